From an optimization exercise on the open Yosys and OpenROAD flow, aimed at small area; shortcuts taken in it are not production practice. At most, simulation tests tie the RTL to the original design; equivalence was not proved. The runs stand in the order in which they began. Some may have run side by side, so a run need not build on the results above it, and the first need not be the original design. The series may have gaps, and a smaller design here may also do less where the tests do not look. Only the layout flow was run in runs 1, 6 and 7; the RTL was not checked for function there. Power and IR drop assume default switching activity. No driver is modelled on the clock port, so clocking that relies on it looks cheaper here than on a real chip.

File: flow/design.v
module tg_rx (
    input             clk,
    input             rst,
    input             cfg_ok,
    input      [15:0] own_unit,
    input      [15:0] src_rel,
    input      [15:0] src_zs,
    input      [15:0] src_den,
    input      [4:0]  seq_win,
    input             ms_tick,
    input             in_valid,
    input      [7:0]  in_data,
    input             in_last,
    input             in_net,
    output reg        out_valid,
    output reg [3:0]  out_code,
    output reg [1:0]  out_stream,
    output reg        out_net,
    output reg        out_open,
    output reg        out_match,
    output reg        out_mismatch,
    output reg        out_single,
    output reg [31:0] out_seq,
    output reg [23:0] out_pl,
    output     [2:0]  synced,
    output     [2:0]  pair_open,
    output reg [2:0]  tmo_single
);
    localparam [3:0] C_OK     = 4'h0,
                     C_CRC    = 4'h1,
                     C_FORMAT = 4'h2,
                     C_ADDR   = 4'h3,
                     C_STREAM = 4'h4,
                     C_BEHIND = 4'h5,
                     C_AHEAD  = 4'h6,
                     C_LATE   = 4'h7;
    reg [7:0]  fbuf [0:31];
    reg [5:0]  cnt;           
    reg [31:0] crc;           
    reg        ev_pend;       
    reg        ev_len_ok;
    reg        ev_net;
    function [31:0] crc32c_byte;
        input [31:0] c;
        input [7:0]  d;
        integer k;
        reg [31:0] r;
        begin
            r = c ^ {24'd0, d};
            for (k = 0; k < 8; k = k + 1)
                r = r[0] ? ((r >> 1) ^ 32'h82F63B78) : (r >> 1);
            crc32c_byte = r;
        end
    endfunction
    always @(posedge clk) begin
        if (in_valid && cnt < 6'd32)
            fbuf[cnt[4:0]] <= in_data;
        if (in_valid && cnt == 6'd0)
            crc <= crc32c_byte(32'hFFFFFFFF, in_data);
        else if (in_valid && cnt < 6'd28)
            crc <= crc32c_byte(crc, in_data);
    end
    always @(posedge clk) begin
        if (rst) begin
            cnt     <= 6'd0;
            ev_pend <= 1'b0;
        end else begin
            ev_pend <= in_valid && in_last;
            if (in_valid) begin
                if (in_last)
                    cnt <= 6'd0;
                else if (cnt != 6'd33)
                    cnt <= cnt + 6'd1;
            end
        end
        if (in_valid && in_last) begin
            ev_len_ok <= (cnt == 6'd31);
            ev_net    <= in_net;
        end
    end
    wire [15:0] f_src  = {fbuf[0], fbuf[1]};
    wire [15:0] f_dst  = {fbuf[2], fbuf[3]};
    wire [7:0]  f_type = fbuf[4];
    wire [7:0]  f_fmt  = fbuf[5];
    wire [15:0] f_rsv  = {fbuf[6], fbuf[7]};
    wire [31:0] f_seq  = {fbuf[8], fbuf[9], fbuf[10], fbuf[11]};
    wire [31:0] f_crc  = {fbuf[28], fbuf[29], fbuf[30], fbuf[31]};
    reg [223:0] f_body;       
    integer b;
    always @* begin
        for (b = 0; b < 28; b = b + 1)
            f_body[8*b +: 8] = fbuf[b];
    end
    wire type_known = (f_type == 8'd1) || (f_type == 8'd2) || (f_type == 8'd3);
    wire [1:0] st   = f_type[1:0];           
    wire [1:0] si   = st - 2'd1;             
    reg [15:0] src_cfg;
    always @* begin
        case (f_type)
            8'd1:    src_cfg = src_rel;
            8'd2:    src_cfg = src_zs;
            8'd3:    src_cfg = src_den;
            default: src_cfg = 16'd0;
        endcase
    end
    reg         syn   [0:2];
    reg         have  [0:2];    
    reg         popen [0:2];
    reg         pnet  [0:2];
    reg [4:0]   ptmr  [0:2];    
    reg [9:0]   utmr  [0:2];    
    reg [31:0]  sseq  [0:2];    
    reg [223:0] img   [0:2];    
    assign synced    = {syn[2], syn[1], syn[0]};
    assign pair_open = {popen[2], popen[1], popen[0]};
    reg [3:0]  v_code;
    reg [1:0]  v_stream;
    reg        v_open, v_complete;
    reg [31:0] d;
    always @* begin
        v_code     = C_OK;
        v_stream   = type_known ? st : 2'd0;
        v_open     = 1'b0;
        v_complete = 1'b0;
        d          = f_seq - sseq[si];
        if (!ev_len_ok) begin
            v_code   = C_FORMAT;
            v_stream = 2'd0;
        end else if (~crc != f_crc) begin
            v_code   = C_CRC;
            v_stream = 2'd0;
        end else if (f_fmt != 8'h01 || f_rsv != 16'h0000) begin
            v_code = C_FORMAT;
        end else if (!(f_dst == own_unit || f_dst == 16'hFFFF) || f_src == own_unit) begin
            v_code = C_ADDR;
        end else if (!cfg_ok || !type_known || src_cfg == 16'd0 || src_cfg != f_src) begin
            v_code = C_STREAM;
        end else if (syn[si]) begin
            if (d == 32'd0) begin
                if (popen[si] && pnet[si] != ev_net)
                    v_complete = 1'b1;
                else
                    v_code = C_LATE;
            end else if (d <= {27'd0, seq_win}) begin
                v_open = 1'b1;
            end else if (!d[31]) begin
                v_code = C_AHEAD;
            end else begin
                v_code = C_BEHIND;
            end
        end else begin
            if (popen[si] && f_seq == sseq[si]) begin
                if (pnet[si] != ev_net)
                    v_complete = 1'b1;
                else
                    v_code = C_LATE;
            end else if (!popen[si] && have[si] && f_seq == sseq[si]) begin
                v_code = C_LATE;
            end else begin
                v_open = 1'b1;
            end
        end
    end
    wire v_match = (img[si] == f_body);
    wire ev_take = ev_pend && (v_open || v_complete);    
    integer i;
    always @(posedge clk) begin
        if (rst) begin
            out_valid    <= 1'b0;
            out_open     <= 1'b0;
            out_match    <= 1'b0;
            out_mismatch <= 1'b0;
            out_single   <= 1'b0;
            tmo_single   <= 3'b000;
            for (i = 0; i < 3; i = i + 1) begin
                syn[i]   <= 1'b0;
                have[i]  <= 1'b0;
                popen[i] <= 1'b0;
            end
        end else begin
            out_valid    <= ev_pend;
            out_open     <= ev_pend && v_open;
            out_match    <= ev_pend && v_complete && v_match;
            out_mismatch <= ev_pend && v_complete && !v_match;
            out_single   <= ev_pend && v_open && popen[si];
            tmo_single   <= 3'b000;
            for (i = 0; i < 3; i = i + 1) begin
                if (ev_take && si == i[1:0]) begin
                    if (v_open) begin
                        popen[i] <= 1'b1;
                        have[i]  <= 1'b1;
                    end else begin
                        popen[i] <= 1'b0;
                        if (v_match)
                            syn[i] <= 1'b1;
                    end
                end else if (ms_tick) begin
                    if (popen[i] && ptmr[i] == 5'd23) begin
                        popen[i]      <= 1'b0;
                        tmo_single[i] <= 1'b1;
                    end
                    if (syn[i] && utmr[i] == 10'd999)
                        syn[i] <= 1'b0;
                end
            end
        end
    end
    always @(posedge clk) begin
        for (i = 0; i < 3; i = i + 1) begin
            if (ev_take && si == i[1:0]) begin
                utmr[i] <= 10'd0;
                if (v_open) begin
                    pnet[i] <= ev_net;
                    ptmr[i] <= 5'd0;
                    sseq[i] <= f_seq;
                    img[i]  <= f_body;
                end
            end else if (ms_tick) begin
                if (popen[i] && ptmr[i] != 5'd23)
                    ptmr[i] <= ptmr[i] + 5'd1;
                if (syn[i] && utmr[i] != 10'd999)
                    utmr[i] <= utmr[i] + 10'd1;
            end
        end
    end
    always @(posedge clk) begin
        if (ev_pend) begin
            out_code   <= v_code;
            out_stream <= v_stream;
            out_net    <= ev_net;
            out_seq    <= f_seq;
            out_pl     <= {fbuf[16], fbuf[17], fbuf[18]};
        end
    end
endmodule
File: flow/run.sh
#!/bin/bash
# synth_recipe.tcl (not shown) runs the flow's synth.tcl, then flattens the netlist and writes it again
# the make line also repeats each setting of config.mk as NAME=value (left out here)
make -C /OpenROAD-flow-scripts/flow DESIGN_CONFIG=/design/flow/config.mk WORK_HOME=/design/flow/orfs CLKGATE_MAP_FILE= SYNTH_SCRIPT=/design/flow/synth_recipe.tcl finish
File: flow/config.mk
export PLATFORM = sky130hd
export DESIGN_NAME = tg_rx
export DESIGN_NICKNAME = tg_rx
export VERILOG_FILES = /design/flow/design.v
export SDC_FILE = /design/flow/constraint.sdc
export NUM_CORES = 4
export LEC_CHECK = 0
export CAP_MARGIN = 20
export CORE_MARGIN = 2
export CORE_UTILIZATION = 40
export PLACE_DENSITY = 0.6
export SLEW_MARGIN = 20
File: flow/constraint.sdc
create_clock -name core_clock -period 10.0 [get_ports {clk}]
set_input_delay 2.0000 -clock core_clock [delete_from_list [all_inputs] [get_ports {clk}]]
set_output_delay 2.0000 -clock core_clock [all_outputs]
set_load 0.01 [all_outputs]
==> results of run 1 <==
[per-stage QoR]
step / worst slack [ps] / util [%]
after floorplan: 420.9 / -
after global placement: 2768 / 43.04
after detailed placement: 2780 / 43.05
after CTS: 2735 / 46.16
after global routing: 2097 / 46.16
final: 2755 / 46.17
[cells in the mapped netlist (54+ instances only)]
master,n
nor4_1,65
nand4_1,75
mux2i_1,239
xnor2_1,189
nand2_1,146
edfxtp_1,1042
mux2_2,61
a21oi_1,247
dfxtp_1,54
nor2_1,397
o21ai_0,61
xor2_1,160
[kinds of logic (layout without fill, tap and decap cells)]
family                   Yosys count  count (layout)  synth area share (%)
adder cells (fa/ha/maj)           48              48                 1.281
XOR/XNOR                         349             349                 6.441
buffers and inverters            169             459                 1.745
multiplexers                     317             317                 7.003
other                              1               5              0.007902
AND/OR/NAND/NOR                  893             893                 8.962
AO/OA/AOI/OAI                    485             485                 6.349
flip-flops                      1096            1096                 68.21
[layer usage]
metal,routed length [microns],part of all wire (%),vias to the layer above,GRT usage (%)
met5,0,0,-,0
met4,3933,2.8,0,6.861
met3,10270,7.4,174,3.997
met2,61780,45,1114,34.10
met1,62180,45,14780,32.77
li1,-,-,13110,-
[critical path: stages (launching register included)]
cell and delay [ps]:
edfxtp_1 450, buf_12 570, nor2_1 110, a21oi_1 150
ha_1 180, inv_1 60, fa_1 450, a211oi_1 390
o21ai_0 230, a221oi_1 670, o2111ai_1 280, xor2_1 200
nor3_1 200, nand4_1 440, o41ai_1 750, nand3_1 290
clkinvlp_4 550, buf_12 690
[final cells by class]
cell class	count	area (sq um)
Fill cell	10410	63470
Sequential cell	1096	32370
Multi-Input combinational cell	2093	14300
Clock buffer	138	2960
Timing Repair Buffer	209	2008
Tap cell	1536	1922
Clock inverter	71	708.2
Inverter	41	167.7
Antenna cell	4	10.01
[state kept, by name, indices dropped and copies added, names as in the netlist, 2 cells and up]
signal	flops
fbuf	256
syn	3
tmo_single	3
have	3
out_code	3
cnt	6
popen	3
out_seq	32
crc	32
ptmr	15
out_stream	2
out_pl	24
utmr	30
img	672
pnet	3
[worst paths after layout]
kind                       to        from  slack (ps)  cells past startpoint
hold / removal        have[0]     have[0]         450                      2
setup reg to reg  img[1][134]  fbuf[4][1]        2750                     17
hold reg to reg       have[0]     have[0]         450                      2
setup / recovery  img[1][134]  fbuf[4][1]        2750                     17
[power groups by stage]
| stage | Clock, mW | Combinational [mW] | Sequential, mW |
|---|---|---|---|
| after floorplan | 0 | 1.21 | 5.31 |
| after global routing | 4.42 | 1.73 | 5.26 |
| after CTS | 4.23 | 1.58 | 5.26 |
| after global placement | 0 | 1.58 | 5.36 |
| final | 4.16 | 1.58 | 5.26 |
| after detailed placement | 0 | 1.56 | 5.36 |
==> impl_metrics.csv, run 1 <==
group,metric,value,unit
run_status,status,"complete, no violations",
timing,hold_viol,0,
place,place_area,0.05077,sq mm
finish,final_layout_size_suffix_gt1_share,8.882,%
timing,clock_skew,36.90,ps
power,p_int,8.244,mW
timing,max-slew-margin-rel,15.25,%
synthesis,syn-cell-area,0.04746,sq mm
worst_setup_path,critPathMaxFanout,141,
detailed_routing,vias,29180,
detailed_routing,ant_nets,0,
cts,cts_tree,"built",
timing,timing.fmax,138.0,MHz
synthesis,ys_types,83,
worst_setup_path,endpoint_kind,"register",
power,ir_drop,0.0002337,V
floorplan,num_rows,126,
detailed_routing,avgRoutedWirePerCell,26.63,microns
cts,cts_max_level,3,
cts,cts-buffers-inserted,111,
synthesis,syn_area_per_cell,14.13,sq um
global_routing,gr-total-overflow,0,
floorplan,core-area,0.1179,sq mm
synthesis,seq_area_frac_synth,68.21,%
worst_setup_path,worstPathArrival,7560,ps
finish,final_common_cell,"edfxtp_1",
cts,clk_pin_slew_worst_paths,60,ps
synthesis,synth_edf_count,1042,
detailed_routing,vias_per_cell,5.624,
place,io_buffers,159,
timing,tightest_slew,1260,ps
floorplan,dieWidth,348.4,microns
global_routing,track_usage,22.43,%
global_routing,antenna_found_initial,6,
timing,setup_viol,0,
timing,holdWs,450.3,ps
worst_hold_path,min_path_type,"reg -> reg",
synthesis,ys_ff_latch,1096,
worst_setup_path,crit_type,"reg -> reg",
power,power,11.01,mW
run,maxCapViolations,0,
synthesis,netlist_top_cells_area,"edfxtp_1, mux2i_1, xnor2_1, nor2_1, xor2_1",
floorplan,die-area,0.1214,sq mm
finish,mostFrequentLayoutCells,"edfxtp_1, nor2_1, a21oi_1",
power,clockPowerShare,37.8,%
detailed_routing,drt-initial-drc-count,3223,
synthesis,netlist.area_leader.share,65.93,%
global_routing,grt_max_degree,142,
place,place_inst,4975,
finish,final_nets,3684,
synthesis,synth_top_cell_by_area,"edfxtp_1",
finish,syn2layout_area_growth,14.73,%
synthesis,synth_flop_cell,"edfxtp_1",
synthesis,async_flop_share,0,%
place,gp_congestion,0.9557,
timing,rsz0062_at_grt,"false",
power,switchingPower,2.765,mW
power,p_leak,18.05,nW
cts,cts-root-buf,"clkbuf_16",
timing,fin_crit,7245,ps
cts,clk_latency,720,ps
power,pwr-share-seq,47.8,%
cts,cts_sinks,1096,
synthesis,synthCells,3358,
power,combPwrFrac,14.4,%
finish,post-route-cell-area,0.05445,sq mm
power,powerDensity,202.2,mW/mm^2
timing,post-route-period-util,72.45,%
detailed_routing,drc,0,
timing,finalSetupTns,0,ps
timing,drv_slew,0,
cts,post_cts_buffers,0,
floorplan,initial_core_util,40.24,%
place,dpl.hpwl,92650,microns
cts,cts_buffer_depth,3,
floorplan,die_y,348.4,microns
detailed_routing,firstDrtPassIters,5,
global_routing,grt_pass1_vias,27630,
cts,cts_resized,0,
detailed_routing,wl,138200,microns
cts,ctsHoldBuffers,0,
power,switching_share,25.11,%
finish,instances_no_fill,5188,
worst_setup_path,startpoint_type,"register",
global_routing,grt_pass1_wl,197300,microns
worst_setup_path,cp_data_required_time,10320,ps
floorplan,io_pins,161,
synthesis,synth.yosys.warnings,9,
==> inputs of run 2 (changes only) <==
==> flow/design.v (replaced) <==
module tg_rx (
    input             clk,
    input             rst,
    input             cfg_ok,
    input      [15:0] own_unit,
    input      [15:0] src_rel,
    input      [15:0] src_zs,
    input      [15:0] src_den,
    input      [4:0]  seq_win,
    input             ms_tick,
    input             in_valid,
    input      [7:0]  in_data,
    input             in_last,
    input             in_net,
    output reg        out_valid,
    output reg [3:0]  out_code,
    output reg [1:0]  out_stream,
    output reg        out_net,
    output reg        out_open,
    output reg        out_match,
    output reg        out_mismatch,
    output reg        out_single,
    output     [31:0] out_seq,
    output     [23:0] out_pl,
    output     [2:0]  synced,
    output     [2:0]  pair_open,
    output reg [2:0]  tmo_single
);
    localparam [3:0] C_OK     = 4'h0,
                     C_CRC    = 4'h1,
                     C_FORMAT = 4'h2,
                     C_ADDR   = 4'h3,
                     C_STREAM = 4'h4,
                     C_BEHIND = 4'h5,
                     C_AHEAD  = 4'h6,
                     C_LATE   = 4'h7;
    localparam [9:0] T_PAIR = 10'h204,    
                     T_SYNC = 10'h2B2;    
    reg [5:0]  cnt;           
    reg [31:0] crc;           
    reg        crc_ok;        
    reg        s_own, s_rel, s_zs, s_den;    
    reg        d_own, d_ff;   
    reg        fmt_ok;        
    reg [1:0]  typ;           
    reg [31:0] fseq;          
    reg [95:0] body;          
    reg        ev_pend;       
    reg        ev_len_ok;
    reg        ev_net;
    function [31:0] crc32c_byte;
        input [31:0] c;
        input [7:0]  d;
        integer k;
        reg [31:0] r;
        begin
            r = c ^ {24'd0, d};
            for (k = 0; k < 8; k = k + 1)
                r = r[0] ? ((r >> 1) ^ 32'h82F63B78) : (r >> 1);
            crc32c_byte = r;
        end
    endfunction
    wire hi = ~cnt[0];
    reg [7:0] crc_b;
    always @* begin
        case (cnt[1:0])
            2'd0: crc_b = crc[31:24];
            2'd1: crc_b = crc[23:16];
            2'd2: crc_b = crc[15:8];
            default: crc_b = crc[7:0];
        endcase
    end
    always @(posedge clk) begin
        if (in_valid && cnt < 6'd28)
            crc <= crc32c_byte(crc | {32{cnt == 6'd0}}, in_data);
        if (in_valid && cnt[5:2] == 4'd7)
            crc_ok <= (crc_ok || cnt[1:0] == 2'd0) && (in_data == ~crc_b);
        if (in_valid && cnt[5:1] == 5'd0) begin
            s_own <= (s_own || hi) && (in_data == (hi ? own_unit[15:8] : own_unit[7:0]));
            s_rel <= (s_rel || hi) && (in_data == (hi ? src_rel[15:8]  : src_rel[7:0]));
            s_zs  <= (s_zs  || hi) && (in_data == (hi ? src_zs[15:8]   : src_zs[7:0]));
            s_den <= (s_den || hi) && (in_data == (hi ? src_den[15:8]  : src_den[7:0]));
        end
        if (in_valid && cnt[5:1] == 5'd1) begin
            d_own <= (d_own || hi) && (in_data == (hi ? own_unit[15:8] : own_unit[7:0]));
            d_ff  <= (d_ff  || hi) && (in_data == 8'hFF);
        end
        if (in_valid && cnt == 6'd4)
            typ <= (in_data[7:2] == 6'd0) ? in_data[1:0] : 2'd0;
        if (in_valid && cnt == 6'd5)
            fmt_ok <= (in_data == 8'h01);
        if (in_valid && cnt[5:1] == 5'd3)
            fmt_ok <= fmt_ok && (in_data == 8'h00);
        if (in_valid && cnt[5:2] == 4'd2)
            fseq <= {fseq[23:0], in_data};
        if (in_valid && cnt >= 6'd12 && cnt < 6'd24)
            body <= {body[87:0], in_data};
    end
    always @(posedge clk) begin
        if (rst) begin
            cnt     <= 6'd0;
            ev_pend <= 1'b0;
        end else begin
            ev_pend <= in_valid && in_last;
            if (in_valid) begin
                if (in_last)
                    cnt <= 6'd0;
                else if (cnt != 6'd32)
                    cnt <= cnt + 6'd1;
            end
        end
        ev_len_ok <= (cnt == 6'd31);
        ev_net    <= in_net;
    end
    assign out_seq = fseq;
    assign out_pl  = body[63:40];
    reg         syn   [0:2];
    reg         have  [0:2];    
    reg         popen [0:2];
    reg         pnet  [0:2];
    reg [9:0]   tmr   [0:2];    
    reg [31:0]  sseq  [0:2];    
    reg [128:0] img   [0:2];    
    assign synced    = {syn[2], syn[1], syn[0]};
    assign pair_open = {popen[2], popen[1], popen[0]};
    wire [128:0] cur = {d_ff, body, crc};
    wire h1 = (typ == 2'd1);
    wire h2 = (typ == 2'd2);
    wire h3 = (typ == 2'd3);
    wire         c_syn   = (h1 & syn[0])   | (h2 & syn[1])   | (h3 & syn[2]);
    wire         c_popen = (h1 & popen[0]) | (h2 & popen[1]) | (h3 & popen[2]);
    wire         c_have  = (h1 & have[0])  | (h2 & have[1])  | (h3 & have[2]);
    wire         c_pnet  = (h1 & pnet[0])  | (h2 & pnet[1])  | (h3 & pnet[2]);
    wire [31:0]  c_sseq  = ({32{h1}} & sseq[0]) | ({32{h2}} & sseq[1]) | ({32{h3}} & sseq[2]);
    wire [128:0] c_img   = ({129{h1}} & img[0]) | ({129{h2}} & img[1]) | ({129{h3}} & img[2]);
    wire len_ok = ev_len_ok;
    wire addr_ok = (d_own | d_ff) & ~s_own;
    wire str_ok = cfg_ok & ((h1 & s_rel & (src_rel != 16'd0)) |
                            (h2 & s_zs  & (src_zs  != 16'd0)) |
                            (h3 & s_den & (src_den != 16'd0)));
    wire [31:0] d    = fseq - c_sseq;
    wire        zero = (d == 32'd0);
    wire        in_w = (d[31:5] == 27'd0) && (d[4:0] <= seq_win);
    wire        other_net = (c_pnet != ev_net);
    reg [3:0] v_code;
    reg [1:0] v_stream;
    reg       v_open, v_complete;
    always @* begin
        v_code     = C_OK;
        v_stream   = typ;
        v_open     = 1'b0;
        v_complete = 1'b0;
        if (!len_ok) begin
            v_code   = C_FORMAT;
            v_stream = 2'd0;
        end else if (!crc_ok) begin
            v_code   = C_CRC;
            v_stream = 2'd0;
        end else if (!fmt_ok) begin
            v_code = C_FORMAT;
        end else if (!addr_ok) begin
            v_code = C_ADDR;
        end else if (!str_ok) begin
            v_code = C_STREAM;
        end else if (c_syn) begin
            if (zero) begin
                if (c_popen && other_net)
                    v_complete = 1'b1;
                else
                    v_code = C_LATE;
            end else if (in_w) begin
                v_open = 1'b1;
            end else if (!d[31]) begin
                v_code = C_AHEAD;
            end else begin
                v_code = C_BEHIND;
            end
        end else begin
            if (c_popen && zero) begin
                if (other_net)
                    v_complete = 1'b1;
                else
                    v_code = C_LATE;
            end else if (!c_popen && c_have && zero) begin
                v_code = C_LATE;
            end else begin
                v_open = 1'b1;
            end
        end
    end
    wire v_match = (c_img == cur);
    wire ev_open     = ev_pend && v_open;
    wire ev_complete = ev_pend && v_complete;
    wire [2:0] hs = {h3, h2, h1};
    integer i;
    always @(posedge clk) begin
        if (rst) begin
            out_valid    <= 1'b0;
            out_open     <= 1'b0;
            out_match    <= 1'b0;
            out_mismatch <= 1'b0;
            out_single   <= 1'b0;
            tmo_single   <= 3'b000;
            for (i = 0; i < 3; i = i + 1) begin
                syn[i]   <= 1'b0;
                have[i]  <= 1'b0;
                popen[i] <= 1'b0;
            end
        end else begin
            out_valid    <= ev_pend;
            out_open     <= ev_open;
            out_match    <= ev_complete && v_match;
            out_mismatch <= ev_complete && !v_match;
            out_single   <= ev_open && c_popen;
            tmo_single   <= 3'b000;
            for (i = 0; i < 3; i = i + 1) begin
                if (hs[i] && ev_open) begin
                    popen[i] <= 1'b1;
                    have[i]  <= 1'b1;
                end else if (hs[i] && ev_complete) begin
                    popen[i] <= 1'b0;
                    if (v_match)
                        syn[i] <= 1'b1;
                end else if (ms_tick) begin
                    if (popen[i] && tmr[i] == T_PAIR) begin
                        popen[i]      <= 1'b0;
                        tmo_single[i] <= 1'b1;
                    end
                    if (syn[i] && tmr[i] == T_SYNC)
                        syn[i] <= 1'b0;
                end
            end
        end
    end
    always @(posedge clk) begin
        for (i = 0; i < 3; i = i + 1) begin
            if (hs[i] && (ev_open || ev_complete)) begin
                tmr[i] <= 10'd0;
                if (v_open) begin
                    pnet[i] <= ev_net;
                    sseq[i] <= fseq;
                    img[i]  <= cur;
                end
            end else if (ms_tick && (popen[i] || syn[i])) begin
                tmr[i] <= {tmr[i][8:0], ~(tmr[i][9] ^ tmr[i][6])};
            end
        end
    end
    always @(posedge clk) begin
        out_code   <= v_code;
        out_stream <= v_stream;
        out_net    <= ev_net;
    end
endmodule
==> run 2 against run 1 <==
Against the previous run: critical path type unchanged; still clean on timing, DRC and antenna; largest cell class unchanged; via count shrank 34%; flip-flop and latch count shrank 378; wire length shrank 42%; worst hold slack gained 6.2 ps; count of clock-buffer cells in the layout shrank 44; synthesized area shrank 32%; global-route usage shrank 3.7 points; sequential power shrank 32%; cell count shrank 33%.
==> impl_metrics.csv, run 2 <==
group,metric,value,unit
floorplan,io_pins,161,
synthesis,synth_top_cell_by_area,"edfxtp_1",
synthesis,seq_area_frac_synth,64.45,%
finish,final_common_cell,"edfxtp_1",
cts,cts_resized,0,
detailed_routing,drc,0,
detailed_routing,avgRoutedWirePerCell,22.80,microns
floorplan,initial_core_util,40.40,%
worst_setup_path,worstPathArrival,7930,ps
worst_setup_path,critical_path.cell_chain,"buf_4 > nor2b_4 > a22o_1 > ha_1 > inv_1 > fa_1 > a211oi_2 > o21ai_2 > a222oi_1 > nor4_1 > or4_1 > a22oi_1 > or4b_4 > nor4b_4 > a2bb2oi_1 > nor2_4 > buf_12",
finish,mostFrequentLayoutCells,"edfxtp_1, xnor2_1, mux2_2",
synthesis,synth.most_common_cell,"edfxtp_1",
timing,timing.fmax,130.3,MHz
place,io_buffers,159,
detailed_routing,firstDrtPassIters,6,
worst_setup_path,endpoint_kind,"register",
synthesis,ys_ff_latch,718,
detailed_routing,wl,79590,microns
global_routing,gr-total-overflow,0,
worst_hold_path,worstHoldEndpoint,"out_net",
synthesis,syn-cell-area,0.03249,sq mm
timing,fin_crit,7675,ps
worst_setup_path,reg2reg_from,"typ[0]",
cts,cts_buffer_depth,3,
synthesis,netlist_top_cells_area,"edfxtp_1, mux2_2, xnor2_1, dfxtp_1, a22oi_1",
worst_setup_path,critPathSlowestCell,"nor2b_4",
cts,post_cts_buffers,0,
worst_setup_path,timing.rr.end,"img[2][10]",
cts,cts_sinks,718,
cts,cts-buffers-inserted,76,
global_routing,grt_pass1_wl,119300,microns
timing,clock_skew,28.22,ps
finish,final_nets,2497,
power,powerDensity,190.4,mW/mm^2
floorplan,num_rows,104,
detailed_routing,ant_nets,0,
worst_setup_path,critPathMaxFanout,75,
synthesis,netlist.area_leader.share,60.63,%
cts,cts_tree,"built",
worst_setup_path,cp_data_required_time,10260,ps
worst_setup_path,startpoint_type,"register",
synthesis,synthCells,2245,
timing,max-slew-margin-rel,23.62,%
synthesis,syn_area_per_cell,14.47,sq um
place,dpl.hpwl,51410,microns
finish,nFillCells,7044,
place,gp_congestion,0.9039,
global_routing,antenna_found_initial,1,
place,place_area,0.03503,sq mm
power,p_leak,12.49,nW
worst_setup_path,reg2reg_depth,17,
finish,regArea,0.02094,sq mm
synthesis,synth.yosys.warnings,8,
power,ir_drop,0.0001331,V
finish,largest-register,"img",
worst_hold_path,holdPathStages,0,
worst_setup_path,critical_path.startpoint,"typ[0]",
cts,clk_latency,630,ps
synthesis,async_flop_share,0,%
timing,hold_viol,0,
timing,drv_slew,0,
run_status,status,"complete, no violations",
global_routing,grt_max_degree,140,
run,maxCapViolations,0,
cts,cts_max_level,3,
synthesis,synth_common_cells,"edfxtp_1, xnor2_1, mux2_2",
worst_setup_path,r2r_slack,2320,ps
cts,cts-root-buf,"clkbuf_16",
detailed_routing,vias,19220,
timing,holdWs,456.5,ps
floorplan,die_y,289.0,microns
floorplan,core-area,0.08042,sq mm
floorplan,dieWidth,289.0,microns
floorplan,die-area,0.08352,sq mm
timing,setup_viol,0,
finish,syn2layout_area_growth,15.29,%
global_routing,track_usage,18.72,%
finish,post-route-cell-area,0.03746,sq mm
timing,tightest_slew,1146,ps
worst_setup_path,critPathTopFamily,"simple AND/OR/NAND/NOR gates",
detailed_routing,drt-initial-drc-count,1561,
worst_setup_path,crit_type,"reg -> reg",
synthesis,synth_flop_cell,"edfxtp_1",
finish,largest_reg_flops,387,
finish,multi_input_area,0.01068,sq mm
finish,final_layout_size_suffix_gt1_share,15.39,%
worst_hold_path,min_path_type,"reg -> reg",
timing,post-route-period-util,76.75,%
worst_setup_path,crit_buf_inv,3,
cts,ctsHoldBuffers,0,
synthesis,ys_types,88,
worst_hold_path,hp-start,"ev_net",
synthesis,synth_edf_count,656,
cts,clk_pin_slew_worst_paths,60,ps
worst_setup_path,critPathMaxStageDelay,860,ps
global_routing,grt_pass1_vias,19180,
detailed_routing,vias_per_cell,5.507,
timing,rsz0062_at_grt,"false",
[run 2: how the worst max path moves through the flow]
stage                  to  cells past startpoint  slack (ps)
2_1_floorplan   img[1][0]                     20        -450
3_3_place_gp   img[1][66]                     17        2460
3_5_place_dp   img[1][74]                     17        2290
4_1_cts        sseq[1][3]                     17        2290
5_1_grt        img[1][58]                     17        1810
6_report       img[2][10]                     17        2320
[run 2: final cells by class]
class                      instances  area share (%)
tap                             1060           3.541
timing repair buffer             194           5.271
clock buffer                      94           5.311
sequential                       718           55.90
multi-input combinational       1352           28.52
inverter                          29          0.2906
antenna                            1        0.006680
clock inverter                    43           1.159
[run 2: logic make-up after synthesis]
family	count (synthesis)	share of synthesized area (%)
AOI/OAI and AO/OA	418	9.323
and+or+nand+nor	381	6.331
other	1	0.01154
adders and majority gates	42	1.640
DFF	718	64.45
muxes	229	7.679
buffers and inverters	175	2.854
xor gates and xnor gates	281	7.713
[run 2: where the power goes]
group          internal [mW]  switching, mW
clock network           1.58           1.19
logic                  0.377          0.398
registers               3.43          0.161
[run 2: metal layers]
layer / GRT usage (%) / wire length [microns]
met5: 0 / 12
met4: 5.541 / 1788
met3: 3.102 / 4275
met2: 29.89 / 37960
met1: 26.31 / 35560
[run 2: stage by stage]
stage	power (mW)	setup TNS, ps	worst slack (ps)	std cells	util, %
2_1_floorplan	4.157	-215660	-447.3	2245	-
3_3_place_gp	4.409	0	2457	3352	43.53
3_5_place_dp	4.425	0	2291	3353	43.56
4_1_cts	7.195	0	2291	3490	46.58
5_1_grt	7.380	0	1813	3490	46.58
6_report	7.132	0	2325	3491	46.58
==> inputs of run 3 (changes only) <==
--- a/flow/config.mk
+++ b/flow/config.mk
@@ -6,7 +6,9 @@
 export NUM_CORES = 4
 export LEC_CHECK = 0
+export ABC_AREA = 1
 export CAP_MARGIN = 20
 export CORE_MARGIN = 2
 export CORE_UTILIZATION = 40
+export CTS_BUF_LIST = sky130_fd_sc_hd__clkbuf_4
 export PLACE_DENSITY = 0.6
 export SLEW_MARGIN = 20
==> run 3 against run 2 <==
Against the previous run: still clean on timing, DRC and antenna; clock skew grew 59 ps; count of clock-buffer cells in the layout grew 162; largest cell class unchanged; fmax grew 7.9%; critical path depth grew 10; synthesized area grew 1.0%.
==> impl_metrics.csv, run 3 <==
group,metric,value,unit
worst_setup_path,critPathSlowestCell,"inv_8",
timing,finalSetupTns,0,ps
worst_setup_path,crit_buf_inv,6,
power,powerDensity,186.2,mW/mm^2
place,io_buffers,159,
worst_hold_path,hp-start,"tmr[2][0]",
global_routing,grt_pass1_wl,128100,microns
detailed_routing,avgRoutedWirePerCell,18.33,microns
worst_setup_path,critPathMaxFanout,122,
timing,drv_slew,0,
place,place_inst,4241,
synthesis,synth_comb_area_leader,"simple AND/OR/NAND/NOR gates",
worst_setup_path,startpoint_type,"register",
timing,hold_viol,0,
global_routing,grt_max_degree,123,
synthesis,seq_area_frac_synth,63.79,%
detailed_routing,ant_nets,0,
finish,final_common_cell,"nand2_1",
synthesis,synth.area.mux_share,0.2134,%
worst_setup_path,r2r_slack,2890,ps
global_routing,antenna_found_initial,3,
cts,cts_resized,0,
detailed_routing,firstDrtPassIters,5,
cts,cts_sinks,718,
cts,clk_pin_slew_worst_paths,60,ps
finish,utilization,46.13,%
worst_setup_path,cp_common_cell,"nand2_1",
cts,ctsHoldBuffers,0,
run_status,status,"complete, no violations",
synthesis,synthXorXnorAreaFrac,5.908,%
synthesis,synth_top_cell_by_area,"edfxtp_1",
synthesis,syn_area_per_cell,10.59,sq um
cts,cts_tree,"built",
synthesis,yosys.area_share.adder,1.624,%
synthesis,synth.yosys.warnings,8,
worst_hold_path,holdPathStages,2,
place,gp_congestion,0.9423,
worst_setup_path,cp_data_required_time,10580,ps
floorplan,core-area,0.08172,sq mm
run,maxCapViolations,0,
finish,final_layout_size_suffix_gt1_share,10.06,%
finish,final_nets,3479,
worst_setup_path,critPathTopFamily,"simple AND/OR/NAND/NOR gates",
finish,largest_reg_flops,387,
synthesis,synthSimpleGateAreaFrac,18.94,%
cts,cts-buffers-inserted,180,
synthesis,synth_edf_count,656,
timing,fin_crit,7113,ps
finish,nFillCells,7601,
finish,largest-register,"img",
global_routing,grt_pass1_vias,22060,
worst_setup_path,crit_type,"reg -> reg",
timing,clock_skew,87.00,ps
power,power,7.018,mW
timing,post-route-period-util,71.13,%
cts,cts-root-buf,"clkbuf_4",
cts,post_cts_buffers,0,
worst_setup_path,reg2reg_depth,27,
floorplan,io_pins,161,
synthesis,ys_ff_latch,718,
place,dpl.hpwl,54710,microns
finish,mostFrequentLayoutCells,"nand2_1, edfxtp_1, inv_1",
cts,cts_buffer_depth,3,
timing,setup_viol,0,
worst_setup_path,timing.rr.end,"img[1][41]",
detailed_routing,drt-initial-drc-count,1799,
worst_setup_path,critPathMaxStageDelay,740,ps
worst_setup_path,endpoint_kind,"register",
synthesis,synth.most_common_cell,"nand2_1",
synthesis,ys_types,53,
timing,rsz0062_at_grt,"false",
finish,syn2layout_area_growth,14.84,%
worst_setup_path,worstPathArrival,7700,ps
detailed_routing,wl,83440,microns
timing,fin_ws,2887,ps
power,ir_drop,0.0001161,V
worst_hold_path,worstHoldEndpoint,"tmr[2][0]",
floorplan,initial_core_util,40.17,%
worst_hold_path,min_path_type,"reg -> reg",
synthesis,synthCells,3100,
synthesis,async_flop_share,0,%
synthesis,netlist.area_leader.share,60.01,%
synthesis,syn-cell-area,0.03283,sq mm
cts,cts_max_level,4,
detailed_routing,drc,0,
synthesis,synth_common_cells,"nand2_1, edfxtp_1, inv_1",
floorplan,num_rows,105,
finish,regArea,0.02094,sq mm
timing,timing.fmax,140.6,MHz
floorplan,dieWidth,290.5,microns
detailed_routing,vias_per_cell,5.006,
worst_setup_path,reg2reg_from,"typ[1]",
worst_setup_path,cp.depth,27,
timing,tightest_slew,1185,ps
synthesis,synth-compound-area-share,4.227,%
detailed_routing,vias,22780,
synthesis,netlist_top_cells_area,"edfxtp_1, nand2_1, dfxtp_1, inv_1, xor2_1",
power,p_leak,14.50,nW
place,place_ws,3002,ps
floorplan,die_y,290.5,microns
global_routing,gr-total-overflow,0,
global_routing,track_usage,19.61,%
finish,multi_input_area,0.01019,sq mm
finish,instances_no_fill,4551,
timing,max-slew-margin-rel,20.16,%
floorplan,die-area,0.08437,sq mm
synthesis,synth_flop_cell,"edfxtp_1",
cts,clk_latency,1010,ps
## run 3: area by class of cell
cell class	count	area share, %
well taps	1070	3.551
multi-input cells	1957	27.02
diodes	3	0.01991
flip-flops and latches	718	55.55
repair buffers	182	4.713
inverters	314	3.216
clock buffers	256	5.098
clock inverters	51	0.8331
## run 3: worst max path at each step
| stage | startpoint | endpoint | slack [ps] |
|---|---|---|---|
| after floorplan | typ[0] | img[0][0] | 2170 |
| after global placement | typ[1] | img[1][65] | 3050 |
| after detailed placement | typ[1] | img[0][80] | 3000 |
| after CTS | typ[1] | img[2][25] | 2950 |
| after global routing | typ[0] | img[1][41] | 2370 |
| final | typ[1] | img[1][41] | 2890 |
## run 3: cells by family (layout without fill, tap and decap cells)
logic type	count (synthesis)	count (layout)
compound gates	231	231
mux	7	7
buf+inv	425	803
other cells	1	4
flops	718	718
xor+xnor	200	200
fa+ha+maj	42	42
simple gates	1476	1476
## run 3: power breakdown
part / switching, mW / internal, mW / total, mW
clock: 1.18 / 1.26 / 2.43
combinational: 0.610 / 0.390 / 1.00
sequential: 0.109 / 3.47 / 3.58
## run 3: routing by layer
layer  wire length [microns]  up-vias  global-route usage (%)  share of wire (%)
met4                    1940        0                   6.369                2.3
met2                   39540      649                   31.67                 47
li1                        -    11100                       -                  -
met3                    4259      138                   3.778                5.1
met5                       0        -                       0                  0
met1                   37690    10890                   26.69                 45
## run 3: worst min-delay path: stages (launching register included)
cell and delay (ps):
dfxtp_1 310, nand2_1 60, a21oi_1 50
## run 3: stage by stage
stage	hold slack [ps]	instance area (sq um)
after floorplan	378.1	32830
after global placement	452.3	35450
after detailed placement	448.9	35450
after CTS	462.4	37690
after global routing	475.8	37690
final	465.4	37700
==> inputs of run 4 (changes only) <==
--- a/flow/config.mk
+++ b/flow/config.mk
@@ -6,9 +6,9 @@
 export NUM_CORES = 4
 export LEC_CHECK = 0
-export ABC_AREA = 1
 export CAP_MARGIN = 20
 export CORE_MARGIN = 2
 export CORE_UTILIZATION = 40
-export CTS_BUF_LIST = sky130_fd_sc_hd__clkbuf_4
+export CTS_CLUSTER_DIAMETER = 60
+export CTS_CLUSTER_SIZE = 24
 export PLACE_DENSITY = 0.6
 export SLEW_MARGIN = 20
==> run 4 against run 3 <==
Against the previous run: still clean; synthesized cell count shrank 28%; first-iteration DRC count is 14% lower; sequential power is essentially flat; sequential share of layout area rose by 1.2 points; clock power fell by 6%; critical path depth fell by 10; cell count is 24% lower; fmax down 7.4%; clock skew fell by 39 ps; synthesized area is 1.0% lower; core utilization down 0.25 points; largest power group unchanged.
==> impl_metrics.csv, run 4 <==
group,metric,value,unit
timing,drv_slew,0,
finish,regArea,0.02094,sq mm
synthesis,syn_area_per_cell,14.47,sq um
synthesis,synth.yosys.warnings,8,
detailed_routing,wl,79130,microns
synthesis,async_flop_share,0,%
timing,setup_viol,0,
worst_hold_path,min_path_type,"reg -> reg",
cts,clk_latency,640,ps
finish,nFillCells,7041,
cts,cts_tree,"built",
run,maxCapViolations,0,
worst_setup_path,critPathMaxFanout,75,
synthesis,syn-cell-area,0.03249,sq mm
timing,post-route-period-util,76.80,%
global_routing,grt_max_degree,140,
finish,final_common_cell,"edfxtp_1",
place,gp_congestion,0.9039,
floorplan,core-area,0.08042,sq mm
place,place_ws,2291,ps
timing,clock_skew,47.98,ps
floorplan,io_pins,161,
worst_setup_path,reg2reg_depth,17,
cts,ctsHoldBuffers,0,
synthesis,ys_types,88,
detailed_routing,drc,0,
finish,utilization,45.88,%
power,power,6.643,mW
detailed_routing,avgRoutedWirePerCell,22.93,microns
synthesis,ys_ff_latch,718,
worst_setup_path,critical_path.startpoint,"typ[0]",
global_routing,grt_pass1_wl,118400,microns
cts,post_cts_buffers,0,
global_routing,track_usage,18.45,%
cts,cts_buffer_depth,3,
worst_setup_path,cp_data_required_time,10260,ps
worst_setup_path,critPathTopFamily,"simple AND/OR/NAND/NOR gates",
detailed_routing,vias_per_cell,5.529,
synthesis,synth_common_cells,"edfxtp_1, xnor2_1, mux2_2",
cts,cts_sinks,718,
worst_setup_path,cp.depth,17,
worst_setup_path,reg2reg_from,"typ[0]",
finish,syn2layout_area_growth,13.55,%
cts,cts-buffers-inserted,52,
synthesis,synth_flop_cell,"edfxtp_1",
worst_setup_path,worstPathArrival,7940,ps
detailed_routing,ant_nets,0,
floorplan,die-area,0.08352,sq mm
worst_setup_path,crit_buf_inv,3,
timing,hold_viol,0,
power,powerDensity,180.1,mW/mm^2
power,p_leak,12.22,nW
synthesis,synth.most_common_cell,"edfxtp_1",
worst_setup_path,endpoint_kind,"register",
worst_setup_path,r2r_slack,2320,ps
finish,multi_input_area,0.01068,sq mm
run_status,status,"complete, no violations",
synthesis,netlist_top_cells_area,"edfxtp_1, mux2_2, xnor2_1, dfxtp_1, a22oi_1",
global_routing,grt_pass1_vias,18910,
detailed_routing,firstDrtPassIters,6,
place,io_buffers,159,
worst_setup_path,critPathSlowestCell,"nor2b_4",
worst_setup_path,critical_path.cell_chain,"buf_4 > nor2b_4 > a22o_1 > ha_1 > inv_1 > fa_1 > a211oi_2 > o21ai_2 > a222oi_1 > nor4_1 > or4_1 > a22oi_1 > or4b_4 > nor4b_4 > a2bb2oi_1 > nor2_4 > buf_12",
worst_setup_path,critPathMaxStageDelay,840,ps
floorplan,dieWidth,289.0,microns
detailed_routing,vias,19080,
finish,largest-register,"img",
synthesis,seq_area_frac_synth,64.45,%
worst_setup_path,endpoint,"img[2][30]",
finish,antennaDiodeCount,0,
cts,cts_max_level,2,
cts,cts_resized,0,
place,dpl.hpwl,51410,microns
finish,final_nets,2473,
worst_setup_path,startpoint_type,"register",
timing,rsz0062_at_grt,"false",
timing,fin_ws,2320,ps
timing,max-slew-margin-rel,24.77,%
timing,timing.fmax,130.2,MHz
floorplan,num_rows,104,
finish,mostFrequentLayoutCells,"edfxtp_1, xnor2_1, mux2_2",
global_routing,gr-total-overflow,0,
synthesis,synthCells,2245,
finish,largest_reg_flops,387,
timing,fin_crit,7680,ps
finish,final_layout_size_suffix_gt1_share,15.27,%
cts,clk_pin_slew_worst_paths,90,ps
detailed_routing,drt-initial-drc-count,1544,
synthesis,synth_top_cell_by_area,"edfxtp_1",
floorplan,die_y,289.0,microns
worst_setup_path,timing.rr.end,"img[2][30]",
floorplan,initial_core_util,40.40,%
power,ir_drop,0.0001962,V
global_routing,antenna_found_initial,0,
synthesis,synth_edf_count,656,
synthesis,netlist.area_leader.share,60.63,%
timing,tightest_slew,1120,ps
worst_setup_path,crit_type,"reg -> reg",
cts,cts-root-buf,"clkbuf_16",
run 4: cell count changes in the layout (fill, tap and decap cells not counted), sizes merged, moves of 79 or more:
cell / change
nand2: -877
a22oi: +160
nor2: -79
xnor2: +134
clkbuf: -200
nand3: -186
inv: -276
mux2: +162
run 4: cell families (layout without fill, tap and decap cells):
group / Yosys count / count (layout) / synth area share [%]
AND/OR/NAND/NOR: 381 / 381 / 6.331
XOR/XNOR: 281 / 281 / 7.713
multiplexers: 229 / 229 / 7.679
adder cells (fa/ha/maj): 42 / 42 / 1.640
buffers and inverters: 175 / 321 / 2.854
other: 1 / 1 / 0.01154
flip-flops: 718 / 718 / 64.45
AO/OA/AOI/OAI: 418 / 418 / 9.323
run 4: cell type report:
class / instances / share of cell area (%)
clock inverter: 42 / 1.418
inverter: 29 / 0.2950
tap: 1060 / 3.595
multi-input combinational: 1352 / 28.96
sequential: 718 / 56.76
clock buffer: 56 / 3.625
timing repair buffer: 194 / 5.352
run 4: power by group:
| part | switching (mW) | total, mW | internal, mW | leakage [nW] |
|---|---|---|---|---|
| clock | 1.20 | 2.29 | 1.09 | 0.904 |
| combinational | 0.397 | 0.774 | 0.377 | 4.89 |
| sequential | 0.163 | 3.58 | 3.42 | 6.42 |
run 4: how the worst min path moves through the flow:
stage / depth (start not counted) / endpoint / startpoint
finish: 0 / out_net / ev_net
global route: 0 / out_net / ev_net
detailed placement: 0 / out_net / ev_net
floorplan: 0 / out_net / ev_net
CTS: 0 / out_net / ev_net
global placement: 0 / out_net / ev_net
run 4: metal layers:
| metal | global-route usage [%] | routed length (microns) |
|---|---|---|
| met1 | 26.26 | 35910 |
| met3 | 2.866 | 3688 |
| met2 | 29.77 | 37890 |
| met4 | 4.330 | 1633 |
| met5 | 0 | 0 |
run 4: through the flow:
| stage | hold slack, ps | setup TNS [ps] | cells | cell area (sq um) |
|---|---|---|---|---|
| after floorplan | 379.0 | -215660 | 2245 | 32500 |
| after global placement | 436.1 | 0 | 3352 | 35010 |
| after detailed placement | 450.2 | 0 | 3353 | 35030 |
| after CTS | 462.2 | 0 | 3451 | 36890 |
| after global routing | 472.3 | 0 | 3451 | 36890 |
| final | 464.0 | 0 | 3451 | 36890 |
==> inputs of run 5 (changes only) <==
--- a/flow/config.mk
+++ b/flow/config.mk
@@ -9,6 +9,6 @@
 export CORE_MARGIN = 2
 export CORE_UTILIZATION = 40
-export CTS_CLUSTER_DIAMETER = 60
-export CTS_CLUSTER_SIZE = 24
+export CTS_CLUSTER_DIAMETER = 80
+export CTS_CLUSTER_SIZE = 32
 export PLACE_DENSITY = 0.6
 export SLEW_MARGIN = 20
==> run 5 against run 4 <==
Against the previous run: still clean; cell area shrank 1.9%; sequential power about the same; die area unchanged; sequential share of layout area grew 1.1 points; core utilization shrank 0.88 points; via count decreased by 0.93%; wire length shrank 0.75%; non-clock buffer count unchanged; count of clock-buffer cells in the layout fell by 20; critical path type unchanged.
==> impl_metrics.csv, run 5 <==
group,metric,value,unit
run_status,status,"complete, no violations",
cts,clk_pin_slew_worst_paths,110,ps
worst_hold_path,holdPathStages,0,
synthesis,netlist.area_leader.share,60.63,%
synthesis,ys_types,88,
worst_hold_path,min_path_type,"reg -> reg",
detailed_routing,avgRoutedWirePerCell,23.03,microns
synthesis,syn_area_per_cell,14.47,sq um
synthesis,syn-cell-area,0.03249,sq mm
power,power,6.079,mW
synthesis,synth-compound-area-share,9.323,%
power,pwr-share-seq,58.9,%
timing,holdWs,463.0,ps
detailed_routing,firstDrtPassIters,5,
detailed_routing,wl,78530,microns
synthesis,synth_top_cell_by_area,"edfxtp_1",
power,powerDensity,168.0,mW/mm^2
synthesis,synthCells,2245,
detailed_routing,vias,18900,
finish,final_layout_size_suffix_gt1_share,13.83,%
finish,syn2layout_area_growth,11.38,%
cts,cts_sinks,718,
timing,fin_crit,7693,ps
worst_setup_path,crit_type,"reg -> reg",
cts,cts_buffer_depth,3,
finish,antennaDiodeCount,0,
timing,max-slew-margin-rel,24.57,%
synthesis,synthSimpleGateAreaFrac,6.331,%
worst_setup_path,reg2reg_depth,17,
timing,hold_viol,0,
detailed_routing,drc,0,
worst_setup_path,startpoint_type,"register",
floorplan,die_y,289.0,microns
place,place_area,0.03503,sq mm
power,switching_share,26.02,%
cts,cts_tree,"built",
cts,cts-root-buf,"clkbuf_16",
timing,tightest_slew,1123,ps
worst_setup_path,critPathMaxFanout,75,
finish,utilization,45.00,%
power,p_leak,11.87,nW
place,dpl.hpwl,51410,microns
finish,post-route-cell-area,0.03619,sq mm
cts,post_cts_buffers,0,
timing,post-route-period-util,76.93,%
cts,cts_resized,0,
global_routing,grt_max_degree,140,
timing,setup_viol,0,
synthesis,synth_edf_count,656,
timing,timing.fmax,130.0,MHz
worst_setup_path,endpoint_kind,"register",
floorplan,initial_core_util,40.40,%
floorplan,die-area,0.08352,sq mm
global_routing,grt_pass1_wl,117500,microns
detailed_routing,vias_per_cell,5.543,
synthesis,yosys.area_share.adder,1.640,%
finish,final_common_cell,"edfxtp_1",
synthesis,synth_flop_cell,"edfxtp_1",
global_routing,grt_pass1_vias,18690,
finish,largest-register,"img",
synthesis,synth.area.mux_share,7.679,%
cts,cts_max_level,2,
synthesis,ys_ff_latch,718,
synthesis,synth.yosys.warnings,8,
worst_setup_path,worstPathArrival,7940,ps
global_routing,gr-total-overflow,0,
synthesis,netlist_top_cells_area,"edfxtp_1, mux2_2, xnor2_1, dfxtp_1, a22oi_1",
detailed_routing,ant_nets,0,
floorplan,core-area,0.08042,sq mm
power,ir_drop,0.0001594,V
synthesis,async_flop_share,0,%
place,place_ws,2291,ps
timing,rsz0062_at_grt,"false",
place,io_buffers,159,
timing,finalSetupTns,0,ps
timing,fin_ws,2307,ps
synthesis,synthXorXnorAreaFrac,7.713,%
synthesis,synth_comb_area_leader,"compound AO/OA/AOI/OAI gates",
run,maxCapViolations,0,
place,gp_congestion,0.9039,
power,switchingPower,1.582,mW
power,clockPowerShare,28.3,%
power,p_int,4.497,mW
floorplan,num_rows,104,
floorplan,dieWidth,289.0,microns
synthesis,synth_common_cells,"edfxtp_1, xnor2_1, mux2_2",
cts,clk_latency,610,ps
finish,largest_reg_flops,387,
finish,instances_no_fill,3410,
timing,drv_slew,0,
synthesis,synth.most_common_cell,"edfxtp_1",
finish,mostFrequentLayoutCells,"edfxtp_1, xnor2_1, mux2_2",
synthesis,seq_area_frac_synth,64.45,%
global_routing,track_usage,18.35,%
cts,ctsHoldBuffers,0,
timing,clock_skew,46.20,ps
worst_setup_path,cp_data_required_time,10250,ps
detailed_routing,drt-initial-drc-count,1489,
global_routing,antenna_found_initial,1,
place,place_inst,3353,
cts,cts-buffers-inserted,34,
floorplan,io_pins,161,
power,combPwrFrac,12.7,%
finish,final_nets,2455,
## run 5: cell count changes in the layout (fill, tap and decap cells not counted), sizes merged
cell / before / now
clkbuf: 56 / 36
clkinv: 23 / 10
clkinvlp: 1 / 0
inv: 46 / 39
## run 5: critical path, cell delays in order, from the launching register on
cell and delay (ps):
edfxtp_1 340, buf_4 540, nor2b_4 840, a22o_1 280
ha_1 160, inv_1 50, fa_1 460, a211oi_2 320
o21ai_2 150, a222oi_1 440, nor4_1 110, or4_1 480
a22oi_1 260, or4b_4 550, nor4b_4 600, a2bb2oi_1 380
nor2_4 780, buf_12 470
## run 5: layout make-up
class | instances | area, sq um
inverter | 29 | 108.9
tap | 1060 | 1326
multi-input combinational | 1352 | 10680
clock buffer | 36 | 858.3
timing repair buffer | 194 | 1974
fill | 7109 | 44230
clock inverter | 21 | 296.5
sequential | 718 | 20940
## run 5: kinds of logic (layout without fill, tap and decap cells)
family	count (synthesis)	after routing
muxes	229	229
AOI/OAI and AO/OA	418	418
xor gates and xnor gates	281	281
buffers and inverters	175	280
adders and majority gates	42	42
DFF	718	718
other	1	1
and+or+nand+nor	381	381
## run 5: final timing paths
check	endpoint	start	slack, ps
max	img[2][5]	typ[0]	2310
min	out_net	ev_net	460
max reg2reg	img[2][5]	typ[0]	2310
min reg2reg	out_net	ev_net	460
## run 5: power by group through the flow
stage / Clock (mW) / Combinational [mW] / Sequential (mW)
5_1_grt: 1.86 / 0.842 / 3.60
3_3_place_gp: 0 / 0.763 / 3.65
6_report: 1.72 / 0.774 / 3.58
2_1_floorplan: 0 / 0.597 / 3.56
4_1_cts: 1.78 / 0.776 / 3.58
3_5_place_dp: 0 / 0.772 / 3.65
## run 5: layer usage
metal  part of all wire, %  wire [microns]  track usage (%)  vias to the layer above
met1                    46           35810            26.19                     9608
met4                   2.0            1534            4.485                        2
met3                   4.5            3570            2.472                       73
met5                 0.015              12                0                        -
li1                      -               -                -                     8762
met2                    48           37600            29.71                      458
==> inputs of run 6 (changes only) <==
--- a/flow/design.v
+++ b/flow/design.v
@@ -43,5 +43,5 @@
     reg        d_own, d_ff;   
     reg        fmt_ok;        
-    reg [1:0]  typ;           
+    reg        h1, h2, h3;    
     reg [31:0] fseq;          
     reg [95:0] body;          
@@ -86,6 +86,9 @@
             d_ff  <= (d_ff  || hi) && (in_data == 8'hFF);
         end
-        if (in_valid && cnt == 6'd4)
-            typ <= (in_data[7:2] == 6'd0) ? in_data[1:0] : 2'd0;
+        if (in_valid && cnt == 6'd4) begin
+            h1 <= (in_data == 8'd1);
+            h2 <= (in_data == 8'd2);
+            h3 <= (in_data == 8'd3);
+        end
         if (in_valid && cnt == 6'd5)
             fmt_ok <= (in_data == 8'h01);
@@ -125,7 +128,5 @@
     assign pair_open = {popen[2], popen[1], popen[0]};
     wire [128:0] cur = {d_ff, body, crc};
-    wire h1 = (typ == 2'd1);
-    wire h2 = (typ == 2'd2);
-    wire h3 = (typ == 2'd3);
+    wire [1:0] typ = {h2 | h3, h1 | h3};
     wire         c_syn   = (h1 & syn[0])   | (h2 & syn[1])   | (h3 & syn[2]);
     wire         c_popen = (h1 & popen[0]) | (h2 & popen[1]) | (h3 & popen[2]);
==> run 6 against run 5 <==
Against the previous run: still clean; global-route usage rose by 1.5 points; combinational power fell by 9.6%; critical path depth rose by 1; synthesized cell count fell by 7.8%; register-to-register slack improved by 500 ps; cell area fell by 4.6%; cell count fell by 6.0%; die area fell by 5.3%; count of clock-buffer cells in the layout rose by 2; critical path type unchanged.
==> impl_metrics.csv, run 6 <==
group,metric,value,unit
finish,syn2layout_area_growth,12.36,%
synthesis,synth_edf_count,657,
timing,drv_slew,0,
floorplan,die_y,281.2,microns
finish,largest-register,"img",
place,io_buffers,159,
worst_hold_path,min_path_type,"reg -> reg",
timing,finalSetupTns,0,ps
detailed_routing,drt-initial-drc-count,2405,
worst_hold_path,holdPathStages,2,
floorplan,io_pins,161,
detailed_routing,firstDrtPassIters,9,
synthesis,ys_types,82,
cts,post_cts_buffers,0,
synthesis,synth_common_cells,"edfxtp_1, a222oi_1, xnor2_1",
worst_setup_path,reg2reg_from,"h2",
synthesis,ys_ff_latch,719,
synthesis,synth.yosys.warnings,8,
worst_setup_path,timing.rr.end,"img[1][92]",
timing,clock_skew,49.24,ps
run_status,status,"complete, no violations",
power,p_leak,11.02,nW
floorplan,core-area,0.07608,sq mm
synthesis,synth.most_common_cell,"edfxtp_1",
global_routing,antenna_found_initial,1,
detailed_routing,vias_per_cell,5.805,
floorplan,initial_core_util,40.41,%
global_routing,track_usage,19.80,%
floorplan,dieWidth,281.2,microns
worst_setup_path,startpoint_type,"register",
finish,antennaDiodeCount,0,
place,gp_congestion,0.9337,
synthesis,async_flop_share,0,%
timing,holdWs,458.6,ps
cts,cts-buffers-inserted,36,
worst_setup_path,r2r_slack,2810,ps
finish,mostFrequentLayoutCells,"edfxtp_1, a222oi_1, clkdlybuf4s50_1",
worst_setup_path,critPathMaxFanout,80,
detailed_routing,ant_nets,0,
synthesis,netlist.area_leader.share,64.18,%
synthesis,synth_flop_cell,"edfxtp_1",
worst_setup_path,reg2reg_depth,18,
synthesis,seq_area_frac_synth,68.21,%
floorplan,num_rows,101,
timing,timing.fmax,139.1,MHz
detailed_routing,avgRoutedWirePerCell,24.95,microns
place,place_ws,2947,ps
power,powerDensity,177.8,mW/mm^2
synthesis,synth_top_cell_by_area,"edfxtp_1",
detailed_routing,wl,80030,microns
cts,clk_pin_slew_worst_paths,110,ps
cts,clk_latency,620,ps
worst_setup_path,cp_data_required_time,10290,ps
cts,ctsHoldBuffers,0,
timing,fin_ws,2809,ps
timing,fin_crit,7191,ps
cts,cts-root-buf,"clkbuf_16",
floorplan,die-area,0.07909,sq mm
finish,final_nets,2279,
power,ir_drop,0.0001910,V
place,dpl.hpwl,53270,microns
global_routing,grt_max_degree,135,
synthesis,syn_area_per_cell,14.84,sq um
timing,rsz0062_at_grt,"false",
cts,cts_buffer_depth,3,
worst_setup_path,worstPathArrival,7480,ps
worst_hold_path,hp-start,"have[0]",
cts,cts_sinks,719,
detailed_routing,drc,0,
place,place_inst,3145,
finish,instances_no_fill,3207,
finish,nFillCells,6746,
worst_setup_path,crit_type,"reg -> reg",
cts,cts_resized,0,
worst_hold_path,worstHoldEndpoint,"have[0]",
timing,setup_viol,0,
synthesis,synthCells,2071,
power,power,6.142,mW
timing,max-slew-margin-rel,28.16,%
synthesis,syn-cell-area,0.03074,sq mm
timing,hold_viol,0,
global_routing,grt_pass1_wl,118100,microns
run,maxCapViolations,0,
global_routing,gr-total-overflow,0,
finish,final_layout_size_suffix_gt1_share,5.926,%
cts,cts_tree,"built",
synthesis,netlist_top_cells_area,"edfxtp_1, a222oi_1, xnor2_1, dfxtp_1, xor2_1",
detailed_routing,vias,18620,
timing,post-route-period-util,71.91,%
finish,final_common_cell,"edfxtp_1",
cts,cts_max_level,2,
timing,tightest_slew,1078,ps
global_routing,grt_pass1_vias,18250,
finish,largest_reg_flops,387,
worst_setup_path,endpoint_kind,"register",
-- run 6: how the worst max path moves through the flow --
stage | startpoint | end | slack, ps | depth (start not counted)
3_3_place_gp | h2 | img[0][41] | 3050 | 18
5_1_grt | h2 | img[1][92] | 2360 | 18
2_1_floorplan | h2 | img[0][0] | 2010 | 17
3_5_place_dp | h2 | img[0][62] | 2950 | 18
6_report | h2 | img[1][92] | 2810 | 18
4_1_cts | h2 | img[1][86] | 2870 | 18
-- run 6: report_power, final --
group,internal [mW],total [mW],switching (mW)
clock,0.773,1.84,1.06
combinational,0.342,0.700,0.358
sequential,3.43,3.61,0.180
-- run 6: cell families (layout without fill, tap and decap cells) --
family | Yosys count | after routing | share of synthesized area, %
AO/OA/AOI/OAI | 422 | 422 | 10.88
XOR/XNOR | 275 | 275 | 8.103
adder cells (fa/ha/maj) | 42 | 42 | 1.734
buffers and inverters | 185 | 291 | 2.711
flip-flops | 719 | 719 | 68.21
multiplexers | 57 | 57 | 1.864
other | 1 | 1 | 0.01220
AND/OR/NAND/NOR | 370 | 370 | 6.479
-- run 6: metrics by stage --
step / utilization, % / cell area [sq um]
after floorplan: - / 30740
after global placement: 43.68 / 33230
after detailed placement: 43.68 / 33230
after CTS: 45.40 / 34540
after global routing: 45.40 / 34540
final: 45.40 / 34540
-- run 6: cell type report --
type	instances	area (sq um)	share of cell area, %
Timing Repair Buffer	191	1857	5.375
Clock buffer	38	918.4	2.659
Sequential cell	719	20970	60.71
Tap cell	1030	1289	3.731
Inverter	38	157.7	0.4564
Clock inverter	24	394.1	1.141
Multi-Input combinational cell	1167	8955	25.92
-- run 6: routing by layer --
layer | share of wire [%] | wire length, microns | GRT usage [%]
met2 | 48 | 38700 | 32.52
met5 | 0 | 0 | 0
met3 | 6.0 | 4789 | 2.211
met4 | 2.6 | 2100 | 5.701
met1 | 43 | 34440 | 27.80
-- run 6: critical path, stage by stage, from the launching register on --
cell and delay (ps):
edfxtp_1 940, buf_4 510, a222oi_1 170, inv_1 110
ha_1 150, inv_1 60, fa_1 450, a211oi_1 350
o21ai_1 190, a22oi_1 300, nand3_1 230, a21oi_1 370
o2111ai_1 140, nor4_1 390, and4_1 320, a31oi_1 190
o31ai_1 810, inv_6 460, buf_4 510
==> inputs of run 7 (changes only) <==
==> flow/flow/run.sh (new file) <==
#!/bin/bash
# The standard layout (standard.sh, unchanged synthesis, floorplan, power grid and
# routing), with three layout knobs that ORFS reads from the environment:
#  - the port buffers are the smallest buffer cell instead of the one buffer_ports picks;
#  - clock tree: sink clusters of up to 32 flip-flops within 80 um, no dummy loads;
#  - after global routing, non-critical cells are downsized (repair_timing -recover_power).
# make's output goes to standard.log; each ORFS step keeps its own log under orfs/logs/.
set -euo pipefail
export BUFFER_PORTS_ARGS="-buffer_cell sky130_fd_sc_hd__buf_1"
export CTS_ARGS="-sink_clustering_enable -repair_clock_nets -sink_clustering_size 32 -sink_clustering_max_diameter 80 -dont_use_dummy_load"
export RECOVER_POWER=100
bash standard.sh > standard.log 2>&1
==> flow/standard.sh (new file) <==
#!/bin/bash
# synth_recipe.tcl (not shown) runs the flow's synth.tcl, then flattens the netlist and writes it again
# the make line also repeats each setting of config.mk as NAME=value (left out here)
make -C /OpenROAD-flow-scripts/flow DESIGN_CONFIG=/design/flow/config.mk WORK_HOME=/design/flow/orfs CLKGATE_MAP_FILE= SYNTH_SCRIPT=/design/flow/synth_recipe.tcl "${@:-finish}"
--- a/flow/config.mk
+++ b/flow/config.mk
@@ -9,6 +9,4 @@
 export CORE_MARGIN = 2
 export CORE_UTILIZATION = 40
-export CTS_CLUSTER_DIAMETER = 80
-export CTS_CLUSTER_SIZE = 32
 export PLACE_DENSITY = 0.6
 export SLEW_MARGIN = 20
removed: flow/run.sh
==> run 7 against run 6 <==
Against the previous run: critical endpoint is now img[1][21]; worst setup slack got worse by 790 ps; the layout now fails its checks (capacitance limit, slew limit); clock skew increased by 47 ps; first-iteration DRC count decreased by 3.6%; power decreased by 5.6%; highest routed layer unchanged; synthesized cell count unchanged; critical path depth decreased by 4; count of clock-buffer cells in the layout decreased by 1; register-to-register slack got worse by 790 ps.
==> impl_metrics.csv, run 7 <==
group,metric,value,unit
finish,final_nets,2276,
global_routing,grt_max_degree,115,
global_routing,grt_pass1_wl,115000,microns
power,p_int,4.395,mW
finish,largest-register,"img",
synthesis,seq_area_frac_synth,68.21,%
worst_setup_path,critPathTopFamily,"compound AO/OA/AOI/OAI gates",
timing,max-slew-margin-rel,-213.3,%
place,dpl.hpwl,50200,microns
detailed_routing,vias_per_cell,5.854,
global_routing,gr-total-overflow,0,
place,io_buffers,159,
power,switching_share,24.16,%
synthesis,synth_top_cell_by_area,"edfxtp_1",
floorplan,die_y,281.2,microns
worst_setup_path,crit_buf_inv,3,
worst_setup_path,timing.rr.end,"img[1][21]",
synthesis,syn-cell-area,0.03074,sq mm
synthesis,netlist.area_leader.share,64.18,%
cts,cts_max_level,2,
cts,cts_tree,"built",
global_routing,track_usage,19.10,%
worst_setup_path,endpoint_kind,"register",
finish,antennaDiodeCount,0,
synthesis,synth.most_common_cell,"edfxtp_1",
power,combPwrFrac,11.2,%
worst_setup_path,crit_type,"reg -> reg",
power,clockPowerShare,26.6,%
worst_setup_path,worstPathArrival,7920,ps
worst_setup_path,critPathMaxStageDelay,1050,ps
timing,fin_ws,2019,ps
floorplan,num_rows,101,
timing,setup_viol,0,
run_status,status,"finished with violations",
power,p_leak,10.32,nW
detailed_routing,drt-initial-drc-count,2318,
global_routing,antenna_found_initial,0,
power,pwr-share-seq,62.1,%
finish,mostFrequentLayoutCells,"edfxtp_1, a222oi_1, buf_1",
run,maxCapViolations,13,
synthesis,ys_types,82,
cts,cts_buffer_depth,3,
cts,cts-root-buf,"clkbuf_16",
worst_setup_path,startpoint_type,"register",
worst_setup_path,r2r_slack,2020,ps
cts,post_cts_buffers,0,
global_routing,grt_pass1_vias,18000,
place,gp_congestion,0.8907,
timing,finalSetupTns,0,ps
finish,syn2layout_area_growth,7.285,%
cts,ctsHoldBuffers,0,
worst_setup_path,critPathSlowestCell,"clkbuf_2",
finish,final_layout_size_suffix_gt1_share,3.585,%
cts,cts_resized,0,
timing,hold_viol,0,
power,switchingPower,1.400,mW
detailed_routing,drc,0,
worst_setup_path,reg2reg_depth,14,
detailed_routing,wl,77520,microns
power,ir_drop,0.0001193,V
detailed_routing,vias,18600,
synthesis,synth_edf_count,657,
run_status,so_faults,"capacitance limit, slew limit",
synthesis,synth_common_cells,"edfxtp_1, a222oi_1, xnor2_1",
worst_setup_path,cp.depth,14,
detailed_routing,avgRoutedWirePerCell,24.39,microns
synthesis,netlist_top_cells_area,"edfxtp_1, a222oi_1, xnor2_1, dfxtp_1, xor2_1",
finish,final_common_cell,"edfxtp_1",
place,place_area,0.03222,sq mm
timing,tightest_slew,4700,ps
detailed_routing,ant_nets,0,
timing,drv_slew,554,
timing,fin_crit,7981,ps
synthesis,synthCells,2071,
worst_hold_path,min_path_type,"reg -> reg",
floorplan,io_pins,161,
cts,cts-buffers-inserted,37,
synthesis,async_flop_share,0,%
worst_setup_path,reg2reg_from,"h2",
synthesis,ys_ff_latch,719,
timing,post-route-period-util,79.81,%
floorplan,die-area,0.07909,sq mm
worst_hold_path,hp-start,"ev_pend",
floorplan,initial_core_util,40.41,%
power,powerDensity,175.7,mW/mm^2
finish,nFillCells,6903,
cts,cts_sinks,719,
timing,clock_skew,96.28,ps
finish,post-route-cell-area,0.03298,sq mm
place,place_ws,3270,ps
worst_hold_path,worstHoldEndpoint,"out_valid",
timing,rsz0062_at_grt,"false",
cts,clk_latency,630,ps
finish,largest_reg_flops,387,
worst_hold_path,holdPathStages,1,
floorplan,dieWidth,281.2,microns
cts,clk_pin_slew_worst_paths,110,ps
timing,timing.fmax,125.3,MHz
synthesis,synth_flop_cell,"edfxtp_1",
floorplan,core-area,0.07608,sq mm
worst_setup_path,cp_data_required_time,9940,ps
detailed_routing,firstDrtPassIters,7,
worst_setup_path,critical_path.cell_chain,"buf_4 > a222oi_1 > ha_1 > a21oi_1 > o21ai_0 > o311ai_0 > nor4b_1 > nand4b_1 > nor4_1 > and4_1 > a31oi_1 > o31ai_1 > inv_6 > clkbuf_2",
synthesis,synth.yosys.warnings,8,
synthesis,syn_area_per_cell,14.84,sq um
finish,utilization,43.35,%
worst_setup_path,critPathMaxFanout,61,
-- run 7: routing by layer --
| metal | track usage (%) | part of all wire [%] | vias to the layer above |
|---|---|---|---|
| met5 | 0 | 0 | - |
| met3 | 2.078 | 6.0 | 88 |
| met2 | 31.11 | 48 | 655 |
| met4 | 4.023 | 1.8 | 0 |
| met1 | 27.69 | 44 | 9521 |
| li1 | - | - | 8340 |
-- run 7: cell families (layout without fill, tap and decap cells) --
family / Yosys count / in the layout / synth area share [%]
xor gates and xnor gates: 275 / 275 / 8.103
other: 1 / 1 / 0.01220
DFF: 719 / 719 / 68.21
adders and majority gates: 42 / 42 / 1.734
buffers and inverters: 185 / 262 / 2.711
muxes: 57 / 57 / 1.864
and+or+nand+nor: 370 / 370 / 6.479
AOI/OAI and AO/OA: 422 / 422 / 10.88
-- run 7: stage by stage --
| step | std cells | total power [mW] | hold WS (ps) |
|---|---|---|---|
| after global routing | 3178 | 6.011 | 442.3 |
| after global placement | 3141 | 4.335 | 437.6 |
| after CTS | 3178 | 5.883 | 419.2 |
| after floorplan | 2071 | 4.117 | 379.0 |
| final | 3178 | 5.796 | 421.9 |
| after detailed placement | 3141 | 4.350 | 439.5 |
-- run 7: worst register-to-register path: cells and delay by family (launching register included) --
family	cells	cell delay [ps]
adder cells (fa/ha/maj)	1	440
flip-flops	1	780
buffers and inverters	3	2100
AO/OA/AOI/OAI	6	2650
AND/OR/NAND/NOR	4	1310
-- run 7: cell type report --
cell class	count	area [sq um]	share of cell area, %
Sequential cell	719	20970	63.58
Clock buffer	37	925.9	2.807
Multi-Input combinational cell	1167	8859	26.86
Timing Repair Buffer	187	780.7	2.367
Inverter	38	157.7	0.4780
Tap cell	1030	1289	3.907
-- run 7: worst max path at each step --
stage / startpoint / endpoint / slack, ps
2_1_floorplan: h2 / img[0][0] / 2010
3_3_place_gp: h1 / img[1][2] / 3420
3_5_place_dp: h2 / img[1][2] / 3270
4_1_cts: h2 / img[0][123] / 3200
5_1_grt: h2 / img[1][21] / 1570
6_report: h2 / img[1][21] / 2020
-- run 7: power groups by stage --
stage	clock, mW	sequential (mW)	combinational (mW)
6_report	1.54	3.60	0.651
5_1_grt	1.69	3.61	0.711
4_1_cts	1.60	3.60	0.683
3_5_place_dp	0	3.67	0.679
3_3_place_gp	0	3.67	0.669
2_1_floorplan	0	3.57	0.551
==> inputs of run 8 (changes only) <==
--- a/flow/design.v
+++ b/flow/design.v
@@ -140,7 +140,19 @@
                             (h2 & s_zs  & (src_zs  != 16'd0)) |
                             (h3 & s_den & (src_den != 16'd0)));
-    wire [31:0] d    = fseq - c_sseq;
-    wire        zero = (d == 32'd0);
-    wire        in_w = (d[31:5] == 27'd0) && (d[4:0] <= seq_win);
+    wire [31:0] x    = fseq ^ c_sseq;
+    wire [5:0]  lo   = {1'b0, fseq[4:0]} - {1'b0, c_sseq[4:0]};
+    wire        e_hi = (x[31:5] == 27'd0);
+    reg  [26:0] pc;                       
+    integer j;
+    always @* begin
+        pc[0] = 1'b1;
+        for (j = 1; j < 27; j = j + 1)
+            pc[j] = pc[j-1] & c_sseq[j+4];
+    end
+    wire        i_hi = (x[31:5] == pc);   
+    wire        zero = e_hi && (lo == 6'd0);
+    wire        in_w = (lo[5] ? i_hi : e_hi) && (lo[4:0] <= seq_win);
+    wire        b31  = (fseq[30:0] < c_sseq[30:0]);
+    wire [31:0] d    = {x[31] ^ b31, 31'd0};
     wire        other_net = (c_pnet != ev_net);
     reg [3:0] v_code;
==> flow/run.sh (new file) <==
#!/bin/bash
# synth_recipe.tcl (not shown) runs the flow's synth.tcl, then flattens the netlist and writes it again
# the make line also repeats each setting of config.mk as NAME=value (left out here)
make -C /OpenROAD-flow-scripts/flow DESIGN_CONFIG=/design/flow/config.mk WORK_HOME=/design/flow/orfs CLKGATE_MAP_FILE= SYNTH_SCRIPT=/design/flow/synth_recipe.tcl finish
--- a/flow/config.mk
+++ b/flow/config.mk
@@ -9,4 +9,6 @@
 export CORE_MARGIN = 2
 export CORE_UTILIZATION = 40
+export CTS_CLUSTER_DIAMETER = 80
+export CTS_CLUSTER_SIZE = 32
 export PLACE_DENSITY = 0.6
 export SLEW_MARGIN = 20
removed: flow/flow/run.sh
removed: flow/standard.sh
==> run 8 against run 7 <==
Against the previous run: now clean on timing, DRC and antenna; worst hold slack better by 26 ps; register-to-register slack better by 2300 ps; clock power up 3%; worst setup slack better by 2300 ps; cell area up 0.64%; global-route usage down 1.1 points; core utilization up 2.0 points; sequential power about the same; fmax up 40%; critical path depth up 4; non-clock buffer count unchanged; via count down 8.6%; critical endpoint is now img[2][84].
==> impl_metrics.csv, run 8 <==
group,metric,value,unit
timing,fin_ws,4291,ps
power,powerDensity,176.5,mW/mm^2
floorplan,die_y,276.6,microns
cts,cts_max_level,1,
place,place_ws,3984,ps
run_status,status,"complete, no violations",
power,power,5.857,mW
synthesis,synth_edf_count,657,
power,pwr-share-seq,61.3,%
timing,hold_viol,0,
power,clockPowerShare,27.0,%
place,io_buffers,159,
synthesis,synth_flop_cell,"edfxtp_1",
worst_setup_path,startpoint_type,"register",
detailed_routing,avgRoutedWirePerCell,24.06,microns
timing,finalSetupTns,0,ps
synthesis,syn-cell-area,0.02972,sq mm
finish,final_common_cell,"edfxtp_1",
run,maxCapViolations,0,
worst_setup_path,endpoint_kind,"register",
floorplan,core-area,0.07321,sq mm
synthesis,synth_top_cell_by_area,"edfxtp_1",
synthesis,ys_ff_latch,719,
finish,utilization,45.34,%
cts,ctsHoldBuffers,0,
worst_hold_path,min_path_type,"reg -> reg",
worst_setup_path,crit_type,"reg -> reg",
global_routing,grt_pass1_vias,16690,
timing,clock_skew,46.18,ps
power,switchingPower,1.458,mW
timing,drv_slew,0,
floorplan,num_rows,99,
synthesis,synth_common_cells,"edfxtp_1, xnor2_1, a222oi_1",
finish,syn2layout_area_growth,11.67,%
cts,clk_latency,650,ps
timing,post-route-period-util,57.09,%
cts,cts_resized,0,
cts,cts-root-buf,"clkbuf_16",
global_routing,track_usage,18.03,%
timing,fin_crit,5709,ps
place,gp_congestion,0.8178,
global_routing,grt_pass1_wl,106600,microns
synthesis,synth.most_common_cell,"edfxtp_1",
detailed_routing,vias_per_cell,5.736,
power,p_leak,10.47,nW
detailed_routing,ant_nets,0,
power,p_int,4.400,mW
cts,cts_sinks,719,
timing,tightest_slew,1150,ps
finish,largest_reg_flops,387,
synthesis,netlist.area_leader.share,66.38,%
worst_setup_path,cp_data_required_time,10260,ps
global_routing,antenna_found_initial,3,
place,place_inst,2914,
finish,final_layout_size_suffix_gt1_share,5.689,%
detailed_routing,wl,71320,microns
synthesis,netlist_top_cells_area,"edfxtp_1, a222oi_1, xnor2_1, dfxtp_1, xor2_1",
floorplan,dieWidth,276.6,microns
detailed_routing,drc,0,
cts,cts-buffers-inserted,30,
finish,mostFrequentLayoutCells,"edfxtp_1, xnor2_1, a222oi_1",
cts,cts_tree,"built",
synthesis,async_flop_share,0,%
worst_setup_path,worstPathArrival,5970,ps
synthesis,ys_types,72,
power,combPwrFrac,11.8,%
finish,final_nets,2114,
timing,timing.fmax,175.2,MHz
floorplan,initial_core_util,40.60,%
finish,instances_no_fill,2965,
synthesis,seq_area_frac_synth,70.55,%
cts,post_cts_buffers,0,
timing,max-slew-margin-rel,23.33,%
global_routing,grt_max_degree,163,
cts,clk_pin_slew_worst_paths,100,ps
floorplan,die-area,0.07650,sq mm
power,switching_share,24.89,%
finish,largest-register,"img",
timing,setup_viol,0,
detailed_routing,firstDrtPassIters,9,
floorplan,io_pins,161,
synthesis,syn_area_per_cell,15.70,sq um
timing,rsz0062_at_grt,"false",
detailed_routing,vias,17010,
detailed_routing,drt-initial-drc-count,2193,
cts,cts_buffer_depth,3,
power,ir_drop,0.0001673,V
worst_setup_path,critPathMaxFanout,162,
synthesis,synth.yosys.warnings,8,
global_routing,gr-total-overflow,0,
place,dpl.hpwl,43490,microns
synthesis,synthCells,1893,
run 8: final timing paths:
path                             start    endpoint  slack (ps)  cells after the start
worst max register to register      h1  img[2][84]        4290                     18
worst min register to register  ev_net     out_net         450                      0
worst min-delay path            ev_net     out_net         450                      0
worst max-delay path                h1  img[2][84]        4290                     18
run 8: critical path, stage by stage, from the launching register on:
cell	delay [ps]
edfxtp_1	450
buf_4	350
a222oi_1	400
inv_1	80
ha_1	230
fa_1	440
nor2b_1	130
o21a_1	130
o21ai_0	90
and2_1	160
ha_1	290
mux2i_1	200
a21oi_1	90
nor4b_1	330
nand4_1	150
nor4b_2	360
o21ba_2	340
and2_4	200
buf_12	650
run 8: kinds of logic after synthesis:
kind of cell | share of synthesized area (%)
other | 0.01262
multiplexers | 2.067
AND/OR/NAND/NOR | 6.302
flip-flops | 70.55
AO/OA/AOI/OAI | 8.503
XOR/XNOR | 8.264
buffers and inverters | 2.463
adder cells (fa/ha/maj) | 1.835
run 8: routing by layer:
layer | vias to the layer above | global-route usage, % | part of all wire, %
li1 | 7673 | - | -
met1 | 8627 | 25.84 | 44
met3 | 76 | 2.362 | 6.4
met2 | 629 | 29.14 | 48
met4 | 2 | 4.484 | 2.5
met5 | - | 0 | 0.018
run 8: final cells by class:
cell class / count / area [sq um]
clock buffers: 31 / 754.5
inverters: 23 / 86.33
well taps: 959 / 1200
clock inverters: 18 / 252.7
multi-input cells: 1026 / 8045
fillers: 6280 / 40010
repair buffers: 187 / 1877
flip-flops and latches: 719 / 20970
diodes: 2 / 5.005
run 8: power groups by stage:
stage	combinational [mW]	sequential, mW	clock [mW]
after global placement	0.686	3.65	0
after floorplan	0.545	3.56	0
final	0.690	3.59	1.58
after global routing	0.753	3.60	1.71
after CTS	0.700	3.59	1.62
after detailed placement	0.695	3.66	0
run 8: per-stage QoR:
stage / instance area (sq um) / hold WS [ps]
floorplan: 29720 / 379.0
global placement: 32180 / 439.8
detailed placement: 32180 / 438.6
CTS: 33190 / 453.3
global route: 33190 / 455.0
finish: 33190 / 448.3
==> inputs of run 9 (changes only) <==
==> flow/flow/run.sh (new file) <==
#!/bin/bash
# The standard layout (standard.sh, unchanged synthesis, floorplan, power grid and
# routing), with two layout knobs that ORFS reads from the environment:
#  - the port buffers are the smallest buffer cell instead of the one buffer_ports picks;
#  - clock tree: sink clusters of up to 32 flip-flops within 80 um, no dummy loads;
# make's output goes to standard.log; each ORFS step keeps its own log under orfs/logs/.
set -euo pipefail
export BUFFER_PORTS_ARGS="-buffer_cell sky130_fd_sc_hd__buf_1"
export CTS_ARGS="-sink_clustering_enable -repair_clock_nets -sink_clustering_size 32 -sink_clustering_max_diameter 80 -dont_use_dummy_load"
bash standard.sh > standard.log 2>&1
==> flow/standard.sh (new file) <==
#!/bin/bash
# synth_recipe.tcl (not shown) runs the flow's synth.tcl, then flattens the netlist and writes it again
# the make line also repeats each setting of config.mk as NAME=value (left out here)
make -C /OpenROAD-flow-scripts/flow DESIGN_CONFIG=/design/flow/config.mk WORK_HOME=/design/flow/orfs CLKGATE_MAP_FILE= SYNTH_SCRIPT=/design/flow/synth_recipe.tcl "${@:-finish}"
--- a/flow/config.mk
+++ b/flow/config.mk
@@ -9,6 +9,4 @@
 export CORE_MARGIN = 2
 export CORE_UTILIZATION = 40
-export CTS_CLUSTER_DIAMETER = 80
-export CTS_CLUSTER_SIZE = 32
 export PLACE_DENSITY = 0.6
 export SLEW_MARGIN = 20
removed: flow/run.sh
==> run 9 against run 8 <==
Against the previous run: register-to-register slack got worse by 530 ps; sequential power about the same; clock skew increased by 24 ps; critical path type unchanged.
==> impl_metrics.csv, run 9 <==
group,metric,value,unit
place,place_inst,2917,
detailed_routing,vias,16910,
floorplan,dieWidth,276.6,microns
timing,tightest_slew,1081,ps
timing,clock_skew,70.32,ps
cts,cts-root-buf,"clkbuf_16",
detailed_routing,drt-initial-drc-count,2322,
finish,final_nets,2118,
synthesis,seq_area_frac_synth,70.55,%
run_status,status,"complete, no violations",
synthesis,synth_common_cells,"edfxtp_1, xnor2_1, a222oi_1",
timing,fin_crit,6234,ps
global_routing,track_usage,18.06,%
power,switching_share,24.25,%
timing,rsz0062_at_grt,"false",
cts,cts_buffer_depth,3,
floorplan,io_pins,161,
power,p_leak,9.945,nW
power,clockPowerShare,24.8,%
place,gp_congestion,0.8382,
timing,hold_viol,0,
worst_setup_path,endpoint_kind,"register",
detailed_routing,firstDrtPassIters,6,
synthesis,synth_flop_cell,"edfxtp_1",
power,pwr-share-seq,63.3,%
timing,max-slew-margin-rel,27.94,%
synthesis,synth_edf_count,657,
place,io_buffers,159,
cts,cts-buffers-inserted,31,
power,powerDensity,177.5,mW/mm^2
timing,post-route-period-util,62.34,%
detailed_routing,drc,0,
power,combPwrFrac,12.0,%
floorplan,die_y,276.6,microns
worst_setup_path,critPathMaxFanout,70,
worst_setup_path,worstPathArrival,6470,ps
timing,drv_slew,0,
synthesis,ys_ff_latch,719,
finish,antennaDiodeCount,0,
floorplan,die-area,0.07650,sq mm
cts,cts_max_level,1,
cts,cts_sinks,719,
synthesis,synth_top_cell_by_area,"edfxtp_1",
finish,largest_reg_flops,387,
synthesis,synth.yosys.warnings,8,
worst_setup_path,r2r_slack,3770,ps
floorplan,num_rows,99,
detailed_routing,avgRoutedWirePerCell,24.19,microns
synthesis,netlist.area_leader.share,66.38,%
power,switchingPower,1.375,mW
synthesis,synth.most_common_cell,"edfxtp_1",
detailed_routing,vias_per_cell,5.737,
timing,timing.fmax,160.4,MHz
finish,mostFrequentLayoutCells,"edfxtp_1, xnor2_1, a222oi_1",
global_routing,grt_max_degree,139,
cts,clk_pin_slew_worst_paths,100,ps
synthesis,ys_types,72,
cts,ctsHoldBuffers,0,
worst_hold_path,min_path_type,"reg -> reg",
worst_setup_path,startpoint_type,"register",
finish,largest-register,"img",
finish,final_common_cell,"edfxtp_1",
global_routing,antenna_found_initial,3,
timing,holdWs,449.2,ps
power,p_int,4.296,mW
run,maxCapViolations,0,
synthesis,netlist_top_cells_area,"edfxtp_1, a222oi_1, xnor2_1, dfxtp_1, xor2_1",
floorplan,core-area,0.07321,sq mm
finish,syn2layout_area_growth,7.480,%
timing,finalSetupTns,0,ps
detailed_routing,wl,71310,microns
cts,cts_resized,0,
finish,instances_no_fill,2948,
global_routing,gr-total-overflow,0,
synthesis,syn-cell-area,0.02972,sq mm
global_routing,grt_pass1_wl,106200,microns
synthesis,async_flop_share,0,%
floorplan,initial_core_util,40.60,%
detailed_routing,ant_nets,0,
synthesis,synthCells,1893,
timing,setup_viol,0,
global_routing,grt_pass1_vias,16370,
synthesis,syn_area_per_cell,15.70,sq um
worst_setup_path,crit_type,"reg -> reg",
power,ir_drop,0.0001372,V
cts,clk_latency,660,ps
cts,cts_tree,"built",
cts,post_cts_buffers,0,
worst_setup_path,cp_data_required_time,10240,ps
place,dpl.hpwl,44930,microns
finish,final_layout_size_suffix_gt1_share,5.028,%
[run 9: cell counts after synthesis]
Identical to the previous run, type by type.
[run 9: power groups by stage]
| stage | clock (mW) | combinational [mW] | sequential, mW |
|---|---|---|---|
| final | 1.40 | 0.678 | 3.59 |
| after global routing | 1.54 | 0.737 | 3.60 |
| after CTS | 1.44 | 0.684 | 3.59 |
| after detailed placement | 0 | 0.680 | 3.66 |
| after global placement | 0 | 0.668 | 3.65 |
| after floorplan | 0 | 0.545 | 3.56 |
[run 9: cells by family after synthesis]
kind of cell | synth area share [%]
compound gates | 8.503
xor+xnor | 8.264
fa+ha+maj | 1.835
buf+inv | 2.463
flops | 70.55
mux | 2.067
other cells | 0.01262
simple gates | 6.302
[run 9: critical path, stage by stage (launching register included)]
cell and delay, ps:
edfxtp_1 370, buf_4 340, a222oi_1 410, inv_1 80, ha_1 220, fa_1 430
nor2b_1 130, o21a_1 120, o21ai_0 90, and2_1 160, ha_1 310, mux2i_1 180
a21oi_1 90, nor4b_1 310, nand4_1 140, nor4b_2 360, o21ba_2 330, and2_4 890
buf_4 750
[run 9: area by class of cell]
type	count	area (sq um)
Clock buffer	31	775.7
Fill cell	6447	41260
Inverter	23	86.33
Multi-Input combinational cell	1026	8045
Sequential cell	719	20970
Tap cell	959	1200
Timing Repair Buffer	190	867.1
[run 9: per-stage QoR]
stage               worst slack (ps)  power, mW  instance area (sq um)  util (%)
floorplan                       1226      4.107                  29720         -
global placement                3738      4.319                  31170     42.58
detailed placement              3722      4.337                  31170     42.58
CTS                             3696      5.713                  31940     43.64
global route                    3235      5.878                  31950     43.64
finish                          3766      5.672                  31950     43.64
[run 9: layer usage]
metal	track usage [%]	wire length [microns]	up-vias
li1	-	-	7640
met1	25.79	30520	8515
met2	29.24	33710	669
met3	2.582	5532	88
met4	4.288	1538	0
met5	0	0	-
[run 9: path summary, 6_finish.rpt]
path,depth (start not counted),to,startpoint
max reg2reg,18,img[1][30],h2
min reg2reg,0,out_net,ev_net
max,18,img[1][30],h2
min,0,out_net,ev_net
==> inputs of run 10 (changes only) <==
--- a/flow/design.v
+++ b/flow/design.v
@@ -46,4 +46,6 @@
     reg [31:0] fseq;          
     reg [95:0] body;          
+    reg        b_eq;          
+    reg [95:0] ring [0:2];    
     reg        ev_pend;       
     reg        ev_len_ok;
@@ -62,4 +64,11 @@
     endfunction
     wire hi = ~cnt[0];
+    reg [3:0]  mv_left;
+    reg [2:0]  mv_s;
+    reg        mv_copy;
+    wire       mv_xfer = (mv_left != 4'd0) && mv_copy;
+    wire       in_body = in_valid && cnt >= 6'd12 && cnt < 6'd24;    
+    wire [7:0] top = ({8{h1}} & ring[0][95:88]) | ({8{h2}} & ring[1][95:88]) |
+                     ({8{h3}} & ring[2][95:88]);
     reg [7:0] crc_b;
     always @* begin
@@ -97,6 +106,8 @@
         if (in_valid && cnt[5:2] == 4'd2)
             fseq <= {fseq[23:0], in_data};
-        if (in_valid && cnt >= 6'd12 && cnt < 6'd24)
+        if (in_body || ev_pend || mv_xfer)
             body <= {body[87:0], in_data};
+        if (in_body)
+            b_eq <= (b_eq || cnt == 6'd12) && (in_data == top);
     end
     always @(posedge clk) begin
@@ -117,5 +128,5 @@
     end
     assign out_seq = fseq;
-    assign out_pl  = body[63:40];
+    assign out_pl  = body[71:48];      
     reg         syn   [0:2];
     reg         have  [0:2];    
@@ -124,8 +135,8 @@
     reg [9:0]   tmr   [0:2];    
     reg [31:0]  sseq  [0:2];    
-    reg [128:0] img   [0:2];    
+    reg [32:0]  img   [0:2];    
     assign synced    = {syn[2], syn[1], syn[0]};
     assign pair_open = {popen[2], popen[1], popen[0]};
-    wire [128:0] cur = {d_ff, body, crc};
+    wire [32:0] cur = {d_ff, crc};
     wire [1:0] typ = {h2 | h3, h1 | h3};
     wire         c_syn   = (h1 & syn[0])   | (h2 & syn[1])   | (h3 & syn[2]);
@@ -134,5 +145,5 @@
     wire         c_pnet  = (h1 & pnet[0])  | (h2 & pnet[1])  | (h3 & pnet[2]);
     wire [31:0]  c_sseq  = ({32{h1}} & sseq[0]) | ({32{h2}} & sseq[1]) | ({32{h3}} & sseq[2]);
-    wire [128:0] c_img   = ({129{h1}} & img[0]) | ({129{h2}} & img[1]) | ({129{h3}} & img[2]);
+    wire [32:0]  c_img   = ({33{h1}} & img[0]) | ({33{h2}} & img[1]) | ({33{h3}} & img[2]);
     wire len_ok = ev_len_ok;
     wire addr_ok = (d_own | d_ff) & ~s_own;
@@ -202,5 +213,5 @@
         end
     end
-    wire v_match = (c_img == cur);
+    wire v_match = (c_img == cur) && b_eq;
     wire ev_open     = ev_pend && v_open;
     wire ev_complete = ev_pend && v_complete;
@@ -253,5 +264,5 @@
                     pnet[i] <= ev_net;
                     sseq[i] <= fseq;
-                    img[i]  <= cur;
+                    img[i]  <= cur;    
                 end
             end else if (ms_tick && (popen[i] || syn[i])) begin
@@ -265,3 +276,29 @@
         out_net    <= ev_net;
     end
+    always @(posedge clk) begin
+        if (rst) begin
+            mv_left <= 4'd0;
+        end else if (ev_open) begin
+            mv_left <= 4'd11;
+            mv_s    <= {h3, h2, h1};
+            mv_copy <= 1'b1;
+        end else if (in_valid && in_last && cnt >= 6'd12 && cnt < 6'd23) begin
+            mv_left <= 4'd7 - cnt[3:0];
+            mv_s    <= {h3, h2, h1};
+            mv_copy <= 1'b0;
+        end else if (mv_left != 4'd0) begin
+            mv_left <= mv_left - 4'd1;
+        end
+    end
+    integer r;
+    always @(posedge clk) begin
+        for (r = 0; r < 3; r = r + 1) begin
+            if (ev_open && hs[r])
+                ring[r] <= {ring[r][87:0], body[95:88]};
+            else if (mv_left != 4'd0 && mv_s[r])
+                ring[r] <= {ring[r][87:0], mv_copy ? body[95:88] : ring[r][95:88]};
+            else if (in_body && hs[r])
+                ring[r] <= {ring[r][87:0], ring[r][95:88]};
+        end
+    end
 endmodule
==> run 10 against run 9 <==
Against the previous run: via count is 7.9% lower; largest power group unchanged; synthesized area is 3.1% lower; global-route usage is 1.6 points lower.
==> impl_metrics.csv, run 10 <==
group,metric,value,unit
worst_setup_path,reg2reg_from,"h2",
detailed_routing,avgRoutedWirePerCell,21.72,microns
finish,nFillCells,6358,
detailed_routing,vias,15570,
synthesis,netlist.area_leader.share,69.01,%
synthesis,syn-cell-area,0.02881,sq mm
synthesis,seq_area_frac_synth,73.59,%
detailed_routing,ant_nets,0,
global_routing,grt_pass1_wl,93610,microns
floorplan,initial_core_util,40.37,%
synthesis,synth_common_cells,"edfxtp_1, xnor2_1, nor2_1",
global_routing,gr-total-overflow,0,
worst_setup_path,crit_type,"reg -> reg",
place,dpl.hpwl,41320,microns
cts,cts_max_level,2,
global_routing,antenna_found_initial,4,
finish,mostFrequentLayoutCells,"edfxtp_1, buf_1, xnor2_1",
finish,syn2layout_area_growth,8.652,%
synthesis,syn_area_per_cell,16.18,sq um
run_status,status,"complete, no violations",
timing,max-slew-margin-rel,28.57,%
detailed_routing,vias_per_cell,5.460,
worst_hold_path,hp-start,"ring[2][58]",
timing,post-route-period-util,65.99,%
cts,cts_sinks,728,
power,powerDensity,216.2,mW/mm^2
power,p_leak,10.19,nW
cts,clk_latency,590,ps
synthesis,ys_types,78,
cts,cts_resized,0,
worst_setup_path,critical_path.startpoint,"h2",
detailed_routing,firstDrtPassIters,8,
floorplan,die_y,272.4,microns
cts,post_cts_buffers,0,
synthesis,synth.yosys.warnings,9,
floorplan,io_pins,161,
cts,ctsHoldBuffers,0,
timing,finalSetupTns,0,ps
finish,final_common_cell,"edfxtp_1",
global_routing,grt_max_degree,97,
worst_setup_path,critPathSlowestCell,"a211oi_4",
timing,setup_viol,0,
floorplan,die-area,0.07418,sq mm
finish,antennaDiodeCount,0,
worst_setup_path,critPathMaxFanout,66,
global_routing,grt_pass1_vias,15380,
detailed_routing,wl,61940,microns
place,io_buffers,159,
timing,hold_viol,0,
floorplan,dieWidth,272.4,microns
finish,instances_no_fill,2852,
timing,fin_crit,6599,ps
worst_hold_path,min_path_type,"reg -> reg",
cts,cts-root-buf,"clkbuf_16",
cts,cts_buffer_depth,3,
finish,largest_reg_flops,288,
detailed_routing,drt-initial-drc-count,1759,
synthesis,synth.most_common_cell,"edfxtp_1",
timing,tightest_slew,1071,ps
place,gp_congestion,0.8777,
worst_setup_path,cp_data_required_time,10310,ps
worst_setup_path,critPathMaxStageDelay,870,ps
timing,rsz0062_at_grt,"false",
worst_setup_path,endpoint_kind,"register",
synthesis,synth_edf_count,662,
global_routing,track_usage,16.45,%
power,ir_drop,0.0001253,V
floorplan,core-area,0.07136,sq mm
finish,final_nets,2032,
synthesis,netlist_top_cells_area,"edfxtp_1, dfxtp_1, xnor2_1, a222oi_1, mux2i_1",
cts,clk_pin_slew_worst_paths,100,ps
place,place_inst,2815,
synthesis,synth_flop_cell,"edfxtp_1",
timing,clock_skew,76.61,ps
finish,final_layout_size_suffix_gt1_share,5.889,%
cts,cts_tree,"built",
synthesis,async_flop_share,0,%
timing,timing.fmax,151.5,MHz
timing,drv_slew,0,
finish,largest-register,"ring",
worst_setup_path,critical_path.cell_chain,"buf_4 > a222oi_1 > ha_1 > xor2_1 > nor2_1 > or4b_1 > a222oi_1 > nand4_1 > or3_4 > a211oi_4 > buf_4 > a31o_1 > mux2_1",
synthesis,synth_top_cell_by_area,"edfxtp_1",
cts,cts-buffers-inserted,34,
synthesis,ys_ff_latch,728,
run,maxCapViolations,0,
worst_setup_path,worstPathArrival,6910,ps
detailed_routing,drc,0,
synthesis,synthCells,1780,
floorplan,num_rows,98,
worst_setup_path,startpoint_type,"register",
finish,utilization,43.86,%
-- run 10: changes by cell type in the layout (fill, tap and decap cells not counted), sizes merged, moves of 6 or more --
cell and change:
a222oi -88, xnor2 -43, xor2 -34, mux2 +23, a21o +17, inv +17, nand3 +12, nand4 -9
nor2 -8, o21ai +7, nor4 -6
-- run 10: kinds of logic after synthesis --
logic type               share of synthesized area [%]
AND/OR/NAND/NOR                                  6.372
multiplexers                                     3.205
AO/OA/AOI/OAI                                    6.502
XOR/XNOR                                         6.015
buffers and inverters                            2.363
adder cells (fa/ha/maj)                          1.937
flip-flops                                       73.59
other                                          0.01302
-- run 10: metal layers --
metal	global-route usage, %	wire length, microns	up-vias
met1	22.98	27710	7811
met5	0	0	-
met4	6.883	2415	0
met2	25.84	28330	549
li1	-	-	7088
met3	2.363	3493	124
-- run 10: layout make-up --
cell class                 instances  area (sq um)  share of cell area [%]
clock buffer                      34         850.8                   2.718
inverter                          40         150.1                  0.4797
multi-input combinational        909          6997                   22.35
sequential                       728         21200                   67.74
tap                              950          1189                   3.798
timing repair buffer             191         912.1                   2.914
-- run 10: final timing paths --
kind              slack, ps           to  cells past startpoint
setup reg to reg       3400   ring[2][7]                     13
hold reg to reg         360  ring[2][66]                      0
hold / removal          360  ring[2][66]                      0
setup / recovery       3400   ring[2][7]                     13
-- run 10: power by group --
| part | switching (mW) | leakage (nW) | total [mW] | internal, mW |
|---|---|---|---|---|
| registers | 0.284 | 6.65 | 4.29 | 4.00 |
| logic | 0.585 | 3.13 | 1.00 | 0.416 |
| clock network | 0.865 | 0.419 | 1.48 | 0.614 |
-- run 10: stage by stage --
step / area [sq um] / worst slack (ps) / total power [mW] / hold slack [ps]
2_1_floorplan: 28810 / 1919 / 5.000 / 379.0
3_3_place_gp: 30330 / 3620 / 5.303 / 400.3
3_5_place_dp: 30370 / 3498 / 5.339 / 404.5
4_1_cts: 31220 / 3454 / 6.819 / 366.4
5_1_grt: 31300 / 3046 / 7.059 / 368.9
6_report: 31300 / 3401 / 6.767 / 363.1
-- run 10: critical path, delay by kind of cell (launching register included) --
family	cells	cell delay, ps
compound gates	4	2010
xor+xnor	1	180
simple gates	4	1280
buf+inv	2	1230
mux	1	360
flops	1	830
fa+ha+maj	1	410
==> inputs of run 11 (changes only) <==
--- a/flow/design.v
+++ b/flow/design.v
@@ -45,4 +45,5 @@
     reg        h1, h2, h3;    
     reg [31:0] fseq;          
+    reg        sq_e, sq_i, sq_q, sq_l, sq_x;
     reg [95:0] body;          
     reg        b_eq;          
@@ -80,4 +81,22 @@
         endcase
     end
+    reg [31:0]  sseq  [0:2];    
+    wire [31:0]  c_sseq  = ({32{h1}} & sseq[0]) | ({32{h2}} & sseq[1]) | ({32{h3}} & sseq[2]);
+    reg [7:0] s_b;
+    always @* begin
+        case (cnt[1:0])
+            2'd0: s_b = c_sseq[31:24];
+            2'd1: s_b = c_sseq[23:16];
+            2'd2: s_b = c_sseq[15:8];
+            default: s_b = c_sseq[7:0];
+        endcase
+    end
+    wire [7:0] b_dif  = in_data - s_b;
+    wire       b_eq7  = (in_data[6:0] == s_b[6:0]);
+    wire       b_eq8  = b_eq7 && (in_data[7] == s_b[7]);
+    wire       b_lt7  = (in_data[6:0] < s_b[6:0]);
+    wire       b_lt8  = (in_data < s_b);
+    wire       b_one  = (in_data == s_b + 8'd1) && (s_b != 8'hFF);
+    wire       b_wrap = (in_data == 8'h00) && (s_b == 8'hFF);
     always @(posedge clk) begin
         if (in_valid && cnt < 6'd28)
@@ -106,4 +125,23 @@
         if (in_valid && cnt[5:2] == 4'd2)
             fseq <= {fseq[23:0], in_data};
+        if (in_valid && cnt[5:2] == 4'd2) begin
+            if (cnt[1:0] == 2'd0) begin
+                sq_e <= b_eq8;
+                sq_i <= b_one || b_wrap;
+                sq_q <= b_eq7;
+                sq_l <= b_lt7;
+                sq_x <= in_data[7] ^ s_b[7];
+            end else if (cnt[1:0] != 2'd3) begin
+                sq_e <= sq_e && b_eq8;
+                sq_i <= (sq_e && b_one) || (sq_i && b_wrap);
+                sq_q <= sq_q && b_eq8;
+                sq_l <= sq_l || (sq_q && b_lt8);
+            end else begin
+                sq_e <= sq_e && b_eq8;
+                sq_i <= ((sq_e && !b_lt8) || (sq_i && b_lt8)) &&
+                        (b_dif[7:5] == 3'd0) && (b_dif[4:0] != 5'd0) && (b_dif[4:0] <= seq_win);
+                sq_l <= sq_x ^ (sq_l || (sq_q && b_lt8));
+            end
+        end
         if (in_body || ev_pend || mv_xfer)
             body <= {body[87:0], in_data};
@@ -134,5 +172,4 @@
     reg         pnet  [0:2];
     reg [9:0]   tmr   [0:2];    
-    reg [31:0]  sseq  [0:2];    
     reg [32:0]  img   [0:2];    
     assign synced    = {syn[2], syn[1], syn[0]};
@@ -144,5 +181,4 @@
     wire         c_have  = (h1 & have[0])  | (h2 & have[1])  | (h3 & have[2]);
     wire         c_pnet  = (h1 & pnet[0])  | (h2 & pnet[1])  | (h3 & pnet[2]);
-    wire [31:0]  c_sseq  = ({32{h1}} & sseq[0]) | ({32{h2}} & sseq[1]) | ({32{h3}} & sseq[2]);
     wire [32:0]  c_img   = ({33{h1}} & img[0]) | ({33{h2}} & img[1]) | ({33{h3}} & img[2]);
     wire len_ok = ev_len_ok;
@@ -151,19 +187,7 @@
                             (h2 & s_zs  & (src_zs  != 16'd0)) |
                             (h3 & s_den & (src_den != 16'd0)));
-    wire [31:0] x    = fseq ^ c_sseq;
-    wire [5:0]  lo   = {1'b0, fseq[4:0]} - {1'b0, c_sseq[4:0]};
-    wire        e_hi = (x[31:5] == 27'd0);
-    reg  [26:0] pc;                       
-    integer j;
-    always @* begin
-        pc[0] = 1'b1;
-        for (j = 1; j < 27; j = j + 1)
-            pc[j] = pc[j-1] & c_sseq[j+4];
-    end
-    wire        i_hi = (x[31:5] == pc);   
-    wire        zero = e_hi && (lo == 6'd0);
-    wire        in_w = (lo[5] ? i_hi : e_hi) && (lo[4:0] <= seq_win);
-    wire        b31  = (fseq[30:0] < c_sseq[30:0]);
-    wire [31:0] d    = {x[31] ^ b31, 31'd0};
+    wire        zero = sq_e;
+    wire        in_w = sq_i;
+    wire [31:0] d    = {sq_l, 31'd0};
     wire        other_net = (c_pnet != ev_net);
     reg [3:0] v_code;
==> run 11 against run 10 <==
Against the previous run: still clean; register-to-register slack gained 1700 ps; combinational power grew 6%; sequential share of layout area grew 1.7 points; clock power is essentially flat; core utilization grew 0.073 points; highest routed layer unchanged.
==> impl_metrics.csv, run 11 <==
group,metric,value,unit
timing,hold_viol,0,
synthesis,ys_types,65,
synthesis,synthCells,1713,
global_routing,grt_max_degree,97,
power,p_leak,9.874,nW
floorplan,dieWidth,269.8,microns
synthesis,synth_common_cells,"edfxtp_1, xnor2_1, nor2_1",
detailed_routing,drc,0,
timing,max-slew-margin-rel,30.68,%
cts,cts_sinks,733,
cts,post_cts_buffers,0,
finish,utilization,43.93,%
place,io_buffers,159,
worst_setup_path,critPathMaxStageDelay,850,ps
synthesis,seq_area_frac_synth,75.53,%
power,power,7.033,mW
detailed_routing,wl,60380,microns
worst_setup_path,cp_data_required_time,10430,ps
detailed_routing,avgRoutedWirePerCell,21.72,microns
timing,finalSetupTns,0,ps
power,powerDensity,228.6,mW/mm^2
synthesis,synth_top_cell_by_area,"edfxtp_1",
synthesis,synth_edf_count,667,
worst_setup_path,worstPathArrival,5620,ps
cts,ctsHoldBuffers,0,
worst_hold_path,min_path_type,"reg -> reg",
timing,post-route-period-util,51.92,%
timing,holdWs,373.1,ps
floorplan,core-area,0.07003,sq mm
global_routing,track_usage,16.18,%
cts,cts-root-buf,"clkbuf_16",
cts,clk_latency,590,ps
detailed_routing,ant_nets,0,
worst_setup_path,cp_common_cell,"o21ai_0",
global_routing,grt_pass1_vias,14600,
timing,timing.fmax,192.6,MHz
detailed_routing,vias_per_cell,5.367,
worst_setup_path,endpoint_kind,"register",
synthesis,ys_ff_latch,733,
cts,clk_pin_slew_worst_paths,110,ps
cts,cts_tree,"built",
finish,mostFrequentLayoutCells,"edfxtp_1, buf_1, xnor2_1",
floorplan,initial_core_util,40.36,%
synthesis,syn_area_per_cell,16.50,sq um
place,dpl.hpwl,39480,microns
cts,cts-buffers-inserted,35,
synthesis,synth_flop_cell,"edfxtp_1",
global_routing,grt_pass1_wl,89850,microns
worst_setup_path,critical_path.cell_chain,"buf_1 > nor4_1 > a41oi_1 > a311oi_1 > nand2b_1 > or3_1 > or2_2 > inv_1 > nand2_1 > inv_2 > buf_4 > o21ai_0 > o21ai_0 > nor2b_1",
floorplan,die-area,0.07281,sq mm
synthesis,netlist.area_leader.share,70.86,%
timing,fin_crit,5192,ps
synthesis,netlist_top_cells_area,"edfxtp_1, dfxtp_1, xnor2_1, a222oi_1, mux2i_1",
run_status,status,"complete, no violations",
floorplan,die_y,269.8,microns
worst_hold_path,hp-start,"body[31]",
synthesis,synth.most_common_cell,"edfxtp_1",
finish,final_common_cell,"edfxtp_1",
cts,cts_buffer_depth,3,
worst_setup_path,startpoint_type,"input port",
detailed_routing,vias,14920,
synthesis,async_flop_share,0,%
finish,final_layout_size_suffix_gt1_share,6.960,%
power,ir_drop,0.0001062,V
detailed_routing,firstDrtPassIters,9,
cts,cts_resized,0,
finish,largest-register,"ring",
timing,clock_skew,107.9,ps
finish,final_nets,1944,
timing,rsz0062_at_grt,"false",
worst_setup_path,critPathSlowestCell,"nor4_1",
timing,drv_slew,0,
cts,cts_max_level,2,
global_routing,antenna_found_initial,0,
timing,setup_viol,0,
detailed_routing,drt-initial-drc-count,1435,
place,gp_congestion,0.8425,
finish,syn2layout_area_growth,8.844,%
timing,tightest_slew,1040,ps
worst_setup_path,reg2reg_from,"cnt[0]",
global_routing,gr-total-overflow,0,
synthesis,synth.yosys.warnings,9,
floorplan,num_rows,97,
finish,largest_reg_flops,288,
floorplan,io_pins,161,
worst_setup_path,critPathMaxFanout,68,
synthesis,syn-cell-area,0.02827,sq mm
run,maxCapViolations,0,
worst_setup_path,critical_path.startpoint,"src_den[8]",
worst_setup_path,crit_type,"in -> reg",
run 11: final cells by class:
cell class / count / area [sq um]
timing repair buffer: 191 / 899.6
inverter: 34 / 127.6
sequential: 733 / 21350
tap: 940 / 1176
multi-input combinational: 846 / 6332
antenna: 1 / 2.502
clock buffer: 35 / 875.8
fill: 6128 / 39260
run 11: kinds of logic after synthesis:
group,count (synthesis),share of synthesized area [%]
AO/OA/AOI/OAI,227,6.033
XOR/XNOR,196,6.671
AND/OR/NAND/NOR,318,5.560
adder cells (fa/ha/maj),20,0.8765
flip-flops,733,75.53
other,1,0.01327
multiplexers,84,3.085
buffers and inverters,134,2.227
run 11: worst paths after layout:
path              slack, ps       end  cells after the start
setup / recovery       4810    syn[1]                     14
hold / removal          370  body[39]                      0
setup reg to reg       5130      sq_i                     17
hold reg to reg         370  body[39]                      0
run 11: where the power goes:
group          internal (mW)  leakage (nW)  total, mW  switching, mW
combinational          0.436          2.71       1.06          0.627
clock                  0.630         0.431       1.50          0.866
sequential              4.15          6.73       4.47          0.319
total                   5.22          9.87       7.03           1.81
run 11: critical path: cells and delay by family:
family | cells | cell delay, ps
and+or+nand+nor | 6 | 1750
AOI/OAI and AO/OA | 4 | 1200
buffers and inverters | 4 | 670
run 11: per-layer routing:
metal  global-route usage (%)  part of all wire (%)
met2                    26.31                    48
met1                    21.99                    43
met4                    5.585                   3.2
met5                        0                     0
met3                    2.881                   6.1
run 11: metrics by stage:
stage	instance area [sq um]	std cells	setup WS, ps
after floorplan	28270	1713	3719
after global placement	29800	2741	4561
after detailed placement	29800	2741	4339
after CTS	30680	2776	4897
after global routing	30760	2779	4450
final	30770	2780	4808
==> inputs of run 12 (changes only) <==
--- a/flow/flow/run.sh
+++ b/flow/flow/run.sh
@@ -7,4 +7,4 @@
 set -euo pipefail
 export BUFFER_PORTS_ARGS="-buffer_cell sky130_fd_sc_hd__buf_1"
-export CTS_ARGS="-sink_clustering_enable -repair_clock_nets -sink_clustering_size 32 -sink_clustering_max_diameter 80 -dont_use_dummy_load"
+export CTS_ARGS="-sink_clustering_enable -repair_clock_nets -buf_list sky130_fd_sc_hd__clkbuf_8 -sink_clustering_size 20 -sink_clustering_max_diameter 60 -dont_use_dummy_load"
 bash standard.sh > standard.log 2>&1
==> run 12 against run 11 <==
Against the previous run: synthesized cell count stayed put; critical path depth stayed put; synthesized area stayed put; power is 3.0% lower; critical endpoint unchanged.
==> impl_metrics.csv, run 12 <==
group,metric,value,unit
power,combPwrFrac,15.6,%
power,p_int,5.021,mW
synthesis,synth_common_cells,"edfxtp_1, xnor2_1, nor2_1",
power,power,6.818,mW
timing,post-route-period-util,50.69,%
synthesis,seq_area_frac_synth,75.53,%
worst_setup_path,reg2reg_from,"cnt[0]",
timing,setup_viol,0,
power,p_leak,9.788,nW
run_status,status,"complete, no violations",
worst_setup_path,cp_common_cell,"o21ai_0",
synthesis,synth.yosys.warnings,9,
cts,cts_buffer_depth,3,
worst_setup_path,critical_path.startpoint,"src_den[8]",
timing,fin_crit,5069,ps
detailed_routing,vias,14920,
finish,largest_reg_flops,288,
finish,mostFrequentLayoutCells,"edfxtp_1, buf_1, xnor2_1",
synthesis,async_flop_share,0,%
global_routing,gr-total-overflow,0,
detailed_routing,wl_met3,3990,microns
finish,final_common_cell,"edfxtp_1",
timing,hold_viol,0,
synthesis,ys_types,65,
cts,cts-root-buf,"clkbuf_8",
finish,final_layout_size_suffix_gt1_share,7.613,%
detailed_routing,drt-initial-drc-count,1411,
worst_hold_path,hp-start,"body[4]",
power,pwr-share-seq,65.6,%
cts,cts_resized,0,
finish,nFillCells,6152,
global_routing,antenna_found_initial,2,
synthesis,synth_flop_cell,"edfxtp_1",
timing,max-slew-margin-rel,29.53,%
place,dpl.hpwl,39480,microns
detailed_routing,avgRoutedWirePerCell,21.69,microns
detailed_routing,firstDrtPassIters,8,
timing,rsz0062_at_grt,"false",
synthesis,ys_ff_latch,733,
power,switching_share,26.35,%
place,io_buffers,159,
worst_setup_path,crit_type,"in -> reg",
cts,ctsHoldBuffers,0,
timing,drv_slew,0,
finish,final_nets,1957,
global_routing,grt_pass1_wl,90030,microns
global_routing,grt_max_degree,97,
worst_setup_path,critPathMaxStageDelay,810,ps
worst_setup_path,critical_path.cell_chain,"buf_1 > nor4_1 > a41oi_1 > a311oi_1 > nand2b_1 > or3_1 > or2_2 > inv_1 > nand2_1 > inv_2 > buf_4 > o21ai_0 > o21ai_0 > nor2b_1",
detailed_routing,wl,60660,microns
floorplan,die_y,269.8,microns
finish,regArea,0.02135,sq mm
timing,finalSetupTns,0,ps
finish,largest-register,"ring",
place,place_area,0.02980,sq mm
worst_hold_path,min_path_type,"reg -> reg",
synthesis,netlist.area_leader.share,70.86,%
global_routing,track_usage,16.23,%
detailed_routing,drc,0,
floorplan,io_pins,161,
worst_setup_path,cp_data_required_time,10500,ps
detailed_routing,top_layer_used,"met5",
worst_setup_path,startpoint_type,"input port",
finish,syn2layout_area_growth,8.110,%
floorplan,die-area,0.07281,sq mm
worst_setup_path,critPathMaxFanout,68,
synthesis,syn_area_per_cell,16.50,sq um
detailed_routing,met2_wirelength,28570,microns
worst_setup_path,endpoint_kind,"register",
timing,clock_skew,148.8,ps
detailed_routing,ant_nets,0,
floorplan,core-area,0.07003,sq mm
place,gp_congestion,0.8425,
detailed_routing,met1_length,26130,microns
finish,multi_input_area,0.006332,sq mm
finish,utilization,43.64,%
cts,cts_tree,"built",
synthesis,synthCells,1713,
floorplan,dieWidth,269.8,microns
detailed_routing,vias_per_cell,5.337,
cts,clk_latency,710,ps
power,powerDensity,223.1,mW/mm^2
floorplan,initial_core_util,40.36,%
synthesis,synth_top_cell_by_area,"edfxtp_1",
floorplan,num_rows,97,
power,clockPowerShare,18.8,%
cts,cts-buffers-inserted,48,
synthesis,netlist_top_cells_area,"edfxtp_1, dfxtp_1, xnor2_1, a222oi_1, mux2i_1",
cts,post_cts_buffers,0,
timing,tightest_slew,1057,ps
worst_setup_path,critPathSlowestCell,"nor4_1",
run,maxCapViolations,0,
power,ir_drop,0.0001072,V
worst_setup_path,worstPathArrival,5570,ps
power,switchingPower,1.797,mW
cts,cts_max_level,2,
timing,holdWs,344.0,ps
cts,cts_sinks,733,
synthesis,synth_edf_count,667,
finish,post-route-cell-area,0.03056,sq mm
synthesis,syn-cell-area,0.02827,sq mm
global_routing,grt_pass1_vias,14670,
synthesis,synth.most_common_cell,"edfxtp_1",
cts,clk_pin_slew_worst_paths,110,ps
timing,timing.fmax,197.3,MHz
[run 12: cell types whose count changed in the layout (fill, tap and decap cells not counted)]
cell,change
clkbuf_16,-35
diode_2,+3
clkbuf_8,+48
[run 12: stage by stage]
step           std cells  setup slack, ps
6_report            2796             4931
5_1_grt             2794             4536
4_1_cts             2789             4985
3_5_place_dp        2741             4339
3_3_place_gp        2741             4561
2_1_floorplan       1713             3719
[run 12: logic make-up after synthesis]
family          count (synthesis)  synth area share, %
other cells                     1              0.01327
mux                            84                3.085
buf+inv                       134                2.227
xor+xnor                      196                6.671
compound gates                227                6.033
simple gates                  318                5.560
fa+ha+maj                      20               0.8765
flops                         733                75.53
[run 12: worst max-delay path: cells and delay by family]
family	cells	cell delay, ps
buffers and inverters	4	670
AO/OA/AOI/OAI	4	1180
AND/OR/NAND/NOR	6	1700
[run 12: power groups by stage]
| stage | Combinational, mW | Sequential [mW] | Clock (mW) |
|---|---|---|---|
| floorplan | 0.859 | 4.40 | 0 |
| global placement | 1.02 | 4.53 | 0 |
| detailed placement | 1.04 | 4.55 | 0 |
| CTS | 1.05 | 4.49 | 1.34 |
| global route | 1.16 | 4.53 | 1.44 |
| finish | 1.06 | 4.47 | 1.28 |
[run 12: area by class of cell]
type / instances / share of cell area, %
clock buffers: 48 / 2.162
inverters: 34 / 0.4176
multi-input cells: 846 / 20.72
repair buffers: 191 / 2.944
flip-flops and latches: 733 / 69.87
well taps: 940 / 3.849
diodes: 4 / 0.03276
[run 12: final timing paths]
| path | end | slack, ps | depth (start not counted) |
|---|---|---|---|
| max | syn[1] | 4930 | 14 |
| min | body[12] | 340 | 0 |
| max reg2reg | sq_i | 5120 | 17 |
| min reg2reg | body[12] | 340 | 0 |
[run 12: per-layer routing]
layer / GRT usage (%) / vias to the layer above
li1: - / 6822
met1: 21.95 / 7496
met2: 26.24 / 490
met3: 3.227 / 111
met4: 5.643 / 2
met5: 0 / -
==> inputs of run 13 (changes only) <==
--- a/flow/flow/run.sh
+++ b/flow/flow/run.sh
@@ -7,4 +7,4 @@
 set -euo pipefail
 export BUFFER_PORTS_ARGS="-buffer_cell sky130_fd_sc_hd__buf_1"
-export CTS_ARGS="-sink_clustering_enable -repair_clock_nets -buf_list sky130_fd_sc_hd__clkbuf_8 -sink_clustering_size 20 -sink_clustering_max_diameter 60 -dont_use_dummy_load"
+export CTS_ARGS="-sink_clustering_enable -repair_clock_nets -sink_clustering_size 40 -sink_clustering_max_diameter 70 -dont_use_dummy_load"
 bash standard.sh > standard.log 2>&1
==> run 13 against run 12 <==
Against the previous run: worst hold slack gained 30 ps; global-route usage hardly changed; clock power grew 21%; die area unchanged; combinational power hardly changed; critical path depth did not move; sequential power about the same; core utilization is 0.40 points higher; non-clock buffer count is the same; critical path type unchanged; largest power group unchanged.
==> impl_metrics.csv, run 13 <==
group,metric,value,unit
synthesis,ys_ff_latch,733,
timing,clock_skew,107.3,ps
worst_setup_path,critical_path.cell_chain,"buf_1 > nor4_1 > a41oi_1 > a311oi_1 > nand2b_1 > or3_1 > or2_2 > inv_1 > nand2_1 > inv_2 > buf_4 > o21ai_0 > o21ai_0 > nor2b_1",
detailed_routing,wl,60290,microns
synthesis,synth_common_cells,"edfxtp_1, xnor2_1, nor2_1",
synthesis,netlist.area_leader.share,70.86,%
cts,cts-root-buf,"clkbuf_16",
timing,drv_slew,0,
detailed_routing,drc,0,
timing,max-slew-margin-rel,30.04,%
synthesis,synth_edf_count,667,
detailed_routing,drt-initial-drc-count,1343,
worst_setup_path,critPathMaxStageDelay,880,ps
worst_setup_path,worstPathArrival,5610,ps
synthesis,ys_types,65,
global_routing,track_usage,16.19,%
synthesis,seq_area_frac_synth,75.53,%
finish,mostFrequentLayoutCells,"edfxtp_1, buf_1, xnor2_1",
synthesis,syn-cell-area,0.02827,sq mm
finish,syn2layout_area_growth,9.101,%
global_routing,antenna_found_initial,0,
timing,post-route-period-util,51.81,%
synthesis,synth.yosys.warnings,9,
floorplan,initial_core_util,40.36,%
floorplan,dieWidth,269.8,microns
floorplan,die_y,269.8,microns
floorplan,core-area,0.07003,sq mm
cts,post_cts_buffers,0,
cts,cts_max_level,2,
finish,antennaDiodeCount,0,
cts,clk_latency,600,ps
place,gp_congestion,0.8425,
power,p_leak,9.911,nW
timing,tightest_slew,1040,ps
detailed_routing,avgRoutedWirePerCell,21.67,microns
worst_hold_path,min_path_type,"reg -> reg",
cts,ctsHoldBuffers,0,
power,ir_drop,0.0001313,V
timing,rsz0062_at_grt,"false",
cts,cts_sinks,733,
worst_setup_path,cp_data_required_time,10430,ps
timing,timing.fmax,193.0,MHz
worst_setup_path,cp_common_cell,"o21ai_0",
timing,fin_crit,5181,ps
synthesis,synth_flop_cell,"edfxtp_1",
timing,hold_viol,0,
finish,largest_reg_flops,288,
worst_setup_path,critPathMaxFanout,68,
cts,cts_buffer_depth,3,
synthesis,yosys.area_share.adder,0.8765,%
timing,fin_ws,4819,ps
worst_setup_path,critPathSlowestCell,"nor4_1",
finish,largest-register,"ring",
power,power,7.086,mW
global_routing,grt_pass1_wl,89950,microns
floorplan,num_rows,97,
floorplan,io_pins,161,
place,io_buffers,159,
global_routing,grt_pass1_vias,14590,
global_routing,gr-total-overflow,0,
detailed_routing,vias,14940,
worst_setup_path,startpoint_type,"input port",
worst_setup_path,crit_buf_inv,4,
synthesis,synthSimpleGateAreaFrac,5.560,%
synthesis,synthCells,1713,
synthesis,synth_top_cell_by_area,"edfxtp_1",
run_status,status,"complete, no violations",
finish,nFillCells,6114,
detailed_routing,firstDrtPassIters,7,
finish,final_nets,1947,
detailed_routing,vias_per_cell,5.369,
synthesis,synth.most_common_cell,"edfxtp_1",
synthesis,synth.area.mux_share,3.085,%
synthesis,netlist_top_cells_area,"edfxtp_1, dfxtp_1, xnor2_1, a222oi_1, mux2i_1",
cts,cts_resized,0,
finish,instances_no_fill,2782,
worst_setup_path,r2r_slack,5120,ps
synthesis,async_flop_share,0,%
run,maxCapViolations,0,
place,place_ws,4339,ps
place,place_inst,2741,
global_routing,grt_max_degree,97,
finish,final_common_cell,"edfxtp_1",
worst_setup_path,critPathTopFamily,"simple AND/OR/NAND/NOR gates",
timing,setup_viol,0,
worst_setup_path,endpoint_kind,"register",
synthesis,synthXorXnorAreaFrac,6.671,%
synthesis,synth-compound-area-share,6.033,%
finish,final_layout_size_suffix_gt1_share,7.112,%
cts,cts-buffers-inserted,38,
timing,finalSetupTns,0,ps
cts,cts_tree,"built",
cts,clk_pin_slew_worst_paths,90,ps
synthesis,syn_area_per_cell,16.50,sq um
place,dpl.hpwl,39480,microns
finish,utilization,44.04,%
detailed_routing,ant_nets,0,
power,powerDensity,229.8,mW/mm^2
worst_setup_path,crit_type,"in -> reg",
synthesis,synth_comb_area_leader,"XOR/XNOR gates",
floorplan,die-area,0.07281,sq mm
run 13: path summary, 6_finish.rpt:
path	startpoint	endpoint	cells after the start
setup / recovery	src_den[8]	syn[1]	14
hold reg to reg	body[12]	body[20]	0
setup reg to reg	cnt[0]	sq_i	17
hold / removal	body[12]	body[20]	0
run 13: worst register-to-register path, stage by stage, from the launching register on:
cell      delay (ps)
dfxtp_2          660
inv_1            200
ha_1             420
inv_1            420
o221ai_1         220
o21ai_0          470
xor2_1           190
ha_1             240
a41oi_1          160
o21ai_0          200
a31oi_1          340
xnor2_1          200
ha_1             290
and3_1           190
a31oi_1          160
nor4_1            70
o211ai_1         100
nand3_1           90
run 13: cells by family after synthesis:
group	Yosys count
DFF	733
and+or+nand+nor	318
AOI/OAI and AO/OA	227
xor gates and xnor gates	196
buffers and inverters	134
muxes	84
adders and majority gates	20
other	1
run 13: power by group:
group	internal, mW	switching (mW)
clock network	0.679	0.871
logic	0.436	0.625
registers	4.16	0.319
run 13: through the flow:
step | cell area, sq um | hold slack, ps
after CTS | 30760 | 371.9
after detailed placement | 29800 | 404.5
after global placement | 29800 | 400.3
after floorplan | 28270 | 379.0
final | 30840 | 373.8
after global routing | 30840 | 380.4
run 13: layout make-up:
cell class / instances / area, sq um / share of cell area, %
flip-flops and latches: 733 / 21350 / 69.24
multi-input cells: 846 / 6332 / 20.53
well taps: 940 / 1176 / 3.814
clock buffers: 38 / 950.9 / 3.084
repair buffers: 191 / 899.6 / 2.917
inverters: 34 / 127.6 / 0.4138
run 13: per-layer routing:
metal,global-route usage [%],routed length [microns],vias up
met3,3.067,3806,100
met1,21.95,26050,7538
met2,26.36,28620,486
li1,-,-,6813
met5,0,0,-
met4,5.322,1817,0
==> inputs of run 14 (changes only) <==
--- a/flow/flow/run.sh
+++ b/flow/flow/run.sh
@@ -7,4 +7,4 @@
 set -euo pipefail
 export BUFFER_PORTS_ARGS="-buffer_cell sky130_fd_sc_hd__buf_1"
-export CTS_ARGS="-sink_clustering_enable -repair_clock_nets -sink_clustering_size 40 -sink_clustering_max_diameter 70 -dont_use_dummy_load"
+export CTS_ARGS="-sink_clustering_enable -repair_clock_nets -buf_list sky130_fd_sc_hd__clkbuf_4 -sink_clustering_size 10 -sink_clustering_max_diameter 40 -dont_use_dummy_load"
 bash standard.sh > standard.log 2>&1
==> run 14 against run 13 <==
Against the previous run: global-route usage is 0.37 points higher; clock power is about 10% lower; critical endpoint unchanged; flip-flop and latch count stayed put; critical path depth stayed put; die area stayed put; cell count is 2.6% higher; worst setup slack better by 210 ps; sequential share of layout area is 0.33 points higher; first-iteration DRC count stayed put; worst hold slack worse by 37 ps; cell area is 0.48% lower; still clean on timing, DRC and antenna.
==> impl_metrics.csv, run 14 <==
group,metric,value,unit
run_status,status,"complete, no violations",
power,ir_drop,0.00009256,V
timing,max-slew-margin-rel,30.80,%
detailed_routing,drt-initial-drc-count,1343,
finish,nFillCells,6192,
timing,drv_slew,0,
worst_setup_path,startpoint_type,"input port",
cts,cts_max_level,3,
place,place_ws,4339,ps
synthesis,netlist_top_cells_area,"edfxtp_1, dfxtp_1, xnor2_1, a222oi_1, mux2i_1",
detailed_routing,avgRoutedWirePerCell,21.51,microns
floorplan,core-area,0.07003,sq mm
power,clockPowerShare,20.0,%
global_routing,grt_pass1_vias,15190,
floorplan,dieWidth,269.8,microns
detailed_routing,drc,0,
cts,cts-buffers-inserted,106,
synthesis,ys_types,65,
detailed_routing,ant_nets,0,
timing,tightest_slew,1038,ps
power,switching_share,26.71,%
place,gp_congestion,0.8425,
worst_setup_path,worstPathArrival,5660,ps
cts,cts_sinks,733,
place,place_area,0.02980,sq mm
place,io_buffers,159,
global_routing,track_usage,16.56,%
global_routing,grt_pass1_wl,91660,microns
cts,ctsHoldBuffers,0,
worst_setup_path,endpoint_kind,"register",
synthesis,synth_top_cell_by_area,"edfxtp_1",
timing,timing.fmax,201.0,MHz
finish,final_common_cell,"edfxtp_1",
synthesis,synthCells,1713,
detailed_routing,wl,61360,microns
timing,post-route-period-util,49.74,%
floorplan,initial_core_util,40.36,%
cts,post_cts_buffers,0,
finish,largest-register,"ring",
cts,cts_tree,"built",
finish,instances_no_fill,2853,
timing,clock_skew,154.1,ps
place,place_inst,2741,
timing,fin_ws,5026,ps
run,maxCapViolations,0,
synthesis,synth.yosys.warnings,9,
worst_hold_path,min_path_type,"reg -> reg",
power,powerDensity,225.6,mW/mm^2
finish,post-route-cell-area,0.03069,sq mm
floorplan,die_y,269.8,microns
cts,cts-root-buf,"clkbuf_4",
cts,cts_resized,0,
synthesis,synth_common_cells,"edfxtp_1, xnor2_1, nor2_1",
finish,largest_reg_flops,288,
finish,utilization,43.83,%
synthesis,async_flop_share,0,%
global_routing,gr-total-overflow,0,
detailed_routing,vias,15280,
global_routing,grt_max_degree,97,
synthesis,syn_area_per_cell,16.50,sq um
synthesis,ys_ff_latch,733,
cts,clk_pin_slew_worst_paths,110,ps
floorplan,die-area,0.07281,sq mm
power,switchingPower,1.849,mW
power,pwr-share-seq,64.6,%
timing,finalSetupTns,0,ps
worst_setup_path,cp_data_required_time,10690,ps
detailed_routing,vias_per_cell,5.355,
cts,clk_latency,890,ps
worst_setup_path,crit_type,"in -> reg",
synthesis,synth_edf_count,667,
synthesis,synth_flop_cell,"edfxtp_1",
cts,cts_buffer_depth,3,
synthesis,seq_area_frac_synth,75.53,%
floorplan,io_pins,161,
detailed_routing,firstDrtPassIters,6,
timing,fin_crit,4974,ps
timing,setup_viol,0,
synthesis,synth.most_common_cell,"edfxtp_1",
finish,final_nets,2015,
power,p_int,5.075,mW
power,p_leak,9.931,nW
worst_setup_path,critPathMaxFanout,68,
finish,syn2layout_area_growth,8.579,%
global_routing,antenna_found_initial,1,
power,combPwrFrac,15.4,%
finish,mostFrequentLayoutCells,"edfxtp_1, buf_1, xnor2_1",
synthesis,netlist.area_leader.share,70.86,%
timing,hold_viol,0,
finish,final_layout_size_suffix_gt1_share,10.42,%
place,dpl.hpwl,39480,microns
synthesis,syn-cell-area,0.02827,sq mm
timing,rsz0062_at_grt,"false",
floorplan,num_rows,97,
[run 14: power by group through the flow]
stage	Sequential, mW	Clock (mW)	Combinational (mW)
after CTS	4.49	1.46	1.05
final	4.47	1.39	1.06
after detailed placement	4.55	0	1.04
after floorplan	4.40	0	0.859
after global placement	4.53	0	1.02
after global routing	4.53	1.57	1.16
[run 14: kinds of logic (layout without fill, tap and decap cells)]
logic type                 count (synthesis)  after routing  share of synthesized area [%]
AOI/OAI and AO/OA                        227            227                          6.033
xor gates and xnor gates                 196            196                          6.671
DFF                                      733            733                          75.53
muxes                                     84             84                          3.085
and+or+nand+nor                          318            318                          5.560
adders and majority gates                 20             20                         0.8765
buffers and inverters                    134            331                          2.227
other                                      1              4                        0.01327
[run 14: final cells by class]
class / count / area (sq um) / area share (%)
antenna: 3 / 7.507 / 0.02446
clock buffer: 106 / 795.8 / 2.593
inverter: 34 / 127.6 / 0.4158
multi-input combinational: 846 / 6332 / 20.63
sequential: 733 / 21350 / 69.57
tap: 940 / 1176 / 3.832
timing repair buffer: 191 / 899.6 / 2.931
[run 14: stage by stage]
| stage | hold slack, ps | power (mW) |
|---|---|---|
| floorplan | 379.0 | 5.261 |
| global placement | 400.3 | 5.545 |
| detailed placement | 404.5 | 5.596 |
| CTS | 343.1 | 6.993 |
| global route | 346.7 | 7.265 |
| finish | 336.7 | 6.924 |
[run 14: final timing paths]
check,slack [ps],cells after the start,from,to
max,5030,14,src_den[8],syn[1]
min,340,0,ring[0][47],ring[0][55]
max reg2reg,5080,17,cnt[0],sq_i
min reg2reg,340,0,ring[0][47],ring[0][55]
[run 14: routing by layer]
metal  wire length [microns]  global-route usage, %  vias up
met4                    1998                  7.149        0
met1                   26290                  21.94     7605
met2                   28770                  26.30      573
li1                        -                      -     6977
met5                       0                      0        -
met3                    4297                  3.734      123
[run 14: worst max-delay path, stage by stage]
cell and delay [ps]:
buf_1 100, nor4_1 850, a41oi_1 370, a311oi_1 460
nand2b_1 230, or3_1 160, or2_2 210, inv_1 130
nand2_1 160, inv_2 40, buf_4 420, o21ai_0 270
o21ai_0 110, nor2b_1 140
==> inputs of run 15 (changes only) <==
--- a/flow/flow/run.sh
+++ b/flow/flow/run.sh
@@ -7,4 +7,4 @@
 set -euo pipefail
 export BUFFER_PORTS_ARGS="-buffer_cell sky130_fd_sc_hd__buf_1"
-export CTS_ARGS="-sink_clustering_enable -repair_clock_nets -buf_list sky130_fd_sc_hd__clkbuf_4 -sink_clustering_size 10 -sink_clustering_max_diameter 40 -dont_use_dummy_load"
+export CTS_ARGS="-sink_clustering_enable -repair_clock_nets -buf_list sky130_fd_sc_hd__clkbuf_8 -sink_clustering_size 18 -sink_clustering_max_diameter 50 -dont_use_dummy_load"
 bash standard.sh > standard.log 2>&1
==> run 15 against run 14 <==
Against the previous run: wire length is essentially flat; count of clock-buffer cells in the layout shrank 35; cell area grew 0.56%; global-route usage is essentially flat; synthesized cell count is the same; cell count shrank 1.3%; non-clock buffer count is the same; die area is the same.
==> impl_metrics.csv, run 15 <==
group,metric,value,unit
run_status,status,"complete, no violations",
finish,mostFrequentLayoutCells,"edfxtp_1, buf_1, xnor2_1",
synthesis,synth_top_cell_by_area,"edfxtp_1",
synthesis,netlist.area_leader.share,70.86,%
synthesis,synth_flop_cell,"edfxtp_1",
global_routing,grt_max_degree,97,
cts,cts_sinks,733,
timing,tightest_slew,1059,ps
synthesis,synthCells,1713,
worst_setup_path,startpoint_type,"input port",
timing,drv_slew,0,
synthesis,syn_area_per_cell,16.50,sq um
timing,max-slew-margin-rel,28.76,%
cts,clk_latency,700,ps
timing,post-route-period-util,51.68,%
worst_hold_path,min_path_type,"reg -> reg",
worst_setup_path,crit_type,"in -> reg",
synthesis,ys_types,65,
cts,cts_resized,0,
floorplan,io_pins,161,
power,switching_share,26.24,%
cts,ctsHoldBuffers,0,
cts,cts_buffer_depth,3,
place,dpl.hpwl,39480,microns
synthesis,async_flop_share,0,%
timing,setup_viol,0,
detailed_routing,drc,0,
synthesis,synth_edf_count,667,
synthesis,syn-cell-area,0.02827,sq mm
cts,cts-root-buf,"clkbuf_8",
power,combPwrFrac,15.0,%
global_routing,gr-total-overflow,0,
power,p_int,5.225,mW
global_routing,track_usage,16.52,%
worst_setup_path,cp_common_cell,"o21ai_0",
worst_setup_path,critical_path.cell_chain,"buf_1 > nor4_1 > a41oi_1 > a311oi_1 > nand2b_1 > or3_1 > or2_2 > inv_1 > nand2_1 > inv_2 > buf_4 > o21ai_0 > o21ai_0 > nor2b_1",
timing,timing.fmax,193.5,MHz
power,power,7.083,mW
timing,hold_viol,0,
cts,cts-buffers-inserted,71,
power,pwr-share-seq,63.2,%
worst_setup_path,cp_data_required_time,10490,ps
power,switchingPower,1.859,mW
timing,fin_crit,5168,ps
worst_setup_path,critPathMaxFanout,68,
synthesis,ys_ff_latch,733,
cts,cts_max_level,3,
cts,cts_tree,"built",
synthesis,netlist_top_cells_area,"edfxtp_1, dfxtp_1, xnor2_1, a222oi_1, mux2i_1",
detailed_routing,vias,15150,
power,powerDensity,229.5,mW/mm^2
detailed_routing,ant_nets,0,
detailed_routing,firstDrtPassIters,9,
timing,rsz0062_at_grt,"false",
cts,clk_pin_slew_worst_paths,90,ps
worst_setup_path,critPathSlowestCell,"nor4_1",
detailed_routing,drt-initial-drc-count,1304,
global_routing,grt_pass1_wl,91340,microns
floorplan,initial_core_util,40.36,%
detailed_routing,vias_per_cell,5.378,
synthesis,synth_common_cells,"edfxtp_1, xnor2_1, nor2_1",
place,gp_congestion,0.8425,
place,io_buffers,159,
timing,clock_skew,127.5,ps
power,p_leak,9.950,nW
power,ir_drop,0.0001220,V
global_routing,antenna_found_initial,1,
worst_setup_path,critPathMaxStageDelay,900,ps
floorplan,die-area,0.07281,sq mm
synthesis,seq_area_frac_synth,75.53,%
finish,syn2layout_area_growth,9.185,%
synthesis,synth.yosys.warnings,9,
detailed_routing,avgRoutedWirePerCell,21.78,microns
cts,post_cts_buffers,0,
detailed_routing,wl,61360,microns
finish,final_layout_size_suffix_gt1_share,8.747,%
finish,largest_reg_flops,288,
worst_setup_path,worstPathArrival,5660,ps
synthesis,synth.most_common_cell,"edfxtp_1",
finish,final_nets,1980,
run,maxCapViolations,0,
global_routing,grt_pass1_vias,14930,
floorplan,core-area,0.07003,sq mm
floorplan,num_rows,97,
timing,finalSetupTns,0,ps
finish,largest-register,"ring",
floorplan,die_y,269.8,microns
floorplan,dieWidth,269.8,microns
power,clockPowerShare,21.8,%
finish,final_common_cell,"edfxtp_1",
worst_setup_path,endpoint_kind,"register",
-- run 15: cell types whose count changed in the layout (fill, tap and decap cells not counted) --
cell / before / now
clkbuf_4: 106 / 0
clkbuf_8: 0 / 71
buf_12: 0 / 1
buf_16: 3 / 2
diode_2: 3 / 2
-- run 15: power groups by stage --
stage / registers (mW) / clock network (mW) / logic (mW)
2_1_floorplan: 4.40 / 0 / 0.859
3_3_place_gp: 4.53 / 0 / 1.02
3_5_place_dp: 4.55 / 0 / 1.04
4_1_cts: 4.49 / 1.61 / 1.05
5_1_grt: 4.54 / 1.71 / 1.16
6_report: 4.48 / 1.54 / 1.06
-- run 15: critical path, delay by kind of cell --
family,cells,cell delay [ps]
compound gates,4,1200
buf+inv,4,670
simple gates,6,1790
-- run 15: area by class of cell --
type	count	area, sq um
clock buffers	71	977.2
multi-input cells	846	6332
fillers	6121	39170
repair buffers	191	892.1
diodes	2	5.005
inverters	34	127.6
flip-flops and latches	733	21350
well taps	940	1176
-- run 15: path summary, 6_finish.rpt --
check                                 from           to  slack [ps]  cells after the start
worst min register to register  ring[1][4]  ring[1][12]         360                      0
worst max register to register      cnt[0]         sq_i        5110                     17
worst min-delay path            ring[1][4]  ring[1][12]         360                      0
worst max-delay path            src_den[8]       syn[1]        4830                     14
-- run 15: metal layers --
metal	wire length, microns	part of all wire (%)	global-route usage (%)	vias up
li1	-	-	-	6866
met1	26250	43	22.13	7615
met2	29070	47	26.51	562
met3	4274	7.0	3.512	106
met4	1771	2.9	6.272	0
met5	0	0	0	-
-- run 15: cells by family after synthesis --
| kind of cell | share of synthesized area (%) |
|---|---|
| compound gates | 6.033 |
| xor+xnor | 6.671 |
| fa+ha+maj | 0.8765 |
| buf+inv | 2.227 |
| flops | 75.53 |
| mux | 3.085 |
| other cells | 0.01327 |
| simple gates | 5.560 |
-- run 15: metrics by stage --
stage          hold WS (ps)  worst slack, ps  instance area, sq um  utilization (%)  instances
2_1_floorplan         379.0             3719                 28270                -       1713
3_3_place_gp          400.3             4561                 29800            42.55       2741
3_5_place_dp          404.5             4339                 29800            42.56       2741
4_1_cts               360.2             4986                 30780            43.96       2812
5_1_grt               370.6             4516                 30860            44.07       2816
6_report              361.4             4832                 30860            44.07       2817
==> inputs of run 16 (changes only) <==
--- a/flow/flow/run.sh
+++ b/flow/flow/run.sh
@@ -7,4 +7,5 @@
 set -euo pipefail
 export BUFFER_PORTS_ARGS="-buffer_cell sky130_fd_sc_hd__buf_1"
-export CTS_ARGS="-sink_clustering_enable -repair_clock_nets -buf_list sky130_fd_sc_hd__clkbuf_8 -sink_clustering_size 18 -sink_clustering_max_diameter 50 -dont_use_dummy_load"
+export CTS_ARGS="-sink_clustering_enable -repair_clock_nets -sink_clustering_size 32 -sink_clustering_max_diameter 80 -dont_use_dummy_load"
+export REMOVE_ABC_BUFFERS=1
 bash standard.sh > standard.log 2>&1
==> run 16 against run 15 <==
Against the previous run: count of clock-buffer cells in the layout fell by 35; largest cell class unchanged; die area unchanged; cell count shrank 1.2%; flip-flop and latch count unchanged; register-to-register slack lost 420 ps; sequential share of layout area up 0.16 points; clock power about the same; synthesized area is the same; non-clock buffer count rose by 1; sequential power barely moved; first-iteration DRC count is 21% higher.
==> impl_metrics.csv, run 16 <==
group,metric,value,unit
timing,post-route-period-util,53.10,%
worst_hold_path,hp-start,"body[29]",
worst_hold_path,min_path_type,"reg -> reg",
finish,largest_reg_flops,288,
worst_setup_path,reg2reg_from,"cnt[0]",
finish,multi_input_area,0.006327,sq mm
floorplan,initial_core_util,40.36,%
floorplan,io_pins,161,
timing,setup_viol,0,
worst_setup_path,startpoint_type,"register",
worst_setup_path,critPathMaxFanout,49,
detailed_routing,vias_per_cell,5.362,
place,io_buffers,159,
cts,clk_latency,590,ps
global_routing,gr-total-overflow,0,
worst_setup_path,reg2reg_depth,18,
cts,post_cts_buffers,0,
timing,finalSetupTns,0,ps
cts,ctsHoldBuffers,0,
detailed_routing,wl,60680,microns
synthesis,ys_types,65,
synthesis,synth.most_common_cell,"edfxtp_1",
synthesis,synth_edf_count,667,
timing,max-slew-margin-rel,29.49,%
synthesis,async_flop_share,0,%
worst_hold_path,holdPathStages,0,
detailed_routing,avgRoutedWirePerCell,21.81,microns
cts,cts_resized,0,
power,power,7.064,mW
cts,cts_tree,"built",
power,ir_drop,0.0001324,V
synthesis,seq_area_frac_synth,75.53,%
power,p_leak,9.889,nW
floorplan,num_rows,97,
synthesis,synth_top_cell_by_area,"edfxtp_1",
worst_setup_path,critical_path.startpoint,"cnt[0]",
synthesis,syn-cell-area,0.02827,sq mm
worst_setup_path,cp_data_required_time,10320,ps
cts,cts_buffer_depth,3,
global_routing,track_usage,16.22,%
timing,hold_viol,0,
floorplan,die_y,269.8,microns
synthesis,synth.yosys.warnings,9,
worst_setup_path,r2r_slack,4690,ps
finish,mostFrequentLayoutCells,"edfxtp_1, buf_1, xnor2_1",
finish,syn2layout_area_growth,8.937,%
detailed_routing,drt-initial-drc-count,1583,
detailed_routing,ant_nets,0,
timing,drv_slew,0,
worst_hold_path,worstHoldEndpoint,"body[37]",
global_routing,grt_pass1_vias,14510,
run_status,status,"complete, no violations",
timing,rsz0062_at_grt,"false",
finish,final_layout_size_suffix_gt1_share,6.953,%
cts,cts_sinks,733,
place,dpl.hpwl,38970,microns
timing,tightest_slew,1058,ps
floorplan,core-area,0.07003,sq mm
cts,cts-buffers-inserted,36,
floorplan,dieWidth,269.8,microns
finish,utilization,43.97,%
finish,nFillCells,6142,
place,gp_congestion,0.8427,
finish,instances_no_fill,2782,
global_routing,grt_pass1_wl,90380,microns
finish,largest-register,"ring",
timing,timing.fmax,188.3,MHz
synthesis,ys_ff_latch,733,
detailed_routing,drc,0,
place,place_inst,2742,
synthesis,netlist.area_leader.share,70.86,%
finish,regArea,0.02135,sq mm
detailed_routing,firstDrtPassIters,6,
global_routing,grt_max_degree,97,
cts,cts-root-buf,"clkbuf_16",
timing,fin_crit,5310,ps
cts,clk_pin_slew_worst_paths,100,ps
synthesis,synthCells,1713,
synthesis,synth_common_cells,"edfxtp_1, xnor2_1, nor2_1",
synthesis,netlist_top_cells_area,"edfxtp_1, dfxtp_1, xnor2_1, a222oi_1, mux2i_1",
detailed_routing,vias,14920,
synthesis,syn_area_per_cell,16.50,sq um
worst_setup_path,timing.rr.end,"sq_i",
power,powerDensity,229.4,mW/mm^2
run,maxCapViolations,0,
worst_setup_path,endpoint_kind,"register",
finish,final_common_cell,"edfxtp_1",
synthesis,synth_flop_cell,"edfxtp_1",
worst_setup_path,crit_type,"reg -> reg",
timing,clock_skew,87.50,ps
finish,final_nets,1946,
floorplan,die-area,0.07281,sq mm
timing,holdWs,375.3,ps
global_routing,antenna_found_initial,2,
worst_setup_path,worstPathArrival,5630,ps
cts,cts_max_level,2,
==> run 16: cell counts after synthesis <==
No cell type changed its count.
==> run 16: through the flow <==
| step | cell area [sq um] | worst slack (ps) |
|---|---|---|
| floorplan | 27760 | 3720 |
| global placement | 29810 | 4397 |
| detailed placement | 29810 | 4318 |
| CTS | 30710 | 4713 |
| global route | 30790 | 4447 |
| finish | 30790 | 4690 |
==> run 16: worst max-delay path by stage <==
stage	depth (start not counted)	to	slack (ps)
2_1_floorplan	3	sq_q	3720
3_3_place_gp	14	syn[1]	4400
3_5_place_dp	14	syn[1]	4320
4_1_cts	18	sq_i	4710
5_1_grt	20	sq_i	4450
6_report	18	sq_i	4690
==> run 16: cell type report <==
type / instances / share of cell area [%]
antenna: 1 / 0.008127
clock buffer: 36 / 2.926
inverter: 34 / 0.4145
multi-input combinational: 846 / 20.55
sequential: 733 / 69.34
tap: 940 / 3.820
timing repair buffer: 192 / 2.942
==> run 16: cells by family (layout without fill, tap and decap cells) <==
| family | count (synthesis) | after routing | share of synthesized area, % |
|---|---|---|---|
| flops | 733 | 733 | 75.53 |
| compound gates | 227 | 227 | 6.033 |
| simple gates | 318 | 318 | 5.560 |
| other cells | 1 | 2 | 0.01327 |
| buf+inv | 134 | 262 | 2.227 |
| fa+ha+maj | 20 | 20 | 0.8765 |
| xor+xnor | 196 | 196 | 6.671 |
| mux | 84 | 84 | 3.085 |
==> run 16: critical path: stages (launching register included) <==
cell and delay [ps]:
dfxtp_2 320, buf_4 570, inv_1 220, ha_1 460
inv_1 400, o221ai_1 230, o21ai_0 570, xor2_1 180
ha_1 250, a41oi_1 160, o21ai_0 200, a31oi_1 330
xnor2_1 200, ha_1 280, and3_1 190, a31oi_1 210
nor4_1 80, o211ai_1 100, nand3_1 90
==> run 16: power breakdown <==
group	internal, mW	total [mW]	leakage [nW]	switching (mW)
clock network	0.647	1.52	0.444	0.874
registers	4.15	4.48	6.73	0.323
logic	0.435	1.07	2.72	0.630
==> run 16: layer usage <==
metal  wire [microns]  vias up  track usage (%)
li1                 -     6807                -
met1            25930     7556            21.88
met2            29550      469            27.16
met3             3379       83            2.223
met4             1806        2            5.409
met5               15        -                0
==> inputs of run 17 (changes only) <==
--- a/flow/flow/run.sh
+++ b/flow/flow/run.sh
@@ -7,5 +7,4 @@
 set -euo pipefail
 export BUFFER_PORTS_ARGS="-buffer_cell sky130_fd_sc_hd__buf_1"
-export CTS_ARGS="-sink_clustering_enable -repair_clock_nets -sink_clustering_size 32 -sink_clustering_max_diameter 80 -dont_use_dummy_load"
-export REMOVE_ABC_BUFFERS=1
+export CTS_ARGS="-sink_clustering_enable -repair_clock_nets -sink_clustering_size 32 -sink_clustering_max_diameter 120 -dont_use_dummy_load"
 bash standard.sh > standard.log 2>&1
==> run 17 against run 16 <==
Against the previous run: first-iteration DRC count fell by 7.1%; core utilization shrank 0.33 points; sequential share of layout area increased by 0.52 points; global-route usage fell by 0.22 points; synthesized area unchanged; sequential power about the same; wire length shrank 0.74%; critical endpoint is now syn[1]; largest cell class unchanged; largest power group unchanged; highest routed layer is now met4.
==> impl_metrics.csv, run 17 <==
group,metric,value,unit
cts,post_cts_buffers,0,
global_routing,gr-total-overflow,0,
finish,mostFrequentLayoutCells,"edfxtp_1, buf_1, xnor2_1",
timing,setup_viol,0,
worst_setup_path,crit_type,"in -> reg",
finish,largest_reg_flops,288,
synthesis,synth-compound-area-share,6.033,%
synthesis,synthCells,1713,
synthesis,synth_edf_count,667,
synthesis,yosys.area_share.adder,0.8765,%
cts,ctsHoldBuffers,0,
synthesis,syn_area_per_cell,16.50,sq um
finish,syn2layout_area_growth,8.127,%
timing,timing.fmax,193.8,MHz
synthesis,synth_top_cell_by_area,"edfxtp_1",
finish,nFillCells,6151,
run_status,status,"complete, no violations",
timing,drv_slew,0,
floorplan,core-area,0.07003,sq mm
floorplan,die-area,0.07281,sq mm
finish,regArea,0.02135,sq mm
worst_setup_path,endpoint_kind,"register",
global_routing,grt_pass1_vias,14530,
cts,clk_pin_slew_worst_paths,120,ps
floorplan,dieWidth,269.8,microns
global_routing,grt_pass1_wl,89520,microns
timing,max-slew-margin-rel,30.13,%
global_routing,antenna_found_initial,0,
detailed_routing,wl,60230,microns
synthesis,netlist_top_cells_area,"edfxtp_1, dfxtp_1, xnor2_1, a222oi_1, mux2i_1",
synthesis,synth.yosys.warnings,9,
global_routing,track_usage,16.00,%
synthesis,synth_flop_cell,"edfxtp_1",
floorplan,num_rows,97,
synthesis,seq_area_frac_synth,75.53,%
detailed_routing,drt-initial-drc-count,1470,
synthesis,ys_ff_latch,733,
detailed_routing,drc,0,
synthesis,synth_common_cells,"edfxtp_1, xnor2_1, nor2_1",
finish,final_common_cell,"edfxtp_1",
timing,finalSetupTns,0,ps
worst_setup_path,startpoint_type,"input port",
cts,cts_buffer_depth,3,
finish,largest-register,"ring",
cts,cts_max_level,1,
synthesis,ys_types,65,
timing,tightest_slew,1048,ps
worst_setup_path,worstPathArrival,5630,ps
synthesis,synth_comb_area_leader,"XOR/XNOR gates",
synthesis,synth.most_common_cell,"edfxtp_1",
timing,rsz0062_at_grt,"false",
worst_setup_path,critPathMaxFanout,68,
power,powerDensity,224.3,mW/mm^2
timing,hold_viol,0,
detailed_routing,avgRoutedWirePerCell,21.74,microns
finish,antennaDiodeCount,0,
place,dpl.hpwl,39480,microns
cts,cts-buffers-inserted,27,
finish,final_layout_size_suffix_gt1_share,6.554,%
detailed_routing,firstDrtPassIters,8,
power,ir_drop,0.0001354,V
floorplan,initial_core_util,40.36,%
detailed_routing,vias,14880,
floorplan,die_y,269.8,microns
finish,final_nets,1936,
synthesis,async_flop_share,0,%
synthesis,syn-cell-area,0.02827,sq mm
synthesis,synth.area.mux_share,3.085,%
run,maxCapViolations,0,
synthesis,synthSimpleGateAreaFrac,5.560,%
synthesis,netlist.area_leader.share,70.86,%
cts,cts-root-buf,"clkbuf_16",
timing,clock_skew,126.5,ps
detailed_routing,vias_per_cell,5.370,
timing,fin_crit,5160,ps
place,io_buffers,159,
detailed_routing,ant_nets,0,
cts,clk_latency,640,ps
worst_hold_path,min_path_type,"reg -> reg",
cts,cts_sinks,733,
synthesis,synthXorXnorAreaFrac,6.671,%
place,gp_congestion,0.8425,
cts,cts_tree,"built",
power,p_leak,9.776,nW
worst_setup_path,cp_data_required_time,10470,ps
finish,multi_input_area,0.006332,sq mm
cts,cts_resized,0,
floorplan,io_pins,161,
timing,holdWs,370.2,ps
timing,post-route-period-util,51.60,%
global_routing,grt_max_degree,97,
## run 17: cell types whose count changed in the layout (fill, tap and decap cells not counted)
| cell | before | now |
|---|---|---|
| clkbuf_16 | 36 | 27 |
| a2111oi_2 | 0 | 1 |
| diode_2 | 1 | 0 |
| clkbuf_2 | 1 | 2 |
| a2111oi_1 | 1 | 0 |
| buf_1 | 158 | 157 |
| buf_4 | 30 | 29 |
## run 17: path summary, 6_finish.rpt
path	slack (ps)	cells after the start	to	startpoint
worst max-delay path	4840	14	syn[1]	src_den[8]
worst min-delay path	370	0	ring[1][12]	ring[1][4]
worst max register to register	5090	19	sq_i	cnt[0]
worst min register to register	370	0	ring[1][12]	ring[1][4]
## run 17: kinds of logic (layout without fill, tap and decap cells)
kind of cell               Yosys count  count (layout)
muxes                               84              84
buffers and inverters              134             252
and+or+nand+nor                    318             318
other                                1               1
AOI/OAI and AO/OA                  227             227
xor gates and xnor gates           196             196
DFF                                733             733
adders and majority gates           20              20
## run 17: power by group
group	switching [mW]	internal (mW)
clock	0.832	0.487
combinational	0.627	0.436
sequential	0.320	4.15
total	1.78	5.08
## run 17: stage by stage
stage               instances  setup slack (ps)  cell area, sq um  power [mW]  utilization, %
finish                   2771              4840             30560       6.856           43.64
global route             2771              4474             30560       7.152           43.64
CTS                      2768              4940             30480       6.908           43.53
detailed placement       2741              4339             29800       5.596           42.56
global placement         2741              4561             29800       5.545           42.55
floorplan                1713              3719             28270       5.261               -
## run 17: critical path, stage by stage
cell      delay [ps]
buf_1            110
nor4_1           850
a41oi_1          360
a311oi_1         440
nand2b_1         230
or3_1            160
or2_2            210
inv_1            130
nand2_1          160
inv_2             40
buf_4            410
o21ai_0          270
o21ai_0          110
nor2b_1          140
## run 17: layer usage
layer / GRT usage [%] / part of all wire [%] / wire length (microns) / up-vias
met3: 2.374 / 5.6 / 3360 / 84
met4: 4.708 / 2.6 / 1590 / 0
met5: 0 / 0 / 0 / -
met1: 22.07 / 44 / 26500 / 7556
li1: - / - / - / 6782
met2: 26.39 / 48 / 28770 / 457
## run 17: area by class of cell
type                    instances  share of cell area (%)
flip-flops and latches        733                   69.86
multi-input cells             846                   20.72
well taps                     940                   3.848
repair buffers                191                   2.943
clock buffers                  27                   2.211
inverters                      34                  0.4176
==> inputs of run 18 (changes only) <==
--- a/flow/flow/run.sh
+++ b/flow/flow/run.sh
@@ -7,4 +7,4 @@
 set -euo pipefail
 export BUFFER_PORTS_ARGS="-buffer_cell sky130_fd_sc_hd__buf_1"
-export CTS_ARGS="-sink_clustering_enable -repair_clock_nets -sink_clustering_size 32 -sink_clustering_max_diameter 120 -dont_use_dummy_load"
+export CTS_ARGS="-sink_clustering_enable -repair_clock_nets -buf_list sky130_fd_sc_hd__clkbuf_8 -sink_clustering_size 16 -sink_clustering_max_diameter 80 -dont_use_dummy_load"
 bash standard.sh > standard.log 2>&1
==> run 18 against run 17 <==
Against the previous run: cell count up 0.94%; worst hold slack worse by 46 ps; die area unchanged; critical path type unchanged; sequential share of layout area down 0.097 points; via count up 1.0%.
==> impl_metrics.csv, run 18 <==
group,metric,value,unit
finish,final_layout_size_suffix_gt1_share,7.813,%
worst_setup_path,r2r_slack,5120,ps
worst_setup_path,cp_data_required_time,10510,ps
timing,setup_viol,0,
finish,largest_reg_flops,288,
cts,cts_buffer_depth,3,
timing,fin_ws,4933,ps
power,powerDensity,224.4,mW/mm^2
place,io_buffers,159,
worst_setup_path,cp_common_cell,"o21ai_0",
detailed_routing,ant_nets,0,
worst_setup_path,endpoint_kind,"register",
synthesis,synth.most_common_cell,"edfxtp_1",
synthesis,netlist_top_cells_area,"edfxtp_1, dfxtp_1, xnor2_1, a222oi_1, mux2i_1",
detailed_routing,firstDrtPassIters,8,
worst_setup_path,critPathSlowestCell,"nor4_1",
worst_setup_path,crit_type,"in -> reg",
power,ir_drop,0.0001314,V
finish,final_common_cell,"edfxtp_1",
synthesis,synth_top_cell_by_area,"edfxtp_1",
worst_hold_path,hp-start,"ring[1][4]",
floorplan,num_rows,97,
detailed_routing,vias,15030,
finish,mostFrequentLayoutCells,"edfxtp_1, buf_1, xnor2_1",
finish,nFillCells,6145,
worst_setup_path,critical_path.cell_chain,"buf_1 > nor4_1 > a41oi_1 > a311oi_1 > nand2b_1 > or3_1 > or2_2 > inv_1 > nand2_1 > inv_2 > buf_4 > o21ai_0 > o21ai_0 > nor2b_1",
floorplan,dieWidth,269.8,microns
cts,clk_latency,720,ps
cts,cts-root-buf,"clkbuf_8",
global_routing,grt_util_met2,26.32,%
global_routing,track_usage,16.30,%
global_routing,gr-total-overflow,0,
timing,timing.fmax,197.4,MHz
synthesis,ys_types,65,
timing,post-route-period-util,50.67,%
floorplan,io_pins,161,
worst_setup_path,worstPathArrival,5580,ps
timing,finalSetupTns,0,ps
timing,drv_slew,0,
finish,multi_input_area,0.006332,sq mm
run_status,status,"complete, no violations",
global_routing,met3_usage,3.227,%
power,p_leak,9.817,nW
cts,ctsHoldBuffers,0,
timing,clock_skew,144.0,ps
cts,cts_tree,"built",
worst_setup_path,crit_buf_inv,4,
worst_hold_path,min_path_type,"reg -> reg",
cts,cts_sinks,733,
synthesis,netlist.area_leader.share,70.86,%
finish,final_nets,1961,
synthesis,ys_ff_latch,733,
worst_setup_path,critPathMaxStageDelay,810,ps
place,gp_congestion,0.8425,
worst_setup_path,critPathMaxFanout,68,
worst_hold_path,worstHoldEndpoint,"ring[1][12]",
synthesis,synthCells,1713,
detailed_routing,wl,61020,microns
detailed_routing,vias_per_cell,5.375,
timing,holdWs,324.2,ps
run,maxCapViolations,0,
detailed_routing,avgRoutedWirePerCell,21.82,microns
floorplan,core-area,0.07003,sq mm
worst_setup_path,timing.rr.end,"sq_i",
worst_setup_path,reg2reg_from,"cnt[0]",
worst_setup_path,reg2reg_depth,19,
place,place_ws,4339,ps
timing,hold_viol,0,
worst_hold_path,holdPathStages,0,
global_routing,grt-busiest-layer,"met2",
floorplan,initial_core_util,40.36,%
synthesis,syn_area_per_cell,16.50,sq um
cts,cts_max_level,2,
synthesis,synth_common_cells,"edfxtp_1, xnor2_1, nor2_1",
detailed_routing,drt-initial-drc-count,1394,
cts,clk_pin_slew_worst_paths,100,ps
cts,cts_resized,0,
synthesis,syn-cell-area,0.02827,sq mm
timing,max-slew-margin-rel,29.91,%
synthesis,async_flop_share,0,%
timing,tightest_slew,1051,ps
finish,regArea,0.02135,sq mm
cts,post_cts_buffers,0,
timing,fin_crit,5067,ps
worst_setup_path,startpoint_type,"input port",
global_routing,grt_max_degree,97,
global_routing,grt_use_met1,22.01,%
cts,cts-buffers-inserted,52,
global_routing,antenna_found_initial,2,
timing,rsz0062_at_grt,"false",
synthesis,seq_area_frac_synth,75.53,%
worst_setup_path,critPathTopFamily,"simple AND/OR/NAND/NOR gates",
global_routing,grt_pass1_vias,14800,
global_routing,grt_pass1_wl,90550,microns
finish,syn2layout_area_growth,8.278,%
synthesis,synth.yosys.warnings,9,
synthesis,synth_flop_cell,"edfxtp_1",
finish,largest-register,"ring",
detailed_routing,drc,0,
synthesis,synth_edf_count,667,
floorplan,die_y,269.8,microns
place,dpl.hpwl,39480,microns
floorplan,die-area,0.07281,sq mm
==> run 18: layout make-up <==
class | count | share of cell area [%]
clock buffer | 52 | 2.338
multi-input combinational | 846 | 20.69
sequential | 733 | 69.76
timing repair buffer | 191 | 2.939
inverter | 34 | 0.4170
tap | 940 | 3.843
antenna | 1 | 0.008176
==> run 18: where the power goes <==
| group | switching (mW) | total, mW | internal (mW) |
|---|---|---|---|
| registers | 0.320 | 4.47 | 4.15 |
| clock network | 0.868 | 1.33 | 0.465 |
| logic | 0.625 | 1.06 | 0.436 |
| total | 1.81 | 6.87 | 5.06 |
==> run 18: cells by family (layout without fill, tap and decap cells) <==
kind of cell | Yosys count | after routing | share of synthesized area (%)
AOI/OAI and AO/OA | 227 | 227 | 6.033
xor gates and xnor gates | 196 | 196 | 6.671
adders and majority gates | 20 | 20 | 0.8765
buffers and inverters | 134 | 277 | 2.227
DFF | 733 | 733 | 75.53
muxes | 84 | 84 | 3.085
other | 1 | 2 | 0.01327
and+or+nand+nor | 318 | 318 | 5.560
==> run 18: routing by layer <==
layer | vias up | part of all wire, %
met5 | - | 0.021
met3 | 110 | 6.0
li1 | 6825 | -
met2 | 486 | 47
met4 | 2 | 3.3
met1 | 7610 | 44
==> run 18: worst max-delay path by stage <==
stage	start	end	slack (ps)	depth (start not counted)
2_1_floorplan	in_valid	sq_q	3720	3
3_3_place_gp	src_den[8]	syn[1]	4560	14
3_5_place_dp	src_den[1]	syn[1]	4340	14
4_1_cts	src_den[8]	syn[1]	5000	14
5_1_grt	src_den[8]	syn[1]	4530	14
6_report	src_den[8]	syn[1]	4930	14
==> run 18: stage by stage <==
step	util [%]	instances	power, mW	instance area, sq um
2_1_floorplan	-	1713	5.261	28270
3_3_place_gp	42.55	2741	5.545	29800
3_5_place_dp	42.56	2741	5.596	29800
4_1_cts	43.58	2793	6.934	30520
5_1_grt	43.70	2797	7.181	30610
6_report	43.70	2797	6.869	30610
==> inputs of run 19 (changes only) <==
--- a/flow/flow/run.sh
+++ b/flow/flow/run.sh
@@ -7,4 +7,4 @@
 set -euo pipefail
 export BUFFER_PORTS_ARGS="-buffer_cell sky130_fd_sc_hd__buf_1"
-export CTS_ARGS="-sink_clustering_enable -repair_clock_nets -buf_list sky130_fd_sc_hd__clkbuf_8 -sink_clustering_size 16 -sink_clustering_max_diameter 80 -dont_use_dummy_load"
+export CTS_ARGS="-sink_clustering_enable -repair_clock_nets -buf_list sky130_fd_sc_hd__clkbuf_8 -sink_clustering_size 16 -sink_clustering_max_diameter 150 -dont_use_dummy_load"
 bash standard.sh > standard.log 2>&1
==> run 19 against run 18 <==
Against the previous run: first-iteration DRC count down 7.9%; count of clock-buffer cells in the layout unchanged; worst setup slack worse by 95 ps; critical endpoint unchanged.
==> impl_metrics.csv, run 19 <==
group,metric,value,unit
run_status,status,"complete, no violations",
cts,cts_resized,0,
cts,ctsHoldBuffers,0,
finish,utilization,43.71,%
timing,fin_crit,5162,ps
global_routing,grt_max_degree,97,
worst_setup_path,crit_type,"in -> reg",
cts,cts-root-buf,"clkbuf_8",
worst_hold_path,min_path_type,"reg -> reg",
cts,cts_max_level,2,
cts,clk_pin_slew_worst_paths,110,ps
power,p_leak,9.817,nW
cts,cts_buffer_depth,3,
floorplan,initial_core_util,40.36,%
place,io_buffers,159,
synthesis,ys_types,65,
synthesis,synth_common_cells,"edfxtp_1, xnor2_1, nor2_1",
timing,fin_ws,4838,ps
detailed_routing,vias_per_cell,5.368,
finish,mostFrequentLayoutCells,"edfxtp_1, buf_1, xnor2_1",
synthesis,synth_flop_cell,"edfxtp_1",
global_routing,antenna_found_initial,2,
synthesis,synth.yosys.warnings,9,
power,power,6.878,mW
finish,final_nets,1961,
synthesis,netlist_top_cells_area,"edfxtp_1, dfxtp_1, xnor2_1, a222oi_1, mux2i_1",
timing,max-slew-margin-rel,28.92,%
detailed_routing,drt-initial-drc-count,1284,
finish,largest-register,"ring",
floorplan,die_y,269.8,microns
global_routing,gr-total-overflow,0,
global_routing,grt_pass1_wl,90840,microns
timing,post-route-period-util,51.62,%
place,place_inst,2741,
floorplan,dieWidth,269.8,microns
finish,syn2layout_area_growth,8.286,%
synthesis,synth_edf_count,667,
cts,post_cts_buffers,0,
finish,final_common_cell,"edfxtp_1",
floorplan,core-area,0.07003,sq mm
timing,finalSetupTns,0,ps
cts,cts-buffers-inserted,52,
worst_setup_path,worstPathArrival,5680,ps
synthesis,synthCells,1713,
cts,cts_tree,"built",
timing,timing.fmax,193.7,MHz
synthesis,seq_area_frac_synth,75.53,%
synthesis,async_flop_share,0,%
floorplan,io_pins,161,
cts,clk_latency,720,ps
detailed_routing,avgRoutedWirePerCell,21.86,microns
timing,tightest_slew,1056,ps
synthesis,synth.most_common_cell,"edfxtp_1",
run,maxCapViolations,0,
timing,hold_viol,0,
global_routing,track_usage,16.38,%
place,place_ws,4339,ps
synthesis,synth_top_cell_by_area,"edfxtp_1",
detailed_routing,drc,0,
floorplan,num_rows,97,
synthesis,netlist.area_leader.share,70.86,%
synthesis,syn_area_per_cell,16.50,sq um
floorplan,die-area,0.07281,sq mm
finish,instances_no_fill,2798,
worst_setup_path,startpoint_type,"input port",
finish,largest_reg_flops,288,
power,ir_drop,0.0001281,V
worst_setup_path,cp_data_required_time,10520,ps
detailed_routing,ant_nets,0,
place,dpl.hpwl,39480,microns
place,gp_congestion,0.8425,
timing,clock_skew,123.8,ps
worst_setup_path,critPathMaxFanout,68,
worst_setup_path,endpoint_kind,"register",
synthesis,ys_ff_latch,733,
timing,drv_slew,0,
detailed_routing,vias,15020,
detailed_routing,firstDrtPassIters,8,
finish,final_layout_size_suffix_gt1_share,7.813,%
cts,cts_sinks,733,
global_routing,grt_pass1_vias,14760,
detailed_routing,wl,61160,microns
power,powerDensity,224.7,mW/mm^2
timing,rsz0062_at_grt,"false",
timing,setup_viol,0,
synthesis,syn-cell-area,0.02827,sq mm
-- run 19: cell types whose count changed in the layout (fill, tap and decap cells not counted) --
cell / delta
diode_2: +1
-- run 19: logic make-up after synthesis --
group,after synthesis,synth area share [%]
xor+xnor,196,6.671
buf+inv,134,2.227
flops,733,75.53
compound gates,227,6.033
simple gates,318,5.560
other cells,1,0.01327
fa+ha+maj,20,0.8765
mux,84,3.085
-- run 19: path summary, 6_finish.rpt --
| check | from | end | slack [ps] | cells past startpoint |
|---|---|---|---|---|
| min | ring[1][4] | ring[1][12] | 330 | 0 |
| max | src_den[8] | syn[1] | 4840 | 14 |
| min reg2reg | ring[1][4] | ring[1][12] | 330 | 0 |
| max reg2reg | cnt[0] | sq_i | 5120 | 17 |
-- run 19: report_power, final --
group	leakage (nW)	total (mW)	internal (mW)	switching [mW]
registers	6.73	4.47	4.15	0.320
logic	2.71	1.06	0.436	0.625
clock network	0.374	1.34	0.465	0.877
-- run 19: area by class of cell --
type	count	area, sq um
Fill cell	6139	39420
Sequential cell	733	21350
Multi-Input combinational cell	846	6332
Tap cell	940	1176
Inverter	34	127.6
Antenna cell	2	5.005
Timing Repair Buffer	191	899.6
Clock buffer	52	715.7
-- run 19: routing by layer --
layer  track usage [%]  share of wire, %
met5                 0             0.021
met4             5.687               3.2
met3             3.361               6.4
met2             26.43                47
met1             22.11                43
-- run 19: through the flow --
| stage | hold WS [ps] | instance area (sq um) |
|---|---|---|
| after floorplan | 379.0 | 28270 |
| after global placement | 400.3 | 29800 |
| after detailed placement | 404.5 | 29800 |
| after CTS | 323.6 | 30520 |
| after global routing | 328.9 | 30610 |
| final | 333.5 | 30610 |
-- run 19: worst max-delay path: stages --
cell and delay (ps):
buf_1 110, nor4_1 890, a41oi_1 360, a311oi_1 450, nand2b_1 230, or3_1 160, or2_2 210, inv_1 130
nand2_1 160, inv_2 40, buf_4 400, o21ai_0 270, o21ai_0 110, nor2b_1 140
==> inputs of run 20 (changes only) <==
--- a/flow/flow/run.sh
+++ b/flow/flow/run.sh
@@ -7,4 +7,4 @@
 set -euo pipefail
 export BUFFER_PORTS_ARGS="-buffer_cell sky130_fd_sc_hd__buf_1"
-export CTS_ARGS="-sink_clustering_enable -repair_clock_nets -buf_list sky130_fd_sc_hd__clkbuf_8 -sink_clustering_size 16 -sink_clustering_max_diameter 150 -dont_use_dummy_load"
+export CTS_ARGS="-sink_clustering_enable -repair_clock_nets -buf_list sky130_fd_sc_hd__clkbuf_8 -sink_clustering_size 16 -sink_clustering_max_diameter 80 -dont_use_dummy_load"
 bash standard.sh > standard.log 2>&1
--- a/flow/config.mk
+++ b/flow/config.mk
@@ -8,5 +8,5 @@
 export CAP_MARGIN = 20
 export CORE_MARGIN = 2
-export CORE_UTILIZATION = 40
-export PLACE_DENSITY = 0.6
+export CORE_UTILIZATION = 55
+export PLACE_DENSITY = 0.7
 export SLEW_MARGIN = 20
==> run 20 against run 19 <==
Against the previous run: fmax grew 4.6%; wire length shrank 5.1%; still clean on timing, DRC and antenna; largest cell class unchanged; critical endpoint is now sq_i; global-route usage grew 5.3 points.
==> impl_metrics.csv, run 20 <==
group,metric,value,unit
run_status,status,"complete, no violations",
floorplan,die-area,0.05322,sq mm
place,gp_congestion,0.8631,
worst_setup_path,cp.depth,17,
timing,clock_skew,80.70,ps
synthesis,netlist_top_cells_area,"edfxtp_1, dfxtp_1, xnor2_1, a222oi_1, mux2i_1",
synthesis,syn_area_per_cell,16.50,sq um
synthesis,synth.yosys.warnings,9,
timing,max-slew-margin-rel,26.39,%
worst_setup_path,critPathMaxStageDelay,530,ps
worst_setup_path,endpoint_kind,"register",
global_routing,grt_pass1_vias,14680,
synthesis,async_flop_share,0,%
cts,clk_latency,690,ps
worst_setup_path,cp_data_required_time,10420,ps
detailed_routing,wl,58020,microns
place,io_buffers,159,
floorplan,dieWidth,230.7,microns
timing,timing.fmax,202.7,MHz
finish,final_nets,1959,
power,power,6.847,mW
cts,clk_pin_slew_worst_paths,100,ps
synthesis,ys_ff_latch,733,
detailed_routing,drc,0,
synthesis,synth_flop_cell,"edfxtp_1",
detailed_routing,drt-initial-drc-count,1678,
finish,nFillCells,3901,
worst_hold_path,hp-start,"ring[0][33]",
global_routing,antenna_found_initial,3,
timing,fin_ws,5065,ps
cts,cts_sinks,733,
place,dpl.hpwl,36080,microns
worst_setup_path,critPathMaxFanout,10,
worst_setup_path,endpoint,"sq_i",
timing,tightest_slew,1101,ps
global_routing,grt_max_degree,97,
worst_setup_path,critical_path.cell_chain,"inv_1 > ha_1 > inv_1 > o221ai_1 > o21ai_0 > xor2_1 > ha_1 > a41oi_1 > o21ai_0 > a31oi_1 > xnor2_1 > ha_1 > and3_1 > a31oi_1 > nor4_1 > o211ai_1 > nand3_1",
synthesis,synthCells,1713,
worst_setup_path,crit_type,"reg -> reg",
finish,mostFrequentLayoutCells,"edfxtp_1, buf_1, xnor2_1",
worst_setup_path,worstPathArrival,5350,ps
place,place_area,0.02947,sq mm
global_routing,grt_pass1_wl,87160,microns
finish,final_common_cell,"edfxtp_1",
detailed_routing,avgRoutedWirePerCell,22.88,microns
finish,post-route-cell-area,0.03025,sq mm
cts,cts_buffer_depth,3,
finish,syn2layout_area_growth,7.012,%
cts,ctsHoldBuffers,0,
floorplan,num_rows,83,
timing,setup_viol,0,
worst_setup_path,crit_buf_inv,2,
worst_setup_path,reg2reg_depth,17,
power,p_leak,9.799,nW
floorplan,initial_core_util,55.32,%
cts,cts-buffers-inserted,51,
global_routing,gr-total-overflow,0,
cts,post_cts_buffers,0,
worst_setup_path,timing.rr.end,"sq_i",
detailed_routing,vias,15070,
power,powerDensity,226.4,mW/mm^2
synthesis,netlist.area_leader.share,70.86,%
detailed_routing,ant_nets,0,
worst_setup_path,critPathSlowestCell,"o21ai_0",
global_routing,track_usage,21.70,%
worst_setup_path,cp_common_cell,"ha_1",
timing,drv_slew,0,
synthesis,synth_common_cells,"edfxtp_1, xnor2_1, nor2_1",
synthesis,synth_edf_count,667,
cts,cts_max_level,2,
cts,cts_resized,0,
finish,regArea,0.02135,sq mm
floorplan,io_pins,161,
cts,cts-root-buf,"clkbuf_8",
timing,hold_viol,0,
synthesis,synth.most_common_cell,"edfxtp_1",
finish,multi_input_area,0.006327,sq mm
timing,finalSetupTns,0,ps
worst_setup_path,critical_path.startpoint,"cnt[1]",
floorplan,core-area,0.05109,sq mm
synthesis,seq_area_frac_synth,75.53,%
run,maxCapViolations,0,
power,ir_drop,0.0001390,V
worst_setup_path,critPathTopFamily,"compound AO/OA/AOI/OAI gates",
synthesis,ys_types,65,
worst_setup_path,startpoint_type,"register",
finish,final_layout_size_suffix_gt1_share,7.605,%
synthesis,synth_top_cell_by_area,"edfxtp_1",
place,place_ws,4390,ps
timing,post-route-period-util,49.35,%
detailed_routing,firstDrtPassIters,8,
floorplan,die_y,230.7,microns
cts,cts_tree,"built",
timing,rsz0062_at_grt,"false",
worst_hold_path,min_path_type,"reg -> reg",
worst_setup_path,r2r_slack,5070,ps
finish,largest-register,"ring",
finish,largest_reg_flops,288,
detailed_routing,vias_per_cell,5.941,
worst_setup_path,reg2reg_from,"cnt[1]",
synthesis,syn-cell-area,0.02827,sq mm
timing,fin_crit,4935,ps
[run 20: cell count changes in the layout (fill, tap and decap cells not counted)]
| cell | before | now |
|---|---|---|
| a2111oi_2 | 1 | 0 |
| buf_16 | 3 | 2 |
| buf_12 | 0 | 1 |
| buf_4 | 29 | 28 |
| a2111oi_1 | 0 | 1 |
| clkbuf_8 | 52 | 51 |
| buf_1 | 157 | 158 |
| clkbuf_2 | 2 | 1 |
[run 20: area by class of cell]
class | count | share of cell area [%]
Clock buffer | 51 | 2.321
Antenna cell | 2 | 0.01655
Timing Repair Buffer | 190 | 2.920
Sequential cell | 733 | 70.59
Multi-Input combinational cell | 846 | 20.92
Tap cell | 680 | 2.813
Inverter | 34 | 0.4219
[run 20: logic make-up (layout without fill, tap and decap cells)]
family                     after synthesis  count (layout)  synth area share (%)
adders and majority gates               20              20                0.8765
and+or+nand+nor                        318             318                 5.560
AOI/OAI and AO/OA                      227             227                 6.033
DFF                                    733             733                 75.53
other                                    1               3               0.01327
muxes                                   84              84                 3.085
xor gates and xnor gates               196             196                 6.671
buffers and inverters                  134             275                 2.227
[run 20: routing by layer]
layer / global-route usage, % / part of all wire [%] / routed length (microns)
met5: 0 / 0 / 0
met2: 34.70 / 48 / 27760
met4: 7.460 / 3.0 / 1734
met3: 3.471 / 6.9 / 3990
met1: 30.63 / 42 / 24530
[run 20: per-stage QoR]
| step | hold WS, ps | utilization [%] | std cells |
|---|---|---|---|
| 2_1_floorplan | 379.0 | - | 1713 |
| 3_3_place_gp | 400.4 | 57.67 | 2480 |
| 3_5_place_dp | 404.5 | 57.67 | 2480 |
| 4_1_cts | 373.3 | 59.04 | 2531 |
| 5_1_grt | 394.8 | 59.20 | 2535 |
| 6_report | 386.7 | 59.20 | 2536 |
[run 20: how the worst min path moves through the flow]
stage / end / cells past startpoint
after global routing: ring[0][64] / 0
after floorplan: out_net / 0
after CTS: ring[0][41] / 0
final: ring[0][41] / 0
after global placement: body[92] / 0
after detailed placement: body[17] / 0
[run 20: worst reg2reg max path: stages (launching register included)]
cell and delay (ps):
dfxtp_1 520, inv_1 190, ha_1 440, inv_1 450, o221ai_1 200, o21ai_0 530
xor2_1 180, ha_1 240, a41oi_1 160, o21ai_0 230, a31oi_1 380, xnor2_1 190
ha_1 270, and3_1 190, a31oi_1 220, nor4_1 80, o211ai_1 100, nand3_1 90
[run 20: report_power, final]
group,switching (mW),internal (mW),leakage (nW)
Combinational,0.623,0.433,2.70
Clock,0.859,0.457,0.367
Sequential,0.319,4.16,6.73
==> inputs of run 21 (changes only) <==
--- a/flow/flow/run.sh
+++ b/flow/flow/run.sh
@@ -3,5 +3,6 @@
 # routing), with two layout knobs that ORFS reads from the environment:
 #  - the port buffers are the smallest buffer cell instead of the one buffer_ports picks;
-#  - clock tree: sink clusters of up to 32 flip-flops within 80 um, no dummy loads;
+#  - clock tree: clkbuf_8 buffers, sink clusters of up to 16 flip-flops within 80 um,
+#    no dummy loads;
 # make's output goes to standard.log; each ORFS step keeps its own log under orfs/logs/.
 set -euo pipefail
==> run 21 against run 20 <==
Against the previous run: cell count unchanged; still clean; synthesized area unchanged; first-iteration DRC count unchanged; combinational power about the same; via count unchanged; sequential share of layout area unchanged; highest routed layer unchanged; critical path type unchanged; core utilization unchanged; fmax unchanged.
==> impl_metrics.csv, run 21 <==
group,metric,value,unit
run_status,status,"complete, no violations",
place,dpl.hpwl,36080,microns
cts,cts_buffer_depth,3,
synthesis,synth.most_common_cell,"edfxtp_1",
worst_hold_path,worstHoldEndpoint,"ring[0][41]",
global_routing,track_usage,21.70,%
synthesis,syn-cell-area,0.02827,sq mm
worst_setup_path,reg2reg_from,"cnt[1]",
power,ir_drop,0.0001390,V
worst_setup_path,crit_buf_inv,2,
run,maxCapViolations,0,
worst_setup_path,worstPathArrival,5350,ps
timing,timing.fmax,202.7,MHz
detailed_routing,drc,0,
floorplan,die-area,0.05322,sq mm
finish,largest_reg_flops,288,
worst_hold_path,hp-start,"ring[0][33]",
timing,setup_viol,0,
worst_setup_path,critPathMaxFanout,10,
detailed_routing,vias_per_cell,5.941,
worst_setup_path,cp_common_cell,"ha_1",
floorplan,core-area,0.05109,sq mm
worst_hold_path,min_path_type,"reg -> reg",
power,switchingPower,1.801,mW
global_routing,antenna_found_initial,3,
timing,post-route-period-util,49.35,%
timing,drv_slew,0,
worst_setup_path,startpoint_type,"register",
floorplan,io_pins,161,
power,powerDensity,226.4,mW/mm^2
timing,fin_ws,5065,ps
synthesis,ys_types,65,
timing,rsz0062_at_grt,"false",
worst_setup_path,cp_data_required_time,10420,ps
power,pwr-share-seq,65.4,%
cts,cts-buffers-inserted,51,
global_routing,grt_pass1_vias,14680,
worst_setup_path,critPathTopFamily,"compound AO/OA/AOI/OAI gates",
detailed_routing,avgRoutedWirePerCell,22.88,microns
power,combPwrFrac,15.4,%
detailed_routing,drt-initial-drc-count,1678,
cts,cts_sinks,733,
worst_setup_path,crit_type,"reg -> reg",
worst_setup_path,r2r_slack,5070,ps
place,io_buffers,159,
power,p_leak,9.799,nW
worst_setup_path,reg2reg_depth,17,
worst_setup_path,critPathMaxStageDelay,530,ps
synthesis,synth_common_cells,"edfxtp_1, xnor2_1, nor2_1",
detailed_routing,vias,15070,
synthesis,synth.yosys.warnings,9,
synthesis,netlist.area_leader.share,70.86,%
synthesis,netlist_top_cells_area,"edfxtp_1, dfxtp_1, xnor2_1, a222oi_1, mux2i_1",
global_routing,gr-total-overflow,0,
timing,tightest_slew,1101,ps
detailed_routing,ant_nets,0,
floorplan,initial_core_util,55.32,%
worst_setup_path,critical_path.cell_chain,"inv_1 > ha_1 > inv_1 > o221ai_1 > o21ai_0 > xor2_1 > ha_1 > a41oi_1 > o21ai_0 > a31oi_1 > xnor2_1 > ha_1 > and3_1 > a31oi_1 > nor4_1 > o211ai_1 > nand3_1",
synthesis,seq_area_frac_synth,75.53,%
cts,cts_tree,"built",
timing,hold_viol,0,
synthesis,synthCells,1713,
synthesis,synth_flop_cell,"edfxtp_1",
detailed_routing,wl,58020,microns
synthesis,async_flop_share,0,%
cts,cts-root-buf,"clkbuf_8",
power,switching_share,26.31,%
timing,finalSetupTns,0,ps
cts,ctsHoldBuffers,0,
cts,post_cts_buffers,0,
power,clockPowerShare,19.2,%
cts,cts_max_level,2,
finish,largest-register,"ring",
floorplan,num_rows,83,
power,p_int,5.045,mW
synthesis,syn_area_per_cell,16.50,sq um
timing,fin_crit,4935,ps
global_routing,grt_pass1_wl,87160,microns
finish,final_nets,1959,
timing,clock_skew,80.70,ps
synthesis,synth_edf_count,667,
place,place_ws,4390,ps
finish,final_common_cell,"edfxtp_1",
worst_setup_path,timing.rr.end,"sq_i",
finish,syn2layout_area_growth,7.012,%
worst_hold_path,holdPathStages,0,
synthesis,ys_ff_latch,733,
place,gp_congestion,0.8631,
global_routing,grt_max_degree,97,
cts,clk_latency,690,ps
detailed_routing,firstDrtPassIters,8,
worst_setup_path,endpoint_kind,"register",
finish,mostFrequentLayoutCells,"edfxtp_1, buf_1, xnor2_1",
worst_setup_path,critPathSlowestCell,"o21ai_0",
floorplan,die_y,230.7,microns
finish,final_layout_size_suffix_gt1_share,7.605,%
cts,clk_pin_slew_worst_paths,100,ps
synthesis,synth_top_cell_by_area,"edfxtp_1",
cts,cts_resized,0,
timing,max-slew-margin-rel,26.39,%
floorplan,dieWidth,230.7,microns
run 21: cell counts in the layout (fill, tap and decap cells not counted):
No cell type changed its count.
run 21: area by class of cell:
class	instances	area, sq um
clock buffer	51	701.9
multi-input combinational	846	6327
antenna	2	5.005
fill	3901	20850
timing repair buffer	190	883.3
inverter	34	127.6
sequential	733	21350
tap	680	850.8
run 21: how the worst max path moves through the flow:
stage | start | slack [ps] | cells after the start | endpoint
2_1_floorplan | in_valid | 3720 | 3 | sq_q
3_3_place_gp | src_den[4] | 4550 | 14 | syn[1]
3_5_place_dp | src_den[1] | 4390 | 14 | syn[1]
4_1_cts | src_den[1] | 5100 | 14 | syn[1]
5_1_grt | cnt[1] | 4510 | 17 | sq_i
6_report | cnt[1] | 5070 | 17 | sq_i
run 21: kinds of logic after synthesis:
group	share of synthesized area [%]
AOI/OAI and AO/OA	6.033
and+or+nand+nor	5.560
DFF	75.53
adders and majority gates	0.8765
other	0.01327
xor gates and xnor gates	6.671
buffers and inverters	2.227
muxes	3.085
run 21: per-stage QoR:
stage	power (mW)	util (%)	std cells	instance area [sq um]	hold WS (ps)
6_report	6.847	59.20	2536	30250	386.7
3_3_place_gp	5.529	57.67	2480	29470	400.4
5_1_grt	7.137	59.20	2535	30250	394.8
2_1_floorplan	5.261	-	1713	28270	379.0
3_5_place_dp	5.576	57.67	2480	29470	404.5
4_1_cts	6.874	59.04	2531	30170	373.3
run 21: power groups by stage:
stage | Clock (mW) | Sequential, mW | Combinational [mW]
floorplan | 0 | 4.40 | 0.859
CTS | 1.36 | 4.48 | 1.03
finish | 1.32 | 4.47 | 1.06
global placement | 0 | 4.52 | 1.01
detailed placement | 0 | 4.54 | 1.03
global route | 1.46 | 4.53 | 1.15
run 21: worst register-to-register path, cell delays in order, from the launching register on:
cell,delay [ps]
dfxtp_1,520
inv_1,190
ha_1,440
inv_1,450
o221ai_1,200
o21ai_0,530
xor2_1,180
ha_1,240
a41oi_1,160
o21ai_0,230
a31oi_1,380
xnor2_1,190
ha_1,270
and3_1,190
a31oi_1,220
nor4_1,80
o211ai_1,100
nand3_1,90
run 21: per-layer routing:
layer	up-vias	wire length (microns)	global-route usage (%)
met5	-	0	0
li1	6814	-	-
met2	596	27760	34.70
met4	0	1734	7.460
met3	117	3990	3.471
met1	7539	24530	30.63
==> inputs of run 22 (changes only) <==
--- a/flow/config.mk
+++ b/flow/config.mk
@@ -6,7 +6,7 @@
 export NUM_CORES = 4
 export LEC_CHECK = 0
-export CAP_MARGIN = 20
+export CAP_MARGIN = 0
 export CORE_MARGIN = 2
 export CORE_UTILIZATION = 55
 export PLACE_DENSITY = 0.7
-export SLEW_MARGIN = 20
+export SLEW_MARGIN = 0
==> run 22 against run 21 <==
Against the previous run: worst setup slack improved by 23 ps; count of clock-buffer cells in the layout did not move; worst hold slack got worse by 3.1 ps; cell area fell by 0.26%; clock skew rose by 1.2 ps; non-clock buffer count fell by 3; global-route usage did not move; fmax rose by 0.48%; cell count fell by 0.16%; critical endpoint unchanged; largest power group unchanged.
==> impl_metrics.csv, run 22 <==
group,metric,value,unit
detailed_routing,avgRoutedWirePerCell,22.84,microns
synthesis,synth.yosys.warnings,9,
cts,cts_sinks,733,
synthesis,netlist.area_leader.share,70.86,%
cts,clk_pin_slew_worst_paths,110,ps
floorplan,die_y,230.7,microns
timing,rsz0062_at_grt,"false",
cts,cts-root-buf,"clkbuf_8",
synthesis,syn-cell-area,0.02827,sq mm
floorplan,dieWidth,230.7,microns
power,power,6.828,mW
run_status,status,"complete, no violations",
worst_setup_path,critical_path.startpoint,"cnt[1]",
cts,cts_max_level,2,
global_routing,antenna_found_initial,3,
synthesis,synth.most_common_cell,"edfxtp_1",
finish,regArea,0.02135,sq mm
finish,largest-register,"ring",
finish,syn2layout_area_growth,6.737,%
timing,fin_crit,4911,ps
power,ir_drop,0.0001388,V
timing,timing.fmax,203.6,MHz
detailed_routing,vias_per_cell,5.952,
place,place_inst,2480,
timing,finalSetupTns,0,ps
power,p_leak,9.766,nW
synthesis,synthCells,1713,
timing,max-slew-margin-rel,23.40,%
global_routing,grt_pass1_vias,14680,
timing,setup_viol,0,
finish,utilization,59.05,%
worst_setup_path,cp_data_required_time,10420,ps
finish,nFillCells,3912,
detailed_routing,drc,0,
synthesis,netlist_top_cells_area,"edfxtp_1, dfxtp_1, xnor2_1, a222oi_1, mux2i_1",
timing,tightest_slew,1149,ps
place,dpl.hpwl,36080,microns
global_routing,grt_max_degree,97,
synthesis,synth_flop_cell,"edfxtp_1",
timing,post-route-period-util,49.11,%
timing,clock_skew,81.87,ps
global_routing,grt_pass1_wl,87160,microns
power,powerDensity,226.3,mW/mm^2
synthesis,synth_common_cells,"edfxtp_1, xnor2_1, nor2_1",
cts,clk_latency,690,ps
worst_setup_path,r2r_slack,5090,ps
worst_setup_path,endpoint_kind,"register",
synthesis,ys_ff_latch,733,
synthesis,synth_edf_count,667,
cts,cts_tree,"built",
finish,instances_no_fill,2532,
detailed_routing,vias,15070,
place,gp_congestion,0.8631,
detailed_routing,ant_nets,0,
synthesis,synth_top_cell_by_area,"edfxtp_1",
synthesis,ys_types,65,
place,io_buffers,159,
finish,final_common_cell,"edfxtp_1",
floorplan,die-area,0.05322,sq mm
finish,mostFrequentLayoutCells,"edfxtp_1, buf_1, xnor2_1",
worst_setup_path,startpoint_type,"register",
global_routing,track_usage,21.70,%
synthesis,async_flop_share,0,%
run,maxCapViolations,0,
worst_hold_path,hp-start,"ring[0][33]",
floorplan,initial_core_util,55.32,%
synthesis,seq_area_frac_synth,75.53,%
worst_setup_path,crit_type,"reg -> reg",
floorplan,num_rows,83,
global_routing,gr-total-overflow,0,
timing,drv_slew,0,
cts,cts_buffer_depth,3,
detailed_routing,wl,57840,microns
worst_hold_path,min_path_type,"reg -> reg",
worst_setup_path,worstPathArrival,5330,ps
finish,largest_reg_flops,288,
finish,final_layout_size_suffix_gt1_share,7.455,%
floorplan,io_pins,161,
cts,ctsHoldBuffers,0,
timing,hold_viol,0,
cts,post_cts_buffers,0,
detailed_routing,drt-initial-drc-count,1840,
cts,cts-buffers-inserted,51,
synthesis,syn_area_per_cell,16.50,sq um
worst_setup_path,critPathMaxFanout,10,
finish,multi_input_area,0.006327,sq mm
floorplan,core-area,0.05109,sq mm
worst_setup_path,reg2reg_from,"cnt[1]",
detailed_routing,firstDrtPassIters,7,
cts,cts_resized,0,
finish,final_nets,1956,
==> run 22: logic make-up (layout without fill, tap and decap cells) <==
| logic type | count (synthesis) | in the layout | share of synthesized area (%) |
|---|---|---|---|
| muxes | 84 | 84 | 3.085 |
| and+or+nand+nor | 318 | 318 | 5.560 |
| AOI/OAI and AO/OA | 227 | 227 | 6.033 |
| other | 1 | 2 | 0.01327 |
| adders and majority gates | 20 | 20 | 0.8765 |
| xor gates and xnor gates | 196 | 196 | 6.671 |
| DFF | 733 | 733 | 75.53 |
| buffers and inverters | 134 | 272 | 2.227 |
==> run 22: report_power, final <==
| part | leakage, nW | switching, mW | internal (mW) |
|---|---|---|---|
| combinational | 2.67 | 0.617 | 0.411 |
| sequential | 6.73 | 0.319 | 4.16 |
| clock | 0.367 | 0.860 | 0.457 |
| total | 9.77 | 1.80 | 5.03 |
==> run 22: worst paths after layout <==
path / to / cells past startpoint
worst min register to register: ring[0][41] / 0
worst max register to register: sq_i / 17
worst min-delay path: ring[0][41] / 0
worst max-delay path: sq_i / 17
==> run 22: stage by stage <==
step / hold WS (ps) / area, sq um / setup WS (ps)
final: 383.7 / 30170 / 5089
after global routing: 394.8 / 30170 / 4515
after CTS: 373.3 / 30170 / 5095
after detailed placement: 404.5 / 29470 / 4390
after global placement: 400.4 / 29470 / 4547
after floorplan: 379.0 / 28270 / 3719
==> run 22: routing by layer <==
metal	up-vias	track usage [%]	share of wire (%)
met1	7529	30.63	42
met5	-	0	0
met4	0	7.460	2.9
met3	108	3.471	7.3
li1	6806	-	-
met2	628	34.70	48
==> run 22: final cells by class <==
cell class,count,share of cell area [%]
sequential,733,70.77
multi-input combinational,846,20.97
tap,680,2.820
timing repair buffer,187,2.679
clock buffer,51,2.327
inverter,34,0.4230
antenna,1,0.008294
==> run 22: critical path, cell delays in order, from the launching register on <==
cell and delay, ps:
dfxtp_1 510, inv_1 190, ha_1 440, inv_1 450
o221ai_1 200, o21ai_0 530, xor2_1 180, ha_1 240
a41oi_1 160, o21ai_0 230, a31oi_1 370, xnor2_1 190
ha_1 270, and3_1 190, a31oi_1 210, nor4_1 80
o211ai_1 100, nand3_1 90
==> inputs of run 23 (changes only) <==
--- a/flow/design.v
+++ b/flow/design.v
@@ -52,16 +52,57 @@
     reg        ev_len_ok;
     reg        ev_net;
-    function [31:0] crc32c_byte;
-        input [31:0] c;
-        input [7:0]  d;
-        integer k;
-        reg [31:0] r;
-        begin
-            r = c ^ {24'd0, d};
-            for (k = 0; k < 8; k = k + 1)
-                r = r[0] ? ((r >> 1) ^ 32'h82F63B78) : (r >> 1);
-            crc32c_byte = r;
-        end
-    endfunction
+    wire        c_first = (cnt == 6'd0);
+    wire [31:0] h = crc | {32{c_first}};
+    wire [7:0]  t = h[7:0] ^ in_data;
+    wire [31:0] crc_nx;
+    wire x8 = t[1] ^ t[6];
+    wire x9 = t[2] ^ t[4];
+    wire x10 = t[3] ^ t[5];
+    wire x11 = t[0] ^ x9;
+    wire x12 = t[7] ^ x8;
+    wire x13 = x8 ^ x10;
+    wire x14 = t[6] ^ t[7];
+    wire x15 = t[1] ^ t[3];
+    wire x16 = t[2] ^ t[7];
+    wire x17 = t[1] ^ x10;
+    wire x18 = x9 ^ x10;
+    wire x19 = t[2] ^ x12;
+    wire x20 = t[4] ^ t[7];
+    wire x21 = t[5] ^ x11;
+    wire x22 = t[0] ^ t[5];
+    wire x23 = t[0] ^ t[3];
+    wire x24 = t[2] ^ x8;
+    assign crc_nx[0] = h[8] ^ x11 ^ x15;
+    assign crc_nx[1] = h[9] ^ x11 ^ x17;
+    assign crc_nx[2] = h[10] ^ x9 ^ x13;
+    assign crc_nx[3] = h[11] ^ x14 ^ x18;
+    assign crc_nx[4] = h[12] ^ t[5] ^ x19;
+    assign crc_nx[5] = h[13] ^ t[4] ^ x12;
+    assign crc_nx[6] = h[14] ^ x17 ^ x20;
+    assign crc_nx[7] = h[15] ^ x13;
+    assign crc_nx[8] = h[16] ^ x11 ^ x14;
+    assign crc_nx[9] = h[17] ^ t[7] ^ x21;
+    assign crc_nx[10] = h[18] ^ t[5] ^ t[6] ^ x9;
+    assign crc_nx[11] = h[19] ^ x10 ^ x14;
+    assign crc_nx[12] = h[20] ^ t[3] ^ x19;
+    assign crc_nx[13] = h[21] ^ t[1] ^ t[7];
+    assign crc_nx[14] = h[22] ^ t[4] ^ x15;
+    assign crc_nx[15] = h[23] ^ x21;
+    assign crc_nx[16] = h[24] ^ t[0] ^ x13;
+    assign crc_nx[17] = h[25] ^ x11 ^ x12;
+    assign crc_nx[18] = h[26] ^ t[5] ^ x20;
+    assign crc_nx[19] = h[27] ^ x11 ^ x13;
+    assign crc_nx[20] = h[28] ^ x12 ^ x18;
+    assign crc_nx[21] = h[29] ^ x12 ^ x22;
+    assign crc_nx[22] = h[30] ^ t[4] ^ x14 ^ x23;
+    assign crc_nx[23] = h[31] ^ x10 ^ x16;
+    assign crc_nx[24] = x24;
+    assign crc_nx[25] = x16 ^ x23;
+    assign crc_nx[26] = t[2];
+    assign crc_nx[27] = t[3];
+    assign crc_nx[28] = t[0] ^ t[4];
+    assign crc_nx[29] = t[1] ^ x22;
+    assign crc_nx[30] = t[0] ^ x24;
+    assign crc_nx[31] = t[0] ^ x15 ^ x16;
     wire hi = ~cnt[0];
     reg [3:0]  mv_left;
@@ -101,5 +142,5 @@
     always @(posedge clk) begin
         if (in_valid && cnt < 6'd28)
-            crc <= crc32c_byte(crc | {32{cnt == 6'd0}}, in_data);
+            crc <= crc_nx;
         if (in_valid && cnt[5:2] == 4'd7)
             crc_ok <= (crc_ok || cnt[1:0] == 2'd0) && (in_data == ~crc_b);
==> run 23 against run 22 <==
Against the previous run: synthesized cell count hardly changed; worst setup slack got worse by 1000 ps; non-clock buffer count did not move; wire length up 1.3%; worst hold slack improved by 15 ps; sequential share of layout area is essentially flat; register-to-register slack got worse by 1000 ps; global-route usage increased by 0.12 points; cell count decreased by 0.16%; largest power group unchanged.
==> impl_metrics.csv, run 23 <==
group,metric,value,unit
cts,clk_pin_slew_worst_paths,100,ps
power,ir_drop,0.0001376,V
cts,cts_max_level,2,
place,dpl.hpwl,37380,microns
timing,timing.fmax,169.2,MHz
worst_setup_path,startpoint_type,"register",
finish,largest-register,"ring",
worst_setup_path,reg2reg_depth,20,
power,pwr-share-seq,67.3,%
power,powerDensity,223.9,mW/mm^2
power,p_leak,9.723,nW
global_routing,gr-total-overflow,0,
finish,regArea,0.02135,sq mm
synthesis,ys_types,69,
detailed_routing,drc,0,
cts,cts-root-buf,"clkbuf_8",
worst_hold_path,worstHoldEndpoint,"ring[1][21]",
synthesis,synth.yosys.warnings,9,
detailed_routing,avgRoutedWirePerCell,23.17,microns
synthesis,synth.most_common_cell,"edfxtp_1",
detailed_routing,drt-initial-drc-count,1597,
global_routing,antenna_found_initial,3,
cts,cts_sinks,733,
power,switchingPower,1.733,mW
worst_setup_path,worstPathArrival,6390,ps
timing,rsz0062_at_grt,"false",
finish,syn2layout_area_growth,6.556,%
cts,post_cts_buffers,0,
power,switching_share,25.65,%
synthesis,synthCells,1714,
cts,cts-buffers-inserted,52,
cts,clk_latency,670,ps
cts,cts_buffer_depth,3,
timing,clock_skew,42.00,ps
worst_setup_path,critPathMaxFanout,42,
worst_setup_path,r2r_slack,4090,ps
synthesis,async_flop_share,0,%
synthesis,netlist_top_cells_area,"edfxtp_1, dfxtp_1, xnor2_1, a222oi_1, mux2i_1",
finish,mostFrequentLayoutCells,"edfxtp_1, buf_1, xnor2_1",
synthesis,seq_area_frac_synth,75.39,%
power,p_int,5.022,mW
synthesis,ys_ff_latch,733,
worst_setup_path,reg2reg_from,"cnt[0]",
timing,hold_viol,0,
floorplan,core-area,0.05109,sq mm
detailed_routing,ant_nets,0,
cts,cts_tree,"built",
worst_hold_path,hp-start,"ring[1][13]",
finish,final_nets,1952,
finish,final_common_cell,"edfxtp_1",
synthesis,synth_edf_count,667,
place,io_buffers,159,
worst_hold_path,holdPathStages,0,
global_routing,grt_pass1_wl,87130,microns
timing,post-route-period-util,59.11,%
synthesis,syn_area_per_cell,16.52,sq um
timing,max-slew-margin-rel,23.26,%
finish,utilization,59.06,%
finish,largest_reg_flops,288,
detailed_routing,vias_per_cell,5.938,
worst_setup_path,endpoint_kind,"register",
cts,ctsHoldBuffers,0,
detailed_routing,vias,15010,
synthesis,synth_common_cells,"edfxtp_1, xnor2_1, nor2_1",
worst_hold_path,min_path_type,"reg -> reg",
power,power,6.755,mW
synthesis,synth_top_cell_by_area,"edfxtp_1",
cts,cts_resized,0,
place,gp_congestion,0.9011,
timing,setup_viol,0,
floorplan,die-area,0.05332,sq mm
synthesis,syn-cell-area,0.02832,sq mm
detailed_routing,wl,58560,microns
power,clockPowerShare,19.7,%
timing,drv_slew,0,
worst_setup_path,crit_type,"reg -> reg",
global_routing,track_usage,21.81,%
detailed_routing,firstDrtPassIters,10,
finish,nFillCells,3893,
run,maxCapViolations,0,
run_status,status,"complete, no violations",
global_routing,grt_max_degree,97,
floorplan,num_rows,83,
finish,multi_input_area,0.006307,sq mm
finish,final_layout_size_suffix_gt1_share,7.742,%
floorplan,initial_core_util,55.43,%
worst_setup_path,timing.rr.end,"sq_i",
floorplan,dieWidth,230.9,microns
synthesis,synth_flop_cell,"edfxtp_1",
floorplan,io_pins,161,
worst_setup_path,cp_data_required_time,10480,ps
global_routing,grt_pass1_vias,14590,
power,combPwrFrac,13.0,%
synthesis,netlist.area_leader.share,70.73,%
timing,finalSetupTns,0,ps
floorplan,die_y,230.9,microns
timing,tightest_slew,1151,ps
timing,fin_crit,5911,ps
[run 23: how the worst max path moves through the flow]
| stage | from | endpoint | slack (ps) | cells past startpoint |
|---|---|---|---|---|
| finish | cnt[0] | sq_i | 4090 | 20 |
| global route | cnt[0] | sq_i | 3480 | 19 |
| CTS | cnt[0] | sq_i | 4130 | 19 |
| detailed placement | src_rel[1] | ring[2][90] | 4200 | 10 |
| global placement | src_rel[1] | ring[2][74] | 4350 | 10 |
| floorplan | in_valid | sq_q | 3750 | 3 |
[run 23: layer usage]
| layer | GRT usage, % | vias up | share of wire (%) |
|---|---|---|---|
| li1 | - | 6815 | - |
| met1 | 30.73 | 7528 | 43 |
| met2 | 35.29 | 558 | 48 |
| met3 | 3.273 | 111 | 6.5 |
| met4 | 7.036 | 0 | 2.8 |
| met5 | 0 | - | 0 |
[run 23: cells by family after synthesis]
kind of cell,after synthesis,share of synthesized area (%)
multiplexers,81,2.969
AO/OA/AOI/OAI,224,6.203
AND/OR/NAND/NOR,315,5.501
other,1,0.01324
XOR/XNOR,198,6.614
flip-flops,733,75.39
buffers and inverters,143,2.470
adder cells (fa/ha/maj),19,0.8395
[run 23: area by class of cell]
| class | instances | area share [%] |
|---|---|---|
| well taps | 680 | 2.819 |
| diodes | 1 | 0.008293 |
| repair buffers | 187 | 2.683 |
| flip-flops and latches | 733 | 70.76 |
| clock buffers | 52 | 2.372 |
| multi-input cells | 838 | 20.90 |
| inverters | 37 | 0.4602 |
[run 23: through the flow]
step,area [sq um],hold WS [ps],instances,setup WS [ps]
2_1_floorplan,28320,367.2,1714,3747
3_3_place_gp,29460,400.5,2475,4348
3_5_place_dp,29460,404.5,2475,4201
4_1_cts,30170,389.5,2527,4129
5_1_grt,30180,392.9,2528,3481
6_report,30180,398.5,2528,4089
[run 23: worst max-delay path, cell delays in order (launching register included)]
cell and delay (ps):
dfxtp_2 330, buf_4 570, inv_1 240, ha_1 520
inv_1 520, o22ai_2 210, o31ai_2 470, xnor2_1 160
ha_1 230, a31oi_1 270, o41ai_4 180, a31oi_1 370
xnor2_2 120, ha_1 320, nand3_1 90, nor2_1 110
a21oi_1 70, nor4_1 190, nand3_1 100, or4_1 480
o211ai_1 180
[run 23: power groups by stage]
stage	Combinational, mW	Clock, mW	Sequential (mW)
6_report	0.877	1.33	4.55
5_1_grt	0.964	1.48	4.60
4_1_cts	0.880	1.38	4.55
3_5_place_dp	0.878	0	4.61
3_3_place_gp	0.863	0	4.59
2_1_floorplan	0.712	0	4.45
==> inputs of run 24 (changes only) <==
--- a/flow/flow/run.sh
+++ b/flow/flow/run.sh
@@ -8,4 +8,4 @@
 set -euo pipefail
 export BUFFER_PORTS_ARGS="-buffer_cell sky130_fd_sc_hd__buf_1"
-export CTS_ARGS="-sink_clustering_enable -repair_clock_nets -buf_list sky130_fd_sc_hd__clkbuf_8 -sink_clustering_size 16 -sink_clustering_max_diameter 80 -dont_use_dummy_load"
+export CTS_ARGS="-sink_clustering_enable -repair_clock_nets -buf_list sky130_fd_sc_hd__clkbuf_8 -sink_clustering_size 18 -sink_clustering_max_diameter 80 -dont_use_dummy_load"
 bash standard.sh > standard.log 2>&1
==> run 24 against run 23 <==
Against the previous run: still clean; worst setup slack improved by 7.8 ps; critical path depth is 1 lower; clock power down 4%; synthesized area stayed put; sequential share of layout area is 0.12 points higher; combinational power down 0.5%; worst hold slack lost 3.2 ps; wire length is 0.90% lower; synthesized cell count did not move; clock skew up 41 ps; core utilization is 0.10 points lower.
==> impl_metrics.csv, run 24 <==
group,metric,value,unit
detailed_routing,firstDrtPassIters,10,
worst_setup_path,critPathSlowestCell,"buf_4",
finish,final_nets,1948,
worst_setup_path,crit_buf_inv,3,
global_routing,track_usage,21.75,%
synthesis,synth_top_cell_by_area,"edfxtp_1",
place,gp_congestion,0.9011,
detailed_routing,drt-initial-drc-count,1662,
place,place_inst,2475,
worst_setup_path,critPathTopFamily,"compound AO/OA/AOI/OAI gates",
run,maxCapViolations,0,
floorplan,io_pins,161,
power,powerDensity,222.2,mW/mm^2
timing,tightest_slew,1140,ps
worst_setup_path,worstPathArrival,6370,ps
floorplan,die-area,0.05332,sq mm
synthesis,synth.area.mux_share,2.969,%
detailed_routing,drc,0,
timing,hold_viol,0,
detailed_routing,avgRoutedWirePerCell,22.98,microns
worst_setup_path,cp_data_required_time,10470,ps
place,io_buffers,159,
global_routing,grt_pass1_wl,86970,microns
synthesis,synth-compound-area-share,6.203,%
synthesis,synth.yosys.warnings,9,
global_routing,grt_max_degree,97,
worst_setup_path,critPathMaxStageDelay,580,ps
cts,cts_sinks,733,
floorplan,dieWidth,230.9,microns
timing,max-slew-margin-rel,23.99,%
timing,timing.fmax,169.4,MHz
finish,nFillCells,3888,
worst_setup_path,cp_common_cell,"ha_1",
cts,cts_tree,"built",
synthesis,synthXorXnorAreaFrac,6.614,%
synthesis,synth_common_cells,"edfxtp_1, xnor2_1, nor2_1",
floorplan,core-area,0.05109,sq mm
cts,cts_resized,0,
timing,finalSetupTns,0,ps
synthesis,syn-cell-area,0.02832,sq mm
global_routing,gr-total-overflow,0,
synthesis,synth_comb_area_leader,"XOR/XNOR gates",
finish,final_common_cell,"edfxtp_1",
synthesis,ys_ff_latch,733,
floorplan,num_rows,83,
synthesis,synth_edf_count,667,
power,p_leak,9.694,nW
finish,mostFrequentLayoutCells,"edfxtp_1, buf_1, xnor2_1",
synthesis,synthSimpleGateAreaFrac,5.501,%
timing,clock_skew,82.88,ps
global_routing,antenna_found_initial,3,
worst_hold_path,min_path_type,"reg -> reg",
run_status,status,"complete, no violations",
finish,final_layout_size_suffix_gt1_share,7.542,%
synthesis,ys_types,69,
synthesis,synth_flop_cell,"edfxtp_1",
timing,drv_slew,0,
floorplan,die_y,230.9,microns
synthesis,synth.most_common_cell,"edfxtp_1",
floorplan,initial_core_util,55.43,%
detailed_routing,ant_nets,0,
finish,syn2layout_area_growth,6.371,%
cts,clk_latency,670,ps
synthesis,netlist_top_cells_area,"edfxtp_1, dfxtp_1, xnor2_1, a222oi_1, mux2i_1",
timing,rsz0062_at_grt,"false",
detailed_routing,vias,14930,
place,place_area,0.02946,sq mm
synthesis,seq_area_frac_synth,75.39,%
timing,setup_viol,0,
cts,clk_pin_slew_worst_paths,110,ps
global_routing,grt_pass1_vias,14580,
worst_setup_path,crit_type,"reg -> reg",
place,dpl.hpwl,37380,microns
worst_setup_path,endpoint_kind,"register",
finish,post-route-cell-area,0.03012,sq mm
worst_setup_path,startpoint_type,"register",
finish,largest_reg_flops,288,
detailed_routing,wl,58040,microns
detailed_routing,vias_per_cell,5.914,
timing,post-route-period-util,59.03,%
synthesis,synthCells,1714,
timing,fin_crit,5903,ps
power,ir_drop,0.0002053,V
cts,cts-buffers-inserted,48,
worst_setup_path,critPathMaxFanout,42,
cts,ctsHoldBuffers,0,
cts,cts_max_level,2,
finish,largest-register,"ring",
cts,cts-root-buf,"clkbuf_8",
synthesis,netlist.area_leader.share,70.73,%
worst_setup_path,critical_path.cell_chain,"buf_4 > inv_1 > ha_1 > inv_1 > o22ai_2 > o31ai_2 > xnor2_1 > ha_1 > a31oi_1 > o41ai_4 > a31oi_1 > xnor2_2 > ha_1 > a21oi_1 > a21oi_1 > nor4_1 > nand3_1 > or4_1 > o211ai_1",
cts,post_cts_buffers,0,
synthesis,yosys.area_share.adder,0.8394,%
synthesis,syn_area_per_cell,16.52,sq um
synthesis,async_flop_share,0,%
cts,cts_buffer_depth,3,
finish,instances_no_fill,2525,
finish,utilization,58.96,%
[run 24: cell counts after synthesis]
Identical to the previous run, type by type.
[run 24: where the power goes]
part / internal [mW] / leakage [nW] / total (mW) / switching [mW]
clock network: 0.433 / 0.345 / 1.28 / 0.846
logic: 0.341 / 2.58 / 0.873 / 0.532
registers: 4.21 / 6.77 / 4.54 / 0.329
[run 24: through the flow]
step                      setup WS [ps]  total power, mW  hold slack [ps]
final                              4097            6.695            395.3
after global routing               3460            6.987            393.4
after CTS                          4107            6.761            387.9
after detailed placement           4201            5.488            404.5
after global placement             4348            5.449            400.5
after floorplan                    3747            5.166            367.2
[run 24: logic make-up (layout without fill, tap and decap cells)]
family / after synthesis / in the layout
AOI/OAI and AO/OA: 224 / 224
and+or+nand+nor: 315 / 315
DFF: 733 / 733
xor gates and xnor gates: 198 / 198
muxes: 81 / 81
other: 1 / 3
adders and majority gates: 19 / 19
buffers and inverters: 143 / 272
[run 24: final timing paths]
check,depth (start not counted),start,slack (ps),end
hold / removal,0,ring[1][51],400,ring[1][59]
hold reg to reg,0,ring[1][51],400,ring[1][59]
setup reg to reg,19,cnt[0],4100,sq_i
setup / recovery,19,cnt[0],4100,sq_i
[run 24: area by class of cell]
type	count	area (sq um)	share of cell area, %
Antenna cell	2	5.005	0.01661
Clock buffer	48	660.6	2.193
Inverter	37	138.9	0.4610
Multi-Input combinational cell	838	6307	20.94
Sequential cell	733	21350	70.88
Tap cell	680	850.8	2.824
Timing Repair Buffer	187	809.5	2.687
[run 24: worst register-to-register path, delay by kind of cell, from the launching register on]
family / cells / cell delay (ps)
XOR/XNOR: 2 / 330
AND/OR/NAND/NOR: 3 / 760
adder cells (fa/ha/maj): 3 / 1020
buffers and inverters: 3 / 1340
flip-flops: 1 / 330
AO/OA/AOI/OAI: 8 / 1930
[run 24: per-layer routing]
layer	GRT usage (%)	share of wire [%]	vias to the layer above
met5	0	0	-
met4	7.601	2.9	0
met3	3.063	6.5	100
met2	35.09	48	538
met1	30.63	42	7501
li1	-	-	6794
==> inputs of run 25 (changes only) <==
--- a/flow/flow/run.sh
+++ b/flow/flow/run.sh
@@ -3,5 +3,5 @@
 # routing), with two layout knobs that ORFS reads from the environment:
 #  - the port buffers are the smallest buffer cell instead of the one buffer_ports picks;
-#  - clock tree: clkbuf_8 buffers, sink clusters of up to 16 flip-flops within 80 um,
+#  - clock tree: clkbuf_8 buffers, sink clusters of up to 18 flip-flops within 80 um,
 #    no dummy loads;
 # make's output goes to standard.log; each ORFS step keeps its own log under orfs/logs/.
==> run 25 against run 24 <==
Against the previous run: still clean; worst hold slack did not move; die area unchanged; synthesized cell count did not move; clock skew unchanged; register-to-register slack barely moved; first-iteration DRC count unchanged; wire length did not move; power is the same; critical endpoint unchanged.
==> impl_metrics.csv, run 25 <==
group,metric,value,unit
timing,clock_skew,82.88,ps
run,maxCapViolations,0,
global_routing,gr-total-overflow,0,
worst_setup_path,critPathTopFamily,"compound AO/OA/AOI/OAI gates",
finish,final_layout_size_suffix_gt1_share,7.542,%
timing,post-route-period-util,59.03,%
synthesis,seq_area_frac_synth,75.39,%
cts,post_cts_buffers,0,
cts,ctsHoldBuffers,0,
power,power,6.695,mW
worst_setup_path,critPathMaxFanout,42,
timing,rsz0062_at_grt,"false",
cts,clk_pin_slew_worst_paths,110,ps
worst_setup_path,crit_type,"reg -> reg",
run_status,status,"complete, no violations",
cts,cts_sinks,733,
power,powerDensity,222.2,mW/mm^2
cts,cts-root-buf,"clkbuf_8",
synthesis,async_flop_share,0,%
floorplan,initial_core_util,55.43,%
finish,largest_reg_flops,288,
worst_setup_path,critPathMaxStageDelay,580,ps
synthesis,synth.yosys.warnings,9,
worst_setup_path,cp_common_cell,"ha_1",
timing,fin_ws,4097,ps
detailed_routing,ant_nets,0,
timing,holdWs,395.3,ps
timing,hold_viol,0,
synthesis,synth.most_common_cell,"edfxtp_1",
detailed_routing,vias,14930,
synthesis,netlist.area_leader.share,70.73,%
timing,tightest_slew,1140,ps
detailed_routing,wl,58040,microns
timing,max-slew-margin-rel,23.99,%
synthesis,ys_types,69,
cts,cts_buffer_depth,3,
synthesis,netlist_top_cells_area,"edfxtp_1, dfxtp_1, xnor2_1, a222oi_1, mux2i_1",
global_routing,antenna_found_initial,3,
power,p_leak,9.694,nW
worst_setup_path,startpoint_type,"register",
place,gp_congestion,0.9011,
worst_hold_path,min_path_type,"reg -> reg",
synthesis,syn_area_per_cell,16.52,sq um
detailed_routing,firstDrtPassIters,10,
floorplan,num_rows,83,
floorplan,die-area,0.05332,sq mm
place,place_inst,2475,
global_routing,grt_max_degree,97,
floorplan,core-area,0.05109,sq mm
worst_setup_path,worstPathArrival,6370,ps
finish,syn2layout_area_growth,6.371,%
detailed_routing,avgRoutedWirePerCell,22.98,microns
detailed_routing,vias_per_cell,5.914,
timing,fin_crit,5903,ps
cts,cts-buffers-inserted,48,
place,dpl.hpwl,37380,microns
place,io_buffers,159,
floorplan,dieWidth,230.9,microns
place,place_ws,4201,ps
detailed_routing,drc,0,
cts,cts_resized,0,
cts,cts_tree,"built",
power,ir_drop,0.0002053,V
floorplan,io_pins,161,
finish,mostFrequentLayoutCells,"edfxtp_1, buf_1, xnor2_1",
worst_setup_path,critPathSlowestCell,"buf_4",
worst_setup_path,critical_path.cell_chain,"buf_4 > inv_1 > ha_1 > inv_1 > o22ai_2 > o31ai_2 > xnor2_1 > ha_1 > a31oi_1 > o41ai_4 > a31oi_1 > xnor2_2 > ha_1 > a21oi_1 > a21oi_1 > nor4_1 > nand3_1 > or4_1 > o211ai_1",
finish,final_nets,1948,
floorplan,die_y,230.9,microns
cts,clk_latency,670,ps
global_routing,track_usage,21.75,%
timing,finalSetupTns,0,ps
synthesis,synthCells,1714,
worst_setup_path,reg2reg_depth,19,
worst_setup_path,endpoint_kind,"register",
finish,final_common_cell,"edfxtp_1",
synthesis,ys_ff_latch,733,
global_routing,grt_pass1_wl,86970,microns
synthesis,synth_top_cell_by_area,"edfxtp_1",
timing,drv_slew,0,
finish,largest-register,"ring",
cts,cts_max_level,2,
worst_hold_path,holdPathStages,0,
worst_setup_path,cp.depth,19,
detailed_routing,drt-initial-drc-count,1662,
synthesis,syn-cell-area,0.02832,sq mm
worst_setup_path,crit_buf_inv,3,
finish,instances_no_fill,2525,
synthesis,synth_edf_count,667,
timing,setup_viol,0,
timing,timing.fmax,169.4,MHz
worst_setup_path,cp_data_required_time,10470,ps
synthesis,synth_common_cells,"edfxtp_1, xnor2_1, nor2_1",
global_routing,grt_pass1_vias,14580,
synthesis,synth_flop_cell,"edfxtp_1",
-- run 25: power breakdown --
| part | internal [mW] | switching [mW] | total, mW |
|---|---|---|---|
| combinational | 0.341 | 0.532 | 0.873 |
| clock | 0.433 | 0.846 | 1.28 |
| sequential | 4.21 | 0.329 | 4.54 |
| total | 4.99 | 1.71 | 6.69 |
-- run 25: cell families (layout without fill, tap and decap cells) --
group / after synthesis / count (layout) / share of synthesized area [%]
adder cells (fa/ha/maj): 19 / 19 / 0.8395
XOR/XNOR: 198 / 198 / 6.614
multiplexers: 81 / 81 / 2.969
buffers and inverters: 143 / 272 / 2.470
AO/OA/AOI/OAI: 224 / 224 / 6.203
AND/OR/NAND/NOR: 315 / 315 / 5.501
other: 1 / 3 / 0.01324
flip-flops: 733 / 733 / 75.39
-- run 25: area by class of cell --
| cell class | instances | area [sq um] |
|---|---|---|
| multi-input cells | 838 | 6307 |
| fillers | 3888 | 20970 |
| inverters | 37 | 138.9 |
| well taps | 680 | 850.8 |
| repair buffers | 187 | 809.5 |
| diodes | 2 | 5.005 |
| clock buffers | 48 | 660.6 |
| flip-flops and latches | 733 | 21350 |
-- run 25: stage by stage --
step | utilization, % | cell area (sq um)
3_5_place_dp | 57.66 | 29460
2_1_floorplan | - | 28320
3_3_place_gp | 57.66 | 29460
4_1_cts | 58.95 | 30120
6_report | 58.96 | 30120
5_1_grt | 58.96 | 30120
-- run 25: path summary, 6_finish.rpt --
path	from	endpoint	slack [ps]
max	cnt[0]	sq_i	4100
min	ring[1][51]	ring[1][59]	400
max reg2reg	cnt[0]	sq_i	4100
min reg2reg	ring[1][51]	ring[1][59]	400
-- run 25: layer usage --
| layer | vias to the layer above | part of all wire, % | GRT usage, % |
|---|---|---|---|
| met5 | - | 0 | 0 |
| met4 | 0 | 2.9 | 7.601 |
| met3 | 100 | 6.5 | 3.063 |
| met2 | 538 | 48 | 35.09 |
| met1 | 7501 | 42 | 30.63 |
| li1 | 6794 | - | - |
==> inputs of run 26 (changes only) <==
--- a/flow/design.v
+++ b/flow/design.v
@@ -47,6 +47,9 @@
     reg        sq_e, sq_i, sq_q, sq_l, sq_x;
     reg [95:0] body;          
-    reg        b_eq;          
     reg [95:0] ring [0:2];    
+    reg [3:0]  ph;            
+    reg [2:0]  cw;            
+    reg        b_eq;          
+    reg [23:0] pl;            
     reg        ev_pend;       
     reg        ev_len_ok;
@@ -108,9 +111,10 @@
     reg [3:0]  mv_left;
     reg [2:0]  mv_s;
-    reg        mv_copy;
-    wire       mv_xfer = (mv_left != 4'd0) && mv_copy;
     wire       in_body = in_valid && cnt >= 6'd12 && cnt < 6'd24;    
-    wire [7:0] top = ({8{h1}} & ring[0][95:88]) | ({8{h2}} & ring[1][95:88]) |
-                     ({8{h3}} & ring[2][95:88]);
+    wire [15:0] r06 = ({16{h1}} & {ring[0][95:88], ring[0][47:40]}) |
+                      ({16{h2}} & {ring[1][95:88], ring[1][47:40]}) |
+                      ({16{h3}} & {ring[2][95:88], ring[2][47:40]});
+    wire [4:0] wp5 = {1'b0, cnt[3:0] - 4'd12} + 5'd11 - {1'b0, ph};
+    wire [3:0] wp  = (wp5 >= 5'd12) ? wp5[3:0] - 4'd12 : wp5[3:0];
     reg [7:0] crc_b;
     always @* begin
@@ -185,8 +189,23 @@
             end
         end
-        if (in_body || ev_pend || mv_xfer)
-            body <= {body[87:0], in_data};
-        if (in_body)
-            b_eq <= (b_eq || cnt == 6'd12) && (in_data == top);
+        if (in_valid && cnt >= 6'd16 && cnt < 6'd19)
+            pl <= {pl[15:0], in_data};
+        if (in_valid && cnt == 6'd23) begin
+            cw   <= 3'd6;
+            b_eq <= 1'b1;
+        end else if (cw != 3'd0) begin
+            cw   <= cw - 3'd1;
+            b_eq <= b_eq && ({body[95:88], body[47:40]} == r06);
+        end
+    end
+    integer p;
+    always @(posedge clk) begin
+        ph <= (rst || ph == 4'd11) ? 4'd0 : ph + 4'd1;
+        for (p = 0; p < 12; p = p + 1) begin
+            if (in_body && wp == p[3:0])
+                body[95-8*p -: 8] <= in_data;
+            else
+                body[95-8*p -: 8] <= (p == 11) ? body[95:88] : body[87-8*p -: 8];
+        end
     end
     always @(posedge clk) begin
@@ -207,5 +226,5 @@
     end
     assign out_seq = fseq;
-    assign out_pl  = body[71:48];      
+    assign out_pl  = pl;
     reg         syn   [0:2];
     reg         have  [0:2];    
@@ -347,9 +366,4 @@
             mv_left <= 4'd11;
             mv_s    <= {h3, h2, h1};
-            mv_copy <= 1'b1;
-        end else if (in_valid && in_last && cnt >= 6'd12 && cnt < 6'd23) begin
-            mv_left <= 4'd7 - cnt[3:0];
-            mv_s    <= {h3, h2, h1};
-            mv_copy <= 1'b0;
         end else if (mv_left != 4'd0) begin
             mv_left <= mv_left - 4'd1;
@@ -358,12 +372,8 @@
     integer r;
     always @(posedge clk) begin
-        for (r = 0; r < 3; r = r + 1) begin
-            if (ev_open && hs[r])
-                ring[r] <= {ring[r][87:0], body[95:88]};
-            else if (mv_left != 4'd0 && mv_s[r])
-                ring[r] <= {ring[r][87:0], mv_copy ? body[95:88] : ring[r][95:88]};
-            else if (in_body && hs[r])
-                ring[r] <= {ring[r][87:0], ring[r][95:88]};
-        end
+        for (r = 0; r < 3; r = r + 1)
+            ring[r] <= {ring[r][87:0],
+                        ((ev_open && hs[r]) || (mv_left != 4'd0 && mv_s[r])) ? body[95:88]
+                                                                             : ring[r][95:88]};
     end
 endmodule
==> run 26 against run 25 <==
Against the previous run: count of clock-buffer cells in the layout unchanged; combinational power decreased by 34%; via count increased by 3.4%; cell count increased by 6.1%; fmax increased by 13%; largest cell class unchanged.
==> impl_metrics.csv, run 26 <==
group,metric,value,unit
detailed_routing,firstDrtPassIters,9,
finish,final_common_cell,"dfxtp_1",
floorplan,io_pins,161,
worst_setup_path,critPathTopFamily,"compound AO/OA/AOI/OAI gates",
finish,final_nets,2176,
timing,hold_viol,0,
worst_setup_path,cp.depth,22,
worst_setup_path,critical_path.cell_chain,"buf_4 > ha_1 > clkinv_1 > o21ai_0 > o21ai_0 > inv_1 > ha_1 > inv_1 > ha_1 > a41oi_1 > o21ai_1 > a21o_1 > a21oi_1 > xnor2_1 > ha_1 > and3_1 > nand3_1 > nand2_1 > o21ai_0 > a211oi_1 > o311a_1 > a211o_1",
detailed_routing,wl,58100,microns
synthesis,synth_top_cell_by_area,"dfxtp_1",
synthesis,synth.most_common_cell,"dfxtp_1",
finish,largest-register,"ring",
power,ir_drop,0.0001638,V
worst_setup_path,r2r_slack,4770,ps
place,place_area,0.02807,sq mm
worst_setup_path,cp_common_cell,"ha_1",
worst_hold_path,min_path_type,"reg -> reg",
finish,syn2layout_area_growth,6.482,%
floorplan,dieWidth,225.5,microns
power,powerDensity,187.3,mW/mm^2
global_routing,track_usage,22.81,%
finish,post-route-cell-area,0.02874,sq mm
cts,cts_resized,0,
cts,ctsHoldBuffers,0,
finish,utilization,59.07,%
floorplan,num_rows,81,
worst_setup_path,critical_path.startpoint,"cnt[0]",
synthesis,netlist.area_leader.share,33.98,%
detailed_routing,ant_nets,0,
timing,fin_crit,5230,ps
floorplan,die_y,225.5,microns
synthesis,ys_types,82,
cts,cts_sinks,763,
detailed_routing,drc,0,
worst_setup_path,timing.rr.end,"sq_i",
place,place_inst,2629,
detailed_routing,drt-initial-drc-count,1487,
worst_setup_path,startpoint_type,"register",
timing,tightest_slew,1082,ps
timing,drv_slew,0,
cts,cts-root-buf,"clkbuf_8",
detailed_routing,avgRoutedWirePerCell,21.69,microns
synthesis,seq_area_frac_synth,67.92,%
synthesis,syn_area_per_cell,14.08,sq um
synthesis,syn-cell-area,0.02699,sq mm
synthesis,synth_edf_count,305,
cts,cts_buffer_depth,3,
worst_setup_path,critPathMaxStageDelay,620,ps
synthesis,synth_flop_cell,"dfxtp_1",
global_routing,grt_pass1_wl,88540,microns
cts,cts-buffers-inserted,48,
synthesis,synth_common_cells,"dfxtp_1, edfxtp_1, xnor2_1",
worst_setup_path,reg2reg_from,"cnt[0]",
timing,max-slew-margin-rel,27.88,%
worst_setup_path,reg2reg_depth,22,
synthesis,netlist_top_cells_area,"dfxtp_1, edfxtp_1, xnor2_1, mux2_2, a222oi_1",
place,io_buffers,159,
cts,cts_tree,"built",
worst_setup_path,worstPathArrival,5640,ps
worst_setup_path,endpoint,"sq_i",
synthesis,ys_ff_latch,763,
worst_setup_path,crit_buf_inv,4,
timing,clock_skew,62.57,ps
global_routing,grt_max_degree,70,
global_routing,gr-total-overflow,0,
global_routing,antenna_found_initial,3,
synthesis,async_flop_share,0,%
worst_setup_path,endpoint_kind,"register",
power,power,5.383,mW
floorplan,die-area,0.05085,sq mm
timing,post-route-period-util,52.30,%
finish,largest_reg_flops,288,
cts,clk_pin_slew_worst_paths,110,ps
synthesis,synth.yosys.warnings,9,
detailed_routing,vias_per_cell,5.765,
timing,rsz0062_at_grt,"false",
global_routing,grt_pass1_vias,15530,
worst_setup_path,critPathSlowestCell,"ha_1",
worst_setup_path,critPathMaxFanout,45,
detailed_routing,vias,15450,
timing,finalSetupTns,0,ps
finish,mostFrequentLayoutCells,"dfxtp_1, edfxtp_1, xnor2_1",
finish,instances_no_fill,2679,
cts,post_cts_buffers,0,
run_status,status,"complete, no violations",
finish,final_layout_size_suffix_gt1_share,11.39,%
worst_setup_path,cp_data_required_time,10410,ps
cts,cts_max_level,2,
timing,setup_viol,0,
timing,timing.fmax,191.2,MHz
floorplan,initial_core_util,55.47,%
place,dpl.hpwl,37880,microns
floorplan,core-area,0.04865,sq mm
cts,clk_latency,680,ps
worst_setup_path,crit_type,"reg -> reg",
run,maxCapViolations,0,
place,gp_congestion,0.9219,
synthesis,synthCells,1916,
power,p_leak,10.48,nW
-- run 26: cell types whose count changed after synthesis, moves of 12 or more --
| cell | delta |
|---|---|
| dfxtp_1 | +392 |
| buf_6 | +13 |
| nor3_1 | -13 |
| buf_4 | -26 |
| mux2_2 | +93 |
| inv_1 | +12 |
| xnor2_1 | +21 |
| edfxtp_1 | -362 |
| nor2_1 | +19 |
| ha_1 | +15 |
-- run 26: power breakdown --
| group | internal, mW | switching (mW) |
|---|---|---|
| logic | 0.273 | 0.302 |
| registers | 3.37 | 0.139 |
| clock network | 0.433 | 0.871 |
-- run 26: final cells by class --
type	instances	area [sq um]
clock buffers	48	660.6
inverters	46	172.7
diodes	2	5.005
repair buffers	186	805.8
flip-flops and latches	763	18330
multi-input cells	1012	7984
well taps	622	778.2
fillers	3885	19910
-- run 26: worst reg2reg max path: stages (launching register included) --
cell,delay (ps)
dfxtp_2,330
buf_4,510
ha_1,630
clkinv_1,460
o21ai_0,250
o21ai_0,170
inv_1,120
ha_1,150
inv_1,60
ha_1,180
a41oi_1,170
o21ai_1,210
a21o_1,230
a21oi_1,170
xnor2_1,170
ha_1,280
and3_1,180
nand3_1,100
nand2_1,60
o21ai_0,170
a211oi_1,80
o311a_1,110
a211o_1,220
-- run 26: cells by family after synthesis --
kind of cell,share of synthesized area (%)
flip-flops,67.92
XOR/XNOR,7.289
AO/OA/AOI/OAI,6.881
AND/OR/NAND/NOR,6.547
buffers and inverters,2.522
adder cells (fa/ha/maj),1.688
multiplexers,7.145
other,0.01390
-- run 26: worst min-delay path by stage --
| stage | from | endpoint | slack (ps) | cells after the start |
|---|---|---|---|---|
| after detailed placement | ring[0][65] | ring[0][73] | 310 | 0 |
| after floorplan | ring[0][2] | ring[0][10] | 310 | 0 |
| final | ring[2][86] | ring[2][94] | 330 | 0 |
| after CTS | ring[2][86] | ring[2][94] | 310 | 0 |
| after global placement | ring[0][14] | ring[0][22] | 310 | 0 |
| after global routing | ring[2][86] | ring[2][94] | 320 | 0 |
-- run 26: through the flow --
step,worst slack [ps],hold WS [ps]
6_report,4770,327.2
5_1_grt,4376,321.0
4_1_cts,4862,305.7
3_5_place_dp,4417,312.1
3_3_place_gp,4506,309.9
2_1_floorplan,4804,309.6
-- run 26: metal layers --
layer	share of wire [%]	global-route usage, %
met5	0.033	0
met4	3.2	8.631
met3	5.9	3.403
met2	48	37.79
met1	43	30.50
==> inputs of run 27 (changes only) <==
--- a/flow/design.v
+++ b/flow/design.v
@@ -49,5 +49,4 @@
     reg [95:0] ring [0:2];    
     reg [3:0]  ph;            
-    reg [2:0]  cw;            
     reg        b_eq;          
     reg [23:0] pl;            
@@ -129,6 +128,7 @@
     wire [31:0]  c_sseq  = ({32{h1}} & sseq[0]) | ({32{h2}} & sseq[1]) | ({32{h3}} & sseq[2]);
     reg [7:0] s_b;
+    wire [1:0] s_q = cnt[1:0] - ph[1:0];
     always @* begin
-        case (cnt[1:0])
+        case (s_q)
             2'd0: s_b = c_sseq[31:24];
             2'd1: s_b = c_sseq[23:16];
@@ -191,11 +191,8 @@
         if (in_valid && cnt >= 6'd16 && cnt < 6'd19)
             pl <= {pl[15:0], in_data};
-        if (in_valid && cnt == 6'd23) begin
-            cw   <= 3'd6;
+        if (in_valid && cnt == 6'd23)
             b_eq <= 1'b1;
-        end else if (cw != 3'd0) begin
-            cw   <= cw - 3'd1;
+        else
             b_eq <= b_eq && ({body[95:88], body[47:40]} == r06);
-        end
     end
     integer p;
@@ -347,5 +344,4 @@
                 if (v_open) begin
                     pnet[i] <= ev_net;
-                    sseq[i] <= fseq;
                     img[i]  <= cur;    
                 end
@@ -377,3 +373,19 @@
                                                                              : ring[r][95:88]};
     end
+    reg [7:0] f_ins;
+    always @* begin
+        case (ph[1:0])
+            2'd0: f_ins = fseq[31:24];
+            2'd1: f_ins = fseq[23:16];
+            2'd2: f_ins = fseq[15:8];
+            default: f_ins = fseq[7:0];
+        endcase
+    end
+    integer m;
+    always @(posedge clk) begin
+        for (m = 0; m < 3; m = m + 1)
+            sseq[m] <= {sseq[m][23:0],
+                        ((ev_open && hs[m]) || (mv_left >= 4'd9 && mv_s[m])) ? f_ins
+                                                                           : sseq[m][31:24]};
+    end
 endmodule
==> flow/flow/run.sh (replaced) <==
#!/bin/bash
# The standard layout (standard.sh, unchanged synthesis, floorplan, power grid and
# routing), with two layout knobs that ORFS reads from the environment:
#  - the port buffers are the smallest buffer cell instead of the one buffer_ports picks;
#  - clock tree: clkbuf_8 buffers, sink clusters of up to 16 flip-flops within 80 um,
#    no dummy loads;
# make's output goes to standard.log; each ORFS step keeps its own log under orfs/logs/.
set -euo pipefail
export BUFFER_PORTS_ARGS="-buffer_cell sky130_fd_sc_hd__buf_1"
export CTS_ARGS="-sink_clustering_enable -repair_clock_nets -buf_list sky130_fd_sc_hd__clkbuf_8 -sink_clustering_size 16 -sink_clustering_max_diameter 80 -dont_use_dummy_load"
bash standard.sh > standard.log 2>&1
==> run 27 against run 26 <==
Against the previous run: still clean on timing, DRC and antenna; synthesized area down 1.0%; non-clock buffer count stayed put; worst setup slack better by 230 ps; die area down 1.0%; count of clock-buffer cells in the layout up 5; first-iteration DRC count is 7.5% higher; clock power up 5%.
==> impl_metrics.csv, run 27 <==
group,metric,value,unit
run,maxCapViolations,0,
worst_setup_path,worstPathArrival,5520,ps
finish,regArea,0.01731,sq mm
finish,final_nets,2276,
timing,finalSetupTns,0,ps
run_status,status,"complete, no violations",
power,switchingPower,1.415,mW
global_routing,gr-total-overflow,0,
detailed_routing,drt-initial-drc-count,1598,
timing,drv_slew,0,
worst_setup_path,endpoint_kind,"register",
finish,largest_reg_flops,288,
power,ir_drop,0.0001353,V
timing,hold_viol,0,
synthesis,netlist.area_leader.share,41.29,%
detailed_routing,avgRoutedWirePerCell,21.35,microns
global_routing,grt_pass1_wl,90110,microns
synthesis,netlist_top_cells_area,"dfxtp_1, edfxtp_1, mux2_2, xnor2_1, a222oi_1",
floorplan,die-area,0.05035,sq mm
floorplan,core-area,0.04785,sq mm
synthesis,synth_common_cells,"dfxtp_1, edfxtp_1, xnor2_1",
power,p_int,4.114,mW
worst_setup_path,startpoint_type,"register",
cts,cts-buffers-inserted,53,
finish,multi_input_area,0.008760,sq mm
cts,cts_tree,"built",
cts,cts_resized,0,
synthesis,synth_top_cell_by_area,"dfxtp_1",
place,io_buffers,159,
worst_setup_path,timing.rr.end,"sq_i",
worst_setup_path,reg2reg_depth,16,
timing,timing.fmax,200.2,MHz
detailed_routing,wl_met3,3895,microns
cts,cts-root-buf,"clkbuf_8",
finish,syn2layout_area_growth,6.900,%
finish,largest-register,"ring",
worst_hold_path,worstHoldEndpoint,"ring[2][38]",
floorplan,dieWidth,224.4,microns
finish,instances_no_fill,2770,
place,gp_congestion,0.8627,
power,combPwrFrac,12.7,%
detailed_routing,top_layer_used,"met4",
finish,mostFrequentLayoutCells,"dfxtp_1, edfxtp_1, buf_1",
detailed_routing,firstDrtPassIters,7,
timing,fin_crit,4995,ps
timing,rsz0062_at_grt,"false",
cts,ctsHoldBuffers,0,
worst_hold_path,holdPathStages,0,
power,switching_share,25.59,%
cts,post_cts_buffers,0,
floorplan,num_rows,80,
power,pwr-share-seq,62.7,%
cts,cts_sinks,760,
floorplan,io_pins,161,
power,powerDensity,193.6,mW/mm^2
power,p_leak,10.61,nW
finish,final_common_cell,"dfxtp_1",
finish,nFillCells,3845,
detailed_routing,met2_wirelength,26970,microns
timing,holdWs,285.7,ps
worst_setup_path,critPathMaxFanout,22,
cts,clk_pin_slew_worst_paths,110,ps
place,dpl.hpwl,39270,microns
detailed_routing,ant_nets,0,
detailed_routing,vias,16110,
floorplan,initial_core_util,55.83,%
floorplan,die_y,224.4,microns
worst_setup_path,cp_data_required_time,10520,ps
worst_hold_path,min_path_type,"reg -> reg",
synthesis,synth_flop_cell,"dfxtp_1",
worst_setup_path,r2r_slack,5000,ps
synthesis,async_flop_share,0,%
detailed_routing,drc,0,
power,clockPowerShare,24.6,%
global_routing,grt_max_degree,75,
synthesis,ys_types,79,
cts,cts_max_level,2,
synthesis,synth.yosys.warnings,9,
worst_setup_path,reg2reg_from,"cnt[1]",
timing,tightest_slew,966.2,ps
global_routing,grt_pass1_vias,15750,
timing,post-route-period-util,49.95,%
synthesis,ys_ff_latch,760,
detailed_routing,vias_per_cell,5.816,
timing,clock_skew,78.77,ps
synthesis,synth_edf_count,209,
cts,cts_buffer_depth,3,
synthesis,syn_area_per_cell,13.21,sq um
synthesis,synthCells,2022,
synthesis,syn-cell-area,0.02671,sq mm
finish,final_layout_size_suffix_gt1_share,12.31,%
timing,setup_viol,0,
finish,utilization,59.68,%
global_routing,track_usage,23.24,%
place,place_inst,2715,
detailed_routing,wl,59150,microns
synthesis,seq_area_frac_synth,64.79,%
cts,clk_latency,700,ps
synthesis,synth.most_common_cell,"dfxtp_1",
timing,max-slew-margin-rel,35.59,%
worst_setup_path,crit_type,"reg -> reg",
worst_hold_path,hp-start,"ring[2][30]",
global_routing,antenna_found_initial,1,
detailed_routing,met1_length,26540,microns
run 27: cell types whose count changed in the layout (fill, tap and decap cells not counted), sizes merged, moves of 13 or more:
cell / before / now
mux2: 117 / 142
edfxtp: 305 / 209
mux2i: 61 / 76
dfxtp: 458 / 551
xnor2: 165 / 150
a21oi: 36 / 49
run 27: layer usage:
metal / GRT usage, % / up-vias
met2: 37.56 / 591
met5: 0 / -
li1: - / 7519
met4: 7.776 / 0
met1: 32.24 / 7905
met3: 3.527 / 96
run 27: kinds of logic (layout without fill, tap and decap cells):
| group | after synthesis | after routing | share of synthesized area, % |
|---|---|---|---|
| AOI/OAI and AO/OA | 276 | 276 | 8.099 |
| xor gates and xnor gates | 205 | 205 | 7.232 |
| adders and majority gates | 37 | 37 | 1.761 |
| buffers and inverters | 155 | 286 | 2.506 |
| DFF | 760 | 760 | 64.79 |
| muxes | 218 | 218 | 8.834 |
| other | 1 | 3 | 0.01404 |
| and+or+nand+nor | 370 | 370 | 6.764 |
run 27: metrics by stage:
stage	setup WS [ps]	power, mW	instance area (sq um)
floorplan	4869	4.024	26710
global placement	4620	4.209	27820
detailed placement	4527	4.231	27820
CTS	5035	5.565	28550
global route	4824	5.741	28550
finish	5005	5.529	28550
run 27: critical path, cell delays in order, from the launching register on:
cell and delay (ps):
dfxtp_1 580, ha_1 350, buf_4 270, xnor2_2 550, mux2i_1 210, or3_1 410, o21a_1 250, inv_2 120
ha_1 330, o21a_1 220, o21ai_1 170, o21bai_1 130, a221o_1 390, o21a_1 220, o311ai_0 370, a41oi_1 170
o21ai_1 110
run 27: area by class of cell:
class | count | share of cell area, %
timing repair buffer | 186 | 2.826
clock buffer | 53 | 2.555
inverter | 47 | 0.6178
multi-input combinational | 1107 | 30.68
tap | 615 | 2.695
sequential | 760 | 60.61
antenna | 2 | 0.01753
run 27: how the worst max path moves through the flow:
stage	endpoint	start	cells after the start
after detailed placement	ring[0][6]	src_den[10]	10
after floorplan	ring[1][0]	src_rel[5]	8
after global routing	sq_i	cnt[1]	18
after CTS	sq_i	cnt[1]	18
after global placement	ring[0][0]	src_den[10]	10
final	sq_i	cnt[1]	16
run 27: power by group through the flow:
stage               sequential, mW  clock (mW)  combinational (mW)
CTS                           3.46        1.40               0.700
floorplan                     3.46           0               0.567
finish                        3.46        1.36               0.703
detailed placement            3.54           0               0.695
global route                  3.48        1.50               0.766
global placement              3.53           0               0.681
==> inputs of run 28 (changes only) <==
--- a/flow/design.v
+++ b/flow/design.v
@@ -46,4 +46,6 @@
     reg [31:0] fseq;          
     reg        sq_e, sq_i, sq_q, sq_l, sq_x;
+    reg        sq_go;         
+    reg        sq_on;         
     reg [95:0] body;          
     reg [95:0] ring [0:2];    
@@ -126,22 +128,22 @@
     end
     reg [31:0]  sseq  [0:2];    
-    wire [31:0]  c_sseq  = ({32{h1}} & sseq[0]) | ({32{h2}} & sseq[1]) | ({32{h3}} & sseq[2]);
-    reg [7:0] s_b;
-    wire [1:0] s_q = cnt[1:0] - ph[1:0];
+    reg  [7:0] f_ins;
     always @* begin
-        case (s_q)
-            2'd0: s_b = c_sseq[31:24];
-            2'd1: s_b = c_sseq[23:16];
-            2'd2: s_b = c_sseq[15:8];
-            default: s_b = c_sseq[7:0];
+        case (ph[1:0])
+            2'd0: f_ins = fseq[31:24];
+            2'd1: f_ins = fseq[23:16];
+            2'd2: f_ins = fseq[15:8];
+            default: f_ins = fseq[7:0];
         endcase
     end
-    wire [7:0] b_dif  = in_data - s_b;
-    wire       b_eq7  = (in_data[6:0] == s_b[6:0]);
-    wire       b_eq8  = b_eq7 && (in_data[7] == s_b[7]);
-    wire       b_lt7  = (in_data[6:0] < s_b[6:0]);
-    wire       b_lt8  = (in_data < s_b);
-    wire       b_one  = (in_data == s_b + 8'd1) && (s_b != 8'hFF);
-    wire       b_wrap = (in_data == 8'h00) && (s_b == 8'hFF);
+    wire [7:0] s_b = ({8{h1}} & sseq[0][31:24]) | ({8{h2}} & sseq[1][31:24]) |
+                     ({8{h3}} & sseq[2][31:24]);
+    wire [7:0] b_dif  = f_ins - s_b;
+    wire       b_eq7  = (f_ins[6:0] == s_b[6:0]);
+    wire       b_eq8  = b_eq7 && (f_ins[7] == s_b[7]);
+    wire       b_lt7  = (f_ins[6:0] < s_b[6:0]);
+    wire       b_lt8  = (f_ins < s_b);
+    wire       b_one  = (f_ins == s_b + 8'd1) && (s_b != 8'hFF);
+    wire       b_wrap = (f_ins == 8'h00) && (s_b == 8'hFF);
     always @(posedge clk) begin
         if (in_valid && cnt < 6'd28)
@@ -170,12 +172,17 @@
         if (in_valid && cnt[5:2] == 4'd2)
             fseq <= {fseq[23:0], in_data};
-        if (in_valid && cnt[5:2] == 4'd2) begin
-            if (cnt[1:0] == 2'd0) begin
+        if (in_valid && cnt == 6'd11)
+            sq_go <= 1'b1;
+        else if (sq_go && ph[1:0] == 2'd0)
+            sq_go <= 1'b0;
+        sq_on <= (sq_go && ph[1:0] == 2'd0) || (sq_on && ph[1:0] != 2'd3);
+        if ((sq_go && ph[1:0] == 2'd0) || sq_on) begin
+            if (ph[1:0] == 2'd0) begin
                 sq_e <= b_eq8;
                 sq_i <= b_one || b_wrap;
                 sq_q <= b_eq7;
                 sq_l <= b_lt7;
-                sq_x <= in_data[7] ^ s_b[7];
-            end else if (cnt[1:0] != 2'd3) begin
+                sq_x <= f_ins[7] ^ s_b[7];
+            end else if (ph[1:0] != 2'd3) begin
                 sq_e <= sq_e && b_eq8;
                 sq_i <= (sq_e && b_one) || (sq_i && b_wrap);
@@ -373,13 +380,4 @@
                                                                              : ring[r][95:88]};
     end
-    reg [7:0] f_ins;
-    always @* begin
-        case (ph[1:0])
-            2'd0: f_ins = fseq[31:24];
-            2'd1: f_ins = fseq[23:16];
-            2'd2: f_ins = fseq[15:8];
-            default: f_ins = fseq[7:0];
-        endcase
-    end
     integer m;
     always @(posedge clk) begin
==> run 28 against run 27 <==
Against the previous run: register-to-register slack got worse by 160 ps; cell count shrank 4.0%; cell area shrank 2.4%; power fell by 1.8%; worst setup slack got worse by 160 ps; largest cell class unchanged; highest routed layer is now met5.
==> impl_metrics.csv, run 28 <==
group,metric,value,unit
run_status,status,"complete, no violations",
power,p_leak,10.38,nW
global_routing,grt_max_degree,62,
floorplan,core-area,0.04665,sq mm
cts,cts_sinks,762,
detailed_routing,vias_per_cell,5.645,
finish,final_nets,2171,
timing,max-slew-margin-rel,23.43,%
global_routing,gr-total-overflow,0,
synthesis,async_flop_share,0,%
synthesis,synth-compound-area-share,6.482,%
finish,final_layout_size_suffix_gt1_share,12.10,%
run,maxCapViolations,0,
cts,cts-root-buf,"clkbuf_8",
synthesis,synth_comb_area_leader,"multiplexers",
global_routing,grt_pass1_wl,86530,microns
finish,post-route-cell-area,0.02786,sq mm
detailed_routing,ant_nets,0,
synthesis,synth_common_cells,"dfxtp_1, edfxtp_1, xnor2_1",
synthesis,yosys.area_share.adder,1.760,%
timing,drv_slew,0,
synthesis,synthSimpleGateAreaFrac,6.857,%
timing,rsz0062_at_grt,"false",
cts,cts-buffers-inserted,53,
synthesis,synth.most_common_cell,"dfxtp_1",
detailed_routing,wl,55530,microns
timing,finalSetupTns,0,ps
detailed_routing,drc,0,
cts,clk_pin_slew_worst_paths,110,ps
cts,ctsHoldBuffers,0,
cts,clk_latency,680,ps
global_routing,grt_pass1_vias,15050,
synthesis,ys_ff_latch,762,
timing,setup_viol,0,
worst_setup_path,critPathMaxFanout,19,
synthesis,synth.area.mux_share,8.699,%
worst_setup_path,startpoint_type,"register",
worst_setup_path,worstPathArrival,5670,ps
floorplan,die-area,0.04906,sq mm
synthesis,seq_area_frac_synth,66.67,%
finish,mostFrequentLayoutCells,"dfxtp_1, edfxtp_1, buf_1",
floorplan,io_pins,161,
synthesis,netlist_top_cells_area,"dfxtp_1, edfxtp_1, mux2_2, xnor2_1, a222oi_1",
timing,hold_viol,0,
cts,post_cts_buffers,0,
synthesis,syn-cell-area,0.02602,sq mm
floorplan,dieWidth,221.5,microns
floorplan,die_y,221.5,microns
synthesis,ys_types,70,
synthesis,synth.yosys.warnings,9,
finish,syn2layout_area_growth,7.064,%
cts,cts_max_level,2,
cts,cts_tree,"built",
detailed_routing,firstDrtPassIters,19,
synthesis,synth_edf_count,209,
timing,fin_crit,5156,ps
finish,largest_reg_flops,288,
cts,cts_buffer_depth,3,
power,powerDensity,194.9,mW/mm^2
timing,tightest_slew,1149,ps
finish,largest-register,"ring",
place,place_area,0.02712,sq mm
timing,post-route-period-util,51.56,%
worst_setup_path,reg2reg_depth,17,
floorplan,initial_core_util,55.77,%
floorplan,num_rows,79,
worst_hold_path,holdPathStages,0,
place,io_buffers,159,
worst_setup_path,crit_type,"reg -> reg",
detailed_routing,avgRoutedWirePerCell,20.89,microns
global_routing,antenna_found_initial,3,
timing,clock_skew,70.79,ps
synthesis,synth_top_cell_by_area,"dfxtp_1",
worst_setup_path,cp_data_required_time,10520,ps
synthesis,synthCells,1910,
detailed_routing,drt-initial-drc-count,1357,
finish,final_common_cell,"dfxtp_1",
worst_setup_path,endpoint_kind,"register",
place,gp_congestion,0.8678,
synthesis,synthXorXnorAreaFrac,7.338,%
synthesis,netlist.area_leader.share,42.55,%
synthesis,syn_area_per_cell,13.62,sq um
cts,cts_resized,0,
timing,timing.fmax,194.0,MHz
power,ir_drop,0.0001466,V
place,dpl.hpwl,36880,microns
detailed_routing,vias,15000,
synthesis,synth_flop_cell,"dfxtp_1",
global_routing,track_usage,22.75,%
worst_hold_path,min_path_type,"reg -> reg",
run 28: layout make-up:
class / instances / area, sq um
multi-input combinational: 1019 / 8129
antenna: 2 / 5.005
inverter: 36 / 135.1
clock buffer: 53 / 729.5
tap: 607 / 759.5
sequential: 762 / 17350
timing repair buffer: 179 / 752.0
fill: 3711 / 18800
run 28: final timing paths:
| path | start | endpoint | slack, ps |
|---|---|---|---|
| worst max register to register | ph[0] | sq_i | 4840 |
| worst min register to register | ring[0][10] | ring[0][18] | 300 |
| worst min-delay path | ring[0][10] | ring[0][18] | 300 |
| worst max-delay path | ph[0] | sq_i | 4840 |
run 28: worst max-delay path: stages, from the launching register on:
cell	delay, ps
dfxtp_1	350
inv_1	160
ha_1	680
a222oi_1	160
a21oi_1	610
xnor2_1	170
ha_1	200
or2_2	300
o221ai_1	220
a21boi_0	160
or3_1	340
and2_1	170
ha_1	280
mux2i_1	200
a21oi_1	90
or4_1	390
or4_1	400
o211ai_1	110
run 28: per-layer routing:
metal | up-vias | global-route usage (%) | share of wire, % | wire length [microns]
met2 | 474 | 35.21 | 44 | 24570
met5 | - | 0 | 0.023 | 13
li1 | 7071 | - | - | -
met4 | 2 | 8.021 | 2.9 | 1629
met1 | 7351 | 32.30 | 46 | 25300
met3 | 106 | 4.214 | 7.2 | 4013
run 28: cells by family after synthesis:
kind of cell             count (synthesis)
XOR/XNOR                               212
adder cells (fa/ha/maj)                 36
other                                    1
AND/OR/NAND/NOR                        353
buffers and inverters                  129
AO/OA/AOI/OAI                          209
flip-flops                             762
multiplexers                           208
run 28: power breakdown:
part | internal (mW) | switching [mW] | leakage, nW
clock | 0.475 | 0.872 | 0.381
combinational | 0.285 | 0.337 | 3.64
sequential | 3.30 | 0.161 | 6.36
total | 4.06 | 1.37 | 10.4
run 28: metrics by stage:
step,hold WS (ps),instances,total power [mW],util [%],worst slack (ps)
3_5_place_dp,312.1,2603,4.149,58.14,4850
4_1_cts,286.3,2656,5.471,59.70,4827
3_3_place_gp,309.8,2603,4.127,58.14,4880
6_report,297.5,2658,5.430,59.71,4844
2_1_floorplan,309.6,1910,3.944,-,5669
5_1_grt,300.6,2658,5.656,59.71,4343
==> inputs of run 29 (changes only) <==
--- a/flow/config.mk
+++ b/flow/config.mk
@@ -8,5 +8,5 @@
 export CAP_MARGIN = 0
 export CORE_MARGIN = 2
-export CORE_UTILIZATION = 55
-export PLACE_DENSITY = 0.7
+export CORE_UTILIZATION = 40
+export PLACE_DENSITY = 0.6
 export SLEW_MARGIN = 0
==> run 29 against run 28 <==
Against the previous run: synthesized area did not move; critical path depth unchanged; power is 0.52% higher; die area increased by 37%; flip-flop and latch count unchanged; clock skew up 9.9 ps; sequential power about the same; worst setup slack worse by 19 ps; synthesized cell count unchanged; sequential share of layout area fell by 0.76 points; critical endpoint unchanged.
==> impl_metrics.csv, run 29 <==
group,metric,value,unit
synthesis,synth_edf_count,209,
synthesis,synth.yosys.warnings,9,
worst_setup_path,cp_data_required_time,10480,ps
run,maxCapViolations,0,
synthesis,synth.area.mux_share,8.699,%
detailed_routing,vias,15070,
floorplan,die-area,0.06711,sq mm
synthesis,synth_comb_area_leader,"multiplexers",
synthesis,async_flop_share,0,%
timing,max-slew-margin-rel,18.22,%
detailed_routing,wl,58810,microns
floorplan,num_rows,93,
cts,cts-buffers-inserted,53,
detailed_routing,ant_nets,0,
timing,drv_slew,0,
power,powerDensity,193.6,mW/mm^2
synthesis,syn_area_per_cell,13.62,sq um
global_routing,grt_pass1_vias,14870,
detailed_routing,drt-initial-drc-count,1362,
cts,cts_tree,"built",
power,switching_share,25.64,%
worst_setup_path,worstPathArrival,5650,ps
synthesis,yosys.area_share.adder,1.760,%
power,ir_drop,0.0001125,V
global_routing,grt_util_met2,27.89,%
power,combPwrFrac,11.3,%
place,io_buffers,159,
power,clockPowerShare,25.2,%
detailed_routing,avgRoutedWirePerCell,20.21,microns
synthesis,ys_ff_latch,762,
synthesis,seq_area_frac_synth,66.67,%
power,pwr-share-seq,63.5,%
finish,largest_reg_flops,288,
timing,rsz0062_at_grt,"false",
timing,post-route-period-util,51.74,%
global_routing,met3_usage,2.763,%
place,place_area,0.02747,sq mm
worst_setup_path,endpoint_kind,"register",
cts,cts_buffer_depth,3,
timing,tightest_slew,1224,ps
cts,post_cts_buffers,0,
timing,finalSetupTns,0,ps
synthesis,synthSimpleGateAreaFrac,6.857,%
synthesis,syn-cell-area,0.02602,sq mm
cts,cts_resized,0,
cts,cts_sinks,762,
synthesis,synth-compound-area-share,6.482,%
synthesis,ys_types,70,
power,p_leak,10.41,nW
floorplan,io_pins,161,
global_routing,track_usage,17.28,%
worst_setup_path,critPathMaxFanout,19,
synthesis,netlist.area_leader.share,42.55,%
cts,cts_max_level,2,
finish,syn2layout_area_growth,8.386,%
floorplan,initial_core_util,40.44,%
detailed_routing,drc,0,
power,p_int,4.059,mW
worst_setup_path,startpoint_type,"register",
synthesis,synth_flop_cell,"dfxtp_1",
timing,timing.fmax,193.3,MHz
finish,final_common_cell,"dfxtp_1",
finish,post-route-cell-area,0.02820,sq mm
worst_setup_path,crit_type,"reg -> reg",
timing,clock_skew,80.70,ps
place,place_ws,4403,ps
cts,cts-root-buf,"clkbuf_8",
cts,clk_pin_slew_worst_paths,100,ps
synthesis,synthCells,1910,
place,gp_congestion,0.7930,
synthesis,synthXorXnorAreaFrac,7.338,%
global_routing,grt_pass1_wl,89840,microns
worst_hold_path,min_path_type,"reg -> reg",
global_routing,grt-busiest-layer,"met2",
global_routing,antenna_found_initial,0,
cts,ctsHoldBuffers,0,
detailed_routing,vias_per_cell,5.177,
timing,fin_ws,4826,ps
global_routing,grt_use_met1,24.49,%
cts,clk_latency,700,ps
global_routing,gr-total-overflow,0,
run_status,status,"complete, no violations",
timing,hold_viol,0,
floorplan,die_y,259.1,microns
floorplan,dieWidth,259.1,microns
finish,final_layout_size_suffix_gt1_share,12.42,%
global_routing,grt_max_degree,55,
synthesis,synth_common_cells,"dfxtp_1, edfxtp_1, xnor2_1",
timing,setup_viol,0,
floorplan,core-area,0.06435,sq mm
power,switchingPower,1.400,mW
finish,final_nets,2175,
finish,largest-register,"ring",
place,dpl.hpwl,39690,microns
finish,mostFrequentLayoutCells,"dfxtp_1, edfxtp_1, buf_1",
synthesis,synth_top_cell_by_area,"dfxtp_1",
synthesis,netlist_top_cells_area,"dfxtp_1, edfxtp_1, mux2_2, xnor2_1, a222oi_1",
synthesis,synth.most_common_cell,"dfxtp_1",
timing,fin_crit,5174,ps
detailed_routing,firstDrtPassIters,8,
[run 29: cell counts after synthesis]
No cell type changed its count.
[run 29: worst max-delay path, stage by stage, from the launching register on]
cell      delay [ps]
dfxtp_1          350
inv_1            140
ha_1             650
a222oi_1         140
a21oi_1          720
xnor2_1          180
ha_1             200
or2_2            310
o221ai_1         230
a21boi_0         150
or3_1            330
and2_1           170
ha_1             290
mux2i_1          170
a21oi_1           70
or4_1            380
or4_1            410
o211ai_1         110
[run 29: worst paths after layout]
kind | start | endpoint | slack (ps) | depth (start not counted)
worst max-delay path | ph[0] | sq_i | 4830 | 17
worst max register to register | ph[0] | sq_i | 4830 | 17
worst min-delay path | ring[2][51] | ring[2][59] | 280 | 0
worst min register to register | ring[2][51] | ring[2][59] | 280 | 0
[run 29: power by group through the flow]
stage	Sequential, mW	Combinational, mW	Clock (mW)
CTS	3.47	0.622	1.43
global placement	3.53	0.606	0
finish	3.47	0.617	1.37
floorplan	3.44	0.506	0
global route	3.48	0.678	1.54
detailed placement	3.54	0.618	0
[run 29: logic make-up (layout without fill, tap and decap cells)]
logic type,after synthesis,count (layout)
DFF,762,762
and+or+nand+nor,353,353
xor gates and xnor gates,212,212
AOI/OAI and AO/OA,209,209
muxes,208,208
buffers and inverters,129,272
adders and majority gates,36,36
other,1,3
[run 29: layout make-up]
| class | instances | area [sq um] |
|---|---|---|
| Clock buffer | 53 | 729.5 |
| Sequential cell | 762 | 17350 |
| Inverter | 36 | 135.1 |
| Multi-Input combinational cell | 1019 | 8129 |
| Tap cell | 855 | 1070 |
| Fill cell | 5854 | 36150 |
| Timing Repair Buffer | 183 | 785.8 |
| Antenna cell | 2 | 5.005 |
[run 29: routing by layer]
| layer | vias up | wire length (microns) |
|---|---|---|
| li1 | 7075 | - |
| met1 | 7520 | 27730 |
| met2 | 401 | 27100 |
| met3 | 70 | 3045 |
| met4 | 0 | 939 |
| met5 | - | 0 |
[run 29: through the flow]
step / hold slack [ps] / cells / util, % / power (mW)
after floorplan: 309.6 / 1910 / - / 3.944
after global placement: 309.5 / 2855 / 42.69 / 4.137
after detailed placement: 312.1 / 2855 / 42.69 / 4.155
after CTS: 273.4 / 2908 / 43.82 / 5.513
after global routing: 275.4 / 2908 / 43.82 / 5.696
final: 275.9 / 2910 / 43.83 / 5.459
==> inputs of run 30 (changes only) <==
==> flow/flow/run.sh (replaced) <==
#!/bin/bash
# The standard layout (standard.sh, unchanged synthesis, floorplan, power grid and
# routing), with two layout knobs that ORFS reads from the environment:
#  - the port buffers are the smallest buffer cell instead of the one buffer_ports picks;
#  - clock tree: clkbuf_8 buffers, sink clusters of up to 18 flip-flops within 80 um,
#    no dummy loads;
# make's output goes to standard.log; each ORFS step keeps its own log under orfs/logs/.
set -euo pipefail
export BUFFER_PORTS_ARGS="-buffer_cell sky130_fd_sc_hd__buf_1"
export CTS_ARGS="-sink_clustering_enable -repair_clock_nets -buf_list sky130_fd_sc_hd__clkbuf_8 -sink_clustering_size 18 -sink_clustering_max_diameter 80 -dont_use_dummy_load"
bash standard.sh > standard.log 2>&1
==> run 30 against run 29 <==
Against the previous run: largest cell class unchanged; power is 1.1% lower; sequential power hardly changed; critical path type unchanged; non-clock buffer count stayed put; highest routed layer unchanged; fmax is 0.83% higher; cell area is 0.24% lower; die area stayed put; critical path depth stayed put.
==> impl_metrics.csv, run 30 <==
group,metric,value,unit
worst_setup_path,reg2reg_from,"ph[1]",
place,place_area,0.02747,sq mm
worst_setup_path,crit_type,"reg -> reg",
timing,drv_slew,0,
run,maxCapViolations,0,
global_routing,grt_pass1_vias,14770,
finish,syn2layout_area_growth,8.122,%
detailed_routing,drc,0,
cts,cts_tree,"built",
cts,clk_latency,680,ps
synthesis,ys_types,70,
synthesis,synth.most_common_cell,"dfxtp_1",
cts,clk_pin_slew_worst_paths,120,ps
timing,setup_viol,0,
detailed_routing,wl,58470,microns
synthesis,netlist_top_cells_area,"dfxtp_1, edfxtp_1, mux2_2, xnor2_1, a222oi_1",
timing,clock_skew,92.18,ps
power,switching_share,25.55,%
cts,cts-buffers-inserted,48,
detailed_routing,vias_per_cell,5.157,
finish,final_layout_size_suffix_gt1_share,12.21,%
synthesis,synth_flop_cell,"dfxtp_1",
place,gp_congestion,0.7930,
cts,post_cts_buffers,0,
global_routing,gr-total-overflow,0,
worst_setup_path,worstPathArrival,5630,ps
synthesis,synth_top_cell_by_area,"dfxtp_1",
timing,fin_crit,5132,ps
finish,mostFrequentLayoutCells,"dfxtp_1, edfxtp_1, buf_1",
global_routing,grt_max_degree,55,
finish,post-route-cell-area,0.02813,sq mm
finish,largest_reg_flops,288,
synthesis,synthCells,1910,
power,ir_drop,0.00007900,V
timing,timing.fmax,194.9,MHz
worst_setup_path,cp_common_cell,"ha_1",
timing,hold_viol,0,
cts,cts_sinks,762,
worst_setup_path,critical_path.cell_chain,"inv_1 > ha_1 > a222oi_1 > a21oi_1 > xnor2_1 > ha_1 > or2_2 > o221ai_1 > a21boi_0 > or3_1 > and2_1 > ha_1 > mux2i_1 > a21oi_1 > or4_1 > or4_1 > o211ai_1",
floorplan,initial_core_util,40.44,%
synthesis,synth.yosys.warnings,9,
cts,cts-root-buf,"clkbuf_8",
finish,final_nets,2170,
global_routing,grt_pass1_wl,89270,microns
floorplan,dieWidth,259.1,microns
worst_hold_path,min_path_type,"reg -> reg",
worst_hold_path,hp-start,"ring[1][26]",
place,io_buffers,159,
synthesis,netlist.area_leader.share,42.55,%
cts,cts_buffer_depth,3,
worst_setup_path,startpoint_type,"register",
global_routing,track_usage,17.18,%
worst_setup_path,critical_path.startpoint,"ph[1]",
detailed_routing,vias,14980,
power,pwr-share-seq,64.2,%
synthesis,synth_edf_count,209,
power,p_int,4.017,mW
synthesis,ys_ff_latch,762,
worst_setup_path,endpoint_kind,"register",
floorplan,io_pins,161,
power,switchingPower,1.379,mW
worst_setup_path,r2r_slack,4870,ps
power,p_leak,10.37,nW
synthesis,synth_common_cells,"dfxtp_1, edfxtp_1, xnor2_1",
timing,max-slew-margin-rel,19.86,%
cts,ctsHoldBuffers,0,
worst_setup_path,critPathMaxFanout,19,
synthesis,seq_area_frac_synth,66.67,%
floorplan,die_y,259.1,microns
detailed_routing,avgRoutedWirePerCell,20.13,microns
finish,largest-register,"ring",
power,clockPowerShare,24.3,%
detailed_routing,firstDrtPassIters,7,
power,combPwrFrac,11.5,%
synthesis,async_flop_share,0,%
synthesis,syn_area_per_cell,13.62,sq um
worst_setup_path,critPathMaxStageDelay,710,ps
timing,finalSetupTns,0,ps
worst_setup_path,critPathSlowestCell,"a21oi_1",
timing,tightest_slew,1199,ps
global_routing,antenna_found_initial,0,
timing,rsz0062_at_grt,"false",
detailed_routing,ant_nets,0,
timing,post-route-period-util,51.32,%
power,powerDensity,191.8,mW/mm^2
cts,cts_max_level,2,
finish,nFillCells,5869,
floorplan,die-area,0.06711,sq mm
floorplan,core-area,0.06435,sq mm
detailed_routing,drt-initial-drc-count,1413,
synthesis,syn-cell-area,0.02602,sq mm
run_status,status,"complete, no violations",
floorplan,num_rows,93,
finish,final_common_cell,"dfxtp_1",
worst_setup_path,cp_data_required_time,10500,ps
cts,cts_resized,0,
place,dpl.hpwl,39690,microns
-- run 30: cell counts after synthesis --
Identical to the previous run, type by type.
-- run 30: metal layers --
metal	part of all wire [%]	vias up	wire, microns	GRT usage, %
met5	0	-	0	0
met4	1.7	0	980	3.645
met3	5.4	67	3171	2.890
met2	46	437	26880	27.60
met1	47	7405	27440	24.41
li1	-	7071	-	-
-- run 30: layout make-up --
class                      count  area, sq um  area share, %
sequential                   762        17350          61.66
multi-input combinational   1019         8129          28.89
tap                          855         1070          3.803
timing repair buffer         183        785.8          2.793
clock buffer                  48        660.6          2.348
inverter                      36        135.1         0.4803
antenna                        2        5.005        0.01779
-- run 30: power by group through the flow --
stage | combinational [mW] | clock [mW] | sequential [mW]
global route | 0.678 | 1.48 | 3.48
CTS | 0.622 | 1.36 | 3.47
finish | 0.618 | 1.31 | 3.47
global placement | 0.606 | 0 | 3.53
detailed placement | 0.618 | 0 | 3.54
floorplan | 0.506 | 0 | 3.44
-- run 30: worst max-delay path, delay by kind of cell, from the launching register on --
kind | cells | cell delay, ps
AND/OR/NAND/NOR | 5 | 1590
AO/OA/AOI/OAI | 6 | 1400
adder cells (fa/ha/maj) | 3 | 1120
flip-flops | 1 | 360
XOR/XNOR | 1 | 180
multiplexers | 1 | 170
buffers and inverters | 1 | 110
-- run 30: cells by family (layout without fill, tap and decap cells) --
| kind of cell | Yosys count | after routing | share of synthesized area [%] |
|---|---|---|---|
| flops | 762 | 762 | 66.67 |
| simple gates | 353 | 353 | 6.857 |
| xor+xnor | 212 | 212 | 7.338 |
| compound gates | 209 | 209 | 6.482 |
| mux | 208 | 208 | 8.699 |
| buf+inv | 129 | 267 | 2.183 |
| fa+ha+maj | 36 | 36 | 1.760 |
| other cells | 1 | 3 | 0.01441 |
-- run 30: metrics by stage --
step | hold WS (ps) | total power, mW | worst slack, ps | utilization, % | instances
after floorplan | 309.6 | 3.944 | 5669 | - | 1910
after global placement | 309.5 | 4.137 | 4478 | 42.69 | 2855
after detailed placement | 312.1 | 4.155 | 4403 | 42.69 | 2855
after CTS | 272.7 | 5.452 | 4825 | 43.71 | 2903
after global routing | 267.3 | 5.634 | 4573 | 43.71 | 2903
final | 278.5 | 5.396 | 4868 | 43.72 | 2905
-- run 30: final timing paths --
check,to,depth (start not counted)
setup / recovery,sq_i,17
hold / removal,ring[1][34],0
setup reg to reg,sq_i,17
hold reg to reg,ring[1][34],0
==> inputs of run 31 (changes only) <==
==> flow/flow/run.sh (replaced) <==
#!/bin/bash
# The standard layout (standard.sh, unchanged synthesis, floorplan, power grid and
# routing), with two layout knobs that ORFS reads from the environment:
#  - the port buffers are the smallest buffer cell instead of the one buffer_ports picks;
#  - clock tree: clkbuf_8 buffers, sink clusters of up to 16 flip-flops within 80 um,
#    no dummy loads;
# make's output goes to standard.log; each ORFS step keeps its own log under orfs/logs/.
set -euo pipefail
export BUFFER_PORTS_ARGS="-buffer_cell sky130_fd_sc_hd__buf_1"
export CTS_ARGS="-sink_clustering_enable -repair_clock_nets -buf_list sky130_fd_sc_hd__clkbuf_8 -sink_clustering_size 16 -sink_clustering_max_diameter 80 -dont_use_dummy_load"
bash standard.sh > standard.log 2>&1
--- a/flow/config.mk
+++ b/flow/config.mk
@@ -9,4 +9,5 @@
 export CORE_MARGIN = 2
 export CORE_UTILIZATION = 40
+export GPL_TIMING_DRIVEN = 0
 export PLACE_DENSITY = 0.6
 export SLEW_MARGIN = 0
==> run 31 against run 30 <==
Against the previous run: count of clock-buffer cells in the layout up 7; synthesized cell count unchanged; largest power group unchanged; fmax down 9.5%; non-clock buffer count up 68; cell area up 1.2%; power up 1.8%; clock skew down 19 ps; still clean on timing, DRC and antenna.
==> impl_metrics.csv, run 31 <==
group,metric,value,unit
run_status,status,"complete, no violations",
cts,cts-buffers-inserted,55,
synthesis,seq_area_frac_synth,66.67,%
detailed_routing,firstDrtPassIters,6,
synthesis,ys_types,70,
worst_setup_path,endpoint,"sq_i",
floorplan,initial_core_util,40.44,%
detailed_routing,ant_nets,0,
power,powerDensity,192.9,mW/mm^2
cts,cts_resized,0,
finish,syn2layout_area_growth,9.449,%
detailed_routing,vias_per_cell,5.169,
global_routing,track_usage,17.98,%
detailed_routing,avgRoutedWirePerCell,20.49,microns
synthesis,synth.yosys.warnings,9,
worst_setup_path,critPathMaxFanout,10,
timing,max-slew-margin-rel,23.32,%
synthesis,synth_top_cell_by_area,"dfxtp_1",
cts,clk_pin_slew_worst_paths,100,ps
cts,cts_sinks,762,
global_routing,gr-total-overflow,0,
timing,rsz0062_at_grt,"false",
floorplan,io_pins,161,
cts,post_cts_buffers,0,
place,io_buffers,157,
cts,ctsHoldBuffers,0,
finish,final_layout_size_suffix_gt1_share,11.87,%
worst_hold_path,min_path_type,"reg -> reg",
detailed_routing,drc,0,
timing,hold_viol,0,
synthesis,synth_flop_cell,"dfxtp_1",
cts,cts-root-buf,"clkbuf_8",
timing,post-route-period-util,56.68,%
timing,fin_crit,5668,ps
synthesis,synthCells,1910,
worst_setup_path,crit_type,"reg -> reg",
floorplan,die-area,0.06711,sq mm
detailed_routing,drt-initial-drc-count,1466,
timing,finalSetupTns,0,ps
worst_setup_path,reg2reg_depth,19,
synthesis,netlist_top_cells_area,"dfxtp_1, edfxtp_1, mux2_2, xnor2_1, a222oi_1",
detailed_routing,vias,15400,
floorplan,die_y,259.1,microns
global_routing,grt_max_degree,39,
finish,largest-register,"ring",
floorplan,core-area,0.06435,sq mm
global_routing,grt_pass1_vias,15430,
finish,final_common_cell,"dfxtp_1",
worst_setup_path,worstPathArrival,6150,ps
timing,setup_viol,0,
global_routing,grt_pass1_wl,92170,microns
worst_setup_path,reg2reg_from,"h3",
cts,cts_max_level,2,
floorplan,num_rows,93,
worst_setup_path,endpoint_kind,"register",
synthesis,async_flop_share,0,%
global_routing,antenna_found_initial,3,
power,ir_drop,0.0001176,V
finish,largest_reg_flops,288,
timing,tightest_slew,1150,ps
synthesis,ys_ff_latch,762,
cts,cts_tree,"built",
power,p_leak,10.48,nW
power,power,5.492,mW
synthesis,syn-cell-area,0.02602,sq mm
synthesis,synth_edf_count,209,
timing,drv_slew,0,
timing,timing.fmax,176.4,MHz
finish,final_nets,2245,
worst_setup_path,r2r_slack,4330,ps
floorplan,dieWidth,259.1,microns
synthesis,syn_area_per_cell,13.62,sq um
detailed_routing,wl,61050,microns
synthesis,synth_common_cells,"dfxtp_1, edfxtp_1, xnor2_1",
finish,mostFrequentLayoutCells,"dfxtp_1, edfxtp_1, buf_1",
run,maxCapViolations,0,
cts,cts_buffer_depth,3,
place,dpl.hpwl,43370,microns
worst_setup_path,startpoint_type,"register",
cts,clk_latency,680,ps
place,gp_congestion,0.8757,
worst_setup_path,critical_path.startpoint,"h3",
worst_setup_path,timing.rr.end,"sq_i",
timing,clock_skew,73.27,ps
worst_setup_path,cp_data_required_time,10480,ps
synthesis,netlist.area_leader.share,42.55,%
synthesis,synth.most_common_cell,"dfxtp_1",
==> run 31: worst min path at each step <==
stage / to / cells past startpoint / from
final: ring[1][44] / 0 / ring[1][36]
after global routing: ring[2][68] / 0 / ring[2][60]
after CTS: ring[0][45] / 0 / ring[0][37]
after detailed placement: ring[0][95] / 0 / ring[0][87]
after global placement: sseq[0][24] / 0 / sseq[0][16]
after floorplan: ring[0][10] / 0 / ring[0][2]
==> run 31: through the flow <==
step | instances | util (%) | setup WS [ps] | instance area [sq um] | hold WS [ps]
finish | 2979 | 44.26 | 4332 | 28480 | 286.7
global route | 2979 | 44.26 | 4040 | 28480 | 270.0
CTS | 2978 | 44.25 | 4328 | 28480 | 282.2
detailed placement | 2923 | 43.08 | 4425 | 27720 | 312.1
global placement | 2922 | 43.01 | 4345 | 27680 | 310.2
floorplan | 1910 | - | 5669 | 26020 | 309.6
==> run 31: critical path, stage by stage, from the launching register on <==
cell and delay, ps:
edfxtp_1 750, buf_2 430, buf_2 390, buf_2 430
a22oi_1 170, nand2_1 200, ha_1 200, inv_1 50
ha_1 180, or2_2 310, o221ai_1 210, a21boi_0 140
or3_1 330, and2_1 170, ha_1 290, mux2i_1 170
a21oi_1 80, or4_1 420, or4_1 420, o211ai_1 130
==> run 31: power breakdown <==
group / total (mW) / switching (mW) / leakage (nW) / internal, mW
sequential: 3.43 / 0.129 / 6.36 / 3.30
combinational: 0.668 / 0.381 / 3.73 / 0.287
clock: 1.40 / 0.903 / 0.395 / 0.492
total: 5.49 / 1.41 / 10.5 / 4.08
==> run 31: logic make-up (layout without fill, tap and decap cells) <==
logic type,after synthesis,in the layout,share of synthesized area (%)
AO/OA/AOI/OAI,209,209,6.482
XOR/XNOR,212,212,7.338
adder cells (fa/ha/maj),36,36,1.760
buffers and inverters,129,342,2.183
flip-flops,762,762,66.67
multiplexers,208,208,8.699
other,1,2,0.01441
AND/OR/NAND/NOR,353,353,6.857
==> run 31: area by class of cell <==
| cell class | instances | area, sq um |
|---|---|---|
| buffer | 93 | 432.9 |
| timing repair buffer | 158 | 616.8 |
| inverter | 36 | 135.1 |
| antenna | 1 | 2.502 |
| clock buffer | 55 | 757.0 |
| sequential | 762 | 17350 |
| fill | 5899 | 35870 |
| tap | 855 | 1070 |
| multi-input combinational | 1019 | 8118 |
==> run 31: routing by layer <==
layer | vias to the layer above | share of wire [%] | wire [microns] | track usage [%]
li1 | 7219 | - | - | -
met1 | 7561 | 44 | 26980 | 23.86
met2 | 489 | 46 | 27910 | 29.06
met3 | 127 | 6.5 | 3988 | 3.398
met4 | 2 | 3.5 | 2155 | 7.001
met5 | - | 0.021 | 13 | 0

-- afterwards: timing with drivers on the ports --
The results above use ideal ports. As a check the final layouts listed here were re-extracted and re-timed, cells and wires unchanged. Step 1 assumes that a clkbuf_16 drives the clock port and a buf_2 every other input. Step 2 adds t to the input delays and takes it off the output delays; t is the mean of the earliest and latest rising clock arrival at the registers after step 1. Input paths then give back, and output paths get back, about the clock's delay inside the block. Three values: ideal ports, drivers, drivers and shift; two values: the first two.
run	t (ns)	setup slack, ns	latest minus earliest clock arrival (ns)	worst register clock-pin slew, ns	worst slew at a driven data input, ns
run 1	0.764	2.755 / 2.755 / 2.755	0.040 / 0.040	0.07 / 0.07	0.14
run 2	0.686	2.325 / 2.325 / 2.325	0.033 / 0.033	0.07 / 0.07	0.08
run 3	1.023	2.887 / 2.887 / 2.887	0.087 / 0.088	0.07 / 0.07	0.11
run 4	0.679	2.320 / 2.320 / 2.320	0.048 / 0.048	0.10 / 0.10	0.08
run 5	0.655	2.307 / 2.307 / 2.307	0.047 / 0.047	0.12 / 0.12	0.08
run 6	0.664	2.809 / 2.809 / 2.809	0.049 / 0.049	0.12 / 0.12	0.07
run 7	0.632	2.019 / 2.019 / 1.735	0.125 / 0.125	0.11 / 0.11	0.05
run 8	0.688	4.291 / 4.291 / 3.888	0.047 / 0.046	0.12 / 0.12	0.09
run 9	0.685	3.766 / 3.766 / 3.684	0.074 / 0.074	0.12 / 0.12	0.10
run 10	0.619	3.401 / 3.401 / 3.401	0.077 / 0.077	0.12 / 0.12	0.06
run 11	0.600	4.808 / 4.848 / 4.248	0.116 / 0.116	0.12 / 0.12	0.13
run 12	0.690	4.931 / 4.968 / 4.278	0.149 / 0.148	0.12 / 0.12	0.13
run 13	0.617	4.819 / 4.857 / 4.240	0.135 / 0.135	0.12 / 0.12	0.13
run 14	0.882	5.026 / 5.062 / 4.180	0.170 / 0.170	0.11 / 0.11	0.15
run 15	0.696	4.832 / 4.870 / 4.175	0.129 / 0.129	0.11 / 0.11	0.12
run 16	0.617	4.690 / 4.690 / 4.284	0.107 / 0.107	0.12 / 0.12	0.15
run 17	0.637	4.840 / 4.881 / 4.244	0.126 / 0.126	0.12 / 0.12	0.13
run 18	0.707	4.933 / 4.968 / 4.261	0.144 / 0.144	0.11 / 0.11	0.13
run 19	0.717	4.838 / 4.874 / 4.157	0.124 / 0.124	0.11 / 0.11	0.13
run 20	0.706	5.065 / 5.065 / 4.452	0.088 / 0.088	0.11 / 0.11	0.10
run 21	0.706	5.065 / 5.065 / 4.452	0.088 / 0.088	0.11 / 0.11	0.10
run 22	0.703	5.089 / 5.089 / 4.453	0.089 / 0.089	0.11 / 0.11	0.10
run 23	0.703	4.089 / 4.089 / 4.089	0.043 / 0.042	0.11 / 0.11	0.11
run 24	0.688	4.097 / 4.097 / 4.097	0.083 / 0.083	0.11 / 0.11	0.10
run 25	0.688	4.097 / 4.097 / 4.097	0.083 / 0.083	0.11 / 0.11	0.10
run 26	0.704	4.770 / 4.770 / 4.352	0.064 / 0.063	0.12 / 0.12	0.11
run 27	0.717	5.005 / 5.005 / 4.456	0.079 / 0.079	0.11 / 0.11	0.07
run 28	0.698	4.844 / 4.844 / 4.844	0.079 / 0.079	0.11 / 0.11	0.11
run 29	0.718	4.826 / 4.826 / 4.433	0.084 / 0.083	0.10 / 0.10	0.07
run 30	0.700	4.868 / 4.868 / 4.345	0.106 / 0.105	0.12 / 0.12	0.07
run 31	0.700	4.332 / 4.332 / 4.332	0.073 / 0.074	0.11 / 0.11	0.13
The setup slack of run 14, which loses most, moves by +0.036 ns with the drivers and by -0.846 ns with both steps.
